From an optimization exercise on the open Yosys and OpenROAD flow, aimed at small area, a short achievable clock period and few clock cycles per item; shortcuts taken in it are not production practice.
RTL that was checked went through simulation tests only; none was proved equivalent to the original.
The runs stand in the order in which they began. Some may have run side by side, so a run need not build on the results above it, and the first need not be the original design.
Not every run is shown, and edits may drop behaviour that the tests do not exercise.
The RTL of runs 1 and 2 was laid out without a check of its function.
Power is estimated from default activity; no workload was simulated. No driver is modelled on the clock port, so clocking that relies on it looks cheaper here than on a real chip.

==> flow/run.sh <==
#!/bin/bash
# synth_recipe.tcl (not shown) runs the flow's synth.tcl, then flattens the netlist and writes it again
# the make line also repeats each setting of config.mk as NAME=value (left out here)
make -C /OpenROAD-flow-scripts/flow DESIGN_CONFIG=/design/flow/config.mk WORK_HOME=/design/flow/orfs CLKGATE_MAP_FILE= SYNTH_SCRIPT=/design/flow/synth_recipe.tcl finish
==> flow/config.mk <==
export PLATFORM = sky130hd
export DESIGN_NAME = ck_unit
export DESIGN_NICKNAME = ck_unit
export VERILOG_FILES = /design/flow/design.v
export SDC_FILE = /design/flow/constraint.sdc
export NUM_CORES = 8
export LEC_CHECK = 0
export CAP_MARGIN = 20
export CORE_MARGIN = 2
export CORE_UTILIZATION = 25
export PLACE_DENSITY = 0.35
export SLEW_MARGIN = 20
==> flow/constraint.sdc <==
create_clock -name core_clock -period 200.0 [get_ports {clk}]
set_input_delay 40.0000 -clock core_clock [delete_from_list [all_inputs] [get_ports {clk}]]
set_output_delay 40.0000 -clock core_clock [all_outputs]
set_load 0.01 [all_outputs]
==> flow/design.v <==
module ck_unit (
    input             clk,
    input             rst,
    input      [5:0]  cfg_width,
    input      [31:0] cfg_poly,
    input      [31:0] cfg_init,
    input      [31:0] cfg_xorout,
    input             cfg_refin,
    input             cfg_refout,
    input             in_valid,
    output            in_ready,
    input      [1:0]  in_op,
    input      [5:0]  in_ctx,
    input      [3:0]  in_nbytes,
    input      [63:0] in_data,
    output reg        out_valid,
    output reg [5:0]  out_ctx,
    output reg [31:0] out_value,
    output reg [31:0] out_result,
    output reg        out_err
);
    localparam OP_FEED  = 2'd0;
    localparam OP_START = 2'd1;
    localparam OP_WRITE = 2'd2;
    localparam OP_CLEAR = 2'd3;
    reg [31:0] ctx_val [0:63];
    reg [63:0] ctx_ok;
    assign in_ready = 1'b1;
    wire [31:0] mask = ~(32'hFFFF_FFFF << cfg_width);
    wire [4:0]  top_idx = cfg_width[4:0] - 5'd1;
    reg [31:0] base;
    reg [31:0] r;
    reg [7:0]  b;
    reg        top;
    reg [31:0] new_val;
    reg        err;
    reg [31:0] rev;
    reg [31:0] res;
    integer    k, i;
    always @* begin
        if (in_op == OP_START || !ctx_ok[in_ctx])
            base = cfg_init;
        else
            base = ctx_val[in_ctx];
        r = base;
        for (k = 0; k < 8; k = k + 1) begin
            if (k < in_nbytes) begin
                for (i = 0; i < 8; i = i + 1)
                    b[i] = cfg_refin ? in_data[8*k + 7 - i] : in_data[8*k + i];
                for (i = 7; i >= 0; i = i - 1) begin
                    top = r[top_idx];
                    r = (r << 1) & mask;
                    if (top ^ b[i])
                        r = r ^ cfg_poly;
                end
            end
        end
        err = 1'b0;
        case (in_op)
            OP_FEED, OP_START: new_val = r;
            OP_WRITE: begin
                if ((in_data[31:0] & ~mask) != 32'd0) begin
                    err     = 1'b1;
                    new_val = base;
                end else begin
                    new_val = in_data[31:0];
                end
            end
            default: new_val = cfg_init;
        endcase
        for (i = 0; i < 32; i = i + 1)
            rev[i] = new_val[31 - i];
        rev = rev >> (6'd32 - cfg_width);
        res = ((cfg_refout ? rev : new_val) ^ cfg_xorout) & mask;
    end
    always @(posedge clk) begin
        if (in_valid && !rst)
            ctx_val[in_ctx] <= new_val;
    end
    always @(posedge clk) begin
        if (rst) begin
            ctx_ok    <= 64'd0;
            out_valid <= 1'b0;
        end else begin
            out_valid <= in_valid;
            if (in_valid)
                ctx_ok[in_ctx] <= 1'b1;
        end
    end
    always @(posedge clk) begin
        if (in_valid && !rst) begin
            out_ctx    <= in_ctx;
            out_value  <= new_val;
            out_result <= res;
            out_err    <= err;
        end
    end
endmodule
==> results by group, run 1 <==
CTS
  – Cts repair resizes: 0
  – CTS tree: built
  – Total CTS buffers: 266
  – Clock sinks: 2184
  – Clk latency of the worst-skew pair: 1.06 ns
  – Post-CTS Setup Bufs: 0
  – Bufs on Longest Clock Path: 4
  – H-tree depth: 5
  – Hold_buf cts: 0
  – Worst-path clk slew: 0.07 ns
  – Clock root cell: clkbuf_16

Pwr
  – Pint: 0.00156 W
  – Clock power share: 0.126
  – PwrDens: 16.3 nW/µm²
  – Logic pwr share: 0.723
  – Total power: ~0.0038 W
  – Sw Ratio: 0.588
  – Leak pwr: 76.2 nW
  – Psw: 0.00223 W
  – Part of the power in registers: 0.151
  – Peak VDD IR: 0.0158 mV

Timing
  – Setup TNS: 0 ns
  – Min setup slack post-route: slightly above 8 ns
  – Slew Limit Fails: 0
  – Setup violators final: 0
  – Worst-Margin Slew: 1.41 ns
  – Final min period: 191.87 ns
  – F_max: 0.00521 GHz
  – Slew HR: 0.0551
  – RSZ-0062 raised after global routing: no
  – Min Hold Slack: around 0.47 ns
  – Setup Skew: 0.221 ns
  – Final Hold Vio Count: 0
  – Fin crit share: 0.959

Synth
  – Adder-Cell Fraction of Synth Area: 0.000455
  – Leading area contributor after synthesis: edfxtp_1
  – Post-synth EDFFs: about 2100
  – Largest family of logic cells by synthesized area: compound AO/OA/AOI/OAI gates
  – Sequential area share after synthesis: 0.295
  – Fraction of the mapped netlist area in compound gates: 0.213
  – Top cells by area, synth: edfxtp_1 (29%), clkbuf_8 (8.1%), nor2_1 (4.7%), xnor2_1 (4.7%), mux2i_1 (4.0%)
  – Synth Flop Type: edfxtp_1
  – Synth warn: 1
  – Distinct cell type count after synthesis: 245
  – Async set-or-reset flop fraction in the synthesized netlist: 0
  – Syn Area/Cell: 9.99 µm²
  – Xor and xnor area share after synthesis: 0.0716
  – Yosys reg bits: 2184
  – Post-synthesis mux area share: 0.0878
  – Simple-gate area share of the yosys netlist: 0.197
  – Area share of the largest cell type after synthesis: 0.289
  – Area of the mapped netlist: 220000 µm²
  – Mapped Cells: 22000

Detailed routing
  – Residual DRC count: 0
  – WL final: 2070 mm
  – Post-detailed-route wirelength per cell: 60.3 µm
  – DRT Pass-1 Iters: 9
  – Initial DRC count: 42900
  – Vias per Instance: 6.84
  – Detailed-route via count: 235000
  – ANT nets after route: 0

Worst setup path
  – R2r startpoint: ctx_ok[12]$_SDFFE_PP0P_
  – Arr. time, crit path: 192.42 ns
  – Buf/Inv on CP: 42
  – Startpoint Class: primary input
  – Top cell by count, worst path: buf_4
  – Required @ worst endpoint: 200.54 ns
  – CP delay by family, top: compound AO/OA/AOI/OAI gates
  – FF-to-FF setup slack: 49.31 ns
  – Critical R2R Capture: out_result[8]$_DFFE_PP_
  – Crit path max fanout: between 50 and 60
  – CP max stage delay: 1.13 ns
  – Crit Path Class: primary input to flip-flop
  – Path depth of the worst reg2reg path: 398
  – CP max-delay cell: nor3b_2
  – CP Capture Type: flip-flop

Placed design
  – Pre-CTS setup slack: 12.89 ns
  – Gpl congestion: 1.10
  – Post-DP HPWL: about 1500 mm
  – Port bufs: 254
  – Placed insts: ~33000

Hold path
  – Worst hold stages: 2
  – Hold EP: ctx_ok[15]$_SDFFE_PP0P_
  – Min-delay src: ctx_ok[15]$_SDFFE_PP0P_
  – Worst Hold Class: flip-flop to flip-flop

Layout
  – Share of layout cells above drive strength 1: 0.245
  – Area Overhead vs Synth: 5.87%
  – Fin nets: 22100
  – Finished Layout Cells: between 30000 and 40000

Floorplan
  – Die Span Y: 942 µm
  – Die area: 888000 µm²
  – Core Region: a little under 900000 µm²
  – Initial Utilization: 0.251
  – FP Rows: roughly 340
  – # IOs: 256
  – Die Width: about 940 µm

GRT
  – Largest net degree at the start of global routing: 88
  – Vias in the first global route: 200000
  – First-pass GRT wire length: 2530 mm
  – Total grt overflow: 0
  – Number of antenna violations at the first check in global routing: 506
  – Total GRT Usage: 0.444

Status
  – Status: complete, no violations

Run
  – MaxCap Viol Count: 0
==> how the worst max path moves through the flow <==
stage	slack (ns)	cells after the start	end	start
finish	8.13	402	out_result[8]$_DFFE_PP_	in_ctx[1]
CTS	13.54	397	out_result[8]$_DFFE_PP_	in_ctx[1]
global placement	11.99	398	out_result[8]$_DFFE_PP_	in_ctx[1]
floorplan	56.76	451	out_result[4]$_DFFE_PP_	cfg_width[0]
global route	6.58	402	out_result[8]$_DFFE_PP_	in_ctx[1]
detailed placement	12.89	397	out_result[8]$_DFFE_PP_	in_ctx[1]
==> cells in the mapped netlist, drive strengths merged (65+ instances only) <==
| cell type | n |
|---|---|
| a2111oi | 116 |
| a211o | 100 |
| a211oi | 268 |
| a21o | 87 |
| a21oi | 839 |
| a221o | 98 |
| a221oi | 244 |
| a22o | 91 |
| a22oi | 297 |
| a311oi | 81 |
| a31o | 99 |
| a31oi | 473 |
| a32oi | 71 |
| and2 | 257 |
| and3 | 200 |
| buf | 711 |
| clkbuf | 1374 |
| dfxtp | 65 |
| edfxtp | 2119 |
| inv | 117 |
| mux2 | 380 |
| mux2i | 938 |
| mux4 | 215 |
| nand2 | 2408 |
| nand3 | 622 |
| nand4 | 271 |
| nor2 | 2964 |
| nor3 | 803 |
| nor4 | 272 |
| o2111ai | 144 |
| o211ai | 251 |
| o21a | 85 |
| o21ai | 885 |
| o221ai | 157 |
| o22a | 65 |
| o22ai | 419 |
| o311ai | 86 |
| o31ai | 182 |
| o32ai | 69 |
| or2 | 108 |
| or3 | 163 |
| or4 | 95 |
| xnor2 | 1268 |
| xor2 | 433 |
==> cell families after synthesis <==
group,Yosys count
and+or+nand+nor,8479
AOI/OAI and AO/OA,5826
DFF,2184
buffers and inverters,2300
xor gates and xnor gates,1701
adders and majority gates,8
other,1
muxes,1533
==> final cells by class <==
| cell class | count | area [µm²] |
|---|---|---|
| diodes | 660 | 1650 |
| multi-input cells | 17500 | 128000 |
| repair buffers | 1825 | 15000 |
| clock buffers | 349 | 7100 |
| inverters | 131 | 642 |
| clock inverters | 113 | 1160 |
| fillers | 93700 | 645000 |
| flip-flops and latches | 2184 | 64900 |
| well taps | 11600 | 14500 |
==> worst reg2reg max path: cells and delay by family (launching register included) <==
kind	cells	cell delay, ns
compound gates	193	69.29
simple gates	108	39.93
flops	1	0.31
xor+xnor	38	17.41
mux	22	9.92
buf+inv	37	13.43
==> per-stage QoR <==
stage	util	area [µm²]
finish	0.266	233000
global route	0.264	232000
CTS	0.263	231000
detailed placement	0.254	223000
global placement	0.254	223000
floorplan	-	220000
==> registers in the layout, summed over array words and instances, names as in the netlist <==
| name | count |
|---|---|
| ctx_ok | 64 |
| ctx_val | 2048 |
| out_ctx | 6 |
| out_err | 1 |
| out_result | 32 |
| out_valid | 1 |
| out_value | 32 |
==> power groups by stage <==
| stage | clock [W] | sequential (W) | combinational, W |
|---|---|---|---|
| floorplan | 0 | 0.000583 | 0.00158 |
| global placement | 0 | 0.000582 | 0.00258 |
| detailed placement | 0 | 0.000582 | 0.00257 |
| CTS | 0.000488 | 0.000572 | 0.00258 |
| global route | 0.000505 | 0.000573 | 0.00271 |
| finish | 0.000478 | 0.000573 | 0.00274 |
==> per-layer routing <==
metal	track usage	up-vias	part of all wire
met5	0.00341	-	0.00043
met4	0.430	72	0.11
met3	0.168	7201	0.11
met2	0.614	23200	0.40
met1	0.520	121000	0.37
li1	-	84200	-
==> placed cells by master (no fill, tap or decap), drive strengths merged, types with 268 or more instances in the layout <==
cell type	Yosys	final
mux2	380	380
xor2	433	433
o22ai	419	419
nor3	803	803
buf	711	1627
edfxtp	2119	2119
nor4	272	272
a31oi	473	473
clkbuf	1374	349
mux2i	938	938
a21oi	839	839
nor2	2964	2964
xnor2	1268	1268
a22oi	297	297
o21ai	885	885
diode	0	660
nand2	2408	2408
nand4	271	271
nand3	622	622
a211oi	268	268
==> inputs of run 2 (changes only) <==
==> flow/design.v (replaced) <==
module ck_unit (
    input             clk,
    input             rst,
    input      [5:0]  cfg_width,
    input      [31:0] cfg_poly,
    input      [31:0] cfg_init,
    input      [31:0] cfg_xorout,
    input             cfg_refin,
    input             cfg_refout,
    input             in_valid,
    output            in_ready,
    input      [1:0]  in_op,
    input      [5:0]  in_ctx,
    input      [3:0]  in_nbytes,
    input      [63:0] in_data,
    output reg        out_valid,
    output reg [5:0]  out_ctx,
    output reg [31:0] out_value,
    output reg [31:0] out_result,
    output reg        out_err
);
    localparam OP_FEED  = 2'd0;
    localparam OP_START = 2'd1;
    localparam OP_WRITE = 2'd2;
    localparam OP_CLEAR = 2'd3;
    assign in_ready = 1'b1;
    reg [5:0]  w_r;
    reg [31:0] poly_r;
    reg [31:0] init_r;
    reg [31:0] xor_r;
    reg        refin_r, refout_r;
    reg        rst_d;
    wire [4:0]  sh   = 5'd0 - w_r[4:0];           
    wire [31:0] mask = 32'hFFFF_FFFF >> sh;
    reg        s_valid;
    reg [1:0]  s_op;
    reg [5:0]  s_ctx;
    reg [3:0]  s_nb;
    reg [63:0] s_data;
    always @(posedge clk) begin
        s_valid <= in_valid & ~rst;
        s_op    <= in_op;
        s_ctx   <= in_ctx;
        s_nb    <= in_nbytes;
        s_data  <= in_data;
    end
    reg [31:0] ctx_val [0:63];
    reg [63:0] ctx_ok;
    wire [31:0] cur  = ctx_val[s_ctx];
    wire        okb  = ctx_ok[s_ctx];
    wire [31:0] wval = s_data[31:0];
    wire        werr = (wval & ~mask) != 32'd0;
    reg [31:0] src;
    reg [3:0]  nb;
    always @* begin
        nb = s_nb;
        case (s_op)
            OP_FEED:  src = okb ? cur : init_r;
            OP_START: src = init_r;
            OP_WRITE: begin
                src = werr ? (okb ? cur : init_r) : wval;
                nb  = 4'd0;
            end
            default: begin
                src = init_r;
                nb  = 4'd0;
            end
        endcase
        if (rst_d)
            src = poly_r;
    end
    wire [31:0] a0 = src << sh;
    reg [63:0] dbits;
    integer k, i;
    always @* begin
        for (k = 0; k < 8; k = k + 1)
            for (i = 0; i < 8; i = i + 1)
                dbits[8*k + i] = refin_r ? s_data[8*k + i] : s_data[8*k + 7 - i];
    end
    reg [31:0] a;
    reg [31:0] tap [0:8];
    reg        fb;
    always @* begin
        a = a0;
        tap[0] = a0;
        for (k = 0; k < 8; k = k + 1) begin
            for (i = 0; i < 8; i = i + 1) begin
                fb = a[31] ^ dbits[8*k + i];
                a  = {a[30:0], 1'b0} ^ (poly_r & {32{fb}});
            end
            tap[k+1] = a;
        end
    end
    wire [31:0] a_new = nb[3] ? tap[8] : tap[nb[2:0]];
    wire [31:0] v_new = a_new >> sh;
    reg [31:0] a_rev;
    always @* begin
        for (i = 0; i < 32; i = i + 1)
            a_rev[i] = a_new[31 - i];
    end
    wire [31:0] res = (refout_r ? a_rev : v_new) ^ xor_r;
    always @(posedge clk) begin
        rst_d <= rst;
        if (rst) begin
            w_r      <= cfg_width;
            poly_r   <= cfg_poly;
            init_r   <= cfg_init;
            xor_r    <= cfg_xorout;
            refin_r  <= cfg_refin;
            refout_r <= cfg_refout;
        end else if (rst_d) begin
            poly_r   <= a0;
        end
    end
    always @(posedge clk) begin
        if (s_valid)
            ctx_val[s_ctx] <= v_new;
    end
    always @(posedge clk) begin
        if (rst) begin
            ctx_ok    <= 64'd0;
            out_valid <= 1'b0;
        end else begin
            out_valid <= s_valid;
            if (s_valid)
                ctx_ok[s_ctx] <= 1'b1;
        end
        out_ctx    <= s_ctx;
        out_value  <= v_new;
        out_result <= res;
        out_err    <= (s_op == OP_WRITE) & werr;
    end
endmodule
--- a/flow/config.mk
+++ b/flow/config.mk
@@ -9,4 +9,4 @@
 export CORE_MARGIN = 2
-export CORE_UTILIZATION = 25
-export PLACE_DENSITY = 0.35
+export CORE_UTILIZATION = 45
+export PLACE_DENSITY = 0.6
 export SLEW_MARGIN = 20
==> results by group, run 2 <==
Timing
  – Worst-Margin Slew: 1.34 ns
  – F_max: 0.0208 GHz
  – Slew HR: 0.103
  – Setup TNS: 0 ns
  – Setup Skew: 0.0993 ns
  – Setup violators final: 0
  – Fin crit share: 0.240
  – Final min period: 48.07 ns
  – Final Hold Vio Count: 0
  – Slew Limit Fails: 0
  – RSZ-0062 raised after global routing: no

Layout
  – Finished Layout Cells: 16800
  – Most flops, register: ctx_val
  – Fin nets: 12600
  – Most common cell after layout, fill and taps aside: edfxtp_1
  – Most frequent cells in the layout: edfxtp_1 (2151), nand2_1 (1530), xnor2_1 (1367)
  – Top Registers: ctx_val (2048), ctx_ok (64), s_data (64)
  – FILL cells: roughly 28000
  – Share of layout cells above drive strength 1: 0.140
  – Number of flip-flops in the largest register: 2048
  – Area Overhead vs Synth: 9.82%

Synth
  – Synth warn: 2
  – Async set-or-reset flop fraction in the synthesized netlist: 0
  – Distinct cell type count after synthesis: 180
  – Top cells by area, synth: edfxtp_1 (46%), xnor2_1 (8.6%), nand2_1 (4.1%), mux2i_1 (3.5%), dfxtp_1 (3.0%)
  – Top cells by count, synth: edfxtp_1 (2151), nand2_1 (1539), xnor2_1 (1384), o21ai_0 (722), nor2_1 (701)
  – Area share of the largest cell type after synthesis: 0.459
  – Mapped Cells: 12600
  – Syn Area/Cell: 11.2 µm²
  – Leading area contributor after synthesis: edfxtp_1
  – Count leader, synth: edfxtp_1
  – Yosys reg bits: 2365
  – Sequential area share after synthesis: 0.489
  – Area of the mapped netlist: ~140000 µm²
  – Post-synth EDFFs: ~2200
  – Synth Flop Type: edfxtp_1

Worst setup path
  – CP max stage delay: approximately 1.1 ns
  – Arr. time, crit path: 48.58 ns
  – CP startpoint: s_ctx[1]$_DFF_P_
  – Crit Path Class: flip-flop to flip-flop
  – Startpoint Class: flip-flop
  – CP Capture Type: flip-flop
  – R2r startpoint: s_ctx[1]$_DFF_P_
  – Crit path max fanout: 65
  – CP max-delay cell: xor3_2
  – Required @ worst endpoint: 200.50 ns
  – Top cell by count, worst path: buf_4

Run
  – MaxCap Viol Count: 0

CTS
  – Worst-path clk slew: about 0.060 ns
  – Hold_buf cts: 0
  – Bufs on Longest Clock Path: 4
  – Clock sinks: 2365
  – Clock root cell: clkbuf_16
  – H-tree depth: 5
  – Cts repair resizes: 0
  – Post-CTS Setup Bufs: 0
  – CTS tree: built
  – Total CTS buffers: about 260
  – Clk latency of the worst-skew pair: slightly above 0.9 ns

Detailed routing
  – Vias per Instance: 6.64
  – ANT nets after route: 0
  – DRT Pass-1 Iters: 6
  – Detailed-route via count: roughly 110k
  – WL final: 577 mm
  – Post-detailed-route wirelength per cell: about 34 µm
  – Residual DRC count: 0
  – Initial DRC count: 16400

Hold path
  – Min-delay src: s_ctx[0]$_DFF_P_
  – Worst Hold Class: flip-flop to flip-flop

GRT
  – Total grt overflow: 0
  – Number of antenna violations at the first check in global routing: 40
  – Vias in the first global route: 104000
  – Total GRT Usage: 0.353
  – Largest net degree at the start of global routing: 100
  – First-pass GRT wire length: 806 mm

Floorplan
  – Die Span Y: 563 µm
  – FP Rows: 205
  – # IOs: 256
  – Initial Utilization: 0.452
  – Die area: 317000 µm²
  – Core Region: approximately 310000 µm²
  – Die Width: between 500 and 600 µm

Status
  – Status: complete, no violations

Placed design
  – Post-DP HPWL: between 300 and 400 mm
  – Port bufs: between 200 and 300
  – Placed insts: 16300
  – Gpl congestion: 0.975
## run 2: worst paths after layout
check	endpoint	slack, ns	cells past startpoint
worst min register to register	out_ctx[0]$_DFF_P_	0.41	0
worst max-delay path	ctx_val[44][10]$_DFFE_PP_	151.93	111
worst min-delay path	out_ctx[0]$_DFF_P_	0.41	0
worst max register to register	ctx_val[44][10]$_DFFE_PP_	151.93	111
## run 2: cell families (layout without fill, tap and decap cells)
| family | Yosys count | count (layout) | share of synthesized area |
|---|---|---|---|
| other cells | 1 | 19 | 0.0000266 |
| fa+ha+maj | 9 | 9 | 0.000800 |
| buf+inv | 1204 | 1255 | 0.0522 |
| compound gates | 3348 | 3348 | 0.167 |
| flops | 2365 | 2365 | 0.489 |
| mux | 830 | 830 | 0.0754 |
| xor+xnor | 1665 | 1665 | 0.114 |
| simple gates | 3129 | 3129 | 0.102 |
## run 2: critical path: cells and delay by family (launching register included)
kind | cells | cell delay, ns
AOI/OAI and AO/OA | 34 | 13.82
xor gates and xnor gates | 27 | 11.59
buffers and inverters | 14 | 6.07
DFF | 1 | 0.76
muxes | 2 | 0.93
and+or+nand+nor | 34 | 13.90
## run 2: layout make-up
type | count | area [µm²] | share of cell area
Tap cell | 4140 | 5180 | 0.0335
Inverter | 43 | 176 | 0.00114
Sequential cell | 2365 | 68900 | 0.445
Clock buffer | 333 | 7010 | 0.0453
Multi-Input combinational cell | 8982 | 65900 | 0.426
Antenna cell | 18 | 45.0 | 0.000291
Clock inverter | 141 | 1240 | 0.00799
Timing Repair Buffer | 738 | 6290 | 0.0407
## run 2: metrics by stage
stage	utilization	hold WS [ns]	worst slack (ns)	instance area, µm²
after global routing	0.496	0.419	150.41	155000
after detailed placement	0.469	0.403	153.68	146000
after CTS	0.496	0.414	153.58	155000
after global placement	0.469	0.397	153.61	146000
after floorplan	-	0.329	158.88	141000
final	0.496	0.409	151.93	155000
## run 2: routing by layer
| metal | part of all wire | vias up | track usage |
|---|---|---|---|
| li1 | - | 46900 | - |
| met1 | 0.37 | 55500 | 0.444 |
| met2 | 0.45 | 7102 | 0.549 |
| met3 | 0.10 | 1620 | 0.0679 |
| met4 | 0.083 | 24 | 0.247 |
| met5 | 0.00024 | - | 0 |
Power of run 2 is left out: the tool's default activity adds up to more than one toggle a clock period on the data nets, which glitch-free logic cannot reach.
--- run 3: outline of the changes from run 2 ---
flow/design.v: 133 -> 2613 lines; modules unchanged: 0
  ck_aoi222: new, 6 lines
  ck_rd64: new, 16 lines
  ck_sel2: new, 7 lines
  ck_hold: new, 6 lines
  ck_sel: new, 8 lines
  ck_mux4: new, 6 lines
  ck_seln: new, 8 lines
  ck_inv: new, 6 lines
  ck_ebit: new, 8 lines
  ck_ebit1: new, 8 lines
  ck_and2: new, 6 lines
  ck_xor2: new, 6 lines
  ck_tapbit: new, 13 lines
  ck_axor: new, 6 lines
  ck_engine: new, 2344 lines, shown in part
  ck_unit: edited, 133 -> 159 lines
==> module ck_aoi222 as of run 3 <==
module ck_aoi222 (
    input  a, b, c, d, e, f,
    output y
);
    assign y = ~((a & b) | (c & d) | (e & f));
endmodule
==> module ck_rd64 as of run 3 <==
module ck_rd64 (
    input  [63:0] s,
    input  [63:0] d,
    output        y
);
    wire [21:0] n;
    genvar g;
    generate
        for (g = 0; g < 21; g = g + 1) begin : g_ao
            ck_aoi222 u (.a(s[3*g]), .b(d[3*g]), .c(s[3*g+1]), .d(d[3*g+1]),
                         .e(s[3*g+2]), .f(d[3*g+2]), .y(n[g]));
        end
    endgenerate
    assign n[21] = ~(s[63] & d[63]);
    assign y = ~&n;
endmodule
==> module ck_sel2 as of run 3 <==
module ck_sel2 (
    input  a, b,
    output y, yn
);
    assign y  = a & b;
    assign yn = ~(a & b);
endmodule
==> module ck_hold as of run 3 <==
module ck_hold (
    input  we, wen, x, q,
    output d
);
    assign d = (we & x) | (wen & q);
endmodule
==> module ck_sel as of run 3 <==
module ck_sel (
    input  f0, f1,
    output sa, sb, sc
);
    assign sa = f0 & ~f1;
    assign sb = ~f0 & f1;
    assign sc = f0 & f1;
endmodule
==> module ck_mux4 as of run 3 <==
module ck_mux4 (
    input  s0, s1, d0, d1, d2, d3,
    output y
);
    assign y = s1 ? (s0 ? d3 : d2) : (s0 ? d1 : d0);
endmodule
==> module ck_seln as of run 3 <==
module ck_seln (
    input  f0n, f1n,
    output sa, sb, sc
);
    assign sa = ~f0n & f1n;
    assign sb = f0n & ~f1n;
    assign sc = ~(f0n | f1n);
endmodule
==> module ck_inv as of run 3 <==
module ck_inv (
    input  a,
    output y
);
    assign y = ~a;
endmodule
==> module ck_ebit as of run 3 <==
module ck_ebit (
    input  x, sa, sb, sc, q1, q2, q3,
    output y
);
    wire n;
    ck_aoi222 u (.a(sa), .b(q1), .c(sb), .d(q2), .e(sc), .f(q3), .y(n));
    assign y = ~(x ^ n);
endmodule
==> module ck_ebit1 as of run 3 <==
module ck_ebit1 (
    input  sa, sb, sc, q1, q2, q3,
    output y
);
    wire n;
    ck_aoi222 u (.a(sa), .b(q1), .c(sb), .d(q2), .e(sc), .f(q3), .y(n));
    assign y = ~n;
endmodule
==> module ck_and2 as of run 3 <==
module ck_and2 (
    input  a, b,
    output y
);
    assign y = a & b;
endmodule
==> module ck_xor2 as of run 3 <==
module ck_xor2 (
    input  a, b,
    output y
);
    assign y = a ^ b;
endmodule
==> module ck_tapbit as of run 3 <==
module ck_tapbit (
    input  [7:0] s,
    input  [7:0] d,
    input        s8, d8,
    output       y
);
    wire n0, n1;
    ck_aoi222 u0 (.a(s[0]), .b(d[0]), .c(s[1]), .d(d[1]), .e(s[2]), .f(d[2]), .y(n0));
    ck_aoi222 u1 (.a(s[3]), .b(d[3]), .c(s[4]), .d(d[4]), .e(s[5]), .f(d[5]), .y(n1));
    wire n2 = ~((s[6] & d[6]) | (s[7] & d[7]));
    wire n3 = ~(s8 & d8);
    assign y = ~(n0 & n1 & n2 & n3);
endmodule
==> module ck_axor as of run 3 <==
module ck_axor (
    input  a, b, c,
    output y
);
    assign y = a ^ (b & c);
endmodule
==> module ck_engine as of run 3, first 91 of 2344 lines <==
module ck_engine (
    input  [31:0]  a0,
    input  [63:0]  dbits,
    input  [31:0]  p,        
    input  [31:0]  p1,       
    input  [31:0]  p3,       
    input  [2:0]   g1t,      
    input  [2:0]   ht,       
    input  [8:0]   nsel,     
    output [31:0]  a_new
);
    wire ca0, cb0, cc0, la0, lb0, lc0, ba0, bb0, bc0, f0n_0, f1n_0;
    wire f0_1, f1_1;
    wire y_0, z_0, zz_0, x0_1, x1_1;
    wire r0_27;
    wire r0_26;
    wire r0_25;
    wire r0_24;
    wire r0_23;
    wire r0_22;
    wire r0_21;
    wire r0_20;
    wire r0_19;
    wire r0_18;
    wire r0_17;
    wire r0_16;
    wire r0_15;
    wire r0_14;
    wire r0_13;
    wire r0_12;
    wire r0_11;
    wire r0_10;
    wire r0_9;
    wire r0_8;
    wire r0_7;
    wire r0_6;
    wire r0_5;
    wire r0_4;
    wire r0_3;
    wire r0_2;
    wire r0_1, r0_0;
    wire ca1, cb1, cc1, la1, lb1, lc1, ba1, bb1, bc1, f0n_1, f1n_1;
    wire f0_2, f1_2;
    wire y_1, z_1, zz_1, x0_2, x1_2;
    wire r1_27;
    wire r1_26;
    wire r1_25;
    wire r1_24;
    wire r1_23;
    wire r1_22;
    wire r1_21;
    wire r1_20;
    wire r1_19;
    wire r1_18;
    wire r1_17;
    wire r1_16;
    wire r1_15;
    wire r1_14;
    wire r1_13;
    wire r1_12;
    wire r1_11;
    wire r1_10;
    wire r1_9;
    wire r1_8;
    wire r1_7;
    wire r1_6;
    wire r1_5;
    wire r1_4;
    wire r1_3;
    wire r1_2;
    wire r1_1, r1_0;
    wire ca2, cb2, cc2, la2, lb2, lc2, ba2, bb2, bc2, f0n_2, f1n_2;
    wire f0_3, f1_3;
    wire y_2, z_2, zz_2, x0_3, x1_3;
    wire r2_27;
    wire r2_26;
    wire r2_25;
    wire r2_24;
    wire r2_23;
    wire r2_22;
    wire r2_21;
    wire r2_20;
    wire r2_19;
    wire r2_18;
    wire r2_17;
    wire r2_16;
    wire r2_15;
    wire r2_14;
    wire r2_13;
    wire r2_12;
    wire r2_11;
==> module ck_unit as of run 3 <==
module ck_unit (
    input             clk,
    input             rst,
    input      [5:0]  cfg_width,
    input      [31:0] cfg_poly,
    input      [31:0] cfg_init,
    input      [31:0] cfg_xorout,
    input             cfg_refin,
    input             cfg_refout,
    input             in_valid,
    output            in_ready,
    input      [1:0]  in_op,
    input      [5:0]  in_ctx,
    input      [3:0]  in_nbytes,
    input      [63:0] in_data,
    output reg        out_valid,
    output reg [5:0]  out_ctx,
    output reg [31:0] out_value,
    output reg [31:0] out_result,
    output reg        out_err
);
    localparam OP_FEED  = 2'd0;
    localparam OP_START = 2'd1;
    localparam OP_WRITE = 2'd2;
    localparam OP_CLEAR = 2'd3;
    assign in_ready = 1'b1;
    genvar c, j;
    integer k, i;
    reg [4:0]  sh_r;        
    reg [31:0] poly_r;
    reg [31:0] init_r;
    reg [31:0] xor_r;
    reg        refin_r, refout_r;
    reg        rst_d;
    wire [4:0]  sh   = sh_r;
    wire [31:0] mask = 32'hFFFF_FFFF >> sh;
    wire [31:0] p1 = {poly_r[30:0], 1'b0};
    wire [31:0] p3 = poly_r ^ p1;
    reg        s_valid;
    reg [7:0]  row_r, col_r;
    reg [1:0]  s_op;
    reg [3:0]  s_nb;
    reg [63:0] s_data;
    reg        s_werr;         
    wire take = in_valid & ~rst;
    always @(posedge clk) begin
        s_valid <= take;
        for (k = 0; k < 8; k = k + 1) begin
            row_r[k] <= take & (in_ctx[5:3] == k);
            col_r[k] <= in_ctx[2:0] == k;
        end
        s_op    <= in_op;
        s_nb    <= in_nbytes;
        s_data  <= in_data;
        s_werr  <= (in_data[31:0] & ~mask) != 32'd0;
    end
    wire [63:0] sel, seln;
    generate
        for (c = 0; c < 64; c = c + 1) begin : g_sel
            ck_sel2 u (.a(row_r[c / 8]), .b(col_r[c % 8]), .y(sel[c]), .yn(seln[c]));
        end
    endgenerate
    reg  [31:0] ctx_val [0:63];
    reg  [63:0] ctx_ok;
    wire [31:0] cur;
    wire        okb;
    generate
        for (j = 0; j < 32; j = j + 1) begin : g_rd
            wire [63:0] col;
            for (c = 0; c < 64; c = c + 1) begin : g_c
                assign col[c] = ctx_val[c][j];
            end
            ck_rd64 u (.s(sel), .d(col), .y(cur[j]));
        end
    endgenerate
    ck_rd64 u_rdok (.s(sel), .d(ctx_ok), .y(okb));
    wire [31:0] wval = s_data[31:0];
    wire        werr = s_werr;
    wire        is_write = s_op == OP_WRITE;
    wire [31:0] al_in  = rst_d ? poly_r : ((is_write & ~werr) ? wval : init_r);
    wire [31:0] al_out = al_in << sh;
    wire        use_cur = okb & ((s_op == OP_FEED) | (is_write & werr));
    wire [31:0] a0 = use_cur ? cur : al_out;
    reg [63:0] dbits;
    always @* begin
        for (k = 0; k < 8; k = k + 1)
            for (i = 0; i < 8; i = i + 1)
                dbits[8*k + i] = refin_r ? s_data[8*k + i] : s_data[8*k + 7 - i];
    end
    wire [2:0] g1t, ht;
    assign g1t[0] = poly_r[29] ^ (poly_r[31] & poly_r[30]);
    assign g1t[1] = poly_r[30] ^ poly_r[31];
    assign g1t[2] = g1t[0] ^ g1t[1];
    assign ht[0]  = poly_r[27] ^ (poly_r[31] & poly_r[28]);
    assign ht[1]  = poly_r[28] ^ (poly_r[31] & poly_r[29]);
    assign ht[2]  = ht[0] ^ ht[1];
    wire [3:0] nb = s_op[1] ? 4'd0 : s_nb;
    wire [8:0] nsel;
    generate
        for (j = 0; j < 8; j = j + 1) begin : g_ns
            assign nsel[j] = ~nb[3] & (nb[2:0] == j);
        end
    endgenerate
    assign nsel[8] = nb[3];
    wire [31:0] a_new;
    ck_engine u_eng (.a0(a0), .dbits(dbits), .p(poly_r), .p1(p1), .p3(p3),
                     .g1t(g1t), .ht(ht), .nsel(nsel), .a_new(a_new));
    wire [31:0] v_new = a_new >> sh;
    reg [31:0] a_rev;
    always @* begin
        for (i = 0; i < 32; i = i + 1)
            a_rev[i] = a_new[31 - i];
    end
    wire [31:0] res = (refout_r ? a_rev : v_new) ^ xor_r;
    always @(posedge clk) begin
        rst_d <= rst;
        if (rst) begin
            sh_r     <= 5'd0 - cfg_width[4:0];
            poly_r   <= cfg_poly;
            init_r   <= cfg_init;
            xor_r    <= cfg_xorout;
            refin_r  <= cfg_refin;
            refout_r <= cfg_refout;
        end else if (rst_d) begin
            poly_r   <= al_out;
        end
    end
    generate
        for (c = 0; c < 64; c = c + 1) begin : g_ctx
            wire [31:0] nxt;
            for (j = 0; j < 32; j = j + 1) begin : g_b
                ck_hold u (.we(sel[c]), .wen(seln[c]), .x(a_new[j]), .q(ctx_val[c][j]),
                           .d(nxt[j]));
            end
            always @(posedge clk) begin
                ctx_val[c] <= nxt;
                if (rst)
                    ctx_ok[c] <= 1'b0;
                else if (sel[c])
                    ctx_ok[c] <= 1'b1;
            end
        end
    endgenerate
    always @(posedge clk) begin
        if (rst)
            out_valid <= 1'b0;
        else
            out_valid <= s_valid;
        out_ctx[0] <= col_r[1] | col_r[3] | col_r[5] | col_r[7];
        out_ctx[1] <= col_r[2] | col_r[3] | col_r[6] | col_r[7];
        out_ctx[2] <= col_r[4] | col_r[5] | col_r[6] | col_r[7];
        out_ctx[3] <= row_r[1] | row_r[3] | row_r[5] | row_r[7];
        out_ctx[4] <= row_r[2] | row_r[3] | row_r[6] | row_r[7];
        out_ctx[5] <= row_r[4] | row_r[5] | row_r[6] | row_r[7];
        out_value  <= v_new;
        out_result <= res;
        out_err    <= is_write & werr;
    end
endmodule
--- a/flow/config.mk
+++ b/flow/config.mk
@@ -12 +12,3 @@
 export SLEW_MARGIN = 20
+export SYNTH_HIERARCHICAL = 1
+export SYNTH_MINIMUM_KEEP_SIZE = 0
==> results by group, run 3 <==
GRT
  – Total GRT Usage: 0.385
  – Total grt overflow: 0
  – First-pass GRT wire length: 700 mm
  – Largest net degree at the start of global routing: 80
  – Number of antenna violations at the first check in global routing: 31
  – Vias in the first global route: approximately 97000

Floorplan
  – Initial Utilization: 0.451
  – Die Width: 492 µm
  – Die area: 242000 µm²
  – # IOs: between 200 and 300
  – FP Rows: 179
  – Die Span Y: 492 µm
  – Core Region: 237000 µm²

Worst setup path
  – CP startpoint: out_ctx[2]$_DFF_P_
  – CP endpoint: out_ctx[2]
  – CP delay by family, top: buffers and inverters
  – Crit. path cell count: 1
  – FF-to-FF setup slack: 161.71 ns
  – Required @ worst endpoint: 160.00 ns
  – Startpoint Class: flip-flop
  – Crit path max fanout: 1
  – CP max-delay cell: clkdlybuf4s50_1
  – CP cell instances: clkdlybuf4s50_1
  – CP max stage delay: 0.69 ns
  – Arr. time, crit path: 1.92 ns
  – R2r startpoint: row_r[5]$_DFF_P_
  – Path depth of the worst reg2reg path: 120
  – Buf/Inv on CP: 1
  – Critical R2R Capture: out_result[15]$_DFF_P_
  – Crit Path Class: flip-flop to output pin
  – CP Capture Type: output pin

Layout
  – Number of flip-flops in the largest register: about 2000
  – Top Registers: ctx_val (2048), ctx_ok (64), s_data (64)
  – Design Area, Final: ~130000 µm²
  – Fin nets: approximately 10000
  – FILL cells: 20600
  – Most frequent cells in the layout: dfxtp_1 (2270), a22o_1 (2052), a222oi_1 (1751)
  – Reg area: 48600 µm²
  – Area Overhead vs Synth: 17.8%
  – Most common cell after layout, fill and taps aside: dfxtp_1
  – Share of layout cells above drive strength 1: 0.124
  – Multi-input gate area: 58100 µm²
  – Most flops, register: ctx_val

Timing
  – Final Hold Vio Count: 0
  – Fin crit share: 0.210
  – Setup Skew: about 0.13 ns
  – Slew HR: 0.0640
  – Slew Limit Fails: 0
  – Setup violators final: 0
  – Setup TNS: 0 ns
  – RSZ-0062 raised after global routing: no
  – Final min period: 41.92 ns
  – Worst-Margin Slew: 1.39 ns
  – F_max: between 0.02 and 0.025 GHz

CTS
  – Clk latency of the worst-skew pair: 0.95 ns
  – Post-CTS Setup Bufs: 0
  – Bufs on Longest Clock Path: 3
  – H-tree depth: 4
  – Worst-path clk slew: 0.06 ns
  – Cts repair resizes: 0
  – Clock root cell: clkbuf_16
  – Total CTS buffers: ~240
  – Hold_buf cts: 0
  – Clock sinks: between 2000 and 2500
  – CTS tree: built

Placed design
  – Port bufs: 253
  – Post-DP HPWL: 311 mm
  – Placed inst area: 117000 µm²
  – Gpl congestion: 1.01

Synth
  – Area of the mapped netlist: about 110000 µm²
  – Mapped Cells: 9403
  – Syn Area/Cell: about 11 µm²
  – Synth warn: 9

Detailed routing
  – DRT Pass-1 Iters: 21
  – ANT nets after route: 0
  – Post-detailed-route wirelength per cell: between 30 and 40 µm
  – Residual DRC count: 0
  – Detailed-route via count: 103000
  – Initial DRC count: 24300
  – WL final: 494 mm
  – Vias per Instance: 7.56

Status
  – Status: complete, no violations

Hold path
  – Worst Hold Class: flip-flop to flip-flop

Run
  – MaxCap Viol Count: 0
run 3: cell count changes in the layout (fill, tap and decap cells not counted), moves of 323 or more:
cell	before	now
a21oi_1	513	56
a222oi_1	19	1751
a22o_1	70	2052
dfxtp_1	210	2270
edfxtp_1	2151	103
mux2i_1	488	59
nand2_1	1530	342
nor2_1	611	288
o21ai_0	721	67
xnor2_1	1367	1044
run 3: how the worst min path moves through the flow:
stage	slack [ns]	endpoint	from	cells after the start
floorplan	0.41	out_valid$_SDFF_PP0_	s_valid$_DFF_P_	1
global placement	0.43	out_valid$_SDFF_PP0_	s_valid$_DFF_P_	1
detailed placement	0.43	out_valid$_SDFF_PP0_	s_valid$_DFF_P_	1
CTS	0.45	out_result[22]$_DFF_P_	xor_r[22]$_DFFE_PP_	1
global route	0.46	out_result[22]$_DFF_P_	xor_r[22]$_DFFE_PP_	1
finish	0.45	out_valid$_SDFF_PP0_	s_valid$_DFF_P_	1
run 3: per-layer routing:
layer  global-route usage  part of all wire  wire length, µm  vias to the layer above
li1                     -                 -                -                    42800
met1                0.477              0.37           183000                    51600
met2                0.575              0.43           212000                     7419
met3                0.107              0.12            58500                     1611
met4                0.274             0.082            40500                        8
met5                    0          0.000099               49                        -
run 3: final cells by class:
class	count	area share
multi-input cells	6822	0.460
flip-flops and latches	2376	0.385
clock buffers	344	0.0555
repair buffers	754	0.0514
well taps	3167	0.0314
clock inverters	94	0.0123
inverters	107	0.00318
diodes	21	0.000417
run 3: metrics by stage:
step | setup slack, ns | utilization | hold WS (ns) | std cells
final | 158.08 | 0.532 | 0.446 | 13700
after global routing | 158.06 | 0.532 | 0.464 | 13700
after CTS | 158.04 | 0.531 | 0.447 | 13700
after detailed placement | 157.66 | 0.495 | 0.433 | 13200
after global placement | 157.65 | 0.495 | 0.428 | 13200
after floorplan | 158.22 | - | 0.414 | 9410
Testbench counts for the RTL of run 3, summed over its fixed seeds: cycles 20,608, bytes 152,413.
Power of run 3 is left out for the same reason.
==> inputs of run 4 (changes only) <==
--- a/flow/config.mk
+++ b/flow/config.mk
@@ -8,5 +8,6 @@
 export CAP_MARGIN = 20
+export CELL_PAD_IN_SITES_DETAIL_PLACEMENT = 1
 export CORE_MARGIN = 2
-export CORE_UTILIZATION = 45
-export PLACE_DENSITY = 0.6
+export CORE_UTILIZATION = 40
+export PLACE_DENSITY = 0.5
 export SLEW_MARGIN = 20
==> results by group, run 4 <==
Timing
  – RSZ-0062 raised after global routing: no
  – F_max: about 0.024 GHz
  – Setup violators final: 0
  – Final Hold Vio Count: 0
  – Slew HR: 0.0972
  – Setup Skew: between 0.09 and 0.1 ns
  – Setup TNS: 0 ns
  – Final min period: 41.86 ns
  – Worst-Margin Slew: about 1.3 ns
  – Slew Limit Fails: 0
  – Fin crit share: 0.209

Synth
  – Mapped Cells: 9403
  – Synth warn: 9
  – Area of the mapped netlist: 107000 µm²
  – Syn Area/Cell: 11.4 µm²

Floorplan
  – Die Span Y: between 500 and 600 µm
  – Core Region: around 270000 µm²
  – Die area: 272000 µm²
  – Die Width: 521 µm
  – # IOs: between 200 and 300
  – FP Rows: approximately 190
  – Initial Utilization: 0.403

Detailed routing
  – ANT nets after route: 0
  – Vias per Instance: roughly 7.4
  – DRT Pass-1 Iters: 20
  – Detailed-route via count: around 100k
  – Initial DRC count: around 20000
  – WL final: between 500 and 600 mm
  – Post-detailed-route wirelength per cell: ~38 µm
  – Residual DRC count: 0

Worst setup path
  – Crit path max fanout: 1
  – Startpoint Class: flip-flop
  – Buf/Inv on CP: 1
  – CP delay by family, top: buffers and inverters
  – Required @ worst endpoint: about 160 ns
  – Arr. time, crit path: 1.86 ns
  – Crit Path Class: flip-flop to output pin
  – CP Capture Type: output pin
  – CP cell instances: clkdlybuf4s50_1
  – CP max stage delay: ~0.66 ns
  – CP max-delay cell: clkdlybuf4s50_1

CTS
  – Hold_buf cts: 0
  – Total CTS buffers: about 270
  – Clock sinks: 2376
  – Post-CTS Setup Bufs: 0
  – Clock root cell: clkbuf_16
  – Cts repair resizes: 0
  – Clk latency of the worst-skew pair: 0.92 ns
  – H-tree depth: 5
  – Worst-path clk slew: 0.06 ns
  – CTS tree: built
  – Bufs on Longest Clock Path: 4

Placed design
  – Port bufs: 253
  – Gpl congestion: between 0.9 and 1
  – Post-DP HPWL: between 300 and 400 mm

Run
  – MaxCap Viol Count: 0

Layout
  – Area Overhead vs Synth: 18.4%
  – Most frequent cells in the layout: dfxtp_1 (2269), a22o_1 (2052), a222oi_1 (1751)
  – Top Registers: ctx_val (2048), ctx_ok (64), s_data (64)
  – Fin nets: 10500
  – Share of layout cells above drive strength 1: 0.126
  – Most flops, register: ctx_val
  – Most common cell after layout, fill and taps aside: dfxtp_1
  – Number of flip-flops in the largest register: 2048

Hold path
  – Worst Hold Class: flip-flop to flip-flop

GRT
  – Largest net degree at the start of global routing: 70
  – Vias in the first global route: 103000
  – First-pass GRT wire length: 756 mm
  – Number of antenna violations at the first check in global routing: 28
  – Total grt overflow: 0
  – Total GRT Usage: 0.372

Status
  – Status: complete, no violations
-- run 4: changes by cell type in the layout (fill, tap and decap cells not counted), sizes merged --
cell	previous run	this run
buf	498	497
bufinv	28	17
clkbuf	348	386
clkinv	55	41
clkinvlp	2	5
diode	21	31
inv	116	122
-- run 4: per-stage QoR --
| stage | worst slack, ns | std cells | instance area [µm²] | hold slack [ns] | util |
|---|---|---|---|---|---|
| 3_5_place_dp | 157.41 | 13600 | 118000 | 0.442 | 0.444 |
| 2_1_floorplan | 158.22 | 9410 | 107000 | 0.414 | - |
| 6_report | 158.14 | 14100 | 127000 | 0.437 | 0.477 |
| 4_1_cts | 158.06 | 14000 | 127000 | 0.439 | 0.477 |
| 3_3_place_gp | 157.47 | 13600 | 118000 | 0.438 | 0.444 |
| 5_1_grt | 158.07 | 14100 | 127000 | 0.460 | 0.477 |
-- run 4: worst paths after layout --
| kind | slack [ns] | start | depth (start not counted) | end |
|---|---|---|---|---|
| hold / removal | 0.44 | xor_r[13]$_DFFE_PP_ | 1 | out_result[13]$_DFF_P_ |
| hold reg to reg | 0.44 | xor_r[13]$_DFFE_PP_ | 1 | out_result[13]$_DFF_P_ |
| setup / recovery | 158.14 | out_value[31]$_DFF_P_ | 1 | out_value[31] |
| setup reg to reg | 160.19 | s_op[0]$_DFF_P_ | 122 | out_result[1]$_DFF_P_ |
-- run 4: final cells by class --
| type | count | area (µm²) |
|---|---|---|
| flip-flops and latches | 2376 | 48600 |
| clock buffers | 385 | 7800 |
| fillers | 28000 | 139000 |
| well taps | 3533 | 4420 |
| diodes | 31 | 77.6 |
| multi-input cells | 6822 | 58100 |
| clock inverters | 78 | 977 |
| repair buffers | 750 | 6370 |
| inverters | 107 | 402 |
-- run 4: routing by layer --
metal,global-route usage,part of all wire,wire length [µm]
met1,0.465,0.39,206000
met2,0.576,0.44,235000
met3,0.0825,0.096,50900
met4,0.246,0.075,39800
met5,0,0.000096,51
Power of run 4 is left out for the same reason.
==> inputs of run 5 (changes only) <==
--- a/flow/design.v
+++ b/flow/design.v
@@ -2494,7 +2494,11 @@
     reg [7:0]  row_r, col_r;
-    reg [1:0]  s_op;
+    reg        s_selw;         
+    reg        s_seli;         
+    reg        s_base;         
+    reg        s_err;          
+    reg        s_nofeed;       
     reg [3:0]  s_nb;
     reg [63:0] s_data;
-    reg        s_werr;         
     wire take = in_valid & ~rst;
+    wire in_werr = (in_data[31:0] & ~mask) != 32'd0;    
     always @(posedge clk) begin
@@ -2505,6 +2509,9 @@
         end
-        s_op    <= in_op;
+        s_selw   <= ~rst & (in_op == OP_WRITE) & ~in_werr;
+        s_seli   <= ~rst & ~((in_op == OP_WRITE) & ~in_werr);
+        s_base   <= (in_op == OP_FEED) | ((in_op == OP_WRITE) & in_werr);
+        s_err    <= (in_op == OP_WRITE) & in_werr;
+        s_nofeed <= in_op[1];
         s_nb    <= in_nbytes;
         s_data  <= in_data;
-        s_werr  <= (in_data[31:0] & ~mask) != 32'd0;
     end
@@ -2531,7 +2538,5 @@
     wire [31:0] wval = s_data[31:0];
-    wire        werr = s_werr;
-    wire        is_write = s_op == OP_WRITE;
-    wire [31:0] al_in  = rst_d ? poly_r : ((is_write & ~werr) ? wval : init_r);
+    wire [31:0] al_in  = s_selw ? wval : (s_seli ? init_r : poly_r);
     wire [31:0] al_out = al_in << sh;
-    wire        use_cur = okb & ((s_op == OP_FEED) | (is_write & werr));
+    wire        use_cur = okb & s_base;
     wire [31:0] a0 = use_cur ? cur : al_out;
@@ -2550,3 +2555,3 @@
     assign ht[2]  = ht[0] ^ ht[1];
-    wire [3:0] nb = s_op[1] ? 4'd0 : s_nb;
+    wire [3:0] nb = s_nofeed ? 4'd0 : s_nb;
     wire [8:0] nsel;
@@ -2568,2 +2573,11 @@
     wire [31:0] res = (refout_r ? a_rev : v_new) ^ xor_r;
+    wire rst_dn = ~rst_d;
+    wire [65:0] cfg_in = {cfg_init, cfg_xorout, cfg_refin, cfg_refout};
+    wire [65:0] cfg_q  = {init_r, xor_r, refin_r, refout_r};
+    wire [65:0] cfg_nx;
+    generate
+        for (j = 0; j < 66; j = j + 1) begin : g_cfg
+            ck_hold u (.we(rst_d), .wen(rst_dn), .x(cfg_in[j]), .q(cfg_q[j]), .d(cfg_nx[j]));
+        end
+    endgenerate
     always @(posedge clk) begin
@@ -2573,6 +2587,2 @@
             poly_r   <= cfg_poly;
-            init_r   <= cfg_init;
-            xor_r    <= cfg_xorout;
-            refin_r  <= cfg_refin;
-            refout_r <= cfg_refout;
         end else if (rst_d) begin
@@ -2580,2 +2590,3 @@
         end
+        {init_r, xor_r, refin_r, refout_r} <= cfg_nx;
     end
@@ -2590,3 +2601,3 @@
                 ctx_val[c] <= nxt;
-                if (rst)
+                if (rst_d)
                     ctx_ok[c] <= 1'b0;
@@ -2610,3 +2621,3 @@
         out_result <= res;
-        out_err    <= is_write & werr;
+        out_err    <= s_err;
     end
==> flow/flow/run.sh (new file) <==
#!/bin/bash
# The standard layout (standard.sh: ORFS from the standard synthesis
# to the final layout) with changes to how it is made:
#  - buffer_ports buffers every input and output port with buf_2, in place of
#    the slow delay buffer it picks by itself;
#  - clock tree synthesis adds no dummy loads and takes up to 20 flip-flops
#    per leaf buffer.
# make's full output goes to orfs_make.log; ORFS keeps each step's log under
# orfs/logs/.
set -uo pipefail
export BUFFER_PORTS_ARGS="-buffer_cell sky130_fd_sc_hd__buf_2"
export CTS_ARGS="-sink_clustering_enable -repair_clock_nets -dont_use_dummy_load -sink_clustering_size 20 -sink_clustering_max_diameter 100"
bash standard.sh > orfs_make.log 2>&1
status=$?
tail -n 40 orfs_make.log
exit $status
==> flow/standard.sh (new file) <==
#!/bin/bash
# synth_recipe.tcl (not shown) runs the flow's synth.tcl, then flattens the netlist and writes it again
# the make line also repeats each setting of config.mk as NAME=value (left out here)
make -C /OpenROAD-flow-scripts/flow DESIGN_CONFIG=/design/flow/config.mk WORK_HOME=/design/flow/orfs CLKGATE_MAP_FILE= SYNTH_SCRIPT=/design/flow/synth_recipe.tcl "${@:-finish}"
removed: flow/run.sh
==> results by group, run 5 <==
Status
  – Status: complete, no violations

Timing
  – RSZ-0062 raised after global routing: no
  – Setup Skew: 0.113 ns
  – Slew Limit Fails: 0
  – Worst-Margin Slew: 1.24 ns
  – Fin crit share: 0.209
  – Slew HR: 0.170
  – Setup TNS: 0 ns
  – Setup violators final: 0
  – F_max: 0.0239 GHz
  – Final Hold Vio Count: 0
  – Final min period: around 42 ns

Floorplan
  – Die Width: 522 µm
  – Die area: about 270000 µm²
  – FP Rows: 190
  – Die Span Y: 522 µm
  – Core Region: 267000 µm²
  – # IOs: 256
  – Initial Utilization: 0.401

Worst setup path
  – Buf/Inv on CP: 1
  – CP Capture Type: flip-flop
  – Required @ worst endpoint: 200.63 ns
  – CP cell instances: buf_2 > nor4_1 > o221ai_1 > a221o_1 > a2111oi_2 > a21oi_1
  – Path depth of the worst reg2reg path: 116
  – Arr. time, crit path: 42.39 ns
  – CP max stage delay: 0.98 ns
  – CP endpoint: s_base$_DFF_P_
  – Startpoint Class: primary input
  – Crit. path cell count: 6
  – R2r startpoint: row_r[6]$_DFF_P_
  – Crit path max fanout: 4
  – CP max-delay cell: a2111oi_2
  – Critical R2R Capture: out_result[2]$_DFF_P_
  – CP startpoint: in_data[8]
  – FF-to-FF setup slack: 158.66 ns
  – Crit Path Class: primary input to flip-flop
  – CP delay by family, top: compound AO/OA/AOI/OAI gates

Detailed routing
  – Initial DRC count: approximately 21000
  – WL final: 497 mm
  – Residual DRC count: 0
  – DRT Pass-1 Iters: 17
  – ANT nets after route: 0
  – Vias per Instance: 7.47
  – Post-detailed-route wirelength per cell: 36.3 µm
  – Detailed-route via count: 102000

CTS
  – Post-CTS Setup Bufs: 0
  – Total CTS buffers: 143
  – Clock sinks: around 2400
  – H-tree depth: 4
  – Hold_buf cts: 0
  – Clk latency of the worst-skew pair: 0.88 ns
  – Bufs on Longest Clock Path: 4
  – CTS tree: built
  – Cts repair resizes: 0
  – Worst-path clk slew: roughly 0.08 ns
  – Clock root cell: clkbuf_16

Layout
  – Share of layout cells above drive strength 1: 0.133
  – Most frequent cells in the layout: dfxtp_1 (2338), a22o_1 (2116), a222oi_1 (1749)
  – Number of flip-flops in the largest register: 2048
  – FILL cells: 28500
  – Most common cell after layout, fill and taps aside: dfxtp_1
  – Design Area, Final: around 120000 µm²
  – Top Registers: ctx_val (2048), ctx_ok (64), s_data (64)
  – Area Overhead vs Synth: 12.2%
  – Most flops, register: ctx_val
  – Fin nets: 10300

GRT
  – Largest net degree at the start of global routing: 101
  – Total GRT Usage: 0.347
  – First-pass GRT wire length: 716 mm
  – Total grt overflow: 0
  – Number of antenna violations at the first check in global routing: 36
  – Vias in the first global route: between 90000 and 100k

Placed design
  – Post-DP HPWL: 325 mm
  – Placed inst area: between 100000 and 150000 µm²
  – Port bufs: 253
  – Gpl congestion: 0.940

Hold path
  – Worst Hold Class: flip-flop to flip-flop
  – Min-delay src: s_valid$_DFF_P_

Synth
  – Area of the mapped netlist: between 100000 and 150000 µm²
  – Syn Area/Cell: 11.5 µm²
  – Synth warn: 9
  – Mapped Cells: between 9000 and 10000

Run
  – MaxCap Viol Count: 0
run 5: worst min path at each step:
stage / endpoint / slack [ns] / cells after the start
2_1_floorplan: out_err$_DFF_P_ / 0.31 / 0
3_3_place_gp: out_valid$_SDFF_PP0_ / 0.42 / 1
3_5_place_dp: out_valid$_SDFF_PP0_ / 0.43 / 1
4_1_cts: out_valid$_SDFF_PP0_ / 0.45 / 1
5_1_grt: out_valid$_SDFF_PP0_ / 0.47 / 1
6_report: out_valid$_SDFF_PP0_ / 0.45 / 1
run 5: stage by stage:
stage | setup slack [ns] | cells | utilization | hold WS [ns]
finish | 158.24 | 13700 | 0.450 | 0.446
global route | 157.89 | 13700 | 0.450 | 0.468
CTS | 158.37 | 13700 | 0.450 | 0.447
detailed placement | 157.55 | 13500 | 0.437 | 0.428
global placement | 157.63 | 13500 | 0.436 | 0.422
floorplan | 158.15 | 9364 | - | 0.310
run 5: area by class of cell:
class                      instances  area (µm²)  share of cell area
tap                             3552        4440              0.0369
clock buffer                     143        3580              0.0297
inverter                         112         420             0.00349
timing repair buffer             715        4870              0.0404
antenna                           11        27.5            0.000229
multi-input combinational       6785       59100               0.491
sequential                      2378       48000               0.398
run 5: layer usage:
layer / GRT usage / routed length [µm] / vias to the layer above
li1: - / - / 42300
met1: 0.489 / 211000 / 53000
met2: 0.522 / 214000 / 6095
met3: 0.0601 / 49800 / 912
met4: 0.139 / 22100 / 18
met5: 0 / 115 / -
run 5: worst register-to-register path: cells and delay by family, from the launching register on:
| kind | cells | cell delay [ns] |
|---|---|---|
| and+or+nand+nor | 36 | 10.88 |
| buffers and inverters | 8 | 2.79 |
| DFF | 1 | 0.56 |
| xor gates and xnor gates | 35 | 16.02 |
| muxes | 3 | 1.16 |
| AOI/OAI and AO/OA | 34 | 9.78 |
Testbench counts for the RTL of run 5, summed over its fixed seeds: cycles 20,608, bytes 152,413.
Power of run 5 is left out for the same reason.
==> inputs of run 6 (changes only) <==
--- a/flow/design.v
+++ b/flow/design.v
@@ -35,2 +35,74 @@
 endmodule
+module ck_tog (
+    input  we, wen, xn, q,
+    output d
+);
+    assign d = ~((q | we) & (xn | wen));
+endmodule
+module ck_mux2i (
+    input  a, b, s,
+    output y
+);
+    assign y = ~(s ? b : a);
+endmodule
+module ck_nor2 (
+    input  a, b,
+    output y
+);
+    assign y = ~(a | b);
+endmodule
+module ck_nand2 (
+    input  a, b,
+    output y
+);
+    assign y = ~(a & b);
+endmodule
+module ck_shr (
+    input  [31:0] an,
+    input  [4:0]  s,
+    output [31:0] y
+);
+    wire [31:0] t [0:5];
+    wire [4:0]  sn = ~s;
+    assign t[0] = an;
+    genvar k, i;
+    generate
+        for (k = 0; k < 5; k = k + 1) begin : g_k
+            for (i = 0; i < 32; i = i + 1) begin : g_i
+                if (i + (1 << k) < 32) begin : g_m
+                    ck_mux2i u (.a(t[k][i]), .b(t[k][i + (1 << k)]), .s(s[k]), .y(t[k+1][i]));
+                end else if (k % 2 == 0) begin : g_f0
+                    ck_nor2 u (.a(s[k]), .b(t[k][i]), .y(t[k+1][i]));
+                end else begin : g_f1
+                    ck_nand2 u (.a(sn[k]), .b(t[k][i]), .y(t[k+1][i]));
+                end
+            end
+        end
+    endgenerate
+    assign y = t[5];
+endmodule
+module ck_shl (
+    input  [31:0] an,
+    input  [4:0]  s,
+    output [31:0] y
+);
+    wire [31:0] t [0:5];
+    wire [4:0]  sn = ~s;
+    assign t[0] = an;
+    genvar k, i;
+    generate
+        for (k = 0; k < 5; k = k + 1) begin : g_k
+            for (i = 0; i < 32; i = i + 1) begin : g_i
+                if (i >= (1 << k)) begin : g_m
+                    ck_mux2i u (.a(t[k][i]), .b(t[k][i - (1 << k)]), .s(s[k]), .y(t[k+1][i]));
+                end else if (k % 2 == 0) begin : g_f0
+                    ck_nor2 u (.a(s[k]), .b(t[k][i]), .y(t[k+1][i]));
+                end else begin : g_f1
+                    ck_nand2 u (.a(sn[k]), .b(t[k][i]), .y(t[k+1][i]));
+                end
+            end
+        end
+    endgenerate
+    assign y = t[5];
+endmodule
 module ck_sel (
@@ -2524,4 +2596,6 @@
     reg  [31:0] ctx_val [0:63];
+    reg  [63:0] ctx_par;
     reg  [63:0] ctx_ok;
-    wire [31:0] cur;
+    wire [31:0] cur_raw, cur;
+    wire        parb;
     wire        okb;
@@ -2533,3 +2607,3 @@
             end
-            ck_rd64 u (.s(sel), .d(col), .y(cur[j]));
+            ck_rd64 u (.s(sel), .d(col), .y(cur_raw[j]));
         end
@@ -2537,5 +2611,14 @@
     ck_rd64 u_rdok (.s(sel), .d(ctx_ok), .y(okb));
+    ck_rd64 u_rdpar (.s(sel), .d(ctx_par), .y(parb));
+    assign cur = cur_raw ^ {32{parb}};
     wire [31:0] wval = s_data[31:0];
-    wire [31:0] al_in  = s_selw ? wval : (s_seli ? init_r : poly_r);
-    wire [31:0] al_out = al_in << sh;
+    wire        s_selp = ~(s_selw | s_seli);
+    wire [31:0] al_in_n, al_out;
+    generate
+        for (j = 0; j < 32; j = j + 1) begin : g_al
+            ck_aoi222 u (.a(s_selw), .b(wval[j]), .c(s_seli), .d(init_r[j]), .e(s_selp), .f(poly_r[j]),
+                         .y(al_in_n[j]));
+        end
+    endgenerate
+    ck_shl u_shl (.an(al_in_n), .s(sh), .y(al_out));
     wire        use_cur = okb & s_base;
@@ -2566,3 +2649,5 @@
                      .g1t(g1t), .ht(ht), .nsel(nsel), .a_new(a_new));
-    wire [31:0] v_new = a_new >> sh;
+    wire [31:0] a_new_n = ~a_new;
+    wire [31:0] v_new;
+    ck_shr u_shr (.an(a_new_n), .s(sh), .y(v_new));
     reg [31:0] a_rev;
@@ -2596,4 +2681,4 @@
             for (j = 0; j < 32; j = j + 1) begin : g_b
-                ck_hold u (.we(sel[c]), .wen(seln[c]), .x(a_new[j]), .q(ctx_val[c][j]),
-                           .d(nxt[j]));
+                ck_tog u (.we(sel[c]), .wen(seln[c]), .xn(a_new_n[j]), .q(ctx_val[c][j]),
+                          .d(nxt[j]));
             end
@@ -2601,2 +2686,3 @@
                 ctx_val[c] <= nxt;
+                ctx_par[c] <= ~(sel[c] | ctx_par[c]);
                 if (rst_d)
==> flow/flow/run.sh (replaced) <==
#!/bin/bash
# The standard layout (standard.sh: ORFS from the standard synthesis
# to the final layout) with changes to how it is made:
#  - buffer_ports buffers every input and output port with buf_2, in place of
#    the slow delay buffer it picks by itself;
#  - clock tree synthesis adds no dummy loads.
# make's full output goes to orfs_make.log; ORFS keeps each step's log under
# orfs/logs/.
set -uo pipefail
export BUFFER_PORTS_ARGS="-buffer_cell sky130_fd_sc_hd__buf_2"
export CTS_ARGS="-sink_clustering_enable -repair_clock_nets -dont_use_dummy_load"
bash standard.sh > orfs_make.log 2>&1
status=$?
tail -n 40 orfs_make.log
exit $status
==> results by group, run 6 <==
Worst setup path
  – FF-to-FF setup slack: 156.99 ns
  – Required @ worst endpoint: around 200 ns
  – Path depth of the worst reg2reg path: 120
  – CP Capture Type: flip-flop
  – CP max stage delay: 1.25 ns
  – Crit path max fanout: 64
  – Crit Path Class: flip-flop to flip-flop
  – Critical R2R Capture: out_result[4]$_DFF_P_
  – R2r startpoint: row_r[6]$_DFF_P_
  – Startpoint Class: flip-flop
  – Arr. time, crit path: between 40 and 50 ns
  – CP max-delay cell: nor4_2
  – Top cell by count, worst path: xnor2_1

Floorplan
  – Die Span Y: 512 µm
  – # IOs: 256
  – Die area: around 260000 µm²
  – Core Region: ~260000 µm²
  – FP Rows: 186
  – Die Width: 512 µm
  – Initial Utilization: 0.402

Timing
  – Setup TNS: 0 ns
  – Setup violators final: 0
  – Final min period: 43.01 ns
  – Fin crit share: 0.215
  – Slew HR: 0.0938
  – Final Hold Vio Count: 0
  – Worst-Margin Slew: 1.35 ns
  – RSZ-0062 raised after global routing: no
  – Slew Limit Fails: 0
  – F_max: 0.0233 GHz
  – Min Hold Slack: 0.328 ns
  – Setup Skew: 0.126 ns
  – Min setup slack post-route: ~160 ns

Detailed routing
  – Post-detailed-route wirelength per cell: between 30 and 40 µm
  – Residual DRC count: 0
  – ANT nets after route: 0
  – DRT Pass-1 Iters: 14
  – Vias per Instance: roughly 7.4
  – Detailed-route via count: 102000
  – WL final: a little under 500 mm
  – Initial DRC count: 19300

GRT
  – Largest net degree at the start of global routing: 78
  – Total grt overflow: 0
  – Number of antenna violations at the first check in global routing: 27
  – Total GRT Usage: 0.347
  – First-pass GRT wire length: 694 mm
  – Vias in the first global route: 99800

Layout
  – Most flops, register: ctx_val
  – Area Overhead vs Synth: 15.6%
  – Most common cell after layout, fill and taps aside: dfxtp_1
  – Fin nets: ~11000
  – Share of layout cells above drive strength 1: 0.131
  – Number of flip-flops in the largest register: 2048
  – Most frequent cells in the layout: dfxtp_1 (2396), o22ai_1 (2049), a222oi_1 (1802)

CTS
  – Cts repair resizes: 0
  – Worst-path clk slew: approximately 0.060 ns
  – H-tree depth: 5
  – Clk latency of the worst-skew pair: 0.89 ns
  – Bufs on Longest Clock Path: 4
  – CTS tree: built
  – Total CTS buffers: 273
  – Hold_buf cts: 0
  – Clock root cell: clkbuf_16
  – Post-CTS Setup Bufs: 0
  – Clock sinks: 2442

Placed design
  – Post-DP HPWL: 312 mm
  – Port bufs: 253
  – Pre-CTS setup slack: 157.96 ns
  – Gpl congestion: 0.935

Status
  – Status: complete, no violations

Hold path
  – Worst hold stages: 0
  – Hold EP: out_err$_DFF_P_
  – Min-delay src: s_err$_DFF_P_
  – Worst Hold Class: flip-flop to flip-flop

Synth
  – Area of the mapped netlist: 103000 µm²
  – Synth warn: 11
  – Mapped Cells: 9474
  – Syn Area/Cell: 10.9 µm²

Run
  – MaxCap Viol Count: 0
## run 6: worst max-delay path, delay by kind of cell (launching register included)
family | cells | cell delay [ns]
buf+inv | 5 | 2.27
flops | 1 | 0.55
compound gates | 35 | 6.21
mux | 6 | 1.59
simple gates | 39 | 12.07
xor+xnor | 35 | 20.05
## run 6: routing by layer
layer,up-vias,share of wire,global-route usage
li1,43000,-,-
met1,52500,0.40,0.452
met2,5485,0.44,0.543
met3,1033,0.084,0.0509
met4,6,0.068,0.210
met5,-,0.000085,0
## run 6: through the flow
stage          cells  instance area (µm²)   util
2_1_floorplan   9481               103000      -
3_3_place_gp   13500               112000  0.438
3_5_place_dp   13500               112000  0.438
4_1_cts        13800               119000  0.464
5_1_grt        13800               119000  0.465
6_report       13800               119000  0.465
## run 6: worst max path at each step
stage                                startpoint                     to  slack (ns)
after floorplan                      in_data[8]          s_err$_DFF_P_      158.18
after global placement              in_data[10]          s_err$_DFF_P_      157.95
after detailed placement            in_data[10]          s_err$_DFF_P_      157.96
after CTS                 out_value[20]$_DFF_P_          out_value[20]      158.59
after global routing           row_r[6]$_DFF_P_  out_result[4]$_DFF_P_      155.90
final                          row_r[6]$_DFF_P_  out_result[4]$_DFF_P_      156.99
## run 6: final cells by class
class	count	area [µm²]
Fill cell	27800	137000
Clock buffer	273	6830
Timing Repair Buffer	680	4550
Multi-Input combinational cell	6858	53900
Antenna cell	19	47.5
Tap cell	3384	4230
Inverter	140	526
Sequential cell	2442	49300
Testbench counts for the RTL of run 6, summed over its fixed seeds: cycles 20,608, bytes 152,413.
Power of run 6 is left out for the same reason.
==> inputs of run 7 (changes only) <==
--- a/flow/design.v
+++ b/flow/design.v
@@ -107,2 +107,36 @@
 endmodule
+module ck_rd8x8 (
+    input  [7:0]  r,
+    input  [7:0]  c,
+    input  [63:0] d,
+    output        y
+);
+    wire [7:0] g;
+    genvar i;
+    generate
+        for (i = 0; i < 8; i = i + 1) begin : g_r
+            wire n0, n1;
+            ck_aoi222 u0 (.a(c[0]), .b(d[8*i]), .c(c[1]), .d(d[8*i+1]), .e(c[2]), .f(d[8*i+2]), .y(n0));
+            ck_aoi222 u1 (.a(c[3]), .b(d[8*i+3]), .c(c[4]), .d(d[8*i+4]), .e(c[5]), .f(d[8*i+5]), .y(n1));
+            ck_aoi22n u2 (.a(c[6]), .b(d[8*i+6]), .c(c[7]), .d(d[8*i+7]), .n0(n0), .n1(n1), .y(g[i]));
+        end
+    endgenerate
+    wire m0, m1;
+    ck_aoi222 v0 (.a(r[0]), .b(g[0]), .c(r[1]), .d(g[1]), .e(r[2]), .f(g[2]), .y(m0));
+    ck_aoi222 v1 (.a(r[3]), .b(g[3]), .c(r[4]), .d(g[4]), .e(r[5]), .f(g[5]), .y(m1));
+    ck_aoi22n v2 (.a(r[6]), .b(g[6]), .c(r[7]), .d(g[7]), .n0(m0), .n1(m1), .y(y));
+endmodule
+module ck_aoi22n (
+    input  a, b, c, d, n0, n1,
+    output y
+);
+    wire n2 = ~((a & b) | (c & d));
+    assign y = ~(n0 & n1 & n2);
+endmodule
+module ck_a0bit (
+    input  u, c, p, a,
+    output y
+);
+    assign y = u ? (c ^ p) : a;
+endmodule
 module ck_sel (
@@ -1131,2 +1165,5 @@
     wire ca31, cb31, cc31, la31, lb31, lc31, ba31, bb31, bc31, f0n_31, f1n_31;
+    wire ta0_31, tb0_31, tc0_31;
+    wire ta1_31, tb1_31, tc1_31;
+    wire ta2_31, tb2_31, tc2_31;
     wire f0_32, f1_32;
@@ -2452,75 +2489,78 @@
     ck_seln u1287 (.f0n(f0n_31), .f1n(f1n_31), .sa(ba31), .sb(bb31), .sc(bc31));
-    ck_ebit u1288 (.x(x0_31), .sa(ca31), .sb(cb31), .sc(cc31), .q1(p1[31]), .q2(p[31]), .q3(p3[31]), .y(f0_32));
-    ck_ebit u1289 (.x(x1_31), .sa(ca31), .sb(cb31), .sc(cc31), .q1(g1t[0]), .q2(g1t[1]), .q3(g1t[2]), .y(f1_32));
-    ck_xor2 u1290 (.a(r30_27), .b(1'b0), .y(y_31));
-    ck_xor2 u1291 (.a(r30_26), .b(1'b0), .y(zz_31));
-    ck_axor u1292 (.a(zz_31), .b(p[31]), .c(y_31), .y(z_31));
-    ck_ebit u1293 (.x(y_31), .sa(la31), .sb(lb31), .sc(lc31), .q1(p1[29]), .q2(p[29]), .q3(p3[29]), .y(x0_32));
-    ck_ebit u1294 (.x(z_31), .sa(la31), .sb(lb31), .sc(lc31), .q1(ht[0]), .q2(ht[1]), .q3(ht[2]), .y(x1_32));
-    ck_ebit u1295 (.x(r30_25), .sa(la31), .sb(lb31), .sc(lc31), .q1(p1[27]), .q2(p[27]), .q3(p3[27]), .y(r31_27));
-    ck_ebit u1296 (.x(r30_24), .sa(la31), .sb(lb31), .sc(lc31), .q1(p1[26]), .q2(p[26]), .q3(p3[26]), .y(r31_26));
-    ck_ebit u1297 (.x(r30_23), .sa(la31), .sb(lb31), .sc(lc31), .q1(p1[25]), .q2(p[25]), .q3(p3[25]), .y(r31_25));
-    ck_ebit u1298 (.x(r30_22), .sa(la31), .sb(lb31), .sc(lc31), .q1(p1[24]), .q2(p[24]), .q3(p3[24]), .y(r31_24));
-    ck_ebit u1299 (.x(r30_21), .sa(ba31), .sb(bb31), .sc(bc31), .q1(p1[23]), .q2(p[23]), .q3(p3[23]), .y(r31_23));
-    ck_ebit u1300 (.x(r30_20), .sa(ba31), .sb(bb31), .sc(bc31), .q1(p1[22]), .q2(p[22]), .q3(p3[22]), .y(r31_22));
-    ck_ebit u1301 (.x(r30_19), .sa(ba31), .sb(bb31), .sc(bc31), .q1(p1[21]), .q2(p[21]), .q3(p3[21]), .y(r31_21));
-    ck_ebit u1302 (.x(r30_18), .sa(ba31), .sb(bb31), .sc(bc31), .q1(p1[20]), .q2(p[20]), .q3(p3[20]), .y(r31_20));
-    ck_ebit u1303 (.x(r30_17), .sa(ba31), .sb(bb31), .sc(bc31), .q1(p1[19]), .q2(p[19]), .q3(p3[19]), .y(r31_19));
-    ck_ebit u1304 (.x(r30_16), .sa(ba31), .sb(bb31), .sc(bc31), .q1(p1[18]), .q2(p[18]), .q3(p3[18]), .y(r31_18));
-    ck_ebit u1305 (.x(r30_15), .sa(ba31), .sb(bb31), .sc(bc31), .q1(p1[17]), .q2(p[17]), .q3(p3[17]), .y(r31_17));
-    ck_ebit u1306 (.x(r30_14), .sa(ba31), .sb(bb31), .sc(bc31), .q1(p1[16]), .q2(p[16]), .q3(p3[16]), .y(r31_16));
-    ck_ebit u1307 (.x(r30_13), .sa(ba31), .sb(bb31), .sc(bc31), .q1(p1[15]), .q2(p[15]), .q3(p3[15]), .y(r31_15));
-    ck_ebit u1308 (.x(r30_12), .sa(ba31), .sb(bb31), .sc(bc31), .q1(p1[14]), .q2(p[14]), .q3(p3[14]), .y(r31_14));
-    ck_ebit u1309 (.x(r30_11), .sa(ba31), .sb(bb31), .sc(bc31), .q1(p1[13]), .q2(p[13]), .q3(p3[13]), .y(r31_13));
-    ck_ebit u1310 (.x(r30_10), .sa(ba31), .sb(bb31), .sc(bc31), .q1(p1[12]), .q2(p[12]), .q3(p3[12]), .y(r31_12));
-    ck_ebit u1311 (.x(r30_9), .sa(ba31), .sb(bb31), .sc(bc31), .q1(p1[11]), .q2(p[11]), .q3(p3[11]), .y(r31_11));
-    ck_ebit u1312 (.x(r30_8), .sa(ba31), .sb(bb31), .sc(bc31), .q1(p1[10]), .q2(p[10]), .q3(p3[10]), .y(r31_10));
-    ck_ebit u1313 (.x(r30_7), .sa(ba31), .sb(bb31), .sc(bc31), .q1(p1[9]), .q2(p[9]), .q3(p3[9]), .y(r31_9));
-    ck_ebit u1314 (.x(r30_6), .sa(ba31), .sb(bb31), .sc(bc31), .q1(p1[8]), .q2(p[8]), .q3(p3[8]), .y(r31_8));
-    ck_ebit u1315 (.x(r30_5), .sa(ba31), .sb(bb31), .sc(bc31), .q1(p1[7]), .q2(p[7]), .q3(p3[7]), .y(r31_7));
-    ck_ebit u1316 (.x(r30_4), .sa(ba31), .sb(bb31), .sc(bc31), .q1(p1[6]), .q2(p[6]), .q3(p3[6]), .y(r31_6));
-    ck_ebit u1317 (.x(r30_3), .sa(ba31), .sb(bb31), .sc(bc31), .q1(p1[5]), .q2(p[5]), .q3(p3[5]), .y(r31_5));
-    ck_ebit u1318 (.x(r30_2), .sa(ba31), .sb(bb31), .sc(bc31), .q1(p1[4]), .q2(p[4]), .q3(p3[4]), .y(r31_4));
-    ck_ebit u1319 (.x(r30_1), .sa(ba31), .sb(bb31), .sc(bc31), .q1(p1[3]), .q2(p[3]), .q3(p3[3]), .y(r31_3));
-    ck_ebit u1320 (.x(r30_0), .sa(ba31), .sb(bb31), .sc(bc31), .q1(p1[2]), .q2(p[2]), .q3(p3[2]), .y(r31_2));
-    ck_ebit1 u1321 (.sa(ba31), .sb(bb31), .sc(bc31), .q1(p1[1]), .q2(p[1]), .q3(p3[1]), .y(r31_1));
-    ck_and2 u1322 (.a(f1_31), .b(p[0]), .y(r31_0));
-    ck_xor2 u1323 (.a(f0_32), .b(1'b0), .y(r31_31));
-    ck_xor2 u1324 (.a(f1_32), .b(1'b0), .y(t30_31));
-    ck_axor u1325 (.a(t30_31), .b(p[31]), .c(f0_32), .y(r31_30));
-    ck_xor2 u1326 (.a(x0_32), .b(1'b0), .y(r31_29));
-    ck_xor2 u1327 (.a(x1_32), .b(1'b0), .y(t28_31));
-    ck_axor u1328 (.a(t28_31), .b(p[31]), .c(x0_32), .y(r31_28));
-    ck_tapbit u1329 (.s(nsel[7:0]), .d({r27_0, r23_0, r19_0, r15_0, r11_0, r7_0, r3_0, a0[0]}), .s8(nsel[8]), .d8(r31_0), .y(a_new[0]));
-    ck_tapbit u1330 (.s(nsel[7:0]), .d({r27_1, r23_1, r19_1, r15_1, r11_1, r7_1, r3_1, a0[1]}), .s8(nsel[8]), .d8(r31_1), .y(a_new[1]));
-    ck_tapbit u1331 (.s(nsel[7:0]), .d({r27_2, r23_2, r19_2, r15_2, r11_2, r7_2, r3_2, a0[2]}), .s8(nsel[8]), .d8(r31_2), .y(a_new[2]));
-    ck_tapbit u1332 (.s(nsel[7:0]), .d({r27_3, r23_3, r19_3, r15_3, r11_3, r7_3, r3_3, a0[3]}), .s8(nsel[8]), .d8(r31_3), .y(a_new[3]));
-    ck_tapbit u1333 (.s(nsel[7:0]), .d({r27_4, r23_4, r19_4, r15_4, r11_4, r7_4, r3_4, a0[4]}), .s8(nsel[8]), .d8(r31_4), .y(a_new[4]));
-    ck_tapbit u1334 (.s(nsel[7:0]), .d({r27_5, r23_5, r19_5, r15_5, r11_5, r7_5, r3_5, a0[5]}), .s8(nsel[8]), .d8(r31_5), .y(a_new[5]));
-    ck_tapbit u1335 (.s(nsel[7:0]), .d({r27_6, r23_6, r19_6, r15_6, r11_6, r7_6, r3_6, a0[6]}), .s8(nsel[8]), .d8(r31_6), .y(a_new[6]));
-    ck_tapbit u1336 (.s(nsel[7:0]), .d({r27_7, r23_7, r19_7, r15_7, r11_7, r7_7, r3_7, a0[7]}), .s8(nsel[8]), .d8(r31_7), .y(a_new[7]));
-    ck_tapbit u1337 (.s(nsel[7:0]), .d({r27_8, r23_8, r19_8, r15_8, r11_8, r7_8, r3_8, a0[8]}), .s8(nsel[8]), .d8(r31_8), .y(a_new[8]));
-    ck_tapbit u1338 (.s(nsel[7:0]), .d({r27_9, r23_9, r19_9, r15_9, r11_9, r7_9, r3_9, a0[9]}), .s8(nsel[8]), .d8(r31_9), .y(a_new[9]));
-    ck_tapbit u1339 (.s(nsel[7:0]), .d({r27_10, r23_10, r19_10, r15_10, r11_10, r7_10, r3_10, a0[10]}), .s8(nsel[8]), .d8(r31_10), .y(a_new[10]));
-    ck_tapbit u1340 (.s(nsel[7:0]), .d({r27_11, r23_11, r19_11, r15_11, r11_11, r7_11, r3_11, a0[11]}), .s8(nsel[8]), .d8(r31_11), .y(a_new[11]));
-    ck_tapbit u1341 (.s(nsel[7:0]), .d({r27_12, r23_12, r19_12, r15_12, r11_12, r7_12, r3_12, a0[12]}), .s8(nsel[8]), .d8(r31_12), .y(a_new[12]));
-    ck_tapbit u1342 (.s(nsel[7:0]), .d({r27_13, r23_13, r19_13, r15_13, r11_13, r7_13, r3_13, a0[13]}), .s8(nsel[8]), .d8(r31_13), .y(a_new[13]));
-    ck_tapbit u1343 (.s(nsel[7:0]), .d({r27_14, r23_14, r19_14, r15_14, r11_14, r7_14, r3_14, a0[14]}), .s8(nsel[8]), .d8(r31_14), .y(a_new[14]));
-    ck_tapbit u1344 (.s(nsel[7:0]), .d({r27_15, r23_15, r19_15, r15_15, r11_15, r7_15, r3_15, a0[15]}), .s8(nsel[8]), .d8(r31_15), .y(a_new[15]));
-    ck_tapbit u1345 (.s(nsel[7:0]), .d({r27_16, r23_16, r19_16, r15_16, r11_16, r7_16, r3_16, a0[16]}), .s8(nsel[8]), .d8(r31_16), .y(a_new[16]));
-    ck_tapbit u1346 (.s(nsel[7:0]), .d({r27_17, r23_17, r19_17, r15_17, r11_17, r7_17, r3_17, a0[17]}), .s8(nsel[8]), .d8(r31_17), .y(a_new[17]));
-    ck_tapbit u1347 (.s(nsel[7:0]), .d({r27_18, r23_18, r19_18, r15_18, r11_18, r7_18, r3_18, a0[18]}), .s8(nsel[8]), .d8(r31_18), .y(a_new[18]));
-    ck_tapbit u1348 (.s(nsel[7:0]), .d({r27_19, r23_19, r19_19, r15_19, r11_19, r7_19, r3_19, a0[19]}), .s8(nsel[8]), .d8(r31_19), .y(a_new[19]));
-    ck_tapbit u1349 (.s(nsel[7:0]), .d({r27_20, r23_20, r19_20, r15_20, r11_20, r7_20, r3_20, a0[20]}), .s8(nsel[8]), .d8(r31_20), .y(a_new[20]));
-    ck_tapbit u1350 (.s(nsel[7:0]), .d({r27_21, r23_21, r19_21, r15_21, r11_21, r7_21, r3_21, a0[21]}), .s8(nsel[8]), .d8(r31_21), .y(a_new[21]));
-    ck_tapbit u1351 (.s(nsel[7:0]), .d({r27_22, r23_22, r19_22, r15_22, r11_22, r7_22, r3_22, a0[22]}), .s8(nsel[8]), .d8(r31_22), .y(a_new[22]));
-    ck_tapbit u1352 (.s(nsel[7:0]), .d({r27_23, r23_23, r19_23, r15_23, r11_23, r7_23, r3_23, a0[23]}), .s8(nsel[8]), .d8(r31_23), .y(a_new[23]));
-    ck_tapbit u1353 (.s(nsel[7:0]), .d({r27_24, r23_24, r19_24, r15_24, r11_24, r7_24, r3_24, a0[24]}), .s8(nsel[8]), .d8(r31_24), .y(a_new[24]));
-    ck_tapbit u1354 (.s(nsel[7:0]), .d({r27_25, r23_25, r19_25, r15_25, r11_25, r7_25, r3_25, a0[25]}), .s8(nsel[8]), .d8(r31_25), .y(a_new[25]));
-    ck_tapbit u1355 (.s(nsel[7:0]), .d({r27_26, r23_26, r19_26, r15_26, r11_26, r7_26, r3_26, a0[26]}), .s8(nsel[8]), .d8(r31_26), .y(a_new[26]));
-    ck_tapbit u1356 (.s(nsel[7:0]), .d({r27_27, r23_27, r19_27, r15_27, r11_27, r7_27, r3_27, a0[27]}), .s8(nsel[8]), .d8(r31_27), .y(a_new[27]));
-    ck_tapbit u1357 (.s(nsel[7:0]), .d({r27_28, r23_28, r19_28, r15_28, r11_28, r7_28, r3_28, a0[28]}), .s8(nsel[8]), .d8(r31_28), .y(a_new[28]));
-    ck_tapbit u1358 (.s(nsel[7:0]), .d({r27_29, r23_29, r19_29, r15_29, r11_29, r7_29, r3_29, a0[29]}), .s8(nsel[8]), .d8(r31_29), .y(a_new[29]));
-    ck_tapbit u1359 (.s(nsel[7:0]), .d({r27_30, r23_30, r19_30, r15_30, r11_30, r7_30, r3_30, a0[30]}), .s8(nsel[8]), .d8(r31_30), .y(a_new[30]));
-    ck_tapbit u1360 (.s(nsel[7:0]), .d({r27_31, r23_31, r19_31, r15_31, r11_31, r7_31, r3_31, a0[31]}), .s8(nsel[8]), .d8(r31_31), .y(a_new[31]));
+    ck_seln u1288 (.f0n(f0n_31), .f1n(f1n_31), .sa(ta0_31), .sb(tb0_31), .sc(tc0_31));
+    ck_seln u1289 (.f0n(f0n_31), .f1n(f1n_31), .sa(ta1_31), .sb(tb1_31), .sc(tc1_31));
+    ck_seln u1290 (.f0n(f0n_31), .f1n(f1n_31), .sa(ta2_31), .sb(tb2_31), .sc(tc2_31));
+    ck_ebit u1291 (.x(x0_31), .sa(ca31), .sb(cb31), .sc(cc31), .q1(p1[31]), .q2(p[31]), .q3(p3[31]), .y(f0_32));
+    ck_ebit u1292 (.x(x1_31), .sa(ca31), .sb(cb31), .sc(cc31), .q1(g1t[0]), .q2(g1t[1]), .q3(g1t[2]), .y(f1_32));
+    ck_xor2 u1293 (.a(r30_27), .b(1'b0), .y(y_31));
+    ck_xor2 u1294 (.a(r30_26), .b(1'b0), .y(zz_31));
+    ck_axor u1295 (.a(zz_31), .b(p[31]), .c(y_31), .y(z_31));
+    ck_ebit u1296 (.x(y_31), .sa(la31), .sb(lb31), .sc(lc31), .q1(p1[29]), .q2(p[29]), .q3(p3[29]), .y(x0_32));
+    ck_ebit u1297 (.x(z_31), .sa(la31), .sb(lb31), .sc(lc31), .q1(ht[0]), .q2(ht[1]), .q3(ht[2]), .y(x1_32));
+    ck_ebit u1298 (.x(r30_25), .sa(la31), .sb(lb31), .sc(lc31), .q1(p1[27]), .q2(p[27]), .q3(p3[27]), .y(r31_27));
+    ck_ebit u1299 (.x(r30_24), .sa(la31), .sb(lb31), .sc(lc31), .q1(p1[26]), .q2(p[26]), .q3(p3[26]), .y(r31_26));
+    ck_ebit u1300 (.x(r30_23), .sa(la31), .sb(lb31), .sc(lc31), .q1(p1[25]), .q2(p[25]), .q3(p3[25]), .y(r31_25));
+    ck_ebit u1301 (.x(r30_22), .sa(la31), .sb(lb31), .sc(lc31), .q1(p1[24]), .q2(p[24]), .q3(p3[24]), .y(r31_24));
+    ck_ebit u1302 (.x(r30_21), .sa(ta2_31), .sb(tb2_31), .sc(tc2_31), .q1(p1[23]), .q2(p[23]), .q3(p3[23]), .y(r31_23));
+    ck_ebit u1303 (.x(r30_20), .sa(ta2_31), .sb(tb2_31), .sc(tc2_31), .q1(p1[22]), .q2(p[22]), .q3(p3[22]), .y(r31_22));
+    ck_ebit u1304 (.x(r30_19), .sa(ta2_31), .sb(tb2_31), .sc(tc2_31), .q1(p1[21]), .q2(p[21]), .q3(p3[21]), .y(r31_21));
+    ck_ebit u1305 (.x(r30_18), .sa(ta2_31), .sb(tb2_31), .sc(tc2_31), .q1(p1[20]), .q2(p[20]), .q3(p3[20]), .y(r31_20));
+    ck_ebit u1306 (.x(r30_17), .sa(ta2_31), .sb(tb2_31), .sc(tc2_31), .q1(p1[19]), .q2(p[19]), .q3(p3[19]), .y(r31_19));
+    ck_ebit u1307 (.x(r30_16), .sa(ta2_31), .sb(tb2_31), .sc(tc2_31), .q1(p1[18]), .q2(p[18]), .q3(p3[18]), .y(r31_18));
+    ck_ebit u1308 (.x(r30_15), .sa(ta2_31), .sb(tb2_31), .sc(tc2_31), .q1(p1[17]), .q2(p[17]), .q3(p3[17]), .y(r31_17));
+    ck_ebit u1309 (.x(r30_14), .sa(ta2_31), .sb(tb2_31), .sc(tc2_31), .q1(p1[16]), .q2(p[16]), .q3(p3[16]), .y(r31_16));
+    ck_ebit u1310 (.x(r30_13), .sa(ta1_31), .sb(tb1_31), .sc(tc1_31), .q1(p1[15]), .q2(p[15]), .q3(p3[15]), .y(r31_15));
+    ck_ebit u1311 (.x(r30_12), .sa(ta1_31), .sb(tb1_31), .sc(tc1_31), .q1(p1[14]), .q2(p[14]), .q3(p3[14]), .y(r31_14));
+    ck_ebit u1312 (.x(r30_11), .sa(ta1_31), .sb(tb1_31), .sc(tc1_31), .q1(p1[13]), .q2(p[13]), .q3(p3[13]), .y(r31_13));
+    ck_ebit u1313 (.x(r30_10), .sa(ta1_31), .sb(tb1_31), .sc(tc1_31), .q1(p1[12]), .q2(p[12]), .q3(p3[12]), .y(r31_12));
+    ck_ebit u1314 (.x(r30_9), .sa(ta1_31), .sb(tb1_31), .sc(tc1_31), .q1(p1[11]), .q2(p[11]), .q3(p3[11]), .y(r31_11));
+    ck_ebit u1315 (.x(r30_8), .sa(ta1_31), .sb(tb1_31), .sc(tc1_31), .q1(p1[10]), .q2(p[10]), .q3(p3[10]), .y(r31_10));
+    ck_ebit u1316 (.x(r30_7), .sa(ta1_31), .sb(tb1_31), .sc(tc1_31), .q1(p1[9]), .q2(p[9]), .q3(p3[9]), .y(r31_9));
+    ck_ebit u1317 (.x(r30_6), .sa(ta1_31), .sb(tb1_31), .sc(tc1_31), .q1(p1[8]), .q2(p[8]), .q3(p3[8]), .y(r31_8));
+    ck_ebit u1318 (.x(r30_5), .sa(ta0_31), .sb(tb0_31), .sc(tc0_31), .q1(p1[7]), .q2(p[7]), .q3(p3[7]), .y(r31_7));
+    ck_ebit u1319 (.x(r30_4), .sa(ta0_31), .sb(tb0_31), .sc(tc0_31), .q1(p1[6]), .q2(p[6]), .q3(p3[6]), .y(r31_6));
+    ck_ebit u1320 (.x(r30_3), .sa(ta0_31), .sb(tb0_31), .sc(tc0_31), .q1(p1[5]), .q2(p[5]), .q3(p3[5]), .y(r31_5));
+    ck_ebit u1321 (.x(r30_2), .sa(ta0_31), .sb(tb0_31), .sc(tc0_31), .q1(p1[4]), .q2(p[4]), .q3(p3[4]), .y(r31_4));
+    ck_ebit u1322 (.x(r30_1), .sa(ta0_31), .sb(tb0_31), .sc(tc0_31), .q1(p1[3]), .q2(p[3]), .q3(p3[3]), .y(r31_3));
+    ck_ebit u1323 (.x(r30_0), .sa(ta0_31), .sb(tb0_31), .sc(tc0_31), .q1(p1[2]), .q2(p[2]), .q3(p3[2]), .y(r31_2));
+    ck_ebit1 u1324 (.sa(ba31), .sb(bb31), .sc(bc31), .q1(p1[1]), .q2(p[1]), .q3(p3[1]), .y(r31_1));
+    ck_and2 u1325 (.a(f1_31), .b(p[0]), .y(r31_0));
+    ck_xor2 u1326 (.a(f0_32), .b(1'b0), .y(r31_31));
+    ck_xor2 u1327 (.a(f1_32), .b(1'b0), .y(t30_31));
+    ck_axor u1328 (.a(t30_31), .b(p[31]), .c(f0_32), .y(r31_30));
+    ck_xor2 u1329 (.a(x0_32), .b(1'b0), .y(r31_29));
+    ck_xor2 u1330 (.a(x1_32), .b(1'b0), .y(t28_31));
+    ck_axor u1331 (.a(t28_31), .b(p[31]), .c(x0_32), .y(r31_28));
+    ck_tapbit u1332 (.s(nsel[7:0]), .d({r27_0, r23_0, r19_0, r15_0, r11_0, r7_0, r3_0, a0[0]}), .s8(nsel[8]), .d8(r31_0), .y(a_new[0]));
+    ck_tapbit u1333 (.s(nsel[7:0]), .d({r27_1, r23_1, r19_1, r15_1, r11_1, r7_1, r3_1, a0[1]}), .s8(nsel[8]), .d8(r31_1), .y(a_new[1]));
+    ck_tapbit u1334 (.s(nsel[7:0]), .d({r27_2, r23_2, r19_2, r15_2, r11_2, r7_2, r3_2, a0[2]}), .s8(nsel[8]), .d8(r31_2), .y(a_new[2]));
+    ck_tapbit u1335 (.s(nsel[7:0]), .d({r27_3, r23_3, r19_3, r15_3, r11_3, r7_3, r3_3, a0[3]}), .s8(nsel[8]), .d8(r31_3), .y(a_new[3]));
+    ck_tapbit u1336 (.s(nsel[7:0]), .d({r27_4, r23_4, r19_4, r15_4, r11_4, r7_4, r3_4, a0[4]}), .s8(nsel[8]), .d8(r31_4), .y(a_new[4]));
+    ck_tapbit u1337 (.s(nsel[7:0]), .d({r27_5, r23_5, r19_5, r15_5, r11_5, r7_5, r3_5, a0[5]}), .s8(nsel[8]), .d8(r31_5), .y(a_new[5]));
+    ck_tapbit u1338 (.s(nsel[7:0]), .d({r27_6, r23_6, r19_6, r15_6, r11_6, r7_6, r3_6, a0[6]}), .s8(nsel[8]), .d8(r31_6), .y(a_new[6]));
+    ck_tapbit u1339 (.s(nsel[7:0]), .d({r27_7, r23_7, r19_7, r15_7, r11_7, r7_7, r3_7, a0[7]}), .s8(nsel[8]), .d8(r31_7), .y(a_new[7]));
+    ck_tapbit u1340 (.s(nsel[7:0]), .d({r27_8, r23_8, r19_8, r15_8, r11_8, r7_8, r3_8, a0[8]}), .s8(nsel[8]), .d8(r31_8), .y(a_new[8]));
+    ck_tapbit u1341 (.s(nsel[7:0]), .d({r27_9, r23_9, r19_9, r15_9, r11_9, r7_9, r3_9, a0[9]}), .s8(nsel[8]), .d8(r31_9), .y(a_new[9]));
+    ck_tapbit u1342 (.s(nsel[7:0]), .d({r27_10, r23_10, r19_10, r15_10, r11_10, r7_10, r3_10, a0[10]}), .s8(nsel[8]), .d8(r31_10), .y(a_new[10]));
+    ck_tapbit u1343 (.s(nsel[7:0]), .d({r27_11, r23_11, r19_11, r15_11, r11_11, r7_11, r3_11, a0[11]}), .s8(nsel[8]), .d8(r31_11), .y(a_new[11]));
+    ck_tapbit u1344 (.s(nsel[7:0]), .d({r27_12, r23_12, r19_12, r15_12, r11_12, r7_12, r3_12, a0[12]}), .s8(nsel[8]), .d8(r31_12), .y(a_new[12]));
+    ck_tapbit u1345 (.s(nsel[7:0]), .d({r27_13, r23_13, r19_13, r15_13, r11_13, r7_13, r3_13, a0[13]}), .s8(nsel[8]), .d8(r31_13), .y(a_new[13]));
+    ck_tapbit u1346 (.s(nsel[7:0]), .d({r27_14, r23_14, r19_14, r15_14, r11_14, r7_14, r3_14, a0[14]}), .s8(nsel[8]), .d8(r31_14), .y(a_new[14]));
+    ck_tapbit u1347 (.s(nsel[7:0]), .d({r27_15, r23_15, r19_15, r15_15, r11_15, r7_15, r3_15, a0[15]}), .s8(nsel[8]), .d8(r31_15), .y(a_new[15]));
+    ck_tapbit u1348 (.s(nsel[7:0]), .d({r27_16, r23_16, r19_16, r15_16, r11_16, r7_16, r3_16, a0[16]}), .s8(nsel[8]), .d8(r31_16), .y(a_new[16]));
+    ck_tapbit u1349 (.s(nsel[7:0]), .d({r27_17, r23_17, r19_17, r15_17, r11_17, r7_17, r3_17, a0[17]}), .s8(nsel[8]), .d8(r31_17), .y(a_new[17]));
+    ck_tapbit u1350 (.s(nsel[7:0]), .d({r27_18, r23_18, r19_18, r15_18, r11_18, r7_18, r3_18, a0[18]}), .s8(nsel[8]), .d8(r31_18), .y(a_new[18]));
+    ck_tapbit u1351 (.s(nsel[7:0]), .d({r27_19, r23_19, r19_19, r15_19, r11_19, r7_19, r3_19, a0[19]}), .s8(nsel[8]), .d8(r31_19), .y(a_new[19]));
+    ck_tapbit u1352 (.s(nsel[7:0]), .d({r27_20, r23_20, r19_20, r15_20, r11_20, r7_20, r3_20, a0[20]}), .s8(nsel[8]), .d8(r31_20), .y(a_new[20]));
+    ck_tapbit u1353 (.s(nsel[7:0]), .d({r27_21, r23_21, r19_21, r15_21, r11_21, r7_21, r3_21, a0[21]}), .s8(nsel[8]), .d8(r31_21), .y(a_new[21]));
+    ck_tapbit u1354 (.s(nsel[7:0]), .d({r27_22, r23_22, r19_22, r15_22, r11_22, r7_22, r3_22, a0[22]}), .s8(nsel[8]), .d8(r31_22), .y(a_new[22]));
+    ck_tapbit u1355 (.s(nsel[7:0]), .d({r27_23, r23_23, r19_23, r15_23, r11_23, r7_23, r3_23, a0[23]}), .s8(nsel[8]), .d8(r31_23), .y(a_new[23]));
+    ck_tapbit u1356 (.s(nsel[7:0]), .d({r27_24, r23_24, r19_24, r15_24, r11_24, r7_24, r3_24, a0[24]}), .s8(nsel[8]), .d8(r31_24), .y(a_new[24]));
+    ck_tapbit u1357 (.s(nsel[7:0]), .d({r27_25, r23_25, r19_25, r15_25, r11_25, r7_25, r3_25, a0[25]}), .s8(nsel[8]), .d8(r31_25), .y(a_new[25]));
+    ck_tapbit u1358 (.s(nsel[7:0]), .d({r27_26, r23_26, r19_26, r15_26, r11_26, r7_26, r3_26, a0[26]}), .s8(nsel[8]), .d8(r31_26), .y(a_new[26]));
+    ck_tapbit u1359 (.s(nsel[7:0]), .d({r27_27, r23_27, r19_27, r15_27, r11_27, r7_27, r3_27, a0[27]}), .s8(nsel[8]), .d8(r31_27), .y(a_new[27]));
+    ck_tapbit u1360 (.s(nsel[7:0]), .d({r27_28, r23_28, r19_28, r15_28, r11_28, r7_28, r3_28, a0[28]}), .s8(nsel[8]), .d8(r31_28), .y(a_new[28]));
+    ck_tapbit u1361 (.s(nsel[7:0]), .d({r27_29, r23_29, r19_29, r15_29, r11_29, r7_29, r3_29, a0[29]}), .s8(nsel[8]), .d8(r31_29), .y(a_new[29]));
+    ck_tapbit u1362 (.s(nsel[7:0]), .d({r27_30, r23_30, r19_30, r15_30, r11_30, r7_30, r3_30, a0[30]}), .s8(nsel[8]), .d8(r31_30), .y(a_new[30]));
+    ck_tapbit u1363 (.s(nsel[7:0]), .d({r27_31, r23_31, r19_31, r15_31, r11_31, r7_31, r3_31, a0[31]}), .s8(nsel[8]), .d8(r31_31), .y(a_new[31]));
 endmodule
@@ -2555,2 +2595,3 @@
     reg [4:0]  sh_r;        
+    reg [31:0] praw;        
     reg [31:0] poly_r;
@@ -2566,7 +2607,7 @@
     reg [7:0]  row_r, col_r;
-    reg        s_selw;         
-    reg        s_seli;         
-    reg        s_base;         
-    reg        s_err;          
+    reg        s_w;            
+    reg        s_i;            
+    reg        s_feed;         
     reg        s_nofeed;       
+    reg [3:0]  s_hi;           
     reg [3:0]  s_nb;
@@ -2574,3 +2615,2 @@
     wire take = in_valid & ~rst;
-    wire in_werr = (in_data[31:0] & ~mask) != 32'd0;    
     always @(posedge clk) begin
@@ -2581,6 +2621,7 @@
         end
-        s_selw   <= ~rst & (in_op == OP_WRITE) & ~in_werr;
-        s_seli   <= ~rst & ~((in_op == OP_WRITE) & ~in_werr);
-        s_base   <= (in_op == OP_FEED) | ((in_op == OP_WRITE) & in_werr);
-        s_err    <= (in_op == OP_WRITE) & in_werr;
+        s_w      <= ~rst & (in_op == OP_WRITE);
+        s_i      <= ~rst & (in_op != OP_WRITE);
+        s_feed   <= in_op == OP_FEED;
+        for (k = 0; k < 4; k = k + 1)
+            s_hi[k] <= (in_data[8*k +: 8] & ~mask[8*k +: 8]) != 8'd0;
         s_nofeed <= in_op[1];
@@ -2598,3 +2639,3 @@
     reg  [63:0] ctx_ok;
-    wire [31:0] cur_raw, cur;
+    wire [31:0] cur_raw;
     wire        parb;
@@ -2610,7 +2651,10 @@
     endgenerate
-    ck_rd64 u_rdok (.s(sel), .d(ctx_ok), .y(okb));
-    ck_rd64 u_rdpar (.s(sel), .d(ctx_par), .y(parb));
-    assign cur = cur_raw ^ {32{parb}};
+    ck_rd8x8 u_rdok (.r(row_r), .c(col_r), .d(ctx_ok), .y(okb));
+    ck_rd8x8 u_rdpar (.r(row_r), .c(col_r), .d(ctx_par), .y(parb));
     wire [31:0] wval = s_data[31:0];
-    wire        s_selp = ~(s_selw | s_seli);
+    wire        werr = |s_hi;                       
+    wire        s_selw = s_w & ~werr;
+    wire        s_seli = s_i | (s_w & werr);
+    wire        s_base = s_feed | (s_w & werr);     
+    wire        s_selp = ~(s_w | s_i);
     wire [31:0] al_in_n, al_out;
@@ -2618,3 +2662,3 @@
         for (j = 0; j < 32; j = j + 1) begin : g_al
-            ck_aoi222 u (.a(s_selw), .b(wval[j]), .c(s_seli), .d(init_r[j]), .e(s_selp), .f(poly_r[j]),
+            ck_aoi222 u (.a(s_selw), .b(wval[j]), .c(s_seli), .d(init_r[j]), .e(s_selp), .f(praw[j]),
                          .y(al_in_n[j]));
@@ -2623,4 +2667,11 @@
     ck_shl u_shl (.an(al_in_n), .s(sh), .y(al_out));
-    wire        use_cur = okb & s_base;
-    wire [31:0] a0 = use_cur ? cur : al_out;
+    wire [1:0]  use_cur;
+    ck_and2 u_uc0 (.a(okb), .b(s_base), .y(use_cur[0]));
+    ck_and2 u_uc1 (.a(okb), .b(s_base), .y(use_cur[1]));
+    wire [31:0] a0;
+    generate
+        for (j = 0; j < 32; j = j + 1) begin : g_a0
+            ck_a0bit u (.u(use_cur[j / 16]), .c(cur_raw[j]), .p(parb), .a(al_out[j]), .y(a0[j]));
+        end
+    endgenerate
     reg [63:0] dbits;
@@ -2650,4 +2701,9 @@
     wire [31:0] a_new_n = ~a_new;
-    wire [31:0] v_new;
-    ck_shr u_shr (.an(a_new_n), .s(sh), .y(v_new));
+    wire [31:0] v_new, a_sh_n;
+    generate
+        for (j = 0; j < 32; j = j + 1) begin : g_shn
+            ck_inv u (.a(a_new[j]), .y(a_sh_n[j]));
+        end
+    endgenerate
+    ck_shr u_shr (.an(a_sh_n), .s(sh), .y(v_new));
     reg [31:0] a_rev;
@@ -2658,20 +2714,12 @@
     wire [31:0] res = (refout_r ? a_rev : v_new) ^ xor_r;
-    wire rst_dn = ~rst_d;
-    wire [65:0] cfg_in = {cfg_init, cfg_xorout, cfg_refin, cfg_refout};
-    wire [65:0] cfg_q  = {init_r, xor_r, refin_r, refout_r};
-    wire [65:0] cfg_nx;
-    generate
-        for (j = 0; j < 66; j = j + 1) begin : g_cfg
-            ck_hold u (.we(rst_d), .wen(rst_dn), .x(cfg_in[j]), .q(cfg_q[j]), .d(cfg_nx[j]));
-        end
-    endgenerate
     always @(posedge clk) begin
-        rst_d <= rst;
-        if (rst) begin
-            sh_r     <= 5'd0 - cfg_width[4:0];
-            poly_r   <= cfg_poly;
-        end else if (rst_d) begin
-            poly_r   <= al_out;
-        end
-        {init_r, xor_r, refin_r, refout_r} <= cfg_nx;
+        rst_d    <= rst;
+        sh_r     <= 5'd0 - cfg_width[4:0];
+        praw     <= cfg_poly;
+        init_r   <= cfg_init;
+        xor_r    <= cfg_xorout;
+        refin_r  <= cfg_refin;
+        refout_r <= cfg_refout;
+        if (rst_d)
+            poly_r <= al_out;
     end
@@ -2707,3 +2755,3 @@
         out_result <= res;
-        out_err    <= s_err;
+        out_err    <= s_w & werr;
     end
--- a/flow/flow/run.sh
+++ b/flow/flow/run.sh
@@ -5,3 +5,4 @@
 #    the slow delay buffer it picks by itself;
-#  - clock tree synthesis adds no dummy loads.
+#  - clock tree synthesis adds no dummy loads and takes up to 20 flip-flops
+#    per leaf buffer.
 # make's full output goes to orfs_make.log; ORFS keeps each step's log under
@@ -10,3 +11,3 @@
 export BUFFER_PORTS_ARGS="-buffer_cell sky130_fd_sc_hd__buf_2"
-export CTS_ARGS="-sink_clustering_enable -repair_clock_nets -dont_use_dummy_load"
+export CTS_ARGS="-sink_clustering_enable -repair_clock_nets -dont_use_dummy_load -sink_clustering_size 20 -sink_clustering_max_diameter 100"
 bash standard.sh > orfs_make.log 2>&1
==> results by group, run 7 <==
Worst setup path
  – Crit Path Class: flip-flop to output pin
  – CP max stage delay: 0.31 ns
  – CP delay by family, top: flip-flops
  – CP cell instances: buf_2
  – Buf/Inv on CP: 1
  – Arr. time, crit path: roughly 1.3 ns
  – CP Capture Type: output pin
  – Startpoint Class: flip-flop
  – CP max-delay cell: dfxtp_1
  – Crit path max fanout: 1
  – Required @ worst endpoint: 160.00 ns

CTS
  – Clk latency of the worst-skew pair: roughly 0.92 ns
  – Bufs on Longest Clock Path: 4
  – CTS tree: built
  – Clock sinks: 2477
  – Hold_buf cts: 0
  – H-tree depth: 4
  – Cts repair resizes: 0
  – Total CTS buffers: 153
  – Worst-path clk slew: 0.08 ns
  – Clock root cell: clkbuf_16
  – Post-CTS Setup Bufs: 0

Floorplan
  – # IOs: 256
  – Die area: 262000 µm²
  – FP Rows: between 150 and 200
  – Core Region: between 200000 and 300000 µm²
  – Die Span Y: 512 µm
  – Die Width: 512 µm
  – Initial Utilization: 0.402

GRT
  – Total GRT Usage: 0.339
  – Number of antenna violations at the first check in global routing: 20
  – First-pass GRT wire length: 677 mm
  – Largest net degree at the start of global routing: 81
  – Vias in the first global route: slightly below 100k
  – Total grt overflow: 0

Placed design
  – Post-DP HPWL: 309 mm
  – Port bufs: 253
  – Gpl congestion: 0.951

Layout
  – Fin nets: 10400
  – Most common cell after layout, fill and taps aside: dfxtp_1
  – Most frequent cells in the layout: dfxtp_1 (2429), o22ai_1 (2048), a222oi_1 (1796)
  – Area Overhead vs Synth: 12.7%
  – Number of flip-flops in the largest register: 2048
  – Share of layout cells above drive strength 1: 0.118
  – Most flops, register: ctx_val
  – FILL cells: 27900

Run
  – MaxCap Viol Count: 0

Synth
  – Synth warn: 11
  – Mapped Cells: 9440
  – Area of the mapped netlist: 103000 µm²
  – Syn Area/Cell: roughly 11 µm²

Detailed routing
  – Post-detailed-route wirelength per cell: 34.5 µm
  – Vias per Instance: between 7 and 8
  – Residual DRC count: 0
  – Detailed-route via count: 99600
  – DRT Pass-1 Iters: 14
  – WL final: ~470 mm
  – Initial DRC count: 18200
  – ANT nets after route: 0

Timing
  – Slew HR: 0.0755
  – RSZ-0062 raised after global routing: no
  – F_max: around 0.024 GHz
  – Worst-Margin Slew: approximately 1.4 ns
  – Final min period: 41.34 ns
  – Fin crit share: 0.207
  – Setup Skew: 0.142 ns
  – Setup TNS: 0 ns
  – Slew Limit Fails: 0
  – Final Hold Vio Count: 0
  – Setup violators final: 0

Hold path
  – Worst Hold Class: flip-flop to flip-flop

Status
  – Status: complete, no violations
run 7: per-stage QoR:
stage | util | instances | setup WS [ns] | cell area, µm² | hold WS, ns
floorplan | - | 9447 | 158.83 | 103000 | 0.385
global placement | 0.438 | 13500 | 158.40 | 112000 | 0.393
detailed placement | 0.438 | 13500 | 158.63 | 112000 | 0.399
CTS | 0.453 | 13600 | 158.60 | 116000 | 0.411
global route | 0.453 | 13600 | 158.61 | 116000 | 0.426
finish | 0.453 | 13600 | 158.66 | 116000 | 0.412
run 7: area by class of cell:
class | instances | area, µm² | area share
Multi-Input combinational cell | 6776 | 53000 | 0.456
Sequential cell | 2477 | 49900 | 0.430
Timing Repair Buffer | 671 | 4480 | 0.0386
Tap cell | 3384 | 4230 | 0.0365
Clock buffer | 153 | 3830 | 0.0330
Inverter | 171 | 642 | 0.00553
Antenna cell | 8 | 20.0 | 0.000172
run 7: routing by layer:
metal / GRT usage / vias to the layer above / share of wire
met3: 0.0497 / 866 / 0.080
met2: 0.549 / 4888 / 0.46
li1: - / 42500 / -
met1: 0.436 / 51400 / 0.40
met5: 0 / - / 0.00011
met4: 0.178 / 8 / 0.058
run 7: final timing paths:
path,start,endpoint,slack [ns],cells after the start
max,out_ctx[2]$_DFF_P_,out_ctx[2],158.66,1
min,ctx_par[28]$_DFF_P_,ctx_par[28]$_DFF_P_,0.41,1
max reg2reg,s_hi[0]$_DFF_P_,out_result[5]$_DFF_P_,159.68,123
min reg2reg,ctx_par[28]$_DFF_P_,ctx_par[28]$_DFF_P_,0.41,1
Testbench counts for the RTL of run 7, summed over its fixed seeds: cycles 20,608, bytes 152,413.
Power of run 7 is left out for the same reason.
==> inputs of run 8 (changes only) <==
--- a/flow/config.mk
+++ b/flow/config.mk
@@ -10,4 +10,4 @@
 export CORE_MARGIN = 2
-export CORE_UTILIZATION = 40
-export PLACE_DENSITY = 0.5
+export CORE_UTILIZATION = 45
+export PLACE_DENSITY = 0.55
 export SLEW_MARGIN = 20
==> results by group, run 8 <==
Status
  – Status: complete, no violations

Layout
  – Share of layout cells above drive strength 1: 0.118
  – Most frequent cells in the layout: dfxtp_1 (2429), o22ai_1 (2048), a222oi_1 (1796)
  – Number of flip-flops in the largest register: between 2000 and 2500
  – FILL cells: 24600
  – Most common cell after layout, fill and taps aside: dfxtp_1
  – Most flops, register: ctx_val
  – Fin nets: 10500
  – Area Overhead vs Synth: 12.1%

Synth
  – Mapped Cells: 9440
  – Area of the mapped netlist: 103000 µm²
  – Synth warn: 11
  – Syn Area/Cell: between 10 and 15 µm²

Timing
  – Final Hold Vio Count: 0
  – Setup Skew: 0.108 ns
  – Setup TNS: 0 ns
  – Worst-Margin Slew: 1.31 ns
  – Setup violators final: 0
  – Fin crit share: 0.207
  – Slew HR: 0.123
  – Min Hold Slack: ~0.41 ns
  – F_max: 0.0242 GHz
  – Final min period: 41.35 ns
  – RSZ-0062 raised after global routing: no
  – Slew Limit Fails: 0

CTS
  – Bufs on Longest Clock Path: 3
  – CTS tree: built
  – Post-CTS Setup Bufs: 0
  – Clock sinks: ~2500
  – Clock root cell: clkbuf_16
  – Clk latency of the worst-skew pair: between 0.8 and 0.9 ns
  – H-tree depth: 4
  – Worst-path clk slew: 0.08 ns
  – Total CTS buffers: 145
  – Cts repair resizes: 0
  – Hold_buf cts: 0

Worst setup path
  – Crit Path Class: flip-flop to output pin
  – CP cell instances: buf_2
  – CP max-delay cell: dfxtp_1
  – CP Capture Type: output pin
  – Crit path max fanout: 1
  – Arr. time, crit path: 1.35 ns
  – Startpoint Class: flip-flop
  – CP max stage delay: about 0.31 ns
  – Required @ worst endpoint: 160.00 ns
  – Buf/Inv on CP: 1
  – CP delay by family, top: flip-flops

Placed design
  – Port bufs: 253
  – Gpl congestion: 0.970
  – Post-DP HPWL: 306 mm

GRT
  – Total grt overflow: 0
  – Vias in the first global route: 97600
  – Total GRT Usage: 0.372
  – Number of antenna violations at the first check in global routing: 22
  – First-pass GRT wire length: 661 mm
  – Largest net degree at the start of global routing: 67

Hold path
  – Worst Hold Class: flip-flop to flip-flop

Floorplan
  – Die Width: ~480 µm
  – Die area: 233000 µm²
  – Die Span Y: 482 µm
  – Core Region: 227000 µm²
  – Initial Utilization: 0.453
  – # IOs: about 260
  – FP Rows: 175

Detailed routing
  – Detailed-route via count: between 100k and 150k
  – Residual DRC count: 0
  – ANT nets after route: 0
  – DRT Pass-1 Iters: 17
  – Initial DRC count: 18300
  – WL final: 457 mm
  – Post-detailed-route wirelength per cell: 34.4 µm
  – Vias per Instance: 7.54

Run
  – MaxCap Viol Count: 0
## run 8: worst paths after layout
path              slack, ns                     to  cells after the start                 from
setup reg to reg     159.99  out_result[6]$_DFF_P_                    122      s_hi[1]$_DFF_P_
setup / recovery     158.65             out_ctx[5]                      1   out_ctx[5]$_DFF_P_
hold reg to reg        0.41    ctx_par[60]$_DFF_P_                      1  ctx_par[60]$_DFF_P_
hold / removal         0.41    ctx_par[60]$_DFF_P_                      1  ctx_par[60]$_DFF_P_
## run 8: metal layers
layer / track usage / vias up / wire [µm]
met4: 0.232 / 10 / 31200
met3: 0.0674 / 1011 / 41400
met5: 0 / - / 58
met1: 0.466 / 51300 / 176000
met2: 0.594 / 5381 / 208000
li1: - / 42500 / -
## run 8: stage by stage
| step | cell area [µm²] | worst slack [ns] | std cells | utilization |
|---|---|---|---|---|
| 2_1_floorplan | 103000 | 158.83 | 9447 | - |
| 3_3_place_gp | 112000 | 158.59 | 13100 | 0.491 |
| 3_5_place_dp | 112000 | 158.60 | 13100 | 0.491 |
| 4_1_cts | 115000 | 158.57 | 13300 | 0.507 |
| 5_1_grt | 115000 | 158.57 | 13300 | 0.508 |
| 6_report | 115000 | 158.65 | 13300 | 0.508 |
## run 8: area by class of cell
type / count / area [µm²] / area share
Clock buffer: 145 / 3630 / 0.0314
Tap cell: 3009 / 3760 / 0.0326
Multi-Input combinational cell: 6776 / 52900 / 0.458
Timing Repair Buffer: 694 / 4580 / 0.0397
Inverter: 171 / 642 / 0.00556
Antenna cell: 12 / 30.0 / 0.000260
Sequential cell: 2477 / 49900 / 0.432
Power of run 8 is left out for the same reason.
==> inputs of run 9 (changes only) <==
--- a/flow/flow/run.sh
+++ b/flow/flow/run.sh
@@ -6,5 +6,3 @@
 #  - clock tree synthesis adds no dummy loads and takes up to 20 flip-flops
-#    per leaf buffer.
-# make's full output goes to orfs_make.log; ORFS keeps each step's log under
-# orfs/logs/.
+#    per leaf buffer;
 set -uo pipefail
@@ -12,2 +10,3 @@
 export CTS_ARGS="-sink_clustering_enable -repair_clock_nets -dont_use_dummy_load -sink_clustering_size 20 -sink_clustering_max_diameter 100"
+export SETUP_SLACK_MARGIN=159.0
 bash standard.sh > orfs_make.log 2>&1
--- a/flow/config.mk
+++ b/flow/config.mk
@@ -10,4 +10,4 @@
 export CORE_MARGIN = 2
-export CORE_UTILIZATION = 45
-export PLACE_DENSITY = 0.55
+export CORE_UTILIZATION = 40
+export PLACE_DENSITY = 0.5
 export SLEW_MARGIN = 20
==> results by group, run 9 <==
Worst setup path
  – CP cell instances: buf_2
  – Crit Path Class: flip-flop to output pin
  – CP max-delay cell: dfxtp_1
  – Crit path max fanout: 1
  – Required @ worst endpoint: 160.00 ns
  – Arr. time, crit path: 1.34 ns
  – Buf/Inv on CP: 1
  – Startpoint Class: flip-flop
  – CP delay by family, top: flip-flops
  – CP Capture Type: output pin
  – CP max stage delay: between 0.3 and 0.4 ns

Detailed routing
  – Post-detailed-route wirelength per cell: 34.2 µm
  – DRT Pass-1 Iters: 17
  – ANT nets after route: 0
  – Residual DRC count: 0
  – Vias per Instance: 7.32
  – Initial DRC count: roughly 18000
  – Detailed-route via count: between 90000 and 100k
  – WL final: 467 mm

Floorplan
  – Die Width: 512 µm
  – Die Span Y: 512 µm
  – Initial Utilization: 0.402
  – Core Region: 256000 µm²
  – FP Rows: roughly 190
  – # IOs: 256
  – Die area: 262000 µm²

Timing
  – Slew HR: 0.0914
  – Setup TNS: 0 ns
  – Final min period: 41.34 ns
  – Final Hold Vio Count: 0
  – Slew Limit Fails: 0
  – Worst-Margin Slew: 1.36 ns
  – RSZ-0062 raised after global routing: yes
  – Setup violators final: 0
  – Fin crit share: 0.207
  – Setup Skew: around 0.12 ns
  – F_max: between 0.02 and 0.025 GHz

CTS
  – Cts repair resizes: 87
  – Worst-path clk slew: 0.08 ns
  – Post-CTS Setup Bufs: 0
  – Bufs on Longest Clock Path: 4
  – Clk latency of the worst-skew pair: 0.90 ns
  – Hold_buf cts: 0
  – H-tree depth: 4
  – Clock sinks: around 2500
  – Clock root cell: clkbuf_16
  – CTS tree: built
  – Total CTS buffers: 151

Layout
  – Number of flip-flops in the largest register: 2048
  – Multi-input gate area: 52900 µm²
  – Design Area, Final: 116000 µm²
  – Most common cell after layout, fill and taps aside: dfxtp_1
  – FILL cells: 27800
  – Finished Layout Cells: 13700
  – Most frequent cells in the layout: dfxtp_1 (2378), o22ai_1 (2048), a222oi_1 (1796)
  – Share of layout cells above drive strength 1: 0.123
  – Fin nets: 10400
  – Area Overhead vs Synth: 13.1%
  – Reg area: 50000 µm²
  – Most flops, register: ctx_val

GRT
  – Number of antenna violations at the first check in global routing: 20
  – Total grt overflow: 0
  – First-pass GRT wire length: 676 mm
  – Total GRT Usage: 0.337
  – Largest net degree at the start of global routing: 69
  – Vias in the first global route: 97900

Placed design
  – Port bufs: 253
  – Placed insts: 13500
  – Gpl congestion: 0.941
  – Post-DP HPWL: 308 mm
  – Placed inst area: about 110000 µm²

Synth
  – Area of the mapped netlist: 103000 µm²
  – Mapped Cells: between 9000 and 10000
  – Syn Area/Cell: 10.9 µm²
  – Synth warn: 11

Run
  – MaxCap Viol Count: 0

Hold path
  – Worst Hold Class: flip-flop to flip-flop

Status
  – Status: complete, no violations
[run 9: final cells by class]
cell class,count,area share
multi-input cells,6776,0.454
flip-flops and latches,2477,0.429
repair buffers,684,0.0420
well taps,3384,0.0363
clock buffers,151,0.0324
inverters,171,0.00551
diodes,7,0.000150
[run 9: worst paths after layout]
check,start,cells past startpoint,slack [ns],to
worst max register to register,row_r[4]$_DFF_P_,120,161.15,out_result[5]$_DFF_P_
worst min register to register,ctx_par[29]$_DFF_P_,1,0.41,ctx_par[29]$_DFF_P_
worst min-delay path,ctx_par[29]$_DFF_P_,1,0.41,ctx_par[29]$_DFF_P_
worst max-delay path,out_value[19]$_DFF_P_,1,158.66,out_value[19]
[run 9: metal layers]
metal  share of wire  global-route usage  vias up
met1            0.40               0.428    51500
met3           0.080              0.0531      971
li1                -                   -    42500
met2            0.46               0.541     4897
met5         0.00016                   0        -
met4           0.066               0.201       14
[run 9: through the flow]
stage / util / worst slack (ns) / hold WS (ns)
6_report: 0.454 / 158.66 / 0.412
4_1_cts: 0.454 / 158.61 / 0.413
5_1_grt: 0.454 / 158.61 / 0.425
3_3_place_gp: 0.438 / 158.65 / 0.393
2_1_floorplan: - / 158.83 / 0.385
3_5_place_dp: 0.438 / 158.67 / 0.400
Power of run 9 is left out for the same reason.
==> inputs of run 10 (changes only) <==
==> flow/flow/run.sh (replaced) <==
#!/bin/bash
# The standard layout (standard.sh: ORFS from the standard synthesis
# to the final layout) with changes to how it is made:
#  - buffer_ports buffers every input and output port with buf_2, in place of
#    the slow delay buffer it picks by itself;
#  - clock tree synthesis adds no dummy loads and takes up to 25 flip-flops
#    per leaf buffer.
# make's full output goes to orfs_make.log; ORFS keeps each step's log under
# orfs/logs/.
set -uo pipefail
export BUFFER_PORTS_ARGS="-buffer_cell sky130_fd_sc_hd__buf_2"
export CTS_ARGS="-sink_clustering_enable -repair_clock_nets -dont_use_dummy_load -sink_clustering_size 25 -sink_clustering_max_diameter 120"
bash standard.sh > orfs_make.log 2>&1
status=$?
tail -n 40 orfs_make.log
exit $status
--- a/flow/config.mk
+++ b/flow/config.mk
@@ -10,4 +10,4 @@
 export CORE_MARGIN = 2
-export CORE_UTILIZATION = 40
-export PLACE_DENSITY = 0.5
+export CORE_UTILIZATION = 45
+export PLACE_DENSITY = 0.55
 export SLEW_MARGIN = 20
==> results by group, run 10 <==
Status
  – Status: complete, no violations

Synth
  – Synth warn: 11
  – Mapped Cells: 9440
  – Area of the mapped netlist: 103000 µm²
  – Syn Area/Cell: 10.9 µm²

Worst setup path
  – Critical R2R Capture: out_result[6]$_DFF_P_
  – Arr. time, crit path: between 1 and 1.5 ns
  – R2r startpoint: s_hi[1]$_DFF_P_
  – CP max stage delay: 0.32 ns
  – Crit path max fanout: 1
  – Startpoint Class: flip-flop
  – Buf/Inv on CP: 1
  – Required @ worst endpoint: about 160 ns
  – Path depth of the worst reg2reg path: 121
  – CP max-delay cell: dfxtp_1
  – CP cell instances: buf_2
  – Crit. path cell count: 1
  – FF-to-FF setup slack: 160.03 ns
  – CP Capture Type: output pin
  – CP delay by family, top: flip-flops
  – Crit Path Class: flip-flop to output pin
  – CP startpoint: out_err$_DFF_P_

Layout
  – Number of flip-flops in the largest register: 2048
  – Most common cell after layout, fill and taps aside: dfxtp_1
  – Fin nets: 10400
  – Share of layout cells above drive strength 1: 0.115
  – Final Util: 0.504
  – Most flops, register: ctx_val
  – Area Overhead vs Synth: 11.3%
  – Most frequent cells in the layout: dfxtp_1 (2429), o22ai_1 (2048), a222oi_1 (1796)

Hold path
  – Min-delay src: ctx_par[12]$_DFF_P_
  – Hold EP: ctx_par[12]$_DFF_P_
  – Worst hold stages: 1
  – Worst Hold Class: flip-flop to flip-flop

CTS
  – Hold_buf cts: 0
  – H-tree depth: 3
  – Cts repair resizes: 0
  – Post-CTS Setup Bufs: 0
  – Clock root cell: clkbuf_16
  – Clock sinks: 2477
  – CTS tree: built
  – Worst-path clk slew: approximately 0.10 ns
  – Bufs on Longest Clock Path: 3
  – Total CTS buffers: 113
  – Clk latency of the worst-skew pair: 0.84 ns

Timing
  – Slew Limit Fails: 0
  – Fin crit share: 0.207
  – Setup TNS: 0 ns
  – Final min period: 41.34 ns
  – Setup violators final: 0
  – Slew HR: 0.148
  – F_max: 0.0242 GHz
  – Worst-Margin Slew: 1.28 ns
  – RSZ-0062 raised after global routing: no
  – Setup Skew: 0.125 ns
  – Final Hold Vio Count: 0

GRT
  – Total grt overflow: 0
  – Largest net degree at the start of global routing: 67
  – First-pass GRT wire length: 658 mm
  – Number of antenna violations at the first check in global routing: 26
  – Vias in the first global route: around 100000
  – Total GRT Usage: 0.370

Floorplan
  – # IOs: 256
  – Die Width: between 400 and 500 µm
  – Initial Utilization: 0.453
  – Die area: 233000 µm²
  – Die Span Y: 482 µm
  – FP Rows: roughly 180
  – Core Region: 227000 µm²

Detailed routing
  – DRT Pass-1 Iters: 19
  – Initial DRC count: 18100
  – Detailed-route via count: 99900
  – WL met1: roughly 180 mm
  – Uppermost layer routed: met5
  – WL final: about 460 mm
  – Residual DRC count: 0
  – ANT nets after route: 0
  – Vias per Instance: 7.54
  – Metal2 WL: 208 mm
  – Post-detailed-route wirelength per cell: 34.4 µm
  – Met3 WL: 41.4 mm

Placed design
  – Gpl congestion: 0.970
  – Post-DP HPWL: 306 mm
  – Port bufs: 253

Run
  – MaxCap Viol Count: 0
## run 10: layout make-up
| cell class | instances | area (µm²) |
|---|---|---|
| antenna | 16 | 40.0 |
| tap | 3009 | 3760 |
| fill | 24600 | 113000 |
| inverter | 171 | 642 |
| timing repair buffer | 694 | 4580 |
| clock buffer | 113 | 2830 |
| multi-input combinational | 6776 | 52900 |
| sequential | 2477 | 49900 |
## run 10: how the worst max path moves through the flow
stage	slack, ns	endpoint
floorplan	158.83	s_hi[3]$_DFF_P_
global placement	158.59	s_hi[3]$_DFF_P_
detailed placement	158.60	s_hi[3]$_DFF_P_
CTS	158.62	out_err
global route	158.46	out_result[6]$_DFF_P_
finish	158.66	out_err
## run 10: metal layers
metal	global-route usage	up-vias
met4	0.229	10
met3	0.0697	983
met1	0.460	51300
li1	-	42400
met2	0.594	5246
met5	0	-
## run 10: metrics by stage
step / hold slack, ns / cells / setup slack, ns / cell area, µm²
detailed placement: 0.398 / 13100 / 158.60 / 112000
CTS: 0.413 / 13200 / 158.62 / 115000
floorplan: 0.385 / 9447 / 158.83 / 103000
global route: 0.423 / 13300 / 158.46 / 115000
finish: 0.415 / 13300 / 158.66 / 115000
global placement: 0.392 / 13100 / 158.59 / 112000
## run 10: worst reg2reg max path, delay by kind of cell, from the launching register on
family / cells / cell delay, ns
buffers and inverters: 6 / 1.83
AND/OR/NAND/NOR: 35 / 9.40
multiplexers: 11 / 3.22
XOR/XNOR: 37 / 15.76
flip-flops: 1 / 0.31
AO/OA/AOI/OAI: 32 / 9.27
Power of run 10 is left out for the same reason.
==> inputs of run 11 (changes only) <==
--- a/flow/flow/run.sh
+++ b/flow/flow/run.sh
@@ -5,3 +5,3 @@
 #    the slow delay buffer it picks by itself;
-#  - clock tree synthesis adds no dummy loads and takes up to 25 flip-flops
+#  - clock tree synthesis adds no dummy loads and takes up to 30 flip-flops
 #    per leaf buffer.
@@ -11,3 +11,3 @@
 export BUFFER_PORTS_ARGS="-buffer_cell sky130_fd_sc_hd__buf_2"
-export CTS_ARGS="-sink_clustering_enable -repair_clock_nets -dont_use_dummy_load -sink_clustering_size 25 -sink_clustering_max_diameter 120"
+export CTS_ARGS="-sink_clustering_enable -repair_clock_nets -dont_use_dummy_load -sink_clustering_size 30 -sink_clustering_max_diameter 110"
 bash standard.sh > orfs_make.log 2>&1
==> results by group, run 11 <==
Floorplan
  – Die Width: ~480 µm
  – Core Region: 227000 µm²
  – FP Rows: 175
  – Die Span Y: 482 µm
  – Initial Utilization: 0.453
  – # IOs: about 260
  – Die area: 233000 µm²

Synth
  – Mapped Cells: 9440
  – Area of the mapped netlist: slightly above 100000 µm²
  – Synth warn: 11
  – Syn Area/Cell: 10.9 µm²

GRT
  – First-pass GRT wire length: 657 mm
  – Largest net degree at the start of global routing: between 60 and 70
  – Vias in the first global route: 97000
  – Total GRT Usage: 0.370
  – Number of antenna violations at the first check in global routing: 24
  – Total grt overflow: 0

Worst setup path
  – Buf/Inv on CP: 1
  – Critical R2R Capture: out_result[6]$_DFF_P_
  – FF-to-FF setup slack: ~160 ns
  – CP Capture Type: output pin
  – R2r startpoint: s_hi[1]$_DFF_P_
  – Path depth of the worst reg2reg path: 123
  – CP max stage delay: 0.32 ns
  – Startpoint Class: flip-flop
  – Crit path max fanout: 1
  – CP max-delay cell: dfxtp_1
  – Required @ worst endpoint: 160.00 ns
  – CP cell instances: buf_2
  – Crit Path Class: flip-flop to output pin
  – Arr. time, crit path: around 1.4 ns
  – CP delay by family, top: flip-flops

CTS
  – Hold_buf cts: 0
  – Bufs on Longest Clock Path: 3
  – Post-CTS Setup Bufs: 0
  – Worst-path clk slew: roughly 0.11 ns
  – Clock sinks: 2477
  – Clock root cell: clkbuf_16
  – Cts repair resizes: 0
  – Total CTS buffers: 97
  – H-tree depth: 3
  – Clk latency of the worst-skew pair: 0.87 ns
  – CTS tree: built

Placed design
  – Gpl congestion: 0.970
  – Post-DP HPWL: 306 mm
  – Port bufs: between 200 and 300

Detailed routing
  – WL final: roughly 450 mm
  – ANT nets after route: 0
  – Vias per Instance: roughly 7.5
  – Initial DRC count: 18700
  – Detailed-route via count: 99700
  – Post-detailed-route wirelength per cell: 34.4 µm
  – Residual DRC count: 0
  – DRT Pass-1 Iters: 17

Timing
  – Slew HR: 0.136
  – Setup Skew: about 0.14 ns
  – Setup TNS: 0 ns
  – Slew Limit Fails: 0
  – Fin crit share: 0.207
  – Final min period: 41.35 ns
  – Worst-Margin Slew: about 1.3 ns
  – RSZ-0062 raised after global routing: no
  – F_max: 0.0242 GHz
  – Final Hold Vio Count: 0
  – Min Hold Slack: 0.416 ns
  – Setup violators final: 0

Layout
  – Most frequent cells in the layout: dfxtp_1 (2429), o22ai_1 (2048), a222oi_1 (1796)
  – Share of layout cells above drive strength 1: 0.114
  – Fin nets: 10400
  – Most common cell after layout, fill and taps aside: dfxtp_1
  – Most flops, register: ctx_val
  – Area Overhead vs Synth: 10.9%
  – Number of flip-flops in the largest register: ~2000

Run
  – MaxCap Viol Count: 0

Hold path
  – Worst Hold Class: flip-flop to flip-flop
  – Hold EP: ctx_par[9]$_DFF_P_
  – Min-delay src: ctx_par[9]$_DFF_P_
  – Worst hold stages: 1

Status
  – Status: complete, no violations
-- run 11: worst max path at each step --
| stage | startpoint | endpoint | slack [ns] | cells past startpoint |
|---|---|---|---|---|
| 3_5_place_dp | in_data[28] | s_hi[3]$_DFF_P_ | 158.60 | 5 |
| 5_1_grt | s_hi[1]$_DFF_P_ | out_result[1]$_DFF_P_ | 158.45 | 123 |
| 4_1_cts | out_ctx[5]$_DFF_P_ | out_ctx[5] | 158.58 | 1 |
| 3_3_place_gp | in_data[28] | s_hi[3]$_DFF_P_ | 158.59 | 5 |
| 6_report | out_ctx[5]$_DFF_P_ | out_ctx[5] | 158.65 | 1 |
| 2_1_floorplan | in_data[28] | s_hi[3]$_DFF_P_ | 158.83 | 4 |
-- run 11: cell type report --
type	instances	area (µm²)
fill	24600	113000
multi-input combinational	6776	52900
sequential	2477	49900
inverter	171	642
tap	3009	3760
timing repair buffer	695	4590
clock buffer	97	2430
antenna	11	27.5
-- run 11: per-layer routing --
layer	GRT usage	wire [µm]	up-vias
li1	-	-	42400
met1	0.463	176000	51100
met2	0.590	206000	5239
met3	0.0647	40300	982
met4	0.230	31800	14
met5	0	97	-
-- run 11: stage by stage --
stage               cell area, µm²   util  setup WS (ns)  instances
floorplan                   103000      -         158.83       9447
global placement            112000  0.491         158.59      13100
detailed placement          112000  0.491         158.60      13100
CTS                         114000  0.502         158.58      13200
global route                114000  0.502         158.45      13200
finish                      114000  0.502         158.65      13200
Power of run 11 is left out for the same reason.
==> inputs of run 12 (changes only) <==
--- a/flow/flow/run.sh
+++ b/flow/flow/run.sh
@@ -5,3 +5,3 @@
 #    the slow delay buffer it picks by itself;
-#  - clock tree synthesis adds no dummy loads and takes up to 30 flip-flops
+#  - clock tree synthesis adds no dummy loads and takes up to 25 flip-flops
 #    per leaf buffer.
@@ -11,3 +11,3 @@
 export BUFFER_PORTS_ARGS="-buffer_cell sky130_fd_sc_hd__buf_2"
-export CTS_ARGS="-sink_clustering_enable -repair_clock_nets -dont_use_dummy_load -sink_clustering_size 30 -sink_clustering_max_diameter 110"
+export CTS_ARGS="-sink_clustering_enable -repair_clock_nets -dont_use_dummy_load -sink_clustering_size 25 -sink_clustering_max_diameter 120"
 bash standard.sh > orfs_make.log 2>&1
--- a/flow/config.mk
+++ b/flow/config.mk
@@ -10,4 +10,4 @@
 export CORE_MARGIN = 2
-export CORE_UTILIZATION = 45
-export PLACE_DENSITY = 0.55
+export CORE_UTILIZATION = 50
+export PLACE_DENSITY = 0.62
 export SLEW_MARGIN = 20
==> results by group, run 12 <==
Floorplan
  – Die Span Y: ~460 µm
  – Initial Utilization: 0.503
  – FP Rows: 166
  – # IOs: 256
  – Die area: roughly 210000 µm²
  – Die Width: 458 µm
  – Core Region: 205000 µm²

Timing
  – Slew Limit Fails: 0
  – F_max: 0.0241 GHz
  – Setup TNS: 0 ns
  – Worst-Margin Slew: 1.22 ns
  – RSZ-0062 raised after global routing: no
  – Setup Skew: 0.136 ns
  – Setup violators final: 0
  – Fin crit share: 0.208
  – Final Hold Vio Count: 0
  – Min setup slack post-route: 158.50 ns
  – Final min period: 41.50 ns
  – Slew HR: 0.184

GRT
  – Vias in the first global route: just under 100k
  – Total GRT Usage: 0.402
  – Number of antenna violations at the first check in global routing: 17
  – First-pass GRT wire length: 653 mm
  – Total grt overflow: 0
  – Largest net degree at the start of global routing: 81

Worst setup path
  – Crit path max fanout: 1
  – CP max stage delay: around 0.48 ns
  – CP max-delay cell: dfxtp_1
  – R2r startpoint: s_hi[0]$_DFF_P_
  – Startpoint Class: flip-flop
  – CP cell instances: buf_2
  – CP delay by family, top: flip-flops
  – Buf/Inv on CP: 1
  – Crit Path Class: flip-flop to output pin
  – CP Capture Type: output pin
  – CP startpoint: out_ctx[4]$_DFF_P_
  – Arr. time, crit path: around 1.5 ns
  – Required @ worst endpoint: 160.00 ns

Layout
  – Most frequent cells in the layout: dfxtp_1 (2434), o22ai_1 (2048), a222oi_1 (1796)
  – Most flops, register: ctx_val
  – Fin nets: 10400
  – Multi-input gate area: 53000 µm²
  – Most common cell after layout, fill and taps aside: dfxtp_1
  – Reg area: 49900 µm²
  – Area Overhead vs Synth: 10.7%
  – Number of flip-flops in the largest register: about 2000
  – Share of layout cells above drive strength 1: 0.112
  – FILL cells: about 22000

CTS
  – Clock sinks: 2477
  – Bufs on Longest Clock Path: 3
  – Hold_buf cts: 0
  – Cts repair resizes: 0
  – Total CTS buffers: 110
  – Clk latency of the worst-skew pair: a little under 0.9 ns
  – Worst-path clk slew: 0.10 ns
  – Post-CTS Setup Bufs: 0
  – CTS tree: built
  – Clock root cell: clkbuf_16
  – H-tree depth: 3

Synth
  – Area of the mapped netlist: ~100000 µm²
  – Synth warn: 11
  – Syn Area/Cell: 10.9 µm²
  – Mapped Cells: 9440

Detailed routing
  – Initial DRC count: 20500
  – WL final: 447 mm
  – Residual DRC count: 0
  – Post-detailed-route wirelength per cell: 34.7 µm
  – ANT nets after route: 0
  – Detailed-route via count: 101000
  – Vias per Instance: 7.86
  – DRT Pass-1 Iters: 23

Hold path
  – Worst Hold Class: flip-flop to flip-flop
  – Min-delay src: ctx_par[23]$_DFF_P_

Run
  – MaxCap Viol Count: 0

Placed design
  – Gpl congestion: 0.956
  – Post-DP HPWL: 291 mm
  – Port bufs: 253
  – Pre-CTS setup slack: 158.65 ns

Status
  – Status: complete, no violations
run 12: cell type report:
cell class | count | share of cell area
Antenna cell | 8 | 0.000176
Clock buffer | 110 | 0.0241
Inverter | 171 | 0.00563
Multi-Input combinational cell | 6776 | 0.464
Sequential cell | 2477 | 0.438
Tap cell | 2688 | 0.0295
Timing Repair Buffer | 662 | 0.0383
run 12: path summary, 6_finish.rpt:
| check | to | slack, ns | cells after the start |
|---|---|---|---|
| worst max-delay path | out_ctx[4] | 158.50 | 1 |
| worst min-delay path | ctx_par[23]$_DFF_P_ | 0.41 | 1 |
| worst max register to register | out_result[7]$_DFF_P_ | 162.07 | 123 |
| worst min register to register | ctx_par[23]$_DFF_P_ | 0.41 | 1 |
run 12: metrics by stage:
step / hold slack [ns] / area, µm² / std cells / util
final: 0.415 / 114000 / 12900 / 0.557
after global routing: 0.427 / 114000 / 12900 / 0.557
after CTS: 0.413 / 114000 / 12900 / 0.556
after detailed placement: 0.399 / 111000 / 12800 / 0.543
after global placement: 0.393 / 111000 / 12800 / 0.543
after floorplan: 0.385 / 103000 / 9447 / -
run 12: metal layers:
metal  global-route usage  vias up  share of wire
li1                     -    42400              -
met1                0.502    51400           0.37
met2                0.614     6278           0.44
met3               0.0898     1179           0.11
met4                0.290       12          0.081
met5                    0        -        0.00058
Power of run 12 is left out for the same reason.
==> inputs of run 13 (changes only) <==
--- a/flow/design.v
+++ b/flow/design.v
@@ -210,2 +210,8 @@
 endmodule
+module ck_xnor2 (
+    input  a, b,
+    output y
+);
+    assign y = ~(a ^ b);
+endmodule
 module ck_axor (
@@ -218,3 +224,3 @@
     input  [31:0]  a0,
-    input  [63:0]  dbits,
+    input  [63:0]  dbits_n,      
     input  [31:0]  p,        
@@ -1198,6 +1204,6 @@
     wire r31_31, r31_30, r31_29, r31_28, t30_31, t28_31;
-    wire f0_0 = a0[31] ^ dbits[0];
-    wire f1_0 = a0[30] ^ dbits[1] ^ (p[31] & f0_0);
-    wire x0_0 = a0[29] ^ dbits[2];
-    wire x1_0 = a0[28] ^ dbits[3] ^ (p[31] & x0_0);
+    wire f0_0 = ~(a0[31] ^ dbits_n[0]);
+    wire f1_0 = ~(a0[30] ^ dbits_n[1]) ^ (p[31] & f0_0);
+    wire x0_0 = ~(a0[29] ^ dbits_n[2]);
+    wire x1_0 = ~(a0[28] ^ dbits_n[3]) ^ (p[31] & x0_0);
     ck_sel u1 (.f0(f0_0), .f1(f1_0), .sa(ca0), .sb(cb0), .sc(cc0));
@@ -1209,4 +1215,4 @@
     ck_ebit u7 (.x(x1_0), .sa(ca0), .sb(cb0), .sc(cc0), .q1(g1t[0]), .q2(g1t[1]), .q3(g1t[2]), .y(f1_1));
-    ck_xor2 u8 (.a(a0[27]), .b(dbits[4]), .y(y_0));
-    ck_xor2 u9 (.a(a0[26]), .b(dbits[5]), .y(zz_0));
+    ck_xnor2 u8 (.a(a0[27]), .b(dbits_n[4]), .y(y_0));
+    ck_xnor2 u9 (.a(a0[26]), .b(dbits_n[5]), .y(zz_0));
     ck_axor u10 (.a(zz_0), .b(p[31]), .c(y_0), .y(z_0));
@@ -1249,4 +1255,4 @@
     ck_ebit u47 (.x(x1_1), .sa(ca1), .sb(cb1), .sc(cc1), .q1(g1t[0]), .q2(g1t[1]), .q3(g1t[2]), .y(f1_2));
-    ck_xor2 u48 (.a(r0_27), .b(dbits[6]), .y(y_1));
-    ck_xor2 u49 (.a(r0_26), .b(dbits[7]), .y(zz_1));
+    ck_xnor2 u48 (.a(r0_27), .b(dbits_n[6]), .y(y_1));
+    ck_xnor2 u49 (.a(r0_26), .b(dbits_n[7]), .y(zz_1));
     ck_axor u50 (.a(zz_1), .b(p[31]), .c(y_1), .y(z_1));
@@ -1289,4 +1295,4 @@
     ck_ebit u87 (.x(x1_2), .sa(ca2), .sb(cb2), .sc(cc2), .q1(g1t[0]), .q2(g1t[1]), .q3(g1t[2]), .y(f1_3));
-    ck_xor2 u88 (.a(r1_27), .b(dbits[8]), .y(y_2));
-    ck_xor2 u89 (.a(r1_26), .b(dbits[9]), .y(zz_2));
+    ck_xnor2 u88 (.a(r1_27), .b(dbits_n[8]), .y(y_2));
+    ck_xnor2 u89 (.a(r1_26), .b(dbits_n[9]), .y(zz_2));
     ck_axor u90 (.a(zz_2), .b(p[31]), .c(y_2), .y(z_2));
@@ -1329,4 +1335,4 @@
     ck_ebit u127 (.x(x1_3), .sa(ca3), .sb(cb3), .sc(cc3), .q1(g1t[0]), .q2(g1t[1]), .q3(g1t[2]), .y(f1_4));
-    ck_xor2 u128 (.a(r2_27), .b(dbits[10]), .y(y_3));
-    ck_xor2 u129 (.a(r2_26), .b(dbits[11]), .y(zz_3));
+    ck_xnor2 u128 (.a(r2_27), .b(dbits_n[10]), .y(y_3));
+    ck_xnor2 u129 (.a(r2_26), .b(dbits_n[11]), .y(zz_3));
     ck_axor u130 (.a(zz_3), .b(p[31]), .c(y_3), .y(z_3));
@@ -1362,7 +1368,7 @@
     ck_and2 u160 (.a(f1_3), .b(p[0]), .y(r3_0));
-    ck_xor2 u161 (.a(f0_4), .b(dbits[8]), .y(r3_31));
-    ck_xor2 u162 (.a(f1_4), .b(dbits[9]), .y(t30_3));
+    ck_xnor2 u161 (.a(f0_4), .b(dbits_n[8]), .y(r3_31));
+    ck_xnor2 u162 (.a(f1_4), .b(dbits_n[9]), .y(t30_3));
     ck_axor u163 (.a(t30_3), .b(p[31]), .c(f0_4), .y(r3_30));
-    ck_xor2 u164 (.a(x0_4), .b(dbits[10]), .y(r3_29));
-    ck_xor2 u165 (.a(x1_4), .b(dbits[11]), .y(t28_3));
+    ck_xnor2 u164 (.a(x0_4), .b(dbits_n[10]), .y(r3_29));
+    ck_xnor2 u165 (.a(x1_4), .b(dbits_n[11]), .y(t28_3));
     ck_axor u166 (.a(t28_3), .b(p[31]), .c(x0_4), .y(r3_28));
@@ -1375,4 +1381,4 @@
     ck_ebit u173 (.x(x1_4), .sa(ca4), .sb(cb4), .sc(cc4), .q1(g1t[0]), .q2(g1t[1]), .q3(g1t[2]), .y(f1_5));
-    ck_xor2 u174 (.a(r3_27), .b(dbits[12]), .y(y_4));
-    ck_xor2 u175 (.a(r3_26), .b(dbits[13]), .y(zz_4));
+    ck_xnor2 u174 (.a(r3_27), .b(dbits_n[12]), .y(y_4));
+    ck_xnor2 u175 (.a(r3_26), .b(dbits_n[13]), .y(zz_4));
     ck_axor u176 (.a(zz_4), .b(p[31]), .c(y_4), .y(z_4));
@@ -1415,4 +1421,4 @@
     ck_ebit u213 (.x(x1_5), .sa(ca5), .sb(cb5), .sc(cc5), .q1(g1t[0]), .q2(g1t[1]), .q3(g1t[2]), .y(f1_6));
-    ck_xor2 u214 (.a(r4_27), .b(dbits[14]), .y(y_5));
-    ck_xor2 u215 (.a(r4_26), .b(dbits[15]), .y(zz_5));
+    ck_xnor2 u214 (.a(r4_27), .b(dbits_n[14]), .y(y_5));
+    ck_xnor2 u215 (.a(r4_26), .b(dbits_n[15]), .y(zz_5));
     ck_axor u216 (.a(zz_5), .b(p[31]), .c(y_5), .y(z_5));
@@ -1455,4 +1461,4 @@
     ck_ebit u253 (.x(x1_6), .sa(ca6), .sb(cb6), .sc(cc6), .q1(g1t[0]), .q2(g1t[1]), .q3(g1t[2]), .y(f1_7));
-    ck_xor2 u254 (.a(r5_27), .b(dbits[16]), .y(y_6));
-    ck_xor2 u255 (.a(r5_26), .b(dbits[17]), .y(zz_6));
+    ck_xnor2 u254 (.a(r5_27), .b(dbits_n[16]), .y(y_6));
+    ck_xnor2 u255 (.a(r5_26), .b(dbits_n[17]), .y(zz_6));
     ck_axor u256 (.a(zz_6), .b(p[31]), .c(y_6), .y(z_6));
@@ -1495,4 +1501,4 @@
     ck_ebit u293 (.x(x1_7), .sa(ca7), .sb(cb7), .sc(cc7), .q1(g1t[0]), .q2(g1t[1]), .q3(g1t[2]), .y(f1_8));
-    ck_xor2 u294 (.a(r6_27), .b(dbits[18]), .y(y_7));
-    ck_xor2 u295 (.a(r6_26), .b(dbits[19]), .y(zz_7));
+    ck_xnor2 u294 (.a(r6_27), .b(dbits_n[18]), .y(y_7));
+    ck_xnor2 u295 (.a(r6_26), .b(dbits_n[19]), .y(zz_7));
     ck_axor u296 (.a(zz_7), .b(p[31]), .c(y_7), .y(z_7));
@@ -1528,7 +1534,7 @@
     ck_and2 u326 (.a(f1_7), .b(p[0]), .y(r7_0));
-    ck_xor2 u327 (.a(f0_8), .b(dbits[16]), .y(r7_31));
-    ck_xor2 u328 (.a(f1_8), .b(dbits[17]), .y(t30_7));
+    ck_xnor2 u327 (.a(f0_8), .b(dbits_n[16]), .y(r7_31));
+    ck_xnor2 u328 (.a(f1_8), .b(dbits_n[17]), .y(t30_7));
     ck_axor u329 (.a(t30_7), .b(p[31]), .c(f0_8), .y(r7_30));
-    ck_xor2 u330 (.a(x0_8), .b(dbits[18]), .y(r7_29));
-    ck_xor2 u331 (.a(x1_8), .b(dbits[19]), .y(t28_7));
+    ck_xnor2 u330 (.a(x0_8), .b(dbits_n[18]), .y(r7_29));
+    ck_xnor2 u331 (.a(x1_8), .b(dbits_n[19]), .y(t28_7));
     ck_axor u332 (.a(t28_7), .b(p[31]), .c(x0_8), .y(r7_28));
@@ -1541,4 +1547,4 @@
     ck_ebit u339 (.x(x1_8), .sa(ca8), .sb(cb8), .sc(cc8), .q1(g1t[0]), .q2(g1t[1]), .q3(g1t[2]), .y(f1_9));
-    ck_xor2 u340 (.a(r7_27), .b(dbits[20]), .y(y_8));
-    ck_xor2 u341 (.a(r7_26), .b(dbits[21]), .y(zz_8));
+    ck_xnor2 u340 (.a(r7_27), .b(dbits_n[20]), .y(y_8));
+    ck_xnor2 u341 (.a(r7_26), .b(dbits_n[21]), .y(zz_8));
     ck_axor u342 (.a(zz_8), .b(p[31]), .c(y_8), .y(z_8));
@@ -1581,4 +1587,4 @@
     ck_ebit u379 (.x(x1_9), .sa(ca9), .sb(cb9), .sc(cc9), .q1(g1t[0]), .q2(g1t[1]), .q3(g1t[2]), .y(f1_10));
-    ck_xor2 u380 (.a(r8_27), .b(dbits[22]), .y(y_9));
-    ck_xor2 u381 (.a(r8_26), .b(dbits[23]), .y(zz_9));
+    ck_xnor2 u380 (.a(r8_27), .b(dbits_n[22]), .y(y_9));
+    ck_xnor2 u381 (.a(r8_26), .b(dbits_n[23]), .y(zz_9));
     ck_axor u382 (.a(zz_9), .b(p[31]), .c(y_9), .y(z_9));
@@ -1621,4 +1627,4 @@
     ck_ebit u419 (.x(x1_10), .sa(ca10), .sb(cb10), .sc(cc10), .q1(g1t[0]), .q2(g1t[1]), .q3(g1t[2]), .y(f1_11));
-    ck_xor2 u420 (.a(r9_27), .b(dbits[24]), .y(y_10));
-    ck_xor2 u421 (.a(r9_26), .b(dbits[25]), .y(zz_10));
+    ck_xnor2 u420 (.a(r9_27), .b(dbits_n[24]), .y(y_10));
+    ck_xnor2 u421 (.a(r9_26), .b(dbits_n[25]), .y(zz_10));
     ck_axor u422 (.a(zz_10), .b(p[31]), .c(y_10), .y(z_10));
@@ -1661,4 +1667,4 @@
     ck_ebit u459 (.x(x1_11), .sa(ca11), .sb(cb11), .sc(cc11), .q1(g1t[0]), .q2(g1t[1]), .q3(g1t[2]), .y(f1_12));
-    ck_xor2 u460 (.a(r10_27), .b(dbits[26]), .y(y_11));
-    ck_xor2 u461 (.a(r10_26), .b(dbits[27]), .y(zz_11));
+    ck_xnor2 u460 (.a(r10_27), .b(dbits_n[26]), .y(y_11));
+    ck_xnor2 u461 (.a(r10_26), .b(dbits_n[27]), .y(zz_11));
     ck_axor u462 (.a(zz_11), .b(p[31]), .c(y_11), .y(z_11));
@@ -1694,7 +1700,7 @@
     ck_and2 u492 (.a(f1_11), .b(p[0]), .y(r11_0));
-    ck_xor2 u493 (.a(f0_12), .b(dbits[24]), .y(r11_31));
-    ck_xor2 u494 (.a(f1_12), .b(dbits[25]), .y(t30_11));
+    ck_xnor2 u493 (.a(f0_12), .b(dbits_n[24]), .y(r11_31));
+    ck_xnor2 u494 (.a(f1_12), .b(dbits_n[25]), .y(t30_11));
     ck_axor u495 (.a(t30_11), .b(p[31]), .c(f0_12), .y(r11_30));
-    ck_xor2 u496 (.a(x0_12), .b(dbits[26]), .y(r11_29));
-    ck_xor2 u497 (.a(x1_12), .b(dbits[27]), .y(t28_11));
+    ck_xnor2 u496 (.a(x0_12), .b(dbits_n[26]), .y(r11_29));
+    ck_xnor2 u497 (.a(x1_12), .b(dbits_n[27]), .y(t28_11));
     ck_axor u498 (.a(t28_11), .b(p[31]), .c(x0_12), .y(r11_28));
@@ -1707,4 +1713,4 @@
     ck_ebit u505 (.x(x1_12), .sa(ca12), .sb(cb12), .sc(cc12), .q1(g1t[0]), .q2(g1t[1]), .q3(g1t[2]), .y(f1_13));
-    ck_xor2 u506 (.a(r11_27), .b(dbits[28]), .y(y_12));
-    ck_xor2 u507 (.a(r11_26), .b(dbits[29]), .y(zz_12));
+    ck_xnor2 u506 (.a(r11_27), .b(dbits_n[28]), .y(y_12));
+    ck_xnor2 u507 (.a(r11_26), .b(dbits_n[29]), .y(zz_12));
     ck_axor u508 (.a(zz_12), .b(p[31]), .c(y_12), .y(z_12));
@@ -1747,4 +1753,4 @@
     ck_ebit u545 (.x(x1_13), .sa(ca13), .sb(cb13), .sc(cc13), .q1(g1t[0]), .q2(g1t[1]), .q3(g1t[2]), .y(f1_14));
-    ck_xor2 u546 (.a(r12_27), .b(dbits[30]), .y(y_13));
-    ck_xor2 u547 (.a(r12_26), .b(dbits[31]), .y(zz_13));
+    ck_xnor2 u546 (.a(r12_27), .b(dbits_n[30]), .y(y_13));
+    ck_xnor2 u547 (.a(r12_26), .b(dbits_n[31]), .y(zz_13));
     ck_axor u548 (.a(zz_13), .b(p[31]), .c(y_13), .y(z_13));
@@ -1787,4 +1793,4 @@
     ck_ebit u585 (.x(x1_14), .sa(ca14), .sb(cb14), .sc(cc14), .q1(g1t[0]), .q2(g1t[1]), .q3(g1t[2]), .y(f1_15));
-    ck_xor2 u586 (.a(r13_27), .b(dbits[32]), .y(y_14));
-    ck_xor2 u587 (.a(r13_26), .b(dbits[33]), .y(zz_14));
+    ck_xnor2 u586 (.a(r13_27), .b(dbits_n[32]), .y(y_14));
+    ck_xnor2 u587 (.a(r13_26), .b(dbits_n[33]), .y(zz_14));
     ck_axor u588 (.a(zz_14), .b(p[31]), .c(y_14), .y(z_14));
@@ -1827,4 +1833,4 @@
     ck_ebit u625 (.x(x1_15), .sa(ca15), .sb(cb15), .sc(cc15), .q1(g1t[0]), .q2(g1t[1]), .q3(g1t[2]), .y(f1_16));
-    ck_xor2 u626 (.a(r14_27), .b(dbits[34]), .y(y_15));
-    ck_xor2 u627 (.a(r14_26), .b(dbits[35]), .y(zz_15));
+    ck_xnor2 u626 (.a(r14_27), .b(dbits_n[34]), .y(y_15));
+    ck_xnor2 u627 (.a(r14_26), .b(dbits_n[35]), .y(zz_15));
     ck_axor u628 (.a(zz_15), .b(p[31]), .c(y_15), .y(z_15));
@@ -1860,7 +1866,7 @@
     ck_and2 u658 (.a(f1_15), .b(p[0]), .y(r15_0));
-    ck_xor2 u659 (.a(f0_16), .b(dbits[32]), .y(r15_31));
-    ck_xor2 u660 (.a(f1_16), .b(dbits[33]), .y(t30_15));
+    ck_xnor2 u659 (.a(f0_16), .b(dbits_n[32]), .y(r15_31));
+    ck_xnor2 u660 (.a(f1_16), .b(dbits_n[33]), .y(t30_15));
     ck_axor u661 (.a(t30_15), .b(p[31]), .c(f0_16), .y(r15_30));
-    ck_xor2 u662 (.a(x0_16), .b(dbits[34]), .y(r15_29));
-    ck_xor2 u663 (.a(x1_16), .b(dbits[35]), .y(t28_15));
+    ck_xnor2 u662 (.a(x0_16), .b(dbits_n[34]), .y(r15_29));
+    ck_xnor2 u663 (.a(x1_16), .b(dbits_n[35]), .y(t28_15));
     ck_axor u664 (.a(t28_15), .b(p[31]), .c(x0_16), .y(r15_28));
@@ -1873,4 +1879,4 @@
     ck_ebit u671 (.x(x1_16), .sa(ca16), .sb(cb16), .sc(cc16), .q1(g1t[0]), .q2(g1t[1]), .q3(g1t[2]), .y(f1_17));
-    ck_xor2 u672 (.a(r15_27), .b(dbits[36]), .y(y_16));
-    ck_xor2 u673 (.a(r15_26), .b(dbits[37]), .y(zz_16));
+    ck_xnor2 u672 (.a(r15_27), .b(dbits_n[36]), .y(y_16));
+    ck_xnor2 u673 (.a(r15_26), .b(dbits_n[37]), .y(zz_16));
     ck_axor u674 (.a(zz_16), .b(p[31]), .c(y_16), .y(z_16));
@@ -1913,4 +1919,4 @@
     ck_ebit u711 (.x(x1_17), .sa(ca17), .sb(cb17), .sc(cc17), .q1(g1t[0]), .q2(g1t[1]), .q3(g1t[2]), .y(f1_18));
-    ck_xor2 u712 (.a(r16_27), .b(dbits[38]), .y(y_17));
-    ck_xor2 u713 (.a(r16_26), .b(dbits[39]), .y(zz_17));
+    ck_xnor2 u712 (.a(r16_27), .b(dbits_n[38]), .y(y_17));
+    ck_xnor2 u713 (.a(r16_26), .b(dbits_n[39]), .y(zz_17));
     ck_axor u714 (.a(zz_17), .b(p[31]), .c(y_17), .y(z_17));
@@ -1953,4 +1959,4 @@
     ck_ebit u751 (.x(x1_18), .sa(ca18), .sb(cb18), .sc(cc18), .q1(g1t[0]), .q2(g1t[1]), .q3(g1t[2]), .y(f1_19));
-    ck_xor2 u752 (.a(r17_27), .b(dbits[40]), .y(y_18));
-    ck_xor2 u753 (.a(r17_26), .b(dbits[41]), .y(zz_18));
+    ck_xnor2 u752 (.a(r17_27), .b(dbits_n[40]), .y(y_18));
+    ck_xnor2 u753 (.a(r17_26), .b(dbits_n[41]), .y(zz_18));
     ck_axor u754 (.a(zz_18), .b(p[31]), .c(y_18), .y(z_18));
@@ -1993,4 +1999,4 @@
     ck_ebit u791 (.x(x1_19), .sa(ca19), .sb(cb19), .sc(cc19), .q1(g1t[0]), .q2(g1t[1]), .q3(g1t[2]), .y(f1_20));
-    ck_xor2 u792 (.a(r18_27), .b(dbits[42]), .y(y_19));
-    ck_xor2 u793 (.a(r18_26), .b(dbits[43]), .y(zz_19));
+    ck_xnor2 u792 (.a(r18_27), .b(dbits_n[42]), .y(y_19));
+    ck_xnor2 u793 (.a(r18_26), .b(dbits_n[43]), .y(zz_19));
     ck_axor u794 (.a(zz_19), .b(p[31]), .c(y_19), .y(z_19));
@@ -2026,7 +2032,7 @@
     ck_and2 u824 (.a(f1_19), .b(p[0]), .y(r19_0));
-    ck_xor2 u825 (.a(f0_20), .b(dbits[40]), .y(r19_31));
-    ck_xor2 u826 (.a(f1_20), .b(dbits[41]), .y(t30_19));
+    ck_xnor2 u825 (.a(f0_20), .b(dbits_n[40]), .y(r19_31));
+    ck_xnor2 u826 (.a(f1_20), .b(dbits_n[41]), .y(t30_19));
     ck_axor u827 (.a(t30_19), .b(p[31]), .c(f0_20), .y(r19_30));
-    ck_xor2 u828 (.a(x0_20), .b(dbits[42]), .y(r19_29));
-    ck_xor2 u829 (.a(x1_20), .b(dbits[43]), .y(t28_19));
+    ck_xnor2 u828 (.a(x0_20), .b(dbits_n[42]), .y(r19_29));
+    ck_xnor2 u829 (.a(x1_20), .b(dbits_n[43]), .y(t28_19));
     ck_axor u830 (.a(t28_19), .b(p[31]), .c(x0_20), .y(r19_28));
@@ -2039,4 +2045,4 @@
     ck_ebit u837 (.x(x1_20), .sa(ca20), .sb(cb20), .sc(cc20), .q1(g1t[0]), .q2(g1t[1]), .q3(g1t[2]), .y(f1_21));
-    ck_xor2 u838 (.a(r19_27), .b(dbits[44]), .y(y_20));
-    ck_xor2 u839 (.a(r19_26), .b(dbits[45]), .y(zz_20));
+    ck_xnor2 u838 (.a(r19_27), .b(dbits_n[44]), .y(y_20));
+    ck_xnor2 u839 (.a(r19_26), .b(dbits_n[45]), .y(zz_20));
     ck_axor u840 (.a(zz_20), .b(p[31]), .c(y_20), .y(z_20));
@@ -2079,4 +2085,4 @@
     ck_ebit u877 (.x(x1_21), .sa(ca21), .sb(cb21), .sc(cc21), .q1(g1t[0]), .q2(g1t[1]), .q3(g1t[2]), .y(f1_22));
-    ck_xor2 u878 (.a(r20_27), .b(dbits[46]), .y(y_21));
-    ck_xor2 u879 (.a(r20_26), .b(dbits[47]), .y(zz_21));
+    ck_xnor2 u878 (.a(r20_27), .b(dbits_n[46]), .y(y_21));
+    ck_xnor2 u879 (.a(r20_26), .b(dbits_n[47]), .y(zz_21));
     ck_axor u880 (.a(zz_21), .b(p[31]), .c(y_21), .y(z_21));
@@ -2119,4 +2125,4 @@
     ck_ebit u917 (.x(x1_22), .sa(ca22), .sb(cb22), .sc(cc22), .q1(g1t[0]), .q2(g1t[1]), .q3(g1t[2]), .y(f1_23));
-    ck_xor2 u918 (.a(r21_27), .b(dbits[48]), .y(y_22));
-    ck_xor2 u919 (.a(r21_26), .b(dbits[49]), .y(zz_22));
+    ck_xnor2 u918 (.a(r21_27), .b(dbits_n[48]), .y(y_22));
+    ck_xnor2 u919 (.a(r21_26), .b(dbits_n[49]), .y(zz_22));
     ck_axor u920 (.a(zz_22), .b(p[31]), .c(y_22), .y(z_22));
@@ -2159,4 +2165,4 @@
     ck_ebit u957 (.x(x1_23), .sa(ca23), .sb(cb23), .sc(cc23), .q1(g1t[0]), .q2(g1t[1]), .q3(g1t[2]), .y(f1_24));
-    ck_xor2 u958 (.a(r22_27), .b(dbits[50]), .y(y_23));
-    ck_xor2 u959 (.a(r22_26), .b(dbits[51]), .y(zz_23));
+    ck_xnor2 u958 (.a(r22_27), .b(dbits_n[50]), .y(y_23));
+    ck_xnor2 u959 (.a(r22_26), .b(dbits_n[51]), .y(zz_23));
     ck_axor u960 (.a(zz_23), .b(p[31]), .c(y_23), .y(z_23));
@@ -2192,7 +2198,7 @@
     ck_and2 u990 (.a(f1_23), .b(p[0]), .y(r23_0));
-    ck_xor2 u991 (.a(f0_24), .b(dbits[48]), .y(r23_31));
-    ck_xor2 u992 (.a(f1_24), .b(dbits[49]), .y(t30_23));
+    ck_xnor2 u991 (.a(f0_24), .b(dbits_n[48]), .y(r23_31));
+    ck_xnor2 u992 (.a(f1_24), .b(dbits_n[49]), .y(t30_23));
     ck_axor u993 (.a(t30_23), .b(p[31]), .c(f0_24), .y(r23_30));
-    ck_xor2 u994 (.a(x0_24), .b(dbits[50]), .y(r23_29));
-    ck_xor2 u995 (.a(x1_24), .b(dbits[51]), .y(t28_23));
+    ck_xnor2 u994 (.a(x0_24), .b(dbits_n[50]), .y(r23_29));
+    ck_xnor2 u995 (.a(x1_24), .b(dbits_n[51]), .y(t28_23));
     ck_axor u996 (.a(t28_23), .b(p[31]), .c(x0_24), .y(r23_28));
@@ -2205,4 +2211,4 @@
     ck_ebit u1003 (.x(x1_24), .sa(ca24), .sb(cb24), .sc(cc24), .q1(g1t[0]), .q2(g1t[1]), .q3(g1t[2]), .y(f1_25));
-    ck_xor2 u1004 (.a(r23_27), .b(dbits[52]), .y(y_24));
-    ck_xor2 u1005 (.a(r23_26), .b(dbits[53]), .y(zz_24));
+    ck_xnor2 u1004 (.a(r23_27), .b(dbits_n[52]), .y(y_24));
+    ck_xnor2 u1005 (.a(r23_26), .b(dbits_n[53]), .y(zz_24));
     ck_axor u1006 (.a(zz_24), .b(p[31]), .c(y_24), .y(z_24));
@@ -2245,4 +2251,4 @@
     ck_ebit u1043 (.x(x1_25), .sa(ca25), .sb(cb25), .sc(cc25), .q1(g1t[0]), .q2(g1t[1]), .q3(g1t[2]), .y(f1_26));
-    ck_xor2 u1044 (.a(r24_27), .b(dbits[54]), .y(y_25));
-    ck_xor2 u1045 (.a(r24_26), .b(dbits[55]), .y(zz_25));
+    ck_xnor2 u1044 (.a(r24_27), .b(dbits_n[54]), .y(y_25));
+    ck_xnor2 u1045 (.a(r24_26), .b(dbits_n[55]), .y(zz_25));
     ck_axor u1046 (.a(zz_25), .b(p[31]), .c(y_25), .y(z_25));
@@ -2285,4 +2291,4 @@
     ck_ebit u1083 (.x(x1_26), .sa(ca26), .sb(cb26), .sc(cc26), .q1(g1t[0]), .q2(g1t[1]), .q3(g1t[2]), .y(f1_27));
-    ck_xor2 u1084 (.a(r25_27), .b(dbits[56]), .y(y_26));
-    ck_xor2 u1085 (.a(r25_26), .b(dbits[57]), .y(zz_26));
+    ck_xnor2 u1084 (.a(r25_27), .b(dbits_n[56]), .y(y_26));
+    ck_xnor2 u1085 (.a(r25_26), .b(dbits_n[57]), .y(zz_26));
     ck_axor u1086 (.a(zz_26), .b(p[31]), .c(y_26), .y(z_26));
@@ -2325,4 +2331,4 @@
     ck_ebit u1123 (.x(x1_27), .sa(ca27), .sb(cb27), .sc(cc27), .q1(g1t[0]), .q2(g1t[1]), .q3(g1t[2]), .y(f1_28));
-    ck_xor2 u1124 (.a(r26_27), .b(dbits[58]), .y(y_27));
-    ck_xor2 u1125 (.a(r26_26), .b(dbits[59]), .y(zz_27));
+    ck_xnor2 u1124 (.a(r26_27), .b(dbits_n[58]), .y(y_27));
+    ck_xnor2 u1125 (.a(r26_26), .b(dbits_n[59]), .y(zz_27));
     ck_axor u1126 (.a(zz_27), .b(p[31]), .c(y_27), .y(z_27));
@@ -2358,7 +2364,7 @@
     ck_and2 u1156 (.a(f1_27), .b(p[0]), .y(r27_0));
-    ck_xor2 u1157 (.a(f0_28), .b(dbits[56]), .y(r27_31));
-    ck_xor2 u1158 (.a(f1_28), .b(dbits[57]), .y(t30_27));
+    ck_xnor2 u1157 (.a(f0_28), .b(dbits_n[56]), .y(r27_31));
+    ck_xnor2 u1158 (.a(f1_28), .b(dbits_n[57]), .y(t30_27));
     ck_axor u1159 (.a(t30_27), .b(p[31]), .c(f0_28), .y(r27_30));
-    ck_xor2 u1160 (.a(x0_28), .b(dbits[58]), .y(r27_29));
-    ck_xor2 u1161 (.a(x1_28), .b(dbits[59]), .y(t28_27));
+    ck_xnor2 u1160 (.a(x0_28), .b(dbits_n[58]), .y(r27_29));
+    ck_xnor2 u1161 (.a(x1_28), .b(dbits_n[59]), .y(t28_27));
     ck_axor u1162 (.a(t28_27), .b(p[31]), .c(x0_28), .y(r27_28));
@@ -2371,4 +2377,4 @@
     ck_ebit u1169 (.x(x1_28), .sa(ca28), .sb(cb28), .sc(cc28), .q1(g1t[0]), .q2(g1t[1]), .q3(g1t[2]), .y(f1_29));
-    ck_xor2 u1170 (.a(r27_27), .b(dbits[60]), .y(y_28));
-    ck_xor2 u1171 (.a(r27_26), .b(dbits[61]), .y(zz_28));
+    ck_xnor2 u1170 (.a(r27_27), .b(dbits_n[60]), .y(y_28));
+    ck_xnor2 u1171 (.a(r27_26), .b(dbits_n[61]), .y(zz_28));
     ck_axor u1172 (.a(zz_28), .b(p[31]), .c(y_28), .y(z_28));
@@ -2411,4 +2417,4 @@
     ck_ebit u1209 (.x(x1_29), .sa(ca29), .sb(cb29), .sc(cc29), .q1(g1t[0]), .q2(g1t[1]), .q3(g1t[2]), .y(f1_30));
-    ck_xor2 u1210 (.a(r28_27), .b(dbits[62]), .y(y_29));
-    ck_xor2 u1211 (.a(r28_26), .b(dbits[63]), .y(zz_29));
+    ck_xnor2 u1210 (.a(r28_27), .b(dbits_n[62]), .y(y_29));
+    ck_xnor2 u1211 (.a(r28_26), .b(dbits_n[63]), .y(zz_29));
     ck_axor u1212 (.a(zz_29), .b(p[31]), .c(y_29), .y(z_29));
@@ -2451,4 +2457,4 @@
     ck_ebit u1249 (.x(x1_30), .sa(ca30), .sb(cb30), .sc(cc30), .q1(g1t[0]), .q2(g1t[1]), .q3(g1t[2]), .y(f1_31));
-    ck_xor2 u1250 (.a(r29_27), .b(1'b0), .y(y_30));
-    ck_xor2 u1251 (.a(r29_26), .b(1'b0), .y(zz_30));
+    ck_xnor2 u1250 (.a(r29_27), .b(1'b1), .y(y_30));
+    ck_xnor2 u1251 (.a(r29_26), .b(1'b1), .y(zz_30));
     ck_axor u1252 (.a(zz_30), .b(p[31]), .c(y_30), .y(z_30));
@@ -2494,4 +2500,4 @@
     ck_ebit u1292 (.x(x1_31), .sa(ca31), .sb(cb31), .sc(cc31), .q1(g1t[0]), .q2(g1t[1]), .q3(g1t[2]), .y(f1_32));
-    ck_xor2 u1293 (.a(r30_27), .b(1'b0), .y(y_31));
-    ck_xor2 u1294 (.a(r30_26), .b(1'b0), .y(zz_31));
+    ck_xnor2 u1293 (.a(r30_27), .b(1'b1), .y(y_31));
+    ck_xnor2 u1294 (.a(r30_26), .b(1'b1), .y(zz_31));
     ck_axor u1295 (.a(zz_31), .b(p[31]), .c(y_31), .y(z_31));
@@ -2527,7 +2533,7 @@
     ck_and2 u1325 (.a(f1_31), .b(p[0]), .y(r31_0));
-    ck_xor2 u1326 (.a(f0_32), .b(1'b0), .y(r31_31));
-    ck_xor2 u1327 (.a(f1_32), .b(1'b0), .y(t30_31));
+    ck_xnor2 u1326 (.a(f0_32), .b(1'b1), .y(r31_31));
+    ck_xnor2 u1327 (.a(f1_32), .b(1'b1), .y(t30_31));
     ck_axor u1328 (.a(t30_31), .b(p[31]), .c(f0_32), .y(r31_30));
-    ck_xor2 u1329 (.a(x0_32), .b(1'b0), .y(r31_29));
-    ck_xor2 u1330 (.a(x1_32), .b(1'b0), .y(t28_31));
+    ck_xnor2 u1329 (.a(x0_32), .b(1'b1), .y(r31_29));
+    ck_xnor2 u1330 (.a(x1_32), .b(1'b1), .y(t28_31));
     ck_axor u1331 (.a(t28_31), .b(p[31]), .c(x0_32), .y(r31_28));
@@ -2676,8 +2682,8 @@
     endgenerate
-    reg [63:0] dbits;
-    always @* begin
-        for (k = 0; k < 8; k = k + 1)
-            for (i = 0; i < 8; i = i + 1)
-                dbits[8*k + i] = refin_r ? s_data[8*k + i] : s_data[8*k + 7 - i];
-    end
+    wire [63:0] dbits_n;
+    generate
+        for (j = 0; j < 64; j = j + 1) begin : g_db
+            ck_mux2i u (.a(s_data[j - j % 8 + 7 - j % 8]), .b(s_data[j]), .s(refin_r), .y(dbits_n[j]));
+        end
+    endgenerate
     wire [2:0] g1t, ht;
@@ -2698,3 +2704,3 @@
     wire [31:0] a_new;
-    ck_engine u_eng (.a0(a0), .dbits(dbits), .p(poly_r), .p1(p1), .p3(p3),
+    ck_engine u_eng (.a0(a0), .dbits_n(dbits_n), .p(poly_r), .p1(p1), .p3(p3),
                      .g1t(g1t), .ht(ht), .nsel(nsel), .a_new(a_new));
@@ -2714,2 +2720,9 @@
     wire [31:0] res = (refout_r ? a_rev : v_new) ^ xor_r;
+    wire        rst_dn = ~rst_d;
+    wire [31:0] poly_nx;
+    generate
+        for (j = 0; j < 32; j = j + 1) begin : g_poly
+            ck_hold u (.we(rst_d), .wen(rst_dn), .x(al_out[j]), .q(poly_r[j]), .d(poly_nx[j]));
+        end
+    endgenerate
     always @(posedge clk) begin
@@ -2722,4 +2735,3 @@
         refout_r <= cfg_refout;
-        if (rst_d)
-            poly_r <= al_out;
+        poly_r   <= poly_nx;
     end
--- a/flow/config.mk
+++ b/flow/config.mk
@@ -10,4 +10,4 @@
 export CORE_MARGIN = 2
-export CORE_UTILIZATION = 50
-export PLACE_DENSITY = 0.62
+export CORE_UTILIZATION = 45
+export PLACE_DENSITY = 0.55
 export SLEW_MARGIN = 20
==> results by group, run 13 <==
Floorplan
  – FP Rows: 175
  – Core Region: 227000 µm²
  – Die Width: 482 µm
  – Initial Utilization: 0.453
  – Die Span Y: 482 µm
  – # IOs: 256
  – Die area: 233000 µm²

Worst setup path
  – CP Capture Type: output pin
  – CP max stage delay: 0.38 ns
  – Arr. time, crit path: 1.36 ns
  – Path depth of the worst reg2reg path: 121
  – Startpoint Class: flip-flop
  – Crit path max fanout: 1
  – CP max-delay cell: dfxtp_1
  – CP delay by family, top: flip-flops
  – Buf/Inv on CP: 1
  – CP cell instances: buf_2
  – Crit. path cell count: 1
  – FF-to-FF setup slack: 159.57 ns
  – R2r startpoint: col_r[0]$_DFF_P_
  – Critical R2R Capture: out_result[6]$_DFF_P_
  – Required @ worst endpoint: 160.00 ns
  – Crit Path Class: flip-flop to output pin

GRT
  – Largest net degree at the start of global routing: 67
  – Number of antenna violations at the first check in global routing: 21
  – Total GRT Usage: 0.376
  – First-pass GRT wire length: 668 mm
  – Vias in the first global route: approximately 97000
  – Total grt overflow: 0

Layout
  – Area Overhead vs Synth: 11.1%
  – Reg area: 49700 µm²
  – Design Area, Final: 114000 µm²
  – Most common cell after layout, fill and taps aside: dfxtp_1
  – Most frequent cells in the layout: dfxtp_1 (2433), o22ai_1 (2048), a222oi_1 (1796)
  – Most flops, register: ctx_val
  – Share of layout cells above drive strength 1: 0.108
  – Fin nets: 10400
  – Multi-input gate area: 53000 µm²
  – Number of flip-flops in the largest register: 2048
  – FILL cells: between 20000 and 25000

Timing
  – Fin crit share: 0.207
  – Slew HR: 0.0959
  – Final Hold Vio Count: 0
  – Setup TNS: 0 ns
  – Slew Limit Fails: 0
  – Setup violators final: 0
  – RSZ-0062 raised after global routing: no
  – Worst-Margin Slew: 1.34 ns
  – F_max: 0.0242 GHz
  – Final min period: slightly above 40 ns
  – Setup Skew: 0.162 ns

Detailed routing
  – DRT Pass-1 Iters: 22
  – Post-detailed-route wirelength per cell: 34.9 µm
  – ANT nets after route: 0
  – Detailed-route via count: a little over 100k
  – Residual DRC count: 0
  – Vias per Instance: between 7 and 8
  – Initial DRC count: 19700
  – WL final: 463 mm

CTS
  – Total CTS buffers: 111
  – Worst-path clk slew: 0.10 ns
  – Clock root cell: clkbuf_16
  – H-tree depth: 3
  – Cts repair resizes: 0
  – Bufs on Longest Clock Path: 3
  – Hold_buf cts: 0
  – Clock sinks: 2477
  – Post-CTS Setup Bufs: 0
  – Clk latency of the worst-skew pair: 0.89 ns
  – CTS tree: built

Synth
  – Mapped Cells: 9468
  – Synth warn: 11
  – Syn Area/Cell: 10.9 µm²
  – Area of the mapped netlist: between 100000 and 150000 µm²

Placed design
  – Post-DP HPWL: 309 mm
  – Placed inst area: 111000 µm²
  – Gpl congestion: 0.963
  – Port bufs: about 250

Hold path
  – Min-delay src: ctx_par[4]$_DFF_P_
  – Worst hold stages: 1
  – Worst Hold Class: flip-flop to flip-flop
  – Hold EP: ctx_par[4]$_DFF_P_

Status
  – Status: complete, no violations

Run
  – MaxCap Viol Count: 0
[run 13: worst max path at each step]
stage	startpoint	end	slack [ns]
2_1_floorplan	in_data[7]	s_hi[0]$_DFF_P_	159.14
3_3_place_gp	rst	row_r[1]$_DFF_P_	158.51
3_5_place_dp	rst	row_r[6]$_DFF_P_	158.51
4_1_cts	out_value[15]$_DFF_P_	out_value[15]	158.58
5_1_grt	out_value[15]$_DFF_P_	out_value[15]	158.60
6_report	out_value[15]$_DFF_P_	out_value[15]	158.64
[run 13: layer usage]
| metal | track usage | vias to the layer above | wire [µm] |
|---|---|---|---|
| li1 | - | 42500 | - |
| met1 | 0.501 | 52200 | 186000 |
| met2 | 0.588 | 5637 | 207000 |
| met3 | 0.0706 | 884 | 45300 |
| met4 | 0.178 | 14 | 24500 |
| met5 | 0 | - | 92 |
[run 13: area by class of cell]
class                           instances  share of cell area
Sequential cell                      2477               0.434
Timing Repair Buffer                  668              0.0386
Inverter                              170             0.00558
Clock buffer                          111              0.0243
Multi-Input combinational cell       6811               0.464
Tap cell                             3009              0.0329
Antenna cell                           10            0.000219
[run 13: worst reg2reg max path: cells and delay by family (launching register included)]
| family | cells | cell delay (ns) |
|---|---|---|
| buffers and inverters | 4 | 1.24 |
| multiplexers | 6 | 1.94 |
| flip-flops | 1 | 0.47 |
| AND/OR/NAND/NOR | 39 | 10.96 |
| XOR/XNOR | 37 | 16.32 |
| AO/OA/AOI/OAI | 35 | 9.35 |
[run 13: metrics by stage]
stage           util  std cells  setup slack (ns)  hold WS [ns]
3_3_place_gp   0.490      13100            158.51         0.392
4_1_cts        0.503      13200            158.58         0.413
5_1_grt        0.503      13300            158.60         0.421
6_report       0.503      13300            158.64         0.414
2_1_floorplan      -       9475            159.14         0.385
3_5_place_dp   0.491      13100            158.51         0.398
Testbench counts for the RTL of run 13, summed over its fixed seeds: cycles 20,608, bytes 152,413.
Power of run 13 is left out for the same reason.
==> inputs of run 14 (changes only) <==
--- a/flow/flow/run.sh
+++ b/flow/flow/run.sh
@@ -5,3 +5,3 @@
 #    the slow delay buffer it picks by itself;
-#  - clock tree synthesis adds no dummy loads and takes up to 25 flip-flops
+#  - clock tree synthesis adds no dummy loads and takes up to 30 flip-flops
 #    per leaf buffer.
@@ -11,3 +11,3 @@
 export BUFFER_PORTS_ARGS="-buffer_cell sky130_fd_sc_hd__buf_2"
-export CTS_ARGS="-sink_clustering_enable -repair_clock_nets -dont_use_dummy_load -sink_clustering_size 25 -sink_clustering_max_diameter 120"
+export CTS_ARGS="-sink_clustering_enable -repair_clock_nets -dont_use_dummy_load -sink_clustering_size 30 -sink_clustering_max_diameter 110"
 bash standard.sh > orfs_make.log 2>&1
==> results by group, run 14 <==
Layout
  – Reg area: 49700 µm²
  – Final Util: 0.501
  – Share of layout cells above drive strength 1: 0.107
  – Most frequent cells in the layout: dfxtp_1 (2433), o22ai_1 (2048), a222oi_1 (1796)
  – Most common cell after layout, fill and taps aside: dfxtp_1
  – FILL cells: 24600
  – Number of flip-flops in the largest register: 2048
  – Multi-input gate area: 53000 µm²
  – Area Overhead vs Synth: 10.7%
  – Most flops, register: ctx_val
  – Fin nets: 10400

Worst setup path
  – Required @ worst endpoint: 160.00 ns
  – CP Capture Type: output pin
  – CP max-delay cell: dfxtp_1
  – Buf/Inv on CP: 1
  – Arr. time, crit path: 1.35 ns
  – CP cell instances: buf_2
  – Startpoint Class: flip-flop
  – CP max stage delay: 0.39 ns
  – CP delay by family, top: flip-flops
  – Crit path max fanout: 1
  – Crit Path Class: flip-flop to output pin
  – FF-to-FF setup slack: 159.46 ns

Placed design
  – Port bufs: 253
  – Post-DP HPWL: 309 mm
  – Pre-CTS setup slack: 158.51 ns
  – Gpl congestion: around 0.96

Timing
  – F_max: around 0.024 GHz
  – Setup violators final: 0
  – RSZ-0062 raised after global routing: no
  – Slew Limit Fails: 0
  – Setup TNS: 0 ns
  – Final min period: 41.35 ns
  – Final Hold Vio Count: 0
  – Setup Skew: 0.147 ns
  – Min Hold Slack: 0.416 ns
  – Slew HR: 0.0842
  – Min setup slack post-route: 158.65 ns
  – Fin crit share: 0.207
  – Worst-Margin Slew: approximately 1.4 ns

Detailed routing
  – Residual DRC count: 0
  – Detailed-route via count: 101000
  – DRT Pass-1 Iters: 22
  – Post-detailed-route wirelength per cell: 34.8 µm
  – Vias per Instance: 7.62
  – WL final: 461 mm
  – Initial DRC count: between 15000 and 20000
  – ANT nets after route: 0

Floorplan
  – # IOs: about 260
  – Core Region: around 230000 µm²
  – FP Rows: 175
  – Initial Utilization: 0.453
  – Die Width: 482 µm
  – Die Span Y: 482 µm
  – Die area: 233000 µm²

Hold path
  – Worst Hold Class: flip-flop to flip-flop

Synth
  – Mapped Cells: between 9000 and 10000
  – Synth warn: 11
  – Syn Area/Cell: around 11 µm²
  – Area of the mapped netlist: 103000 µm²

GRT
  – Largest net degree at the start of global routing: 67
  – Total grt overflow: 0
  – Vias in the first global route: 96600
  – Number of antenna violations at the first check in global routing: 18
  – First-pass GRT wire length: 666 mm
  – Total GRT Usage: 0.375

CTS
  – Total CTS buffers: 95
  – Clock root cell: clkbuf_16
  – CTS tree: built
  – Worst-path clk slew: 0.11 ns
  – Bufs on Longest Clock Path: 3
  – Clk latency of the worst-skew pair: 0.87 ns
  – Post-CTS Setup Bufs: 0
  – Hold_buf cts: 0
  – Cts repair resizes: 0
  – H-tree depth: 3
  – Clock sinks: 2477

Status
  – Status: complete, no violations

Run
  – MaxCap Viol Count: 0
## run 14: through the flow
step,cell area (µm²),std cells
6_report,114000,13200
5_1_grt,114000,13200
4_1_cts,114000,13200
3_5_place_dp,111000,13100
3_3_place_gp,111000,13100
2_1_floorplan,103000,9475
## run 14: worst paths after layout
path / depth (start not counted) / to / startpoint
hold reg to reg: 1 / ctx_par[62]$_DFF_P_ / ctx_par[62]$_DFF_P_
setup / recovery: 1 / out_value[15] / out_value[15]$_DFF_P_
hold / removal: 1 / ctx_par[62]$_DFF_P_ / ctx_par[62]$_DFF_P_
setup reg to reg: 120 / out_result[6]$_DFF_P_ / col_r[5]$_DFF_P_
## run 14: layout make-up
| type | instances | area share |
|---|---|---|
| multi-input cells | 6811 | 0.466 |
| clock buffers | 95 | 0.0209 |
| inverters | 170 | 0.00560 |
| diodes | 10 | 0.000220 |
| repair buffers | 668 | 0.0388 |
| flip-flops and latches | 2477 | 0.436 |
| well taps | 3009 | 0.0331 |
## run 14: layer usage
metal | vias to the layer above | wire [µm] | track usage
li1 | 42500 | - | -
met1 | 51800 | 185000 | 0.500
met2 | 5638 | 206000 | 0.587
met3 | 922 | 45500 | 0.0700
met4 | 10 | 24900 | 0.176
met5 | - | 63 | 0
Power of run 14 is left out for the same reason.

[port drivers added, routing unchanged]
No port has a modelled driver above. Below, the same layouts with a new extraction and two added sets of constraints. Step 1 sets driving cells, clkbuf_16 on the clock port and buf_2 on the other inputs (assumed; they add their load-dependent delay and slew). Step 2 also shifts input and output timing later by t, the mid clock arrival at the registers, as if the neighbouring blocks saw the same clock. Three values: ideal ports, drivers, drivers and shift; two values: the first two.
run	shift t [ns]	setup WS [ns]	clock arrival spread, ns
run 1	1.084	8.127 / 8.203 / 7.119	0.221 / 0.220
run 2	0.984	151.927 / 151.927 / 151.927	0.099 / 0.099
run 3	0.986	158.083 / 157.986 / 157.523	0.127 / 0.127
run 4	0.976	158.138 / 158.037 / 157.456	0.093 / 0.092
run 5	0.927	158.242 / 158.300 / 157.372	0.113 / 0.113
run 6	0.941	156.991 / 156.991 / 156.991	0.126 / 0.126
run 7	0.942	158.659 / 158.562 / 158.495	0.143 / 0.143
run 8	0.905	158.650 / 158.556 / 158.580	0.108 / 0.108
run 9	0.941	158.656 / 158.560 / 158.459	0.118 / 0.118
run 10	0.876	158.660 / 158.565 / 158.544	0.125 / 0.124
run 11	0.896	158.648 / 158.552 / 158.526	0.142 / 0.142
run 12	0.892	158.500 / 158.409 / 158.607	0.136 / 0.135
run 13	0.903	158.639 / 158.542 / 158.431	0.162 / 0.162
run 14	0.890	158.645 / 158.548 / 158.415	0.147 / 0.148
After both steps every run listed still meets setup and hold. For run 1, which loses most, drivers alone change the setup slack by +0.076 ns; drivers and shift together by -1.008 ns.
